What follows belongs to an exercise in optimizing a design on an open flow for small area, a short achievable clock period and few clock cycles per item; a production flow would make more cautious choices.
In this exercise RTL edits were held to simulation tests only and were not proved equivalent to the original.
The runs stand in the order in which they began. Some may have run side by side, so a run need not build on the results above it, and the first need not be the original design.
Some runs may be left out. An edit can pass the tests and still lose a function that they never use.
No activity file was given, so power comes from the tool's default toggle rates.

$ cat design.v
module cmp_coder (
    input  wire        clk,
    input  wire        rst,
    input  wire        start,
    input  wire        cfg_cfa,
    input  wire [1:0]  cfg_depth,
    input  wire [14:0] cfg_height,
    output wire        busy,
    input  wire        in_valid,
    input  wire [15:0] in_data,
    output wire        in_ready,
    output wire        out_valid,
    output wire [31:0] out_data,
    input  wire        out_ready,
    output wire        blk_valid,
    output wire [18:0] blk_len,
    output wire [7:0]  blk_chk,
    output wire        blk_raw,
    output wire        blk_last
);
    localparam ST_IDLE  = 3'd0;
    localparam ST_IN    = 3'd1;
    localparam ST_CODE  = 3'd2;
    localparam ST_EMIT  = 3'd3;
    localparam ST_DRAIN = 3'd4;
    localparam ST_PAD   = 3'd5;
    localparam ST_BLK   = 3'd6;
    reg [2:0] state;
    reg        cfa;
    reg [1:0]  depth;
    reg [14:0] height;
    wire [4:0]  bits = 5'd10 + {2'b00, depth, 1'b0};
    wire [15:0] half = 16'd1 << (bits - 5'd1);
    wire [15:0] mask = (depth == 2'd3) ? 16'hFFFF : ((16'd1 << bits) - 16'd1);
    reg [5:0]  x;
    reg [14:0] y;
    reg [15:0] hist [1:130];
    reg [23:0] ctx_a [0:31];
    reg [6:0]  ctx_n [0:31];
    reg [15:0] raw_r;
    reg [15:0] pred_r;
    reg [4:0]  ctx_r;
    reg        blk_end_r;
    reg        frame_end_r;
    reg [4:0]  blk_lines_m1;
    reg [16:0] code_val_r;
    reg [6:0]  code_len_r;
    reg [79:0] acc;
    reg [6:0]  fill;
    reg [18:0] wcnt;
    reg [7:0]  crc;
    integer i, j, c;
    wire [15:0] pix = in_data & mask;
    wire        s2  = cfa;
    wire        y_lt_s = s2 ? (y < 15'd2) : (y < 15'd1);
    wire        x_lt_s = s2 ? (x < 6'd2) : (x < 6'd1);
    wire        d_out  = s2 ? (x >= 6'd62) : (x == 6'd63);
    wire [15:0] h_a = s2 ? hist[2]   : hist[1];
    wire [15:0] h_b = s2 ? hist[128] : hist[64];
    wire [15:0] h_c = s2 ? hist[130] : hist[65];
    wire [15:0] h_d = s2 ? hist[126] : hist[63];
    reg [15:0] na, nb, nc, nd;
    always @(*) begin
        if (y_lt_s && x_lt_s) begin
            na = half; nb = half; nc = half; nd = half;
        end else if (y_lt_s) begin
            na = h_a; nb = h_a; nc = h_a; nd = h_a;
        end else begin
            nb = h_b;
            na = x_lt_s ? h_b : h_a;
            nc = x_lt_s ? h_b : h_c;
            nd = d_out  ? h_b : h_d;
        end
    end
    wire [15:0] mx_ab = (na > nb) ? na : nb;
    wire [15:0] mn_ab = (na > nb) ? nb : na;
    reg  [15:0] pred;
    always @(*) begin
        if (nc >= mx_ab)      pred = mn_ab;
        else if (nc <= mn_ab) pred = mx_ab;
        else                  pred = na + nb - nc;
    end
    wire [15:0] g_db = (nd > nb) ? nd - nb : nb - nd;
    wire [15:0] g_bc = (nb > nc) ? nb - nc : nc - nb;
    wire [15:0] g_ca = (nc > na) ? nc - na : na - nc;
    wire [17:0] grad = {2'b00, g_db} + {2'b00, g_bc} + {2'b00, g_ca};
    wire [17:0] grad_s = grad >> (bits - 5'd8);
    wire [2:0] cls = (grad_s[17:6] != 12'd0) ? 3'd7 :
                     grad_s[5] ? 3'd6 :
                     grad_s[4] ? 3'd5 :
                     grad_s[3] ? 3'd4 :
                     grad_s[2] ? 3'd3 :
                     grad_s[1] ? 3'd2 :
                     grad_s[0] ? 3'd1 : 3'd0;
    wire [1:0] ph  = cfa ? {y[0], x[0]} : 2'b00;
    wire [4:0] ctx = {ph, cls};
    wire last_x     = (x == 6'd63);
    wire last_line  = (y == height - 15'd1);
    wire blk_end    = last_x && ((y[4:0] == 5'd31) || last_line);
    wire [15:0] diff = (raw_r - pred_r) & mask;
    wire        neg  = (diff >= half);
    wire [16:0] m    = neg ? {~diff & mask, 1'b1} : {diff, 1'b0};
    wire [23:0] cur_a = ctx_a[ctx_r];
    wire [6:0]  cur_n = ctx_n[ctx_r];
    reg [4:0] k;
    reg       k_done;
    always @(*) begin
        k = 5'd0;
        k_done = 1'b0;
        for (j = 0; j < 17; j = j + 1) begin
            if (!k_done) begin
                if ((({17'd0, cur_n} << j) < cur_a) && (j < bits))
                    k = j + 1;
                else
                    k_done = 1'b1;
            end
        end
    end
    wire [16:0] q     = m >> k;
    wire        esc   = (q >= 17'd32);
    wire [16:0] m_low = m & ((17'd1 << k) - 17'd1);
    wire [16:0] code_val = esc ? m : ((17'd1 << k) | m_low);
    wire [6:0]  code_len = esc ? (7'd32 + {2'b00, bits}) : (q[6:0] + 7'd1 + {2'b00, k});
    wire [79:0] code_shifted = {63'd0, code_val_r} << (7'd80 - fill - code_len_r);
    wire [23:0] a_inc = cur_a + {7'd0, m};
    wire [6:0]  n_inc = cur_n + 7'd1;
    reg [7:0] crc_next;
    always @(*) begin
        crc_next = crc;
        for (c = 31; c >= 0; c = c - 1)
            crc_next = {crc_next[6:0], 1'b0} ^ ((crc_next[7] ^ acc[48 + c]) ? 8'h07 : 8'h00);
    end
    wire [5:0]  blk_lines = {1'b0, blk_lines_m1} + 6'd1;
    wire [10:0] raw_words = {5'd0, blk_lines} * {5'd0, bits, 1'b0};
    assign busy      = (state != ST_IDLE);
    assign in_ready  = (state == ST_IN);
    assign out_valid = ((state == ST_DRAIN) && (fill >= 7'd32)) ||
                       ((state == ST_PAD) && (fill != 7'd0));
    assign out_data  = acc[79:48];
    assign blk_valid = (state == ST_BLK);
    assign blk_len   = wcnt;
    assign blk_chk   = crc;
    assign blk_raw   = (wcnt >= {8'd0, raw_words});
    assign blk_last  = frame_end_r;
    always @(posedge clk) begin
        if (rst) begin
            state <= ST_IDLE;
        end else begin
            case (state)
            ST_IDLE: begin
                if (start) begin
                    cfa    <= cfg_cfa;
                    depth  <= cfg_depth;
                    height <= cfg_height;
                    x      <= 6'd0;
                    y      <= 15'd0;
                    acc    <= 80'd0;
                    fill   <= 7'd0;
                    wcnt   <= 19'd0;
                    crc    <= 8'd0;
                    for (i = 0; i < 32; i = i + 1) begin
                        ctx_a[i] <= (cfg_depth == 2'd0) ? 24'd16 :
                                    (cfg_depth == 2'd1) ? 24'd64 :
                                    (cfg_depth == 2'd2) ? 24'd256 : 24'd1024;
                        ctx_n[i] <= 7'd1;
                    end
                    state <= ST_IN;
                end
            end
            ST_IN: begin
                if (in_valid) begin
                    raw_r        <= pix;
                    pred_r       <= pred;
                    ctx_r        <= ctx;
                    blk_end_r    <= blk_end;
                    frame_end_r  <= last_x && last_line;
                    blk_lines_m1 <= y[4:0];
                    hist[1] <= pix;
                    for (i = 2; i <= 130; i = i + 1)
                        hist[i] <= hist[i - 1];
                    x <= x + 6'd1;
                    if (last_x)
                        y <= y + 15'd1;
                    state <= ST_CODE;
                end
            end
            ST_CODE: begin
                code_val_r <= code_val;
                code_len_r <= code_len;
                if (n_inc == 7'd64) begin
                    ctx_a[ctx_r] <= a_inc >> 1;
                    ctx_n[ctx_r] <= 7'd32;
                end else begin
                    ctx_a[ctx_r] <= a_inc;
                    ctx_n[ctx_r] <= n_inc;
                end
                state <= ST_EMIT;
            end
            ST_EMIT: begin
                acc   <= acc | code_shifted;
                fill  <= fill + code_len_r;
                state <= ST_DRAIN;
            end
            ST_DRAIN: begin
                if (fill >= 7'd32) begin
                    if (out_ready) begin
                        acc  <= acc << 32;
                        fill <= fill - 7'd32;
                        crc  <= crc_next;
                        wcnt <= wcnt + 19'd1;
                    end
                end else if (blk_end_r) begin
                    state <= ST_PAD;
                end else begin
                    state <= ST_IN;
                end
            end
            ST_PAD: begin
                if (fill == 7'd0) begin
                    state <= ST_BLK;
                end else if (out_ready) begin
                    acc   <= 80'd0;
                    fill  <= 7'd0;
                    crc   <= crc_next;
                    wcnt  <= wcnt + 19'd1;
                    state <= ST_BLK;
                end
            end
            ST_BLK: begin
                wcnt  <= 19'd0;
                crc   <= 8'd0;
                state <= frame_end_r ? ST_IDLE : ST_IN;
            end
            default: state <= ST_IDLE;
            endcase
        end
    end
endmodule
$ cat run.sh
#!/bin/bash
# synth_recipe.tcl (not shown) runs the flow's synth.tcl, then flattens the netlist and writes it again
# the make line also repeats each setting of config.mk as NAME=value (left out here)
make -C /OpenROAD-flow-scripts/flow DESIGN_CONFIG=/design/flow/config.mk WORK_HOME=/design/flow/orfs CLKGATE_MAP_FILE= SYNTH_SCRIPT=/design/flow/synth_recipe.tcl finish
$ cat config.mk
export PLATFORM = sky130hd
export DESIGN_NAME = cmp_coder
export DESIGN_NICKNAME = cmp_coder
export VERILOG_FILES = /design/flow/design.v
export SDC_FILE = /design/flow/constraint.sdc
export NUM_CORES = 4
export LEC_CHECK = 0
export CAP_MARGIN = 20
export CORE_MARGIN = 2
export CORE_UTILIZATION = 40
export SLEW_MARGIN = 20
$ cat constraint.sdc
create_clock -name core_clock -period 11.0 [get_ports {clk}]
set_input_delay 2.2000 -clock core_clock [delete_from_list [all_inputs] [get_ports {clk}]]
set_output_delay 2.2000 -clock core_clock [all_outputs]
set_load 0.01 [all_outputs]
==> results_dict.tcl, run 1 <==
set metrics [dict create \
    status "finished clean" \
    core_area_mm2 0.339 \
    crit_path_end_kind "register" \
    tns_ps 0 \
    rows 214 \
    synth_top_area_share_pct 72.3 \
    n_fill_cell 29595 \
    synth-edff-count 3277 \
    cts_tree "built" \
    postSynthRegisterBits 3280 \
    drive_gt1_share_pct 10.7 \
    cts_buffers 333 \
    drt_iter0_markers 8188 \
    met1_usage_pct 27.8 \
    ant_nets 0 \
    overflow 0 \
    grt_max_degree 218 \
    final-setup-viol-count 0 \
    post_cts_buffers 0 \
    track_usage_pct 20.0 \
    hold_buffers 0 \
    top_usage_layer "met2" \
    wl_um 354000 \
    vias_per_cell 5.49 \
    synthFlopType "edfxtp_1" \
    multi_input_area_mm2 0.0346 \
    holdCritPathClass "reg -> reg" \
    ff2ff_setup_slack_ps 830 \
    crit_start "cfa" \
    synth_cell_types 104 \
    vias 77375 \
    skew_ps 74.1 \
    clkTransAtPathRegs_ps 60 \
    grt_util_met2_pct 31.7 \
    synth_warnings 2 \
    gp_congestion 0.908 \
    crit_top_cell "a21o_1" \
    worstSetupStartpointType "register" \
    post_synth_instance_area_mm2 0.136 \
    die_area_mm2 0.345 \
    clkSinkCount 3280 \
    avgRoutedWirePerCell_um 25.1 \
    min_from "hist[34][0]" \
    cp_slowest_cell "a2111oi_0" \
    use_met3_pct 2.92 \
    syn_area_per_cell_um2 15.0 \
    root_buffer "clkbuf_16" \
    leakage_nw 54.0 \
    hold_violations 0 \
    clock.fmax_mhz 98.3 \
    final_area_mm2 0.154 \
    seqCellArea_mm2 0.0985 \
    start_util_pct 40.1 \
    slew_violations 0 \
    critPathMaxStageDelay_ps 510 \
    antenna_found_initial 10 \
    maxCapViolations 0 \
    drc 0 \
    clock_latency_ps 910 \
    arrival_ps 10790 \
    min_to "hist[35][0]" \
    dp_hpwl_um 225000 \
    die_h_um 587 \
    final_net_count 9768 \
    timing.final.crit_period_ps 10170 \
    fin_crit_sh_pct 92.5 \
    synth.yosys.seq_area_share_pct 72.3 \
    grt_pass1_wl_um 517000 \
    power_density_mw_per_mm2 217 \
    place_area_mm2 0.143 \
    peakVddDrop_mv 0.231 \
    slew_headroom_pct 23.1 \
    r2r_start "cfa" \
    synthArstFlopShare_pct 0 \
    cp.required_ps 11620 \
    max_slew.worst_pin.slew_ps 1150 \
    areaGrowthSynthToFinish_pct 13.2 \
    portBuffers 103 \
    rsz0062_at_grt "no" \
    first_global_vias 76251 \
    critPathKind "reg -> reg" \
    io_pins 104 \
    fin_util_pct 45.4 \
    cts_buffer_depth 4 \
    yosysMostFrequentCell "edfxtp_1" \
    die_x_um 587 \
    synth_cells 9062 \
    synth_commonest_cells "edfxtp_1 (3277), nor2_1 (1171), mux2i_1 (581)" \
    rr_worst_depth 39 \
    crit_fanout 21 \
    yosys-top-cells-area "edfxtp_1 (72%), mux2i_1 (4.3%), ha_1 (3.6%)" \
    synth_area_leader_cell "edfxtp_1" \
    cts.repair.resized 0 \
    cts_htree_levels 5 \
    firstDrtPassIters 7 \
    rr_endpoint "ctx_r[0]" \
    worstHoldPathCells 0 \
]
## placed cells by master, fill, tap and decap left out, types with 31 or more instances in the layout
cell             synthesis  final
xnor2_1                211    210
o22ai_1                223    222
mux2i_1                581    568
nand4_1                 64     64
and2_1                  44     44
a21oi_1                317    313
nand3_1                 76     74
ha_1                   393    393
nor2b_1                 43     43
nor4_1                  65     59
clkbuf_1               343     57
xor2_1                  59     59
fa_1                    47     47
inv_1                  265    265
mux4_2                  52     52
edfxtp_1              3277   3277
a21o_1                 121    121
clkinv_1                 1     85
o21ai_0                353    351
mux2_2                  54     54
clkdlybuf4s50_1          0    103
o21bai_1                32     31
nand2b_1                35     35
buf_4                   46    268
nor2_1                1171   1166
clkinv_2                 0     49
nand2_1                546    511
clkbuf_16                0    339
nand2_2                  3     38
a211oi_1                34     34
nor3_1                  43     41
## how the worst max path moves through the flow
stage | end | cells past startpoint | slack, ps
6_report | ctx_r[0] | 39 | 830
5_1_grt | ctx_r[0] | 39 | 130
4_1_cts | ctx_r[0] | 40 | 600
3_5_place_dp | ctx_r[0] | 40 | 690
3_3_place_gp | ctx_r[0] | 40 | 610
2_1_floorplan | blk_end_r | 1 | -44710
## sequential cells by signal (all words and copies together) (netlist names), 8 cells and up
signal and cells:
acc 80, code_val_r 17, crc 8, ctx_a 768, ctx_n 224, height 15
hist 2080, pred_r 16, wcnt 19, y 15
## metrics by stage
step	instances	power (mW)	setup slack [ps]	hold slack, ps
2_1_floorplan	9062	20.4	-44710	400
3_3_place_gp	13484	22.4	606	401
3_5_place_dp	13485	22.4	688	405
4_1_cts	14090	33.6	596	323
5_1_grt	14100	34.9	131	329
6_report	14101	33.4	827	353
## worst max-delay path, delay by kind of cell (launching register included)
kind,cells,cell delay (ps)
adders and majority gates,3,1240
and+or+nand+nor,4,1090
DFF,1,440
xor gates and xnor gates,2,440
AOI/OAI and AO/OA,21,4600
muxes,2,630
buffers and inverters,7,1470
## cell families (layout without fill, tap and decap cells)
group           Yosys count  after routing  synth area share (%)
mux                     689            689                  5.60
flops                  3280           3280                  72.3
xor+xnor                270            270                  1.74
simple gates           2230           2230                  7.16
buf+inv                 776           1273                  2.49
other cells               1              7               0.00276
compound gates         1376           1376                  6.36
fa+ha+maj               440            440                  4.30
## power by group
part           switching (mW)  internal [mW]
logic                    4.83           2.78
clock network            4.76           6.39
registers               0.220           14.4
total                    9.81           23.6
## layout make-up
type,instances,share of cell area (%)
Sequential cell,3280,63.9
Multi-Input combinational cell,5006,22.5
Clock buffer,398,5.66
Tap cell,4536,3.68
Timing Repair Buffer,398,2.33
Clock inverter,207,1.30
Inverter,270,0.658
Antenna cell,6,0.00974
## per-layer routing
metal / share of wire (%) / vias up / wire length [um]
met5: 0 / - / 0
met4: 4.1 / 0 / 14700
met3: 7.3 / 766 / 25700
met2: 46 / 3210 / 164000
met1: 42 / 39043 / 150000
li1: - / 34356 / -
Testbench counts, summed over its fixed seeds: cycles 340,335, pixels 80,512.
==> run 2, diff against run 1 <==
==> design.v (replaced) <==
module cmp_coder (
    input  wire        clk,
    input  wire        rst,
    input  wire        start,
    input  wire        cfg_cfa,
    input  wire [1:0]  cfg_depth,
    input  wire [14:0] cfg_height,
    output wire        busy,
    input  wire        in_valid,
    input  wire [15:0] in_data,
    output wire        in_ready,
    output wire        out_valid,
    output wire [31:0] out_data,
    input  wire        out_ready,
    output wire        blk_valid,
    output wire [18:0] blk_len,
    output wire [7:0]  blk_chk,
    output wire        blk_raw,
    output wire        blk_last
);
    integer i, j;
    reg        busy_r;
    reg        stall_r;
    wire       adv = ~stall_r;
    reg        cfa;
    reg [1:0]  depth;
    reg [14:0] hm1;           
    wire [4:0]  bits = 5'd10 + {2'b00, depth, 1'b0};
    wire [15:0] mask = (depth == 2'd0) ? 16'h03FF :
                       (depth == 2'd1) ? 16'h0FFF :
                       (depth == 2'd2) ? 16'h3FFF : 16'hFFFF;
    wire [15:0] half = (depth == 2'd0) ? 16'h0200 :
                       (depth == 2'd1) ? 16'h0800 :
                       (depth == 2'd2) ? 16'h2000 : 16'h8000;
    always @(posedge clk) begin
        if (!busy_r) begin
            cfa   <= cfg_cfa;
            depth <= cfg_depth;
            hm1   <= cfg_height - 15'd1;
        end
    end
    reg [15:0] in_r;
    reg        inv_r;
    assign in_ready = ~stall_r;
    always @(posedge clk) begin
        if (adv)
            in_r <= in_data;
        if (rst)
            inv_r <= 1'b0;
        else if (adv)
            inv_r <= in_valid & (busy_r | start);
    end
    reg [5:0]  x;
    reg [14:0] y;
    wire shift_in = inv_r & adv;
    always @(posedge clk) begin
        if (!busy_r) begin
            x <= 6'd0;
            y <= 15'd0;
        end else if (shift_in) begin
            x <= x + 6'd1;
            if (x == 6'd63)
                y <= y + 15'd1;
        end
    end
    reg [15:0] hist [1:130];
    wire [15:0] pix = in_r & mask;
    always @(posedge clk) begin
        if (shift_in) begin
            hist[1] <= pix;
            for (i = 2; i <= 130; i = i + 1)
                hist[i] <= hist[i - 1];
        end
    end
    wire y_lt_s = cfa ? (y[14:1] == 14'd0) : (y == 15'd0);
    wire x_lt_s = cfa ? (x[5:1] == 5'd0) : (x == 6'd0);
    wire d_out  = cfa ? (x[5:1] == 5'd31) : (x == 6'd63);
    wire [15:0] h_a = cfa ? hist[2]   : hist[1];
    wire [15:0] h_b = cfa ? hist[128] : hist[64];
    wire [15:0] h_c = cfa ? hist[130] : hist[65];
    wire [15:0] h_d = cfa ? hist[126] : hist[63];
    reg [15:0] sa, sb, sc, sd;
    always @(*) begin
        if (y_lt_s && x_lt_s) begin
            sa = half; sb = half; sc = half; sd = half;
        end else if (y_lt_s) begin
            sa = h_a; sb = h_a; sc = h_a; sd = h_a;
        end else begin
            sb = h_b;
            sa = x_lt_s ? h_b : h_a;
            sc = x_lt_s ? h_b : h_c;
            sd = d_out  ? h_b : h_d;
        end
    end
    wire last_x    = (x == 6'd63);
    wire last_line = (y == hm1);
    reg [15:0] a1, b1, c1, d1, raw1;
    reg [1:0]  ph1;
    reg        be1, fe1, v1;
    always @(posedge clk) begin
        if (adv) begin
            a1   <= sa;
            b1   <= sb;
            c1   <= sc;
            d1   <= sd;
            raw1 <= pix;
            ph1  <= cfa ? {y[0], x[0]} : 2'b00;
            be1  <= last_x && ((y[4:0] == 5'd31) || last_line);
            fe1  <= last_x && last_line;
        end
        if (rst)
            v1 <= 1'b0;
        else if (adv)
            v1 <= inv_r;
    end
    wire        ab_gt = (a1 > b1);
    wire [15:0] mx_ab = ab_gt ? a1 : b1;
    wire [15:0] mn_ab = ab_gt ? b1 : a1;
    reg  [15:0] pred;
    always @(*) begin
        if (c1 >= mx_ab)      pred = mn_ab;
        else if (c1 <= mn_ab) pred = mx_ab;
        else                  pred = a1 + b1 - c1;
    end
    wire [15:0] g_db = (d1 > b1) ? d1 - b1 : b1 - d1;
    wire [15:0] g_bc = (b1 > c1) ? b1 - c1 : c1 - b1;
    wire [15:0] g_ca = (c1 > a1) ? c1 - a1 : a1 - c1;
    reg [15:0] pred2, raw2, gdb2, gbc2, gca2;
    reg [1:0]  ph2;
    reg        be2, fe2, v2;
    always @(posedge clk) begin
        if (adv) begin
            pred2 <= pred;
            raw2  <= raw1;
            gdb2  <= g_db;
            gbc2  <= g_bc;
            gca2  <= g_ca;
            ph2   <= ph1;
            be2   <= be1;
            fe2   <= fe1;
        end
        if (rst)
            v2 <= 1'b0;
        else if (adv)
            v2 <= v1;
    end
    wire [17:0] grad = {2'b00, gdb2} + {2'b00, gbc2} + {2'b00, gca2};
    wire [17:0] grad_s = (depth == 2'd0) ? (grad >> 2) :
                         (depth == 2'd1) ? (grad >> 4) :
                         (depth == 2'd2) ? (grad >> 6) : (grad >> 8);
    wire [2:0] cls = (grad_s[17:6] != 12'd0) ? 3'd7 :
                     grad_s[5] ? 3'd6 :
                     grad_s[4] ? 3'd5 :
                     grad_s[3] ? 3'd4 :
                     grad_s[2] ? 3'd3 :
                     grad_s[1] ? 3'd2 :
                     grad_s[0] ? 3'd1 : 3'd0;
    wire [15:0] diff = (raw2 - pred2) & mask;
    wire        neg  = |(diff & half);
    wire [16:0] m    = neg ? {~diff & mask, 1'b1} : {diff, 1'b0};
    reg [16:0] m3;
    reg [4:0]  ctx3;
    reg        be3, fe3, v3;
    always @(posedge clk) begin
        if (adv) begin
            m3   <= m;
            ctx3 <= {ph2, cls};
            be3  <= be2;
            fe3  <= fe2;
        end
        if (rst)
            v3 <= 1'b0;
        else if (adv)
            v3 <= v2;
    end
    reg [22:0] ctx_a [0:31];
    reg [5:0]  ctx_n [0:31];
    reg [31:0] ctx_ok;        
    wire [22:0] a0 = (depth == 2'd0) ? 23'd16 :
                     (depth == 2'd1) ? 23'd64 :
                     (depth == 2'd2) ? 23'd256 : 23'd1024;
    reg [22:0] ar;
    reg [5:0]  nr;
    reg [16:0] mu;
    reg [4:0]  ctxu;
    reg        beu, feu, vu;
    wire [22:0] a_sum = ar + {6'd0, mu};
    wire        n_wrap = (nr == 6'd63);
    wire [22:0] a_upd = n_wrap ? (a_sum >> 1) : a_sum;
    wire [5:0]  n_upd = n_wrap ? 6'd32 : nr + 6'd1;
    wire fwd = vu && (ctxu == ctx3);
    always @(posedge clk) begin
        if (adv) begin
            if (fwd) begin
                ar <= a_upd;
                nr <= n_upd;
            end else if (ctx_ok[ctx3]) begin
                ar <= ctx_a[ctx3];
                nr <= ctx_n[ctx3];
            end else begin
                ar <= a0;
                nr <= 6'd1;
            end
            mu   <= m3;
            ctxu <= ctx3;
            beu  <= be3;
            feu  <= fe3;
        end
        if (rst)
            vu <= 1'b0;
        else if (adv)
            vu <= v3;
    end
    always @(posedge clk) begin
        if (vu && adv) begin
            ctx_a[ctxu] <= a_upd;
            ctx_n[ctxu] <= n_upd;
        end
        if (!busy_r)
            ctx_ok <= 32'd0;
        else if (vu && adv)
            ctx_ok[ctxu] <= 1'b1;
    end
    reg [15:0] kt;
    reg [4:0]  kk;
    always @(*) begin
        for (j = 0; j < 16; j = j + 1)
            kt[j] = (((ar >> (j + 6)) != 23'd0) ||
                     ({ar[j +: 6], ((ar & ((23'd1 << j) - 23'd1)) != 23'd0)} > {nr, 1'b0}))
                    && (j < bits);
        kk = 5'd0;
        for (j = 0; j < 16; j = j + 1)
            if (kt[j]) kk = j + 1;
    end
    reg [4:0]  kc;
    reg [16:0] mc;
    reg        bec, fec, vc;
    always @(posedge clk) begin
        if (adv) begin
            kc  <= kk;
            mc  <= mu;
            bec <= beu;
            fec <= feu;
        end
        if (rst)
            vc <= 1'b0;
        else if (adv)
            vc <= vu;
    end
    wire [16:0] q     = mc >> kc;
    wire        esc   = (q[16:5] != 12'd0);
    wire [16:0] lowm  = (17'd1 << kc) - 17'd1;
    wire [16:0] cval  = esc ? mc : ((17'd1 << kc) | (mc & lowm));
    wire [5:0]  clen  = esc ? (6'd32 + {1'b0, bits}) : ({1'b0, q[4:0]} + 6'd1 + {1'b0, kc});
    reg [16:0] vp;
    reg [5:0]  lp;
    reg        bep, fep, vp_ok;
    always @(posedge clk) begin
        if (adv) begin
            vp  <= cval;
            lp  <= clen;
            bep <= bec;
            fep <= fec;
        end
        if (rst)
            vp_ok <= 1'b0;
        else if (adv)
            vp_ok <= vc;
    end
    reg [95:0]  acc;
    reg [6:0]   fill;
    reg         ov_r;         
    reg         cl;           
    reg [1:0]   cw;           
    reg [10:0]  raww;         
    reg         clast;        
    reg [11:0]  wcnt;
    reg [7:0]   crc;
    reg         bv_r, braw_r, blast_r;
    reg [11:0]  blen_r;
    reg [7:0]   bchk_r;
    wire        place = vp_ok & adv;
    wire [6:0]  e_end = fill + {1'b0, lp};
    wire [6:0]  e_rnd = bep ? ({e_end[6:5] + {1'b0, (e_end[4:0] != 5'd0)}, 5'd0}) : e_end;
    wire [63:0] tsh   = {15'd0, vp, 32'd0} >> e_end[4:0];
    wire [1:0]  ew    = e_end[6:5];
    reg  [95:0] acc_or;
    always @(*) begin
        acc_or = acc;
        if (place) begin
            case (ew)
            2'd0: acc_or[95:64] = acc[95:64] | tsh[31:0];
            2'd1: begin
                acc_or[95:64] = acc[95:64] | tsh[63:32];
                acc_or[63:32] = acc[63:32] | tsh[31:0];
            end
            2'd2: begin
                acc_or[63:32] = acc[63:32] | tsh[63:32];
                acc_or[31:0]  = acc[31:0]  | tsh[31:0];
            end
            default: acc_or[31:0] = acc[31:0] | tsh[63:32];
            endcase
        end
    end
    wire [6:0]  fill_add = place ? e_rnd : fill;
    wire        pop      = ov_r & out_ready;
    wire        lastpop  = pop & cl & (cw == 2'd1);
    wire [6:0]  fill_nx  = pop ? fill_add - 7'd32 : fill_add;
    wire        place_be = place & bep;
    wire        cl_nx    = place_be | (cl & ~lastpop);
    reg [7:0] crc_w;
    always @(*) begin
        crc_w = crc;
        for (j = 31; j >= 0; j = j - 1)
            crc_w = {crc_w[6:0], 1'b0} ^ ((crc_w[7] ^ acc[64 + j]) ? 8'h07 : 8'h00);
    end
    wire [5:0]  blines = fep ? ({1'b0, hm1[4:0]} + 6'd1) : 6'd32;
    wire [10:0] raw_nx = {5'd0, blines} * {5'd0, bits, 1'b0};
    wire        nbe = adv ? (bec & vc) : (bep & vp_ok);
    always @(posedge clk) begin
        if (!busy_r)
            acc <= 96'd0;
        else
            acc <= pop ? {acc_or[63:0], 32'd0} : acc_or;
        if (place_be) begin
            raww  <= raw_nx;
            clast <= fep;
        end
        blen_r <= wcnt + 12'd1;
        bchk_r <= crc_w;
        braw_r <= ({1'b0, wcnt} + 13'd1) >= {2'b00, raww};
        blast_r <= clast;
        if (rst) begin
            busy_r  <= 1'b0;
            stall_r <= 1'b0;
            fill    <= 7'd0;
            ov_r    <= 1'b0;
            cl      <= 1'b0;
            cw      <= 2'd0;
            wcnt    <= 12'd0;
            crc     <= 8'd0;
            bv_r    <= 1'b0;
        end else begin
            if (!busy_r)
                busy_r <= start;
            else if (bv_r && blast_r)
                busy_r <= 1'b0;
            fill    <= fill_nx;
            ov_r    <= (fill_nx >= 7'd32) && !lastpop;
            bv_r    <= lastpop;
            cl      <= cl_nx;
            if (place_be)
                cw <= e_rnd[6:5] - {1'b0, pop};
            else if (pop)
                cw <= cw - 2'd1;
            if (lastpop) begin
                wcnt <= 12'd0;
                crc  <= 8'd0;
            end else if (pop) begin
                wcnt <= wcnt + 12'd1;
                crc  <= crc_w;
            end
            stall_r <= (fill_nx > 7'd48) || (cl_nx && nbe);
        end
    end
    assign busy      = busy_r;
    assign out_valid = ov_r;
    assign out_data  = acc[95:64];
    assign blk_valid = bv_r;
    assign blk_len   = {7'd0, blen_r};
    assign blk_chk   = bchk_r;
    assign blk_raw   = braw_r;
    assign blk_last  = blast_r;
endmodule
==> results_dict.tcl, run 2 <==
set metrics [dict create \
    rr_worst_depth 20 \
    clock_latency_ps 940 \
    yosys-top-cells-area "edfxtp_1 (73%), mux4_2 (5.5%), ha_1 (3.3%)" \
    regMostFlops "hist" \
    synthFlopType "edfxtp_1" \
    p_sw_share_pct 27.2 \
    rr_endpoint "pred2[0]" \
    dp_hpwl_um 182000 \
    power_density_mw_per_mm2 225 \
    pwr-share-comb_pct 18.3 \
    synthMuxAreaShare_pct 7.18 \
    post_cts_buffers 0 \
    synth-edff-count 3346 \
    reg.largest.list "hist (2080), ctx_a (736), ctx_n (192)" \
    vias_per_cell 5.32 \
    synth_warnings 2 \
    worstHoldPathCells 0 \
    clkTransAtPathRegs_ps 60 \
    fin_crit_sh_pct 53.3 \
    drt_iter0_markers 6961 \
    slew_violations 0 \
    grt_max_degree 204 \
    synth_area_leader_cell "edfxtp_1" \
    rows 214 \
    synth_cells 7587 \
    synth.yosys.seq_area_share_pct 76.5 \
    portBuffers 96 \
    crit_fanout 47 \
    cts.repair.resized 0 \
    clock.fmax_mhz 170 \
    firstDrtPassIters 6 \
    maxCapViolations 0 \
    final_cell_mix "edfxtp_1 (3346), nor2_1 (388), nand2_1 (383)" \
    cts_buffers 358 \
    crit_buf_inv 2 \
    die_x_um 589 \
    final_area_mm2 0.155 \
    tns_ps 0 \
    grt_pass1_wl_um 444000 \
    cp_slowest_cell "nand2_1" \
    internal-power_mw 25.4 \
    hold_violations 0 \
    cts_htree_levels 5 \
    final_cells 12732 \
    r2r_start "b1[1]" \
    final_net_count 8349 \
    crit_path_end_kind "register" \
    avgRoutedWirePerCell_um 23.6 \
    synth_adder_area_share_pct 3.98 \
    final-setup-viol-count 0 \
    min_from "clast" \
    critPathMaxStageDelay_ps 680 \
    critPathKind "reg -> reg" \
    cts_buffer_depth 4 \
    hold_buffers 0 \
    clkPwrFrac_pct 34.0 \
    track_usage_pct 17.0 \
    root_buffer "clkbuf_16" \
    ff2ff_setup_slack_ps 5130 \
    first_global_vias 66855 \
    status "finished clean" \
    synth_cell_types 88 \
    holdCritPathClass "reg -> reg" \
    final_common_cell "edfxtp_1" \
    synth_top_area_share_pct 73.4 \
    start_util_pct 40.2 \
    gp_congestion 0.930 \
    drive_gt1_share_pct 13.9 \
    skew_ps 42.9 \
    cp.required_ps 11660 \
    postSynthRegisterBits 3558 \
    dp_cells 12076 \
    synthArstFlopShare_pct 0 \
    yosysMostFrequentCell "edfxtp_1" \
    peakVddDrop_mv 0.137 \
    worst_hold_slack_ps 360 \
    wl_um 300000 \
    ant_nets 0 \
    synthXorXnorAreaFrac_pct 1.81 \
    clkSinkCount 3558 \
    core_area_mm2 0.340 \
    die_area_mm2 0.347 \
    n_fill_cell 28802 \
    largest_reg_flops 2080 \
    drc 0 \
    die_h_um 589 \
    synth_commonest_cells "edfxtp_1 (3346), nor2_1 (423), nand2_1 (385)" \
    min_to "blast_r" \
    areaGrowthSynthToFinish_pct 13.4 \
    place_area_mm2 0.144 \
    rsz0062_at_grt "no" \
    vias 67716 \
    overflow 0 \
    timing.final.crit_period_ps 5870 \
    slew_headroom_pct 23.8 \
    critPathTopFamily "compound AO/OA/AOI/OAI gates" \
    post_synth_instance_area_mm2 0.137 \
    crit_top_cell "o21a_1" \
    synth_simple_gate_area_share_pct 4.38 \
    path_cells "inv_1 -> ha_1 -> nor2b_1 -> o21a_1 -> o21a_1 -> o21bai_1 -> a211oi_1 -> o21ai_4 -> buf_4 -> mux2i_1 -> ha_1 -> nor2b_1 -> o21a_1 -> o21ai_0 -> a21oi_1 -> a31oi_1 -> o21ai_0 -> nand2_1 -> mux2_2 -> mux2_2" \
    arrival_ps 6520 \
    cts_tree "built" \
    p_switching_mw 9.48 \
    leakage_nw 53.2 \
    io_pins 104 \
    power_mw 34.8 \
    worstSetupStartpointType "register" \
    synth_compound_area_share_pct 4.54 \
    synth_comb_area_leader "multiplexers" \
    syn_area_per_cell_um2 18.0 \
    antenna_found_initial 9 \
    max_slew.worst_pin.slew_ps 1140 \
    seqPwrFrac_pct 47.7 \
]
## run 2: cell count changes after synthesis, sizes merged, moves of 164 or more
cell   before  now
nor2     1174  423
dfxtp       3  212
mux2i     581  170
nand2     549  385
o21ai     362  192
mux4       52  334
o22ai     223   28
## run 2: layer usage
| metal | part of all wire, % | vias up | global-route usage (%) |
|---|---|---|---|
| li1 | - | 30129 | - |
| met1 | 47 | 35010 | 25.8 |
| met2 | 45 | 2082 | 25.5 |
| met3 | 5.9 | 495 | 2.24 |
| met4 | 2.6 | 0 | 4.86 |
| met5 | 0 | - | 0 |
## run 2: cells by family (layout without fill, tap and decap cells)
kind of cell,after synthesis,count (layout)
flops,3558,3558
other cells,1,14
mux,558,558
simple gates,1294,1294
fa+ha+maj,408,408
buf+inv,526,1122
compound gates,975,975
xor+xnor,267,267
## run 2: worst max-delay path by stage
| stage | start | to | slack [ps] | depth (start not counted) |
|---|---|---|---|---|
| after CTS | b1[1] | pred2[0] | 5150 | 20 |
| final | b1[1] | pred2[0] | 5130 | 20 |
| after global routing | b1[1] | pred2[14] | 4800 | 20 |
| after floorplan | stall_r | y[12] | 480 | 9 |
| after global placement | b1[1] | pred2[0] | 4980 | 20 |
| after detailed placement | b1[1] | pred2[0] | 5150 | 20 |
## run 2: metrics by stage
step,utilization (%),worst slack (ps)
2_1_floorplan,-,475
3_3_place_gp,42.3,4980
3_5_place_dp,42.3,5150
4_1_cts,45.6,5150
5_1_grt,45.6,4800
6_report,45.6,5130
## run 2: worst reg2reg max path, delay by kind of cell (launching register included)
kind	cells	cell delay [ps]
AO/OA/AOI/OAI	10	1640
multiplexers	3	1020
AND/OR/NAND/NOR	3	950
buffers and inverters	2	870
adder cells (fa/ha/maj)	2	600
flip-flops	1	560
## run 2: power groups by stage
stage                     Sequential, mW  Combinational [mW]  Clock [mW]
after detailed placement            16.9                6.34           0
after global placement              16.9                6.21           0
final                               16.6                6.38        11.8
after floorplan                     16.8                4.46           0
after global routing                16.7                6.99        12.7
after CTS                           16.6                6.36        12.2
## run 2: layout make-up
| class | count | area (um2) | share of cell area, % |
|---|---|---|---|
| antenna | 7 | 17.5 | 0.0113 |
| clock buffer | 443 | 9540 | 6.15 |
| clock inverter | 204 | 1860 | 1.20 |
| inverter | 233 | 885 | 0.570 |
| multi-input combinational | 3509 | 30200 | 19.5 |
| sequential | 3558 | 105000 | 67.5 |
| tap | 4536 | 5680 | 3.66 |
| timing repair buffer | 242 | 2250 | 1.45 |
Testbench counts for the RTL of run 2, summed over its fixed seeds: cycles 80,840, pixels 80,512.
==> run 3, diff against run 2 <==
--- a/design.v
+++ b/design.v
@@ -24,6 +24,7 @@
     wire       adv = ~stall_r;
     reg        cfa;
     reg [1:0]  depth;
+    reg [14:0] height;
     reg [14:0] hm1;           
     wire [4:0]  bits = 5'd10 + {2'b00, depth, 1'b0};
     wire [15:0] mask = (depth == 2'd0) ? 16'h03FF :
@@ -36,8 +37,9 @@
         if (!busy_r) begin
             cfa   <= cfg_cfa;
             depth <= cfg_depth;
-            hm1   <= cfg_height - 15'd1;
+            height <= cfg_height;
         end
+        hm1 <= height - 15'd1;
     end
     reg [15:0] in_r;
     reg        inv_r;
@@ -79,70 +81,44 @@
     wire [15:0] h_b = cfa ? hist[128] : hist[64];
     wire [15:0] h_c = cfa ? hist[130] : hist[65];
     wire [15:0] h_d = cfa ? hist[126] : hist[63];
-    reg [15:0] sa, sb, sc, sd;
+    wire        ab_gt = (h_a > h_b);
+    wire        ca_ge = (h_c >= h_a);
+    wire        cb_ge = (h_c >= h_b);
+    wire        ca_le = (h_c <= h_a);
+    wire        cb_le = (h_c <= h_b);
+    wire [15:0] abc   = h_a + h_b - h_c;
+    reg  [15:0] med;
     always @(*) begin
-        if (y_lt_s && x_lt_s) begin
-            sa = half; sb = half; sc = half; sd = half;
-        end else if (y_lt_s) begin
-            sa = h_a; sb = h_a; sc = h_a; sd = h_a;
-        end else begin
-            sb = h_b;
-            sa = x_lt_s ? h_b : h_a;
-            sc = x_lt_s ? h_b : h_c;
-            sd = d_out  ? h_b : h_d;
-        end
-    end
+        if (ca_ge && cb_ge)      med = ab_gt ? h_b : h_a;
+        else if (ca_le && cb_le) med = ab_gt ? h_a : h_b;
+        else                     med = abc;
+    end
+    wire [15:0] g_db = (h_d > h_b) ? h_d - h_b : h_b - h_d;
+    wire [15:0] g_bc = cb_ge ? h_c - h_b : h_b - h_c;
+    wire [15:0] g_ca = ca_ge ? h_c - h_a : h_a - h_c;
+    wire [15:0] pred = (y_lt_s && x_lt_s) ? half :
+                       y_lt_s ? h_a :
+                       x_lt_s ? h_b : med;
     wire last_x    = (x == 6'd63);
     wire last_line = (y == hm1);
-    reg [15:0] a1, b1, c1, d1, raw1;
-    reg [1:0]  ph1;
-    reg        be1, fe1, v1;
-    always @(posedge clk) begin
-        if (adv) begin
-            a1   <= sa;
-            b1   <= sb;
-            c1   <= sc;
-            d1   <= sd;
-            raw1 <= pix;
-            ph1  <= cfa ? {y[0], x[0]} : 2'b00;
-            be1  <= last_x && ((y[4:0] == 5'd31) || last_line);
-            fe1  <= last_x && last_line;
-        end
-        if (rst)
-            v1 <= 1'b0;
-        else if (adv)
-            v1 <= inv_r;
-    end
-    wire        ab_gt = (a1 > b1);
-    wire [15:0] mx_ab = ab_gt ? a1 : b1;
-    wire [15:0] mn_ab = ab_gt ? b1 : a1;
-    reg  [15:0] pred;
-    always @(*) begin
-        if (c1 >= mx_ab)      pred = mn_ab;
-        else if (c1 <= mn_ab) pred = mx_ab;
-        else                  pred = a1 + b1 - c1;
-    end
-    wire [15:0] g_db = (d1 > b1) ? d1 - b1 : b1 - d1;
-    wire [15:0] g_bc = (b1 > c1) ? b1 - c1 : c1 - b1;
-    wire [15:0] g_ca = (c1 > a1) ? c1 - a1 : a1 - c1;
     reg [15:0] pred2, raw2, gdb2, gbc2, gca2;
     reg [1:0]  ph2;
     reg        be2, fe2, v2;
     always @(posedge clk) begin
         if (adv) begin
             pred2 <= pred;
-            raw2  <= raw1;
-            gdb2  <= g_db;
-            gbc2  <= g_bc;
-            gca2  <= g_ca;
-            ph2   <= ph1;
-            be2   <= be1;
-            fe2   <= fe1;
+            raw2  <= pix;
+            gdb2  <= (y_lt_s || d_out) ? 16'd0 : g_db;
+            gbc2  <= (y_lt_s || x_lt_s) ? 16'd0 : g_bc;
+            gca2  <= (y_lt_s || x_lt_s) ? 16'd0 : g_ca;
+            ph2   <= cfa ? {y[0], x[0]} : 2'b00;
+            be2   <= last_x && ((y[4:0] == 5'd31) || last_line);
+            fe2   <= last_x && last_line;
         end
         if (rst)
             v2 <= 1'b0;
         else if (adv)
-            v2 <= v1;
+            v2 <= inv_r;
     end
     wire [17:0] grad = {2'b00, gdb2} + {2'b00, gbc2} + {2'b00, gca2};
     wire [17:0] grad_s = (depth == 2'd0) ? (grad >> 2) :
@@ -222,22 +198,18 @@
             ctx_ok[ctxu] <= 1'b1;
     end
     reg [15:0] kt;
-    reg [4:0]  kk;
     always @(*) begin
         for (j = 0; j < 16; j = j + 1)
             kt[j] = (((ar >> (j + 6)) != 23'd0) ||
                      ({ar[j +: 6], ((ar & ((23'd1 << j) - 23'd1)) != 23'd0)} > {nr, 1'b0}))
                     && (j < bits);
-        kk = 5'd0;
-        for (j = 0; j < 16; j = j + 1)
-            if (kt[j]) kk = j + 1;
     end
-    reg [4:0]  kc;
+    reg [15:0] ktc;
     reg [16:0] mc;
     reg        bec, fec, vc;
     always @(posedge clk) begin
         if (adv) begin
-            kc  <= kk;
+            ktc <= kt;
             mc  <= mu;
             bec <= beu;
             fec <= feu;
@@ -247,11 +219,27 @@
         else if (adv)
             vc <= vu;
     end
-    wire [16:0] q     = mc >> kc;
-    wire        esc   = (q[16:5] != 12'd0);
-    wire [16:0] lowm  = (17'd1 << kc) - 17'd1;
-    wire [16:0] cval  = esc ? mc : ((17'd1 << kc) | (mc & lowm));
-    wire [5:0]  clen  = esc ? (6'd32 + {1'b0, bits}) : ({1'b0, q[4:0]} + 6'd1 + {1'b0, kc});
+    wire [16:0] kone = {ktc, 1'b1} & ~{1'b0, ktc};    
+    wire [4:0]  kc   = {ktc[15],
+                        ktc[7] & ~ktc[15],
+                        (ktc[3] & ~ktc[7]) | (ktc[11] & ~ktc[15]),
+                        (ktc[1] & ~ktc[3]) | (ktc[5] & ~ktc[7]) | (ktc[9] & ~ktc[11]) | (ktc[13] & ~ktc[15]),
+                        (ktc[0] & ~ktc[1]) | (ktc[2] & ~ktc[3]) | (ktc[4] & ~ktc[5]) | (ktc[6] & ~ktc[7]) |
+                        (ktc[8] & ~ktc[9]) | (ktc[10] & ~ktc[11]) | (ktc[12] & ~ktc[13]) | (ktc[14] & ~ktc[15])};
+    reg  [4:0]  q5;
+    reg         esc;
+    always @(*) begin
+        for (i = 0; i < 5; i = i + 1) begin
+            q5[i] = 1'b0;
+            for (j = 0; j + i < 17; j = j + 1)
+                q5[i] = q5[i] | (kone[j] & mc[i + j]);
+        end
+        esc = 1'b0;
+        for (i = 5; i < 17; i = i + 1)
+            esc = esc | (mc[i] & ~ktc[i - 5]);
+    end
+    wire [16:0] cval = esc ? mc : ((mc & {1'b0, ktc}) | kone);
+    wire [5:0]  clen = esc ? (6'd32 + {1'b0, bits}) : ({1'b0, q5} + {1'b0, kc} + 6'd1);
     reg [16:0] vp;
     reg [5:0]  lp;
     reg        bep, fep, vp_ok;
@@ -314,8 +302,12 @@
         for (j = 31; j >= 0; j = j - 1)
             crc_w = {crc_w[6:0], 1'b0} ^ ((crc_w[7] ^ acc[64 + j]) ? 8'h07 : 8'h00);
     end
-    wire [5:0]  blines = fep ? ({1'b0, hm1[4:0]} + 6'd1) : 6'd32;
-    wire [10:0] raw_nx = {5'd0, blines} * {5'd0, bits, 1'b0};
+    reg  [10:0] raw_full, raw_last;
+    always @(posedge clk) begin
+        raw_full <= {bits, 6'd0};
+        raw_last <= ({5'd0, hm1[4:0]} + 11'd1) * {5'd0, bits, 1'b0};
+    end
+    wire [10:0] raw_nx = fep ? raw_last : raw_full;
     wire        nbe = adv ? (bec & vc) : (bep & vp_ok);
     always @(posedge clk) begin
         if (!busy_r)
==> results_dict.tcl, run 3 <==
set metrics [dict create \
    status "finished clean" \
    rr_endpoint "pred2[15]" \
    rsz0062_at_grt "no" \
    cp.required_ps 11690 \
    drc 0 \
    critPathMaxStageDelay_ps 820 \
    grt_max_degree 204 \
    die_area_mm2 0.337 \
    grt_util_met2_pct 26.0 \
    post_synth_instance_area_mm2 0.133 \
    max_slew.worst_pin.slew_ps 1250 \
    holdCritPathClass "reg -> reg" \
    tns_ps 0 \
    skew_ps 103 \
    timing.final.crit_period_ps 6540 \
    slew_violations 0 \
    avgRoutedWirePerCell_um 23.3 \
    hold_buffers 0 \
    top_usage_layer "met2" \
    synth_warnings 2 \
    seqCellArea_mm2 0.103 \
    syn_area_per_cell_um2 18.3 \
    hold_violations 0 \
    root_buffer "clkbuf_16" \
    dp_cells 11639 \
    power_density_mw_per_mm2 224 \
    synth.yosys.seq_area_share_pct 77.4 \
    final-setup-viol-count 0 \
    die_x_um 581 \
    synth-edff-count 3273 \
    areaGrowthSynthToFinish_pct 13.6 \
    critPathKind "reg -> reg" \
    regMostFlops "hist" \
    vias 64834 \
    rows 211 \
    worstSetupStartpointType "register" \
    die_h_um 581 \
    synth_cells 7291 \
    n_fill_cell 27777 \
    yosysMostFrequentCell "edfxtp_1" \
    final_cells 12283 \
    rr_worst_depth 16 \
    wl_um 286000 \
    start_util_pct 40.2 \
    antenna_found_initial 11 \
    reg.largest.list "hist (2080), ctx_a (736), ctx_n (192)" \
    cts.repair.resized 0 \
    synth_area_leader_cell "edfxtp_1" \
    dp_hpwl_um 172000 \
    clkSinkCount 3512 \
    clock_latency_ps 930 \
    arrival_ps 7230 \
    yosys-top-cells-area "edfxtp_1 (74%), mux4_2 (5.1%), dfxtp_1 (3.6%)" \
    core_area_mm2 0.331 \
    ff2ff_setup_slack_ps 4460 \
    crit_fanout 36 \
    drt_iter0_markers 6286 \
    firstDrtPassIters 8 \
    peakVddDrop_mv 0.183 \
    clkTransAtPathRegs_ps 60 \
    min_to "blast_r" \
    cts_buffer_depth 4 \
    ant_nets 0 \
    worstHoldPathCells 0 \
    slew_headroom_pct 16.7 \
    synth_cell_types 97 \
    path_cells "buf_4 -> mux2_2 -> inv_1 -> fa_1 -> inv_1 -> ha_1 -> a21o_1 -> a21o_1 -> a2111oi_0 -> o21ai_0 -> o41ai_1 -> nand2b_1 -> a21oi_1 -> xnor2_1 -> o22ai_1 -> o21a_1" \
    crit_path_end_kind "register" \
    use_met3_pct 2.42 \
    vias_per_cell 5.28 \
    cts_htree_levels 5 \
    place_area_mm2 0.140 \
    synthFlopType "edfxtp_1" \
    synthArstFlopShare_pct 0 \
    portBuffers 96 \
    clock.fmax_mhz 153 \
    r2r_start "cfa" \
    grt_pass1_wl_um 422000 \
    met1_usage_pct 23.9 \
    final_area_mm2 0.151 \
    first_global_vias 64829 \
    drive_gt1_share_pct 13.8 \
    final_net_count 8045 \
    multi_input_area_mm2 0.0282 \
    final_common_cell "edfxtp_1" \
    min_from "clast" \
    overflow 0 \
    leakage_nw 51.4 \
    post_cts_buffers 0 \
    postSynthRegisterBits 3512 \
    synth_commonest_cells "edfxtp_1 (3273), nor2_1 (451), ha_1 (331)" \
    largest_reg_flops 2080 \
    cts_buffers 354 \
    cp_slowest_cell "o41ai_1" \
    gp_congestion 0.879 \
    maxCapViolations 0 \
    cts_tree "built" \
    io_pins 104 \
    final_cell_mix "edfxtp_1 (3273), nor2_1 (416), clkbuf_16 (362)" \
    synth_top_area_share_pct 73.8 \
    fin_crit_sh_pct 59.5 \
    track_usage_pct 16.6 \
]
-- run 3: cell count changes in the layout (fill, tap and decap cells not counted), sizes merged, moves of 14 or more --
cell | before | now
edfxtp | 3346 | 3273
nor2 | 423 | 451
a21o | 86 | 70
nand2b | 37 | 23
mux4 | 334 | 302
ha | 363 | 331
nand2 | 385 | 305
a21oi | 317 | 249
o21a | 51 | 34
o21ai | 192 | 163
xnor2 | 152 | 169
a211oi | 29 | 60
dfxtp | 212 | 239
-- run 3: worst max path at each step --
stage,start,end,slack (ps)
finish,cfa,pred2[15],4460
global route,cfa,pred2[15],4170
CTS,cfa,pred2[15],4340
detailed placement,cfa,pred2[15],4350
global placement,cfa,pred2[15],4340
floorplan,inv_r,y[13],360
-- run 3: area by class of cell --
type / count / area share, %
multi-input cells: 3283 / 18.6
clock inverters: 206 / 1.32
inverters: 239 / 0.601
flip-flops and latches: 3512 / 68.2
repair buffers: 240 / 1.44
well taps: 4366 / 3.61
clock buffers: 435 / 6.20
diodes: 2 / 0.00331
-- run 3: power breakdown --
group,internal [mW],total [mW],switching [mW]
registers,15.9,16.3,0.428
logic,2.28,5.73,3.45
clock network,6.79,11.8,4.99
total,24.9,33.8,8.87
-- run 3: logic make-up after synthesis --
logic type / Yosys count / synth area share (%)
xor+xnor: 286 / 1.91
flops: 3512 / 77.4
compound gates: 880 / 4.31
other cells: 1 / 0.00282
simple gates: 1226 / 4.25
mux: 508 / 6.70
buf+inv: 502 / 1.60
fa+ha+maj: 376 / 3.79
-- run 3: critical path: cells and delay by family, from the launching register on --
kind	cells	cell delay (ps)
xor+xnor	1	210
simple gates	1	200
buf+inv	3	1140
flops	1	660
compound gates	8	2770
fa+ha+maj	2	760
mux	1	500
-- run 3: per-layer routing --
layer / up-vias / wire, um
met3: 525 / 16400
met2: 1955 / 133000
met4: 2 / 8130
met5: - / 11
met1: 33382 / 128000
li1: 28970 / -
-- run 3: per-stage QoR --
stage,power (mW),utilization (%),worst slack (ps),hold slack (ps)
global route,35.2,45.7,4170,349
floorplan,20.6,-,365,323
finish,33.8,45.7,4460,344
global placement,22.2,42.2,4340,335
detailed placement,22.3,42.2,4350,332
CTS,34.2,45.7,4340,345
Testbench counts for the RTL of run 3, summed over its fixed seeds: cycles 80,808, pixels 80,512.
==> run 4, diff against run 3 <==
==> flow/run.sh (new file) <==
#!/bin/bash
bash standard.sh SETUP_SLACK_MARGIN=7.5 finish > standard_flow.log 2>&1
==> standard.sh (new file) <==
#!/bin/bash
# synth_recipe.tcl (not shown) runs the flow's synth.tcl, then flattens the netlist and writes it again
# the make line also repeats each setting of config.mk as NAME=value (left out here)
make -C /OpenROAD-flow-scripts/flow DESIGN_CONFIG=/design/flow/config.mk WORK_HOME=/design/flow/orfs CLKGATE_MAP_FILE= SYNTH_SCRIPT=/design/flow/synth_recipe.tcl "${@:-finish}"
removed: run.sh
==> results_dict.tcl, run 4 <==
set metrics [dict create \
    hold_violations 0 \
    yosys-top-cells-area "edfxtp_1 (74%), mux4_2 (5.1%), dfxtp_1 (3.6%)" \
    postSynthRegisterBits 3512 \
    cts_htree_levels 5 \
    first_global_vias 65985 \
    slew_headroom_pct 28.4 \
    peakVddDrop_mv 0.170 \
    clock_latency_ps 940 \
    synth_commonest_cells "edfxtp_1 (3273), nor2_1 (451), ha_1 (331)" \
    hold_buffers 0 \
    start_util_pct 40.2 \
    status "finished clean" \
    clkTransAtPathRegs_ps 60 \
    regMostFlops "hist" \
    antenna_found_initial 12 \
    rr_worst_depth 18 \
    ant_nets 0 \
    final_net_count 8378 \
    maxCapViolations 0 \
    die_x_um 581 \
    r2r_start "cfa" \
    die_h_um 581 \
    rsz0062_at_grt "yes" \
    crit_fanout 4 \
    reg.largest.list "hist (2080), ctx_a (736), ctx_n (192)" \
    synth_warnings 2 \
    firstDrtPassIters 6 \
    crit_path_end_kind "register" \
    portBuffers 96 \
    synth_cell_types 97 \
    crit_start "cfa" \
    dp_cells 11640 \
    synthFlopType "edfxtp_1" \
    vias_per_cell 5.29 \
    n_fill_cell 27232 \
    final-setup-viol-count 0 \
    place_area_mm2 0.140 \
    grt_pass1_wl_um 435000 \
    final_cells 12623 \
    cts_buffer_depth 4 \
    fin_crit_sh_pct 38.4 \
    cts_tree "built" \
    vias 66791 \
    die_area_mm2 0.337 \
    drive_gt1_share_pct 23.4 \
    core_area_mm2 0.331 \
    grt_max_degree 197 \
    arrival_ps 4910 \
    synth_top_area_share_pct 73.8 \
    final_area_mm2 0.158 \
    final_common_cell "edfxtp_1" \
    worstSetupStartpointType "register" \
    io_pins 104 \
    slew_violations 0 \
    synth.yosys.seq_area_share_pct 77.4 \
    worst_hold_slack_ps 367 \
    timing.final.crit_period_ps 4230 \
    track_usage_pct 17.1 \
    syn_area_per_cell_um2 18.3 \
    root_buffer "clkbuf_16" \
    setup_ws_ps 6770 \
    clock.fmax_mhz 237 \
    synth-edff-count 3273 \
    largest_reg_flops 2080 \
    rr_endpoint "pred2[15]" \
    clkSinkCount 3512 \
    wl_um 297000 \
    post_synth_instance_area_mm2 0.133 \
    pre_cts_ws_ps 4660 \
    overflow 0 \
    holdCritPathClass "reg -> reg" \
    multi_input_area_mm2 0.0312 \
    dp_hpwl_um 172000 \
    seqCellArea_mm2 0.103 \
    max_slew.worst_pin.slew_ps 1070 \
    areaGrowthSynthToFinish_pct 19.0 \
    power_density_mw_per_mm2 219 \
    synth_cells 7291 \
    final_cell_mix "edfxtp_1 (3273), nor2_1 (393), clkbuf_16 (362)" \
    cts_buffers 354 \
    synth_area_leader_cell "edfxtp_1" \
    skew_ps 81.0 \
    leakage_nw 54.1 \
    yosysMostFrequentCell "edfxtp_1" \
    drc 0 \
    drt_iter0_markers 6156 \
    synthArstFlopShare_pct 0 \
    critPathKind "reg -> reg" \
    worstSetupEndpoint "pred2[15]" \
    cp.required_ps 11680 \
    tns_ps 0 \
    rows 211 \
    ff2ff_setup_slack_ps 6770 \
    gp_congestion 0.860 \
    avgRoutedWirePerCell_um 23.6 \
]
==> run 4: how the worst min path moves through the flow <==
stage,start,to,cells after the start
5_1_grt,hist[6][14],hist[7][14],0
2_1_floorplan,clast,blast_r,0
4_1_cts,hist[6][14],hist[7][14],0
6_report,clast,blast_r,0
3_3_place_gp,clast,blast_r,0
3_5_place_dp,clast,blast_r,0
==> run 4: critical path, cell delays in order (launching register included) <==
cell and delay, ps:
edfxtp_1 410, buf_12 170, buf_16 130, mux2_4 220, clkinvlp_4 140, fa_1 550
inv_1 60, ha_1 270, a21o_1 170, a21o_1 200, a2111oi_4 380, o21ai_2 150
o41ai_4 300, buf_4 190, nand2b_4 120, a21oi_2 70, xnor2_1 150, o22ai_1 80
o21a_1 190
==> run 4: cells by family after synthesis <==
kind of cell             after synthesis  share of synthesized area (%)
adder cells (fa/ha/maj)              376                           3.79
AO/OA/AOI/OAI                        880                           4.31
other                                  1                        0.00282
buffers and inverters                502                           1.60
AND/OR/NAND/NOR                     1226                           4.25
multiplexers                         508                           6.70
flip-flops                          3512                           77.4
XOR/XNOR                             286                           1.91
==> run 4: through the flow <==
stage               util, %  total power, mW
finish                 47.9             34.6
global route           47.9             36.0
CTS                    47.0             34.7
detailed placement     42.3             22.3
global placement       42.3             22.2
floorplan                 -             20.5
==> run 4: area by class of cell <==
type,count,share of cell area [%]
antenna,5,0.00790
clock buffer,428,5.84
clock inverter,217,1.39
inverter,239,0.587
multi-input combinational,3289,19.7
sequential,3512,65.2
tap,4366,3.45
timing repair buffer,567,3.85
==> run 4: what timing repair did <==
| item | in CTS | in global routing |
|---|---|---|
| setup endpoints to repair | 1491 | 1227 |
| resized for setup | 830 | 356 |
| cloned | 23 | 11 |
| setup buffers | 173 | 126 |
| pin swaps | 84 | 192 |
==> run 4: report_power, final <==
group	leakage, nW	internal, mW	switching (mW)
sequential	32.6	15.9	0.447
clock	5.55	6.75	5.05
combinational	15.9	2.78	3.74
total	54.1	25.4	9.24
==> run 4: routing by layer <==
| layer | track usage, % | wire length (um) |
|---|---|---|
| met1 | 25.0 | 134000 |
| met2 | 26.8 | 139000 |
| met3 | 2.17 | 16600 |
| met4 | 5.22 | 8080 |
| met5 | 0 | 13 |
==> run 5, diff against run 4 <==
--- a/design.v
+++ b/design.v
@@ -20,8 +20,8 @@
 );
     integer i, j;
     reg        busy_r;
-    reg        stall_r;
-    wire       adv = ~stall_r;
+    reg        rdy_r;         
+    wire       adv = rdy_r;
     reg        cfa;
     reg [1:0]  depth;
     reg [14:0] height;
@@ -43,7 +43,7 @@
     end
     reg [15:0] in_r;
     reg        inv_r;
-    assign in_ready = ~stall_r;
+    assign in_ready = rdy_r;
     always @(posedge clk) begin
         if (adv)
             in_r <= in_data;
@@ -77,10 +77,15 @@
     wire y_lt_s = cfa ? (y[14:1] == 14'd0) : (y == 15'd0);
     wire x_lt_s = cfa ? (x[5:1] == 5'd0) : (x == 6'd0);
     wire d_out  = cfa ? (x[5:1] == 5'd31) : (x == 6'd63);
-    wire [15:0] h_a = cfa ? hist[2]   : hist[1];
-    wire [15:0] h_b = cfa ? hist[128] : hist[64];
-    wire [15:0] h_c = cfa ? hist[130] : hist[65];
-    wire [15:0] h_d = cfa ? hist[126] : hist[63];
+    reg  [15:0] h_a, h_b, h_c, h_d;
+    always @(posedge clk) begin
+        if (shift_in) begin
+            h_a <= cfa ? hist[1]   : pix;
+            h_b <= cfa ? hist[127] : hist[63];
+            h_c <= cfa ? hist[129] : hist[64];
+            h_d <= cfa ? hist[125] : hist[62];
+        end
+    end
     wire        ab_gt = (h_a > h_b);
     wire        ca_ge = (h_c >= h_a);
     wire        cb_ge = (h_c >= h_b);
@@ -303,9 +308,13 @@
             crc_w = {crc_w[6:0], 1'b0} ^ ((crc_w[7] ^ acc[64 + j]) ? 8'h07 : 8'h00);
     end
     reg  [10:0] raw_full, raw_last;
+    reg  [5:0]  lines_last;
     always @(posedge clk) begin
-        raw_full <= {bits, 6'd0};
-        raw_last <= ({5'd0, hm1[4:0]} + 11'd1) * {5'd0, bits, 1'b0};
+        lines_last <= {1'b0, hm1[4:0]} + 6'd1;
+        raw_full   <= {bits, 6'd0};
+        raw_last   <= {1'b0, lines_last, 4'd0} + {3'd0, lines_last, 2'd0} +
+                      (depth[0] ? {3'd0, lines_last, 2'd0} : 11'd0) +
+                      (depth[1] ? {2'd0, lines_last, 3'd0} : 11'd0);
     end
     wire [10:0] raw_nx = fep ? raw_last : raw_full;
     wire        nbe = adv ? (bec & vc) : (bep & vp_ok);
@@ -324,7 +333,7 @@
         blast_r <= clast;
         if (rst) begin
             busy_r  <= 1'b0;
-            stall_r <= 1'b0;
+            rdy_r   <= 1'b1;
             fill    <= 7'd0;
             ov_r    <= 1'b0;
             cl      <= 1'b0;
@@ -352,7 +361,7 @@
                 wcnt <= wcnt + 12'd1;
                 crc  <= crc_w;
             end
-            stall_r <= (fill_nx > 7'd48) || (cl_nx && nbe);
+            rdy_r   <= !((fill_nx > 7'd48) || (cl_nx && nbe));
         end
     end
     assign busy      = busy_r;
==> flow/run.sh (replaced) <==
#!/bin/bash
set -o pipefail
bash standard.sh SETUP_SLACK_MARGIN=7.6 finish > standard_flow.log 2>&1
--- a/config.mk
+++ b/config.mk
@@ -7,5 +7,8 @@
 export LEC_CHECK = 0
 export CAP_MARGIN = 20
 export CORE_MARGIN = 2
-export CORE_UTILIZATION = 40
+export CORE_UTILIZATION = 55
+export CTS_BUF_LIST = sky130_fd_sc_hd__clkbuf_16
+export CTS_CLUSTER_DIAMETER = 100
+export CTS_CLUSTER_SIZE = 25
 export SLEW_MARGIN = 20
==> results_dict.tcl, run 5 <==
set metrics [dict create \
    status "finished clean" \
    synth_cell_types 88 \
    power_mw 29.4 \
    rsz0062_at_grt "yes" \
    cts_htree_levels 4 \
    ff2ff_setup_slack_ps 7110 \
    max_slew.worst_pin.slew_ps 1130 \
    cts_buffers 167 \
    yosys-top-cells-area "edfxtp_1 (74%), mux4_2 (5.1%), dfxtp_1 (3.6%)" \
    areaGrowthSynthToFinish_pct 11.9 \
    die_area_mm2 0.249 \
    drt_iter0_markers 7669 \
    final_net_count 8199 \
    worstSetupStartpointType "register" \
    min_from "clast" \
    timing.final.crit_period_ps 3890 \
    path_cells "fa_1 -> ha_1 -> and3_1 -> a221oi_4 -> buf_4 -> nor3_1 -> a311oi_2 -> buf_4 -> mux2i_1 -> mux2i_1 -> o21ai_1 -> a211oi_1 -> a211oi_1 -> nor3_1 -> or3_4" \
    tns_ps 0 \
    hold_buffers 0 \
    postSynthRegisterBits 3566 \
    antenna_found_initial 8 \
    overflow 0 \
    critPathMaxStageDelay_ps 510 \
    wl_um 289000 \
    cp.required_ps 11560 \
    grt_max_degree 189 \
    crit_start "gdb2[4]" \
    crit_fanout 5 \
    clock.fmax_mhz 257 \
    clkSinkCount 3566 \
    first_global_vias 62811 \
    start_util_pct 55.3 \
    vias 65613 \
    io_pins 104 \
    final_cell_mix "edfxtp_1 (3321), nor2_1 (414), nand2_1 (316)" \
    slew_violations 0 \
    synth_warnings 2 \
    synthArstFlopShare_pct 0 \
    fin_crit_sh_pct 35.3 \
    final-setup-viol-count 0 \
    critPathKind "reg -> reg" \
    synth_commonest_cells "edfxtp_1 (3321), nor2_1 (470), nand2_1 (333)" \
    synth_top_area_share_pct 74.1 \
    synth_area_leader_cell "edfxtp_1" \
    skew_ps 75.4 \
    peakVddDrop_mv 0.160 \
    holdCritPathClass "reg -> reg" \
    r2r_start "gdb2[4]" \
    ant_nets 0 \
    largest_reg_flops 2064 \
    vias_per_cell 5.94 \
    cts_buffer_depth 3 \
    root_buffer "clkbuf_16" \
    avgRoutedWirePerCell_um 26.2 \
    power_density_mw_per_mm2 195 \
    arrival_ps 4450 \
    regMostFlops "hist" \
    dp_hpwl_um 160000 \
    syn_area_per_cell_um2 18.3 \
    cp_slowest_cell "fa_1" \
    firstDrtPassIters 8 \
    clkTransAtPathRegs_ps 100 \
    critPathTopFamily "simple AND/OR/NAND/NOR gates" \
    yosysMostFrequentCell "edfxtp_1" \
    grt_pass1_wl_um 417000 \
    crit_buf_inv 2 \
    clock_latency_ps 860 \
    synth_cells 7350 \
    core_area_mm2 0.243 \
    synth.yosys.seq_area_share_pct 77.7 \
    leakage_nw 51.2 \
    crit_path_end_kind "register" \
    reg.largest.list "hist (2064), ctx_a (736), ctx_n (192)" \
    synthFlopType "edfxtp_1" \
    track_usage_pct 22.6 \
    drive_gt1_share_pct 19.8 \
    gp_congestion 0.910 \
    synth-edff-count 3321 \
    post_synth_instance_area_mm2 0.135 \
    rows 181 \
    die_x_um 499 \
    portBuffers 96 \
    die_h_um 499 \
    hold_violations 0 \
    cts_tree "built" \
    final_common_cell "edfxtp_1" \
    drc 0 \
    worst_hold_slack_ps 353 \
    maxCapViolations 0 \
    slew_headroom_pct 24.6 \
]
==> run 5: cell count changes after synthesis, moves of 11 or more <==
cell / previous run / this run
mux2i_1: 158 / 84
edfxtp_1: 3273 / 3321
mux2_2: 48 / 95
nand2_1: 305 / 333
nor2_1: 451 / 470
a31oi_1: 42 / 27
a21o_1: 68 / 81
o22ai_1: 39 / 26
a21boi_0: 13 / 2
inv_1: 235 / 246
nor2b_1: 67 / 56
==> run 5: metal layers <==
metal	wire length [um]	global-route usage, %	vias up
li1	-	-	29089
met1	134000	35.8	33967
met2	129000	33.6	2148
met3	18900	3.09	405
met4	7460	5.54	4
met5	23	0	-
==> run 5: cell type report <==
cell class	count	area (um2)
Timing Repair Buffer	515	5370
Clock inverter	39	539
Inverter	247	945
Timing Repair inverter	1	5.00
Sequential cell	3566	105000
Antenna cell	6	15.0
Multi-Input combinational cell	3290	30700
Fill cell	17249	92600
Clock buffer	171	4280
Tap cell	3202	4010
==> run 5: stage by stage <==
step | setup WS (ps) | area (um2) | cells | util, %
detailed placement | 6220 | 140000 | 10515 | 57.4
finish | 7110 | 151000 | 11037 | 61.9
floorplan | -23030 | 135000 | 7356 | -
global route | 6990 | 151000 | 11032 | 61.9
global placement | 6220 | 140000 | 10515 | 57.4
CTS | 7170 | 148000 | 10932 | 60.9
==> run 5: repair_timing <==
action,in CTS,in global routing
resized for setup,698,288
gates cloned,20,13
setup buffers,187,86
endpoints found under the setup margin,2902,1807
pin swaps,122,140
==> run 5: where the power goes <==
| group | internal (mW) | leakage, nW | total (mW) | switching (mW) |
|---|---|---|---|---|
| Combinational | 2.54 | 15.7 | 6.01 | 3.47 |
| Sequential | 16.1 | 33.1 | 16.5 | 0.433 |
| Clock | 2.88 | 2.38 | 6.92 | 4.05 |
| Total | 21.5 | 51.2 | 29.4 | 7.95 |
==> run 5: cell families after synthesis <==
logic type / after synthesis / synth area share, %
compound gates: 871 / 4.21
fa+ha+maj: 372 / 3.74
buf+inv: 509 / 1.58
mux: 484 / 6.51
simple gates: 1256 / 4.28
xor+xnor: 291 / 1.94
flops: 3566 / 77.7
other cells: 1 / 0.00279
==> run 5: worst register-to-register path: stages (launching register included) <==
cell      delay, ps
edfxtp_1        430
fa_1            510
ha_1            410
and3_1          260
a221oi_4        100
buf_4           160
nor3_1          260
a311oi_2         80
buf_4           170
mux2i_1         120
mux2i_1          80
o21ai_1         220
a211oi_1         70
a211oi_1        230
nor3_1           90
or3_4           400
==> run 5: final timing paths <==
kind	end	cells after the start
max	ctx3[0]	15
min	blast_r	0
max reg2reg	ctx3[0]	15
min reg2reg	blast_r	0
Testbench counts for the RTL of run 5, summed over its fixed seeds: cycles 80,808, pixels 80,512.
==> run 6, diff against run 5 <==
--- a/design.v
+++ b/design.v
@@ -19,9 +19,12 @@
     output wire        blk_last
 );
     integer i, j;
-    reg        busy_r;
+    reg        busy_r;        
+    reg        idle_r;        
+    reg        stall_r;       
     reg        rdy_r;         
-    wire       adv = rdy_r;
+    wire       adv = ~stall_r;
+    wire       act = ~idle_r;
     reg        cfa;
     reg [1:0]  depth;
     reg [14:0] height;
@@ -34,7 +37,7 @@
                        (depth == 2'd1) ? 16'h0800 :
                        (depth == 2'd2) ? 16'h2000 : 16'h8000;
     always @(posedge clk) begin
-        if (!busy_r) begin
+        if (idle_r) begin
             cfa   <= cfg_cfa;
             depth <= cfg_depth;
             height <= cfg_height;
@@ -50,13 +53,13 @@
         if (rst)
             inv_r <= 1'b0;
         else if (adv)
-            inv_r <= in_valid & (busy_r | start);
+            inv_r <= in_valid & (act | start);
     end
     reg [5:0]  x;
     reg [14:0] y;
     wire shift_in = inv_r & adv;
     always @(posedge clk) begin
-        if (!busy_r) begin
+        if (idle_r) begin
             x <= 6'd0;
             y <= 15'd0;
         end else if (shift_in) begin
@@ -126,26 +129,18 @@
             v2 <= inv_r;
     end
     wire [17:0] grad = {2'b00, gdb2} + {2'b00, gbc2} + {2'b00, gca2};
-    wire [17:0] grad_s = (depth == 2'd0) ? (grad >> 2) :
-                         (depth == 2'd1) ? (grad >> 4) :
-                         (depth == 2'd2) ? (grad >> 6) : (grad >> 8);
-    wire [2:0] cls = (grad_s[17:6] != 12'd0) ? 3'd7 :
-                     grad_s[5] ? 3'd6 :
-                     grad_s[4] ? 3'd5 :
-                     grad_s[3] ? 3'd4 :
-                     grad_s[2] ? 3'd3 :
-                     grad_s[1] ? 3'd2 :
-                     grad_s[0] ? 3'd1 : 3'd0;
     wire [15:0] diff = (raw2 - pred2) & mask;
     wire        neg  = |(diff & half);
     wire [16:0] m    = neg ? {~diff & mask, 1'b1} : {diff, 1'b0};
+    reg [15:0] gr3;            
     reg [16:0] m3;
-    reg [4:0]  ctx3;
+    reg [1:0]  ph3;
     reg        be3, fe3, v3;
     always @(posedge clk) begin
         if (adv) begin
+            gr3  <= grad[17:2];
             m3   <= m;
-            ctx3 <= {ph2, cls};
+            ph3  <= ph2;
             be3  <= be2;
             fe3  <= fe2;
         end
@@ -154,6 +149,31 @@
         else if (adv)
             v3 <= v2;
     end
+    wire [15:0] grad_s = (depth == 2'd0) ? gr3 :
+                         (depth == 2'd1) ? (gr3 >> 2) :
+                         (depth == 2'd2) ? (gr3 >> 4) : (gr3 >> 6);
+    wire [2:0] cls = (grad_s[15:6] != 10'd0) ? 3'd7 :
+                     grad_s[5] ? 3'd6 :
+                     grad_s[4] ? 3'd5 :
+                     grad_s[3] ? 3'd4 :
+                     grad_s[2] ? 3'd3 :
+                     grad_s[1] ? 3'd2 :
+                     grad_s[0] ? 3'd1 : 3'd0;
+    reg [16:0] m4;
+    reg [4:0]  ctx4;
+    reg        be4, fe4, v4;
+    always @(posedge clk) begin
+        if (adv) begin
+            m4   <= m3;
+            ctx4 <= {ph3, cls};
+            be4  <= be3;
+            fe4  <= fe3;
+        end
+        if (rst)
+            v4 <= 1'b0;
+        else if (adv)
+            v4 <= v3;
+    end
     reg [22:0] ctx_a [0:31];
     reg [5:0]  ctx_n [0:31];
     reg [31:0] ctx_ok;        
@@ -169,35 +189,35 @@
     wire        n_wrap = (nr == 6'd63);
     wire [22:0] a_upd = n_wrap ? (a_sum >> 1) : a_sum;
     wire [5:0]  n_upd = n_wrap ? 6'd32 : nr + 6'd1;
-    wire fwd = vu && (ctxu == ctx3);
+    wire fwd = vu && (ctxu == ctx4);
     always @(posedge clk) begin
         if (adv) begin
             if (fwd) begin
                 ar <= a_upd;
                 nr <= n_upd;
-            end else if (ctx_ok[ctx3]) begin
-                ar <= ctx_a[ctx3];
-                nr <= ctx_n[ctx3];
+            end else if (ctx_ok[ctx4]) begin
+                ar <= ctx_a[ctx4];
+                nr <= ctx_n[ctx4];
             end else begin
                 ar <= a0;
                 nr <= 6'd1;
             end
-            mu   <= m3;
-            ctxu <= ctx3;
-            beu  <= be3;
-            feu  <= fe3;
+            mu   <= m4;
+            ctxu <= ctx4;
+            beu  <= be4;
+            feu  <= fe4;
         end
         if (rst)
             vu <= 1'b0;
         else if (adv)
-            vu <= v3;
+            vu <= v4;
     end
     always @(posedge clk) begin
         if (vu && adv) begin
             ctx_a[ctxu] <= a_upd;
             ctx_n[ctxu] <= n_upd;
         end
-        if (!busy_r)
+        if (idle_r)
             ctx_ok <= 32'd0;
         else if (vu && adv)
             ctx_ok[ctxu] <= 1'b1;
@@ -319,7 +339,7 @@
     wire [10:0] raw_nx = fep ? raw_last : raw_full;
     wire        nbe = adv ? (bec & vc) : (bep & vp_ok);
     always @(posedge clk) begin
-        if (!busy_r)
+        if (idle_r)
             acc <= 96'd0;
         else
             acc <= pop ? {acc_or[63:0], 32'd0} : acc_or;
@@ -333,6 +353,8 @@
         blast_r <= clast;
         if (rst) begin
             busy_r  <= 1'b0;
+            idle_r  <= 1'b1;
+            stall_r <= 1'b0;
             rdy_r   <= 1'b1;
             fill    <= 7'd0;
             ov_r    <= 1'b0;
@@ -342,10 +364,13 @@
             crc     <= 8'd0;
             bv_r    <= 1'b0;
         end else begin
-            if (!busy_r)
+            if (idle_r) begin
                 busy_r <= start;
-            else if (bv_r && blast_r)
+                idle_r <= ~start;
+            end else if (bv_r && blast_r) begin
                 busy_r <= 1'b0;
+                idle_r <= 1'b1;
+            end
             fill    <= fill_nx;
             ov_r    <= (fill_nx >= 7'd32) && !lastpop;
             bv_r    <= lastpop;
@@ -361,6 +386,7 @@
                 wcnt <= wcnt + 12'd1;
                 crc  <= crc_w;
             end
+            stall_r <= (fill_nx > 7'd48) || (cl_nx && nbe);
             rdy_r   <= !((fill_nx > 7'd48) || (cl_nx && nbe));
         end
     end
==> results_dict.tcl, run 6 <==
set metrics [dict create \
    status "finished clean" \
    firstDrtPassIters 6 \
    rsz0062_at_grt "yes" \
    final_common_cell "edfxtp_1" \
    die_area_mm2 0.250 \
    largest_reg_flops 2064 \
    critPathTopFamily "flip-flops" \
    io_pins 104 \
    core_area_mm2 0.245 \
    skew_ps 59.0 \
    drt_iter0_markers 6755 \
    critPathMaxStageDelay_ps 410 \
    antenna_found_initial 8 \
    cts_tree "built" \
    dp_hpwl_um 159000 \
    final_cell_mix "edfxtp_1 (3358), nor2_1 (423), mux4_2 (305)" \
    reg.largest.list "hist (2064), ctx_a (736), ctx_n (192)" \
    crit_buf_inv 1 \
    die_x_um 500 \
    synth-edff-count 3358 \
    peakVddDrop_mv 0.158 \
    drive_gt1_share_pct 18.6 \
    power_density_mw_per_mm2 192 \
    ant_nets 0 \
    syn_area_per_cell_um2 18.5 \
    areaGrowthSynthToFinish_pct 10.8 \
    first_global_vias 61969 \
    power_mw 28.8 \
    crit_fanout 2 \
    fin_crit_sh_pct 32.4 \
    start_util_pct 55.2 \
    cts_htree_levels 4 \
    root_buffer "clkbuf_16" \
    yosys-top-cells-area "edfxtp_1 (74%), mux4_2 (5.1%), dfxtp_1 (3.7%)" \
    clkSinkCount 3606 \
    post_synth_instance_area_mm2 0.136 \
    grt_pass1_wl_um 402000 \
    worstSetupStartpointType "register" \
    cp.depth 1 \
    rows 182 \
    final-setup-viol-count 0 \
    maxCapViolations 0 \
    crit_path_end_kind "primary output" \
    track_usage_pct 21.5 \
    synth_cells 7311 \
    synthFlopType "edfxtp_1" \
    synth_top_area_share_pct 74.4 \
    gp_congestion 0.871 \
    cts_buffers 168 \
    synth_warnings 2 \
    cts_buffer_depth 3 \
    postSynthRegisterBits 3606 \
    clock_latency_ps 850 \
    max_slew.worst_pin.slew_ps 1130 \
    synth_area_leader_cell "edfxtp_1" \
    slew_violations 0 \
    cp_slowest_cell "dfxtp_4" \
    n_fill_cell 17494 \
    holdCritPathClass "reg -> reg" \
    grt_max_degree 193 \
    critPathKind "reg -> out" \
    tns_ps 0 \
    synth_cell_types 100 \
    cp.required_ps 8800 \
    rr_worst_depth 17 \
    vias 64497 \
    drc 0 \
    clock.fmax_mhz 281 \
    clkTransAtPathRegs_ps 100 \
    yosysMostFrequentCell "edfxtp_1" \
    wl_um 275000 \
    synthArstFlopShare_pct 0 \
    overflow 0 \
    vias_per_cell 5.87 \
    slew_headroom_pct 24.7 \
    pre_cts_ws_ps 5610 \
    setup_ws_ps 7440 \
    die_h_um 500 \
    arrival_ps 1360 \
    worstHoldPathCells 0 \
    final_net_count 8139 \
    avgRoutedWirePerCell_um 25.0 \
    regMostFlops "hist" \
    hold_violations 0 \
    synth.yosys.seq_area_share_pct 78.0 \
    portBuffers 96 \
    worst_hold_slack_ps 350 \
    leakage_nw 50.7 \
    timing.final.crit_period_ps 3560 \
    synth_commonest_cells "edfxtp_1 (3358), nor2_1 (474), ha_1 (321)" \
    path_cells "buf_6" \
]
-- run 6: final timing paths --
kind | end | slack, ps | from
setup / recovery | out_data[6] | 7440 | acc[70]
hold / removal | blast_r | 350 | clast
setup reg to reg | pred2[14] | 7450 | h_c[0]
hold reg to reg | blast_r | 350 | clast
-- run 6: area by class of cell --
class	count	area [um2]	share of cell area, %
multi-input cells	3212	29500	19.6
inverters	247	951	0.633
diodes	6	15.0	0.0100
flip-flops and latches	3606	106000	70.6
clock inverters	39	561	0.373
repair buffers	493	4920	3.27
clock buffers	170	4250	2.83
well taps	3220	4030	2.68
-- run 6: logic make-up (layout without fill, tap and decap cells) --
family          count (synthesis)  in the layout  synth area share, %
other cells                     1             13              0.00277
compound gates                880            883                 4.26
fa+ha+maj                     372            372                 3.72
simple gates                 1155           1156                 3.92
buf+inv                       503            949                 1.56
flops                        3606           3606                 78.0
mux                           502            502                 6.60
xor+xnor                      292            292                 1.90
-- run 6: what timing repair did --
item                                     CTS  global route
gates resized for setup                  557           282
setup buffers                            165            85
pin swaps                                 62           111
hold buffers                               0             0
gates cloned                               9            12
endpoints found under the setup margin  1728          1246
-- run 6: metrics by stage --
step                      cell area, um2  instances  util [%]
final                             150000      10993      61.2
after global routing              150000      10988      61.2
after CTS                         148000      10890      60.3
after detailed placement          141000      10507      57.3
after global placement            141000      10507      57.3
after floorplan                   136000       7317         -
-- run 6: report_power, final --
group          internal [mW]  total (mW)  switching, mW
clock network           2.90        6.94           4.05
logic                   2.25        5.34           3.10
registers               16.2        16.6          0.394
total                   21.3        28.8           7.54
-- run 6: metal layers --
layer | GRT usage, % | routed length (um) | vias to the layer above
met1 | 34.1 | 129000 | 33460
met4 | 4.82 | 6250 | 0
met5 | 0 | 0 | -
met3 | 2.91 | 16400 | 351
met2 | 31.9 | 124000 | 1792
li1 | - | - | 28894
Testbench counts for the RTL of run 6, summed over its fixed seeds: cycles 80,840, pixels 80,512.
==> run 7, diff against run 6 <==
--- a/design.v
+++ b/design.v
@@ -27,7 +27,6 @@
     wire       act = ~idle_r;
     reg        cfa;
     reg [1:0]  depth;
-    reg [14:0] height;
     reg [14:0] hm1;           
     wire [4:0]  bits = 5'd10 + {2'b00, depth, 1'b0};
     wire [15:0] mask = (depth == 2'd0) ? 16'h03FF :
@@ -40,9 +39,8 @@
         if (idle_r) begin
             cfa   <= cfg_cfa;
             depth <= cfg_depth;
-            height <= cfg_height;
+            hm1   <= cfg_height - 15'd1;
         end
-        hm1 <= height - 15'd1;
     end
     reg [15:0] in_r;
     reg        inv_r;
@@ -68,48 +66,53 @@
                 y <= y + 15'd1;
         end
     end
-    reg [15:0] hist [1:130];
+    reg [15:0] hist [1:125];
     wire [15:0] pix = in_r & mask;
     always @(posedge clk) begin
         if (shift_in) begin
             hist[1] <= pix;
-            for (i = 2; i <= 130; i = i + 1)
+            for (i = 2; i <= 125; i = i + 1)
                 hist[i] <= hist[i - 1];
         end
     end
     wire y_lt_s = cfa ? (y[14:1] == 14'd0) : (y == 15'd0);
     wire x_lt_s = cfa ? (x[5:1] == 5'd0) : (x == 6'd0);
     wire d_out  = cfa ? (x[5:1] == 5'd31) : (x == 6'd63);
-    reg  [15:0] h_a, h_b, h_c, h_d;
+    reg  [15:0] h_a, h_b, h_c, h_d, h_b1, h_d1;
     always @(posedge clk) begin
         if (shift_in) begin
-            h_a <= cfa ? hist[1]   : pix;
-            h_b <= cfa ? hist[127] : hist[63];
-            h_c <= cfa ? hist[129] : hist[64];
-            h_d <= cfa ? hist[125] : hist[62];
+            h_a  <= cfa ? hist[1]   : pix;
+            h_d  <= cfa ? hist[125] : hist[62];
+            h_b  <= cfa ? h_d1 : h_d;
+            h_c  <= cfa ? h_b1 : h_b;
+            h_d1 <= h_d;
+            h_b1 <= h_b;
         end
     end
-    wire        ab_gt = (h_a > h_b);
-    wire        ca_ge = (h_c >= h_a);
-    wire        cb_ge = (h_c >= h_b);
-    wire        ca_le = (h_c <= h_a);
-    wire        cb_le = (h_c <= h_b);
+    wire [16:0] d_ab = {1'b0, h_a} - {1'b0, h_b};
+    wire [16:0] d_ca = {1'b0, h_c} - {1'b0, h_a};
+    wire [16:0] d_cb = {1'b0, h_c} - {1'b0, h_b};
+    wire [16:0] d_db = {1'b0, h_d} - {1'b0, h_b};
+    wire        ab_ge = ~d_ab[16];
+    wire        ca_lt = d_ca[16];
+    wire        cb_lt = d_cb[16];
     wire [15:0] abc   = h_a + h_b - h_c;
     reg  [15:0] med;
     always @(*) begin
-        if (ca_ge && cb_ge)      med = ab_gt ? h_b : h_a;
-        else if (ca_le && cb_le) med = ab_gt ? h_a : h_b;
+        if (!ca_lt && !cb_lt)    med = ab_ge ? h_b : h_a;
+        else if (ca_lt && cb_lt) med = ab_ge ? h_a : h_b;
         else                     med = abc;
     end
-    wire [15:0] g_db = (h_d > h_b) ? h_d - h_b : h_b - h_d;
-    wire [15:0] g_bc = cb_ge ? h_c - h_b : h_b - h_c;
-    wire [15:0] g_ca = ca_ge ? h_c - h_a : h_a - h_c;
+    wire [15:0] g_db = d_db[15:0] ^ {16{d_db[16]}};
+    wire [15:0] g_bc = d_cb[15:0] ^ {16{cb_lt}};
+    wire [15:0] g_ca = d_ca[15:0] ^ {16{ca_lt}};
     wire [15:0] pred = (y_lt_s && x_lt_s) ? half :
                        y_lt_s ? h_a :
                        x_lt_s ? h_b : med;
     wire last_x    = (x == 6'd63);
     wire last_line = (y == hm1);
     reg [15:0] pred2, raw2, gdb2, gbc2, gca2;
+    reg [2:0]  gs2;
     reg [1:0]  ph2;
     reg        be2, fe2, v2;
     always @(posedge clk) begin
@@ -119,6 +122,9 @@
             gdb2  <= (y_lt_s || d_out) ? 16'd0 : g_db;
             gbc2  <= (y_lt_s || x_lt_s) ? 16'd0 : g_bc;
             gca2  <= (y_lt_s || x_lt_s) ? 16'd0 : g_ca;
+            gs2   <= {d_db[16] & ~(y_lt_s || d_out),
+                      cb_lt & ~(y_lt_s || x_lt_s),
+                      ca_lt & ~(y_lt_s || x_lt_s)};
             ph2   <= cfa ? {y[0], x[0]} : 2'b00;
             be2   <= last_x && ((y[4:0] == 5'd31) || last_line);
             fe2   <= last_x && last_line;
@@ -128,7 +134,8 @@
         else if (adv)
             v2 <= inv_r;
     end
-    wire [17:0] grad = {2'b00, gdb2} + {2'b00, gbc2} + {2'b00, gca2};
+    wire [17:0] grad = {2'b00, gdb2} + {2'b00, gbc2} + {2'b00, gca2} +
+                       {17'd0, gs2[2]} + {17'd0, gs2[1]} + {17'd0, gs2[0]};
     wire [15:0] diff = (raw2 - pred2) & mask;
     wire        neg  = |(diff & half);
     wire [16:0] m    = neg ? {~diff & mask, 1'b1} : {diff, 1'b0};
==> results_dict.tcl, run 7 <==
set metrics [dict create \
    overflow 0 \
    n_fill_cell 17251 \
    clkTransAtPathRegs_ps 100 \
    track_usage_pct 21.4 \
    areaGrowthSynthToFinish_pct 10.2 \
    crit_path_end_kind "register" \
    post_synth_instance_area_mm2 0.133 \
    hold_buffers 0 \
    setup_ws_ps 7370 \
    met2_length_um 119000 \
    rows 180 \
    syn_area_per_cell_um2 18.8 \
    final_cell_mix "edfxtp_1 (3329), nor2_1 (460), mux4_2 (302)" \
    arrival_ps 4210 \
    crit_buf_inv 3 \
    die_h_um 496 \
    skew_ps 64.0 \
    regMostFlops "hist" \
    synthFlopType "edfxtp_1" \
    slew_headroom_pct 23.9 \
    dp_hpwl_um 148000 \
    final-setup-viol-count 0 \
    synth.yosys.seq_area_share_pct 78.6 \
    holdCritPathClass "reg -> reg" \
    synth_cells 7081 \
    synth_top_area_share_pct 75.1 \
    cp_slowest_cell "fa_1" \
    leakage_nw 49.3 \
    drive_gt1_share_pct 17.2 \
    firstDrtPassIters 6 \
    synthArstFlopShare_pct 0 \
    cts_htree_levels 4 \
    p_sw_share_pct 25.6 \
    die_x_um 496 \
    clkSinkCount 3562 \
    peakVddDrop_mv 0.159 \
    final_net_count 7831 \
    largest_reg_flops 2000 \
    core_area_mm2 0.241 \
    synth-edff-count 3329 \
    vias_per_cell 5.87 \
    first_global_vias 59931 \
    cp.required_ps 11580 \
    io_pins 104 \
    cts_tree "built" \
    crit_top_cell "inv_2" \
    maxCapViolations 0 \
    start_util_pct 55.3 \
    wl_met3_um 17900 \
    max_slew.worst_pin.slew_ps 1140 \
    postSynthRegisterBits 3562 \
    final_common_cell "edfxtp_1" \
    crit_fanout 3 \
    critPathMaxStageDelay_ps 560 \
    pre_cts_ws_ps 6090 \
    grt_max_degree 204 \
    drt_iter0_markers 6728 \
    tns_ps 0 \
    clock_latency_ps 850 \
    hold_violations 0 \
    synth_warnings 2 \
    reg.largest.list "hist (2000), ctx_a (736), ctx_n (192)" \
    fin_util_pct 61.0 \
    synth_area_leader_cell "edfxtp_1" \
    clock.fmax_mhz 276 \
    slew_violations 0 \
    ant_nets 0 \
    wl_um 269000 \
    drc 0 \
    critPathTopFamily "compound AO/OA/AOI/OAI gates" \
    synth_commonest_cells "edfxtp_1 (3329), nor2_1 (503), mux4_2 (302)" \
    timing.final.crit_period_ps 3630 \
    pwr-share-comb_pct 15.8 \
    yosys-top-cells-area "edfxtp_1 (75%), mux4_2 (5.1%), dfxtp_1 (3.5%)" \
    critPathKind "reg -> reg" \
    synth_cell_types 85 \
    cts_buffer_depth 3 \
    status "finished clean" \
    yosysMostFrequentCell "edfxtp_1" \
    internal-power_mw 20.5 \
    rsz0062_at_grt "yes" \
    path_cells "fa_1 -> inv_2 -> fa_2 -> inv_2 -> ha_4 -> and3b_1 -> o21a_2 -> o2111ai_2 -> a21boi_2 -> o211ai_1 -> buf_4 -> a21oi_4 -> o31a_1 -> o21a_1 -> nor3_2 -> nor2_1" \
    portBuffers 96 \
    root_buffer "clkbuf_16" \
    highest_layer "met5" \
    die_area_mm2 0.246 \
    gp_congestion 0.843 \
    avgRoutedWirePerCell_um 25.2 \
    cts_buffers 166 \
    vias 62762 \
    seqPwrFrac_pct 59.4 \
    worstSetupStartpointType "register" \
    fin_crit_sh_pct 33.0 \
    grt_pass1_wl_um 393000 \
    power_density_mw_per_mm2 188 \
    antenna_found_initial 22 \
    p_switching_mw 7.05 \
    wirelength_met1_um 127000 \
    clkPwrFrac_pct 24.8 \
]
[run 7: cell count changes after synthesis, moves of 22 or more]
| cell | delta |
|---|---|
| inv_1 | -28 |
| xnor2_1 | +22 |
| nor3_1 | +30 |
| a21o_1 | -30 |
| nor2_1 | +29 |
| a21oi_1 | -58 |
| edfxtp_1 | -29 |
| nand2_1 | -33 |
| ha_1 | -29 |
[run 7: final timing paths]
| path | endpoint | slack [ps] | startpoint | depth (start not counted) |
|---|---|---|---|---|
| worst min-delay path | blast_r | 350 | clast | 0 |
| worst min register to register | blast_r | 350 | clast | 0 |
| worst max register to register | gr3[13] | 7370 | gs2[0] | 16 |
| worst max-delay path | gr3[13] | 7370 | gs2[0] | 16 |
[run 7: area by class of cell]
class                           instances  area (um2)  area share, %
Timing Repair Buffer                  431        4360           2.98
Antenna cell                            6        15.0         0.0102
Sequential cell                      3562      105000           71.4
Clock buffer                          168        4200           2.87
Tap cell                             3185        3990           2.72
Multi-Input combinational cell       3070       28000           19.1
Inverter                              220         846          0.577
Clock inverter                         43         463          0.316
[run 7: cells by family (layout without fill, tap and decap cells)]
kind of cell | Yosys count | in the layout | synth area share (%)
flops | 3562 | 3562 | 78.6
other cells | 1 | 13 | 0.00282
buf+inv | 465 | 862 | 1.46
xor+xnor | 324 | 324 | 2.29
simple gates | 1122 | 1125 | 3.78
compound gates | 799 | 802 | 3.97
mux | 467 | 471 | 6.41
fa+ha+maj | 341 | 341 | 3.48
[run 7: timing repair]
item / 4_1_cts / 5_1_grt
setup buffers: 113 / 82
gates cloned: 9 / 15
resized for setup: 525 / 179
pin swaps: 57 / 95
setup endpoints to repair: 1322 / 916
[run 7: power groups by stage]
stage                     clock, mW  sequential, mW  combinational, mW
final                          6.83            16.4               4.36
after global routing           7.52            16.4               4.74
after CTS                      7.09            16.4               4.15
after detailed placement          0            16.7               3.95
after global placement            0            16.7               3.89
after floorplan                   0            16.6               2.80
[run 7: per-stage QoR]
step	power, mW	std cells	hold slack (ps)	area (um2)
finish	27.6	10685	351	147000
global route	28.7	10680	377	147000
CTS	27.6	10580	356	145000
detailed placement	20.7	10247	333	138000
global placement	20.6	10247	332	138000
floorplan	19.4	7087	323	133000
[run 7: metal layers]
| layer | up-vias | global-route usage [%] |
|---|---|---|
| met5 | - | 0 |
| met1 | 32584 | 34.9 |
| met3 | 362 | 3.24 |
| li1 | 28015 | - |
| met2 | 1781 | 30.9 |
| met4 | 20 | 4.61 |
Testbench counts for the RTL of run 7, summed over its fixed seeds: cycles 80,840, pixels 80,512.
==> run 8, diff against run 7 <==
==> flow/run.sh (replaced) <==
#!/bin/bash
set -o pipefail
bash standard.sh SETUP_SLACK_MARGIN=7.45 finish > standard_flow.log 2>&1
==> results_dict.tcl, run 8 <==
set metrics [dict create \
    status "finished clean" \
    avgRoutedWirePerCell_um 25.0 \
    overflow 0 \
    crit_start "gs2[0]" \
    final_common_cell "edfxtp_1" \
    die_h_um 496 \
    synthXorXnorAreaFrac_pct 2.29 \
    synth_comb_area_leader "multiplexers" \
    rows 180 \
    areaGrowthSynthToFinish_pct 9.16 \
    grt_max_degree 204 \
    synth_compound_area_share_pct 3.97 \
    critPathTopFamily "compound AO/OA/AOI/OAI gates" \
    synth_area_leader_cell "edfxtp_1" \
    synth_adder_area_share_pct 3.48 \
    clock_latency_ps 850 \
    tns_ps 0 \
    reg.largest.list "hist (2000), ctx_a (736), ctx_n (192)" \
    yosysMostFrequentCell "edfxtp_1" \
    critPathKind "reg -> reg" \
    crit_path_end_kind "register" \
    cts_tree "built" \
    synthMuxAreaShare_pct 6.41 \
    synth_top_area_share_pct 75.1 \
    synthFlopType "edfxtp_1" \
    r2r_start "gs2[0]" \
    clkSinkCount 3562 \
    cp_slowest_cell "fa_1" \
    core_area_mm2 0.241 \
    crit_fanout 3 \
    drc 0 \
    portBuffers 96 \
    crit_buf_inv 3 \
    gp_congestion 0.843 \
    slew_violations 0 \
    drt_iter0_markers 6793 \
    final_area_mm2 0.145 \
    min_from "clast" \
    clkTransAtPathRegs_ps 100 \
    grt_pass1_wl_um 391000 \
    cp.required_ps 11580 \
    dp_hpwl_um 148000 \
    hold_violations 0 \
    cts_buffer_depth 3 \
    final_cell_mix "edfxtp_1 (3329), nor2_1 (464), mux4_2 (302)" \
    ff2ff_setup_slack_ps 7380 \
    drive_gt1_share_pct 15.6 \
    postSynthRegisterBits 3562 \
    fin_crit_sh_pct 32.9 \
    track_usage_pct 21.4 \
    die_x_um 496 \
    slew_headroom_pct 24.0 \
    setup_ws_ps 7380 \
    yosys-top-cells-area "edfxtp_1 (75%), mux4_2 (5.1%), dfxtp_1 (3.5%)" \
    timing.final.crit_period_ps 3620 \
    worstSetupStartpointType "register" \
    synthArstFlopShare_pct 0 \
    power_mw 27.4 \
    final-setup-viol-count 0 \
    peakVddDrop_mv 0.159 \
    critPathMaxStageDelay_ps 560 \
    synth_warnings 2 \
    largest_reg_flops 2000 \
    final_net_count 7759 \
    start_util_pct 55.3 \
    max_slew.worst_pin.slew_ps 1140 \
    skew_ps 65.4 \
    vias 62270 \
    ant_nets 0 \
    firstDrtPassIters 6 \
    path_cells "fa_1 -> inv_2 -> fa_2 -> inv_2 -> ha_4 -> and3b_1 -> o21a_2 -> o2111ai_2 -> a21boi_2 -> o211ai_1 -> buf_4 -> a21oi_4 -> o31a_1 -> o21a_1 -> nor3_2 -> nor2_1" \
    crit_top_cell "inv_2" \
    io_pins 104 \
    die_area_mm2 0.246 \
    first_global_vias 59694 \
    antenna_found_initial 22 \
    power_density_mw_per_mm2 188 \
    clock.fmax_mhz 276 \
    leakage_nw 48.8 \
    cts_htree_levels 4 \
    synth_cells 7081 \
    cts_buffers 166 \
    arrival_ps 4200 \
    post_synth_instance_area_mm2 0.133 \
    vias_per_cell 5.87 \
    wl_um 266000 \
    place_area_mm2 0.138 \
    synth_simple_gate_area_share_pct 3.78 \
    synth_commonest_cells "edfxtp_1 (3329), nor2_1 (503), mux4_2 (302)" \
    synth.yosys.seq_area_share_pct 78.6 \
    holdCritPathClass "reg -> reg" \
    pre_cts_ws_ps 6090 \
    rsz0062_at_grt "yes" \
    root_buffer "clkbuf_16" \
    synth_cell_types 85 \
    syn_area_per_cell_um2 18.8 \
    maxCapViolations 0 \
    synth-edff-count 3329 \
    regMostFlops "hist" \
]
-- run 8: cell count changes in the layout (fill, tap and decap cells not counted), moves of 5 or more --
cell / delta
buf_12: -10
o21ai_0: +7
clkbuf_16: -8
buf_4: -34
ha_4: -6
ha_1: +9
a21oi_1: +7
inv_1: +6
buf_6: -11
a21oi_2: -5
-- run 8: kinds of logic after synthesis --
group           after synthesis
flops                      3562
compound gates              799
mux                         467
xor+xnor                    324
simple gates               1122
other cells                   1
buf+inv                     465
fa+ha+maj                   341
-- run 8: metal layers --
metal,routed length (um),track usage [%]
met1,125000,34.7
met5,86,0
met2,117000,30.7
met3,17600,3.28
met4,5670,4.59
-- run 8: timing repair --
action / in CTS / in global routing
resized for setup: 450 / 131
pin swaps: 27 / 41
endpoints found under the setup margin: 1153 / 687
cloned: 6 / 4
hold buffers: 0 / 0
setup buffers: 81 / 56
-- run 8: per-stage QoR --
stage                     hold WS, ps  std cells  util [%]
after floorplan                   323       7087         -
after global placement            332      10247      57.5
after detailed placement          333      10247      57.5
after CTS                         356      10545      60.0
after global routing              377      10608      60.4
final                             351      10612      60.4
-- run 8: report_power, final --
part / leakage, nW / internal [mW] / switching (mW)
combinational: 13.2 / 1.61 / 2.56
sequential: 33.2 / 16.0 / 0.398
clock: 2.34 / 2.82 / 4.01
-- run 8: area by class of cell --
type | instances | area, um2
antenna | 5 | 12.5
clock buffer | 168 | 4200
clock inverter | 43 | 463
fill | 17372 | 95200
inverter | 220 | 836
multi-input combinational | 3066 | 27600
sequential | 3562 | 105000
tap | 3185 | 3990
timing repair buffer | 363 | 3470
-- run 8: final timing paths --
kind	to	cells past startpoint
min	blast_r	0
min reg2reg	blast_r	0
max reg2reg	gr3[13]	16
max	gr3[13]	16
-- run 8: worst reg2reg max path, delay by kind of cell, from the launching register on --
family,cells,cell delay (ps)
AOI/OAI and AO/OA,7,1250
adders and majority gates,3,1090
buffers and inverters,3,260
and+or+nand+nor,3,350
DFF,1,410
==> run 9, diff against run 8 <==
--- a/config.mk
+++ b/config.mk
@@ -12,3 +12,4 @@
 export CTS_CLUSTER_DIAMETER = 100
 export CTS_CLUSTER_SIZE = 25
 export SLEW_MARGIN = 20
+export TNS_END_PERCENT = 20
==> results_dict.tcl, run 9 <==
set metrics [dict create \
    status "finished clean" \
    clock_latency_ps 850 \
    drc 0 \
    die_area_mm2 0.246 \
    rsz0062_at_grt "yes" \
    cts_buffers 166 \
    ant_nets 0 \
    critPathKind "reg -> out" \
    post_synth_instance_area_mm2 0.133 \
    core_area_mm2 0.241 \
    slew_violations 0 \
    critPathTopFamily "flip-flops" \
    final_cell_mix "edfxtp_1 (3329), nor2_1 (464), mux4_2 (302)" \
    yosys-top-cells-area "edfxtp_1 (75%), mux4_2 (5.1%), dfxtp_1 (3.5%)" \
    timing.final.crit_period_ps 3670 \
    cp.required_ps 8800 \
    synth_warnings 2 \
    place_area_mm2 0.138 \
    vias 62184 \
    crit_path_end_kind "primary output" \
    overflow 0 \
    largest_reg_flops 2000 \
    areaGrowthSynthToFinish_pct 9.03 \
    synth_top_area_share_pct 75.1 \
    cts_htree_levels 4 \
    cp_slowest_cell "dfxtp_2" \
    drive_gt1_share_pct 15.0 \
    maxCapViolations 0 \
    final_area_mm2 0.145 \
    crit_buf_inv 1 \
    portBuffers 96 \
    holdCritPathClass "reg -> reg" \
    max_slew.worst_pin.slew_ps 1090 \
    vias_per_cell 5.87 \
    arrival_ps 1470 \
    fin_crit_sh_pct 33.4 \
    yosysMostFrequentCell "edfxtp_1" \
    hold_violations 0 \
    seqCellArea_mm2 0.105 \
    postSynthRegisterBits 3562 \
    multi_input_area_mm2 0.0275 \
    dp_hpwl_um 148000 \
    clkTransAtPathRegs_ps 100 \
    grt_pass1_wl_um 390000 \
    final-setup-viol-count 0 \
    final_net_count 7746 \
    leakage_nw 48.7 \
    synth_area_leader_cell "edfxtp_1" \
    power_mw 27.3 \
    synthArstFlopShare_pct 0 \
    gp_congestion 0.843 \
    dp_cells 10247 \
    synth_cells 7081 \
    synth_cell_types 85 \
    synth-edff-count 3329 \
    track_usage_pct 21.3 \
    avgRoutedWirePerCell_um 25.0 \
    synthFlopType "edfxtp_1" \
    reg.largest.list "hist (2000), ctx_a (736), ctx_n (192)" \
    tns_ps 0 \
    synth_commonest_cells "edfxtp_1 (3329), nor2_1 (503), mux4_2 (302)" \
    final_common_cell "edfxtp_1" \
    firstDrtPassIters 6 \
    die_h_um 496 \
    path_cells "dlygate4sd2_1" \
    syn_area_per_cell_um2 18.8 \
    n_fill_cell 17406 \
    critPathMaxStageDelay_ps 360 \
    synth.yosys.seq_area_share_pct 78.6 \
    worstSetupStartpointType "register" \
    cts_tree "built" \
    setup_ws_ps 7330 \
    clock.fmax_mhz 272 \
    first_global_vias 59624 \
    hold_buffers 0 \
    clkSinkCount 3562 \
    cts_buffer_depth 3 \
    rows 180 \
    die_x_um 496 \
    drt_iter0_markers 6604 \
    root_buffer "clkbuf_16" \
    pre_cts_ws_ps 6090 \
    skew_ps 64.4 \
    slew_headroom_pct 27.1 \
    peakVddDrop_mv 0.159 \
    final_cells 10599 \
    crit_fanout 3 \
    power_density_mw_per_mm2 188 \
    wl_um 265000 \
    io_pins 104 \
    regMostFlops "hist" \
    grt_max_degree 204 \
    start_util_pct 55.3 \
    antenna_found_initial 21 \
]
## run 9: cell counts after synthesis
No cell type changed its count.
## run 9: power by group
group | switching (mW) | leakage, nW | total (mW) | internal (mW)
Sequential | 0.396 | 33.2 | 16.4 | 16.0
Clock | 4.01 | 2.34 | 6.83 | 2.82
Combinational | 2.55 | 13.2 | 4.14 | 1.59
Total | 6.95 | 48.7 | 27.3 | 20.4
## run 9: path summary, 6_finish.rpt
| path | end | slack (ps) | start | cells after the start |
|---|---|---|---|---|
| min | blast_r | 350 | clast | 0 |
| max reg2reg | acc[35] | 7340 | lp[0] | 16 |
| min reg2reg | blast_r | 350 | clast | 0 |
| max | out_data[8] | 7330 | acc[72] | 1 |
## run 9: cell type report
cell class | instances | area share, %
well taps | 3185 | 2.75
multi-input cells | 3065 | 19.0
diodes | 5 | 0.00862
clock inverters | 43 | 0.319
repair buffers | 351 | 2.33
clock buffers | 168 | 2.90
inverters | 220 | 0.574
flip-flops and latches | 3562 | 72.2
## run 9: what timing repair did
action	CTS	global route
pin swaps	12	53
setup buffers	64	58
endpoints found under the hold margin	0	0
cloned	5	7
resized for setup	306	162
setup endpoints to repair	1153	810
## run 9: layer usage
| layer | global-route usage (%) | vias to the layer above | wire length (um) |
|---|---|---|---|
| li1 | - | 27826 | - |
| met1 | 34.7 | 32270 | 126000 |
| met2 | 30.6 | 1730 | 116000 |
| met3 | 3.32 | 344 | 17000 |
| met4 | 4.73 | 14 | 5790 |
| met5 | 0 | - | 86 |
## run 9: cell families (layout without fill, tap and decap cells)
logic type	Yosys count	count (layout)	share of synthesized area, %
AND/OR/NAND/NOR	1122	1124	3.78
AO/OA/AOI/OAI	799	801	3.97
multiplexers	467	468	6.41
buffers and inverters	465	782	1.46
adder cells (fa/ha/maj)	341	341	3.48
flip-flops	3562	3562	78.6
XOR/XNOR	324	324	2.29
other	1	12	0.00282
## run 9: per-stage QoR
step / util (%) / hold WS, ps
3_3_place_gp: 57.5 / 332
4_1_cts: 59.8 / 356
5_1_grt: 60.3 / 377
6_report: 60.3 / 353
3_5_place_dp: 57.5 / 333
2_1_floorplan: - / 323
## run 9: worst register-to-register path, stage by stage (launching register included)
cell       delay (ps)
edfxtp_1          380
ha_2              220
fa_2              440
a21oi_2           150
nor2_1             60
nor2_2            240
o21bai_1          150
a21oi_2           190
xnor2_2           190
inv_2             100
ha_4              200
buf_12            160
nor4_4            360
buf_4             220
clkbuf_16         160
a221oi_1           90
a211oi_1          270
==> run 10, diff against run 9 <==
--- a/config.mk
+++ b/config.mk
@@ -7,9 +7,8 @@
 export LEC_CHECK = 0
 export CAP_MARGIN = 20
 export CORE_MARGIN = 2
-export CORE_UTILIZATION = 55
+export CORE_UTILIZATION = 65
 export CTS_BUF_LIST = sky130_fd_sc_hd__clkbuf_16
 export CTS_CLUSTER_DIAMETER = 100
 export CTS_CLUSTER_SIZE = 25
 export SLEW_MARGIN = 20
-export TNS_END_PERCENT = 20
==> results_dict.tcl, run 10 <==
set metrics [dict create \
    regMostFlops "hist" \
    fin_crit_sh_pct 32.6 \
    core_area_mm2 0.204 \
    slew_violations 0 \
    met2_length_um 119000 \
    max_slew.worst_pin.slew_ps 1100 \
    synth_top_area_share_pct 75.1 \
    synthFlopType "edfxtp_1" \
    reg.largest.list "hist (2000), ctx_a (736), ctx_n (192)" \
    grt_pass1_wl_um 385000 \
    slew_headroom_pct 26.5 \
    critPathKind "reg -> reg" \
    synth_cell_types 85 \
    avgRoutedWirePerCell_um 26.1 \
    peakVddDrop_mv 0.233 \
    rsz0062_at_grt "yes" \
    skew_ps 43.4 \
    yosys-top-cells-area "edfxtp_1 (75%), mux4_2 (5.1%), dfxtp_1 (3.5%)" \
    path_cells "fa_1 -> inv_1 -> fa_2 -> inv_2 -> ha_4 -> and3b_1 -> o21a_1 -> o2111ai_2 -> a21boi_2 -> o211ai_1 -> a21oi_2 -> o31a_1 -> o21a_1 -> nor3_2 -> nor2_1" \
    tns_ps 0 \
    status "finished clean" \
    synth-edff-count 3329 \
    gp_congestion 0.865 \
    vias 62562 \
    grt_max_degree 192 \
    pwr-share-comb_pct 15.2 \
    critPathTopFamily "compound AO/OA/AOI/OAI gates" \
    start_util_pct 65.2 \
    largest_reg_flops 2000 \
    clkSinkCount 3562 \
    critPathMaxStageDelay_ps 540 \
    p_sw_share_pct 25.1 \
    dp_cells 9742 \
    final_area_mm2 0.144 \
    synth_commonest_cells "edfxtp_1 (3329), nor2_1 (503), mux4_2 (302)" \
    firstDrtPassIters 6 \
    synth_cells 7081 \
    overflow 0 \
    hold_violations 0 \
    cts_buffer_depth 3 \
    first_global_vias 60420 \
    internal-power_mw 20.3 \
    power_density_mw_per_mm2 188 \
    die_area_mm2 0.208 \
    final_net_count 7732 \
    cp.depth 15 \
    p_switching_mw 6.81 \
    clock_latency_ps 870 \
    synth_warnings 2 \
    final_cells 10084 \
    seqPwrFrac_pct 60.4 \
    crit_fanout 3 \
    crit_top_cell "o21a_1" \
    cp_slowest_cell "fa_1" \
    die_x_um 457 \
    crit_buf_inv 2 \
    power_mw 27.1 \
    syn_area_per_cell_um2 18.8 \
    worstSetupStartpointType "register" \
    wl_met3_um 20000 \
    postSynthRegisterBits 3562 \
    dp_hpwl_um 151000 \
    portBuffers 96 \
    synth_area_leader_cell "edfxtp_1" \
    vias_per_cell 6.20 \
    synth.yosys.seq_area_share_pct 78.6 \
    wirelength_met1_um 117000 \
    arrival_ps 4200 \
    crit_path_end_kind "register" \
    worst_hold_slack_ps 352 \
    leakage_nw 48.6 \
    drc 0 \
    antenna_found_initial 26 \
    cp.required_ps 11620 \
    root_buffer "clkbuf_16" \
    areaGrowthSynthToFinish_pct 8.46 \
    holdCritPathClass "reg -> reg" \
    clock.fmax_mhz 279 \
    cts_htree_levels 4 \
    final_common_cell "edfxtp_1" \
    die_h_um 457 \
    rr_worst_depth 15 \
    highest_layer "met5" \
    synthArstFlopShare_pct 0 \
    track_usage_pct 25.0 \
    rows 166 \
    cts_buffers 162 \
    cts_tree "built" \
    io_pins 104 \
    yosysMostFrequentCell "edfxtp_1" \
    timing.final.crit_period_ps 3590 \
    clkPwrFrac_pct 24.4 \
    place_area_mm2 0.138 \
    drt_iter0_markers 6986 \
    maxCapViolations 0 \
    post_synth_instance_area_mm2 0.133 \
    wl_um 263000 \
    worstHoldPathCells 0 \
    final-setup-viol-count 0 \
    ant_nets 0 \
    final_cell_mix "edfxtp_1 (3329), nor2_1 (464), mux4_2 (302)" \
    clkTransAtPathRegs_ps 100 \
    drive_gt1_share_pct 14.9 \
]
-- run 10: what timing repair did --
item / CTS / global route
resized for setup: 449 / 106
cloned: 7 / 6
pin swaps: 24 / 39
hold buffers: 0 / 0
setup endpoints to repair: 1317 / 1071
setup buffers: 71 / 50
-- run 10: worst paths after layout --
check | slack, ps | startpoint | end
max | 7410 | gs2[0] | gr3[13]
min | 350 | clast | blast_r
max reg2reg | 7410 | gs2[0] | gr3[13]
min reg2reg | 350 | clast | blast_r
-- run 10: layer usage --
layer / global-route usage, % / vias up
li1: - / 27763
met1: 39.5 / 32058
met2: 37.2 / 2324
met3: 3.81 / 409
met4: 6.61 / 8
met5: 0 / -
-- run 10: cells by family (layout without fill, tap and decap cells) --
logic type               after synthesis  in the layout  synth area share [%]
AO/OA/AOI/OAI                        799            801                  3.97
buffers and inverters                465            767                  1.46
AND/OR/NAND/NOR                     1122           1124                  3.78
flip-flops                          3562           3562                  78.6
other                                  1             10               0.00282
multiplexers                         467            467                  6.41
adder cells (fa/ha/maj)              341            341                  3.48
XOR/XNOR                             324            324                  2.29
-- run 10: area by class of cell --
class | instances | area, um2
Timing Repair Buffer | 342 | 3410
Tap cell | 2688 | 3360
Multi-Input combinational cell | 3064 | 27500
Clock buffer | 164 | 4100
Clock inverter | 41 | 407
Inverter | 220 | 848
Antenna cell | 3 | 7.51
Fill cell | 12566 | 59800
Sequential cell | 3562 | 105000
-- run 10: power groups by stage --
stage               clock [mW]  sequential [mW]  combinational, mW
floorplan                    0             16.6               2.80
global placement             0             16.7               3.85
detailed placement           0             16.7               3.92
CTS                       6.82             16.4               4.03
global route              7.22             16.4               4.48
finish                    6.62             16.4               4.13
-- run 10: stage by stage --
stage | setup WS [ps] | util (%)
6_report | 7410 | 70.7
5_1_grt | 7250 | 70.7
4_1_cts | 7350 | 70.2
3_5_place_dp | 5820 | 67.5
3_3_place_gp | 5780 | 67.5
2_1_floorplan | 4080 | -
==> run 11, diff against run 10 <==
--- a/design.v
+++ b/design.v
@@ -288,6 +288,7 @@
             vp_ok <= vc;
     end
     reg [95:0]  acc;
+    reg [31:0]  out_r;        
     reg [6:0]   fill;
     reg         ov_r;         
     reg         cl;           
@@ -350,6 +351,7 @@
             acc <= 96'd0;
         else
             acc <= pop ? {acc_or[63:0], 32'd0} : acc_or;
+        out_r <= pop ? acc_or[63:32] : acc_or[95:64];
         if (place_be) begin
             raww  <= raw_nx;
             clast <= fep;
@@ -399,7 +401,7 @@
     end
     assign busy      = busy_r;
     assign out_valid = ov_r;
-    assign out_data  = acc[95:64];
+    assign out_data  = out_r;
     assign blk_valid = bv_r;
     assign blk_len   = {7'd0, blen_r};
     assign blk_chk   = bchk_r;
==> results_dict.tcl, run 11 <==
set metrics [dict create \
    critPathTopFamily "compound AO/OA/AOI/OAI gates" \
    syn_area_per_cell_um2 18.9 \
    cp_slowest_cell "fa_1" \
    die_x_um 457 \
    hold_violations 0 \
    areaGrowthSynthToFinish_pct 8.40 \
    drc 0 \
    timing.final.crit_period_ps 3710 \
    slew_violations 0 \
    clkTransAtPathRegs_ps 100 \
    start_util_pct 65.3 \
    clkSinkCount 3594 \
    cp.required_ps 11630 \
    dp_cells 9762 \
    final_area_mm2 0.145 \
    min_to "blast_r" \
    die_area_mm2 0.209 \
    postSynthRegisterBits 3594 \
    clock_latency_ps 880 \
    track_usage_pct 24.3 \
    synth_cell_types 92 \
    grt_max_degree 224 \
    crit_buf_inv 2 \
    overflow 0 \
    reg.largest.list "hist (2000), ctx_a (736), ctx_n (192)" \
    n_fill_cell 12525 \
    synth_area_leader_cell "edfxtp_1" \
    core_area_mm2 0.204 \
    path_cells "fa_1 -> inv_2 -> fa_2 -> inv_2 -> ha_1 -> and3b_2 -> o21ai_2 -> nand2b_1 -> o41ai_4 -> o2111ai_2 -> and4_4 -> o31a_1 -> o21a_1 -> nor2_1 -> xnor2_1" \
    r2r_start "gs2[0]" \
    avgRoutedWirePerCell_um 25.4 \
    yosys-top-cells-area "edfxtp_1 (75%), mux4_2 (5.1%), dfxtp_1 (4.0%)" \
    fin_crit_sh_pct 33.7 \
    skew_ps 55.4 \
    post_synth_instance_area_mm2 0.133 \
    firstDrtPassIters 5 \
    clkPwrFrac_pct 24.7 \
    drt_iter0_markers 6671 \
    vias_per_cell 6.15 \
    power_mw 27.2 \
    first_global_vias 59121 \
    portBuffers 96 \
    synth_cells 7072 \
    dp_hpwl_um 146000 \
    final_net_count 7714 \
    grt_pass1_wl_um 376000 \
    crit_top_cell "inv_2" \
    worstHoldPathCells 0 \
    worst_hold_slack_ps 350 \
    hold_buffers 0 \
    drive_gt1_share_pct 14.7 \
    p_switching_mw 6.75 \
    arrival_ps 4340 \
    wl_um 256000 \
    peakVddDrop_mv 0.210 \
    p_sw_share_pct 24.8 \
    final_common_cell "edfxtp_1" \
    synthArstFlopShare_pct 0 \
    io_pins 104 \
    final_cells 10062 \
    yosysMostFrequentCell "edfxtp_1" \
    clock.fmax_mhz 270 \
    pwr-share-comb_pct 14.5 \
    maxCapViolations 0 \
    synth_warnings 2 \
    setup_ws_ps 7290 \
    seqPwrFrac_pct 60.8 \
    rows 166 \
    cts_tree "built" \
    power_density_mw_per_mm2 188 \
    fin_util_pct 70.8 \
    rr_endpoint "gr3[14]" \
    synth_top_area_share_pct 74.9 \
    largest_reg_flops 2000 \
    critPathMaxStageDelay_ps 560 \
    antenna_found_initial 12 \
    gp_congestion 0.854 \
    cts_buffers 164 \
    cp.depth 15 \
    regMostFlops "hist" \
    synth-edff-count 3329 \
    rr_worst_depth 15 \
    cts_buffer_depth 3 \
    final-setup-viol-count 0 \
    synthFlopType "edfxtp_1" \
    critPathKind "reg -> reg" \
    leakage_nw 48.2 \
    final_cell_mix "edfxtp_1 (3329), nor2_1 (416), mux4_2 (304)" \
    holdCritPathClass "reg -> reg" \
    max_slew.worst_pin.slew_ps 1130 \
    place_area_mm2 0.138 \
    tns_ps 0 \
    cts_htree_levels 4 \
    worstSetupStartpointType "register" \
    pre_cts_ws_ps 6180 \
    slew_headroom_pct 24.6 \
    root_buffer "clkbuf_16" \
    rsz0062_at_grt "yes" \
    min_from "clast" \
    crit_fanout 3 \
    ff2ff_setup_slack_ps 7290 \
    die_h_um 457 \
    synth_commonest_cells "edfxtp_1 (3329), nor2_1 (453), mux4_2 (304)" \
    status "finished clean" \
    vias 61921 \
    synth.yosys.seq_area_share_pct 78.9 \
    internal-power_mw 20.4 \
    ant_nets 0 \
    crit_path_end_kind "register" \
]
run 11: cell count changes after synthesis, moves of 21 or more:
cell / previous run / this run
buf_4: 41 / 9
dfxtp_1: 233 / 265
o21ai_0: 169 / 145
a21oi_1: 203 / 231
nor2_1: 503 / 453
mux2i_1: 97 / 73
nor2b_1: 55 / 93
a211oi_1: 61 / 40
nand2_1: 241 / 274
run 11: layout make-up:
type | instances | area [um2] | area share (%)
Tap cell | 2688 | 3360 | 2.33
Clock buffer | 166 | 4150 | 2.87
Timing Repair Buffer | 300 | 2970 | 2.05
Antenna cell | 5 | 12.5 | 0.00865
Sequential cell | 3594 | 105000 | 72.8
Clock inverter | 35 | 474 | 0.328
Inverter | 199 | 763 | 0.528
Multi-Input combinational cell | 3075 | 27600 | 19.1
run 11: worst max path at each step:
stage / start / slack, ps / to
final: gs2[0] / 7290 / gr3[14]
after global routing: gs2[0] / 7060 / gr3[15]
after CTS: gs2[0] / 7170 / gr3[14]
after detailed placement: out_ready / 6180 / acc[92]
after global placement: out_ready / 6170 / acc[92]
after floorplan: stall_r / 4190 / x[5]
run 11: timing repair:
action / 4_1_cts / 5_1_grt
pin swaps: 31 / 48
gates cloned: 3 / 6
setup endpoints to repair: 837 / 776
gates resized for setup: 401 / 137
setup buffers: 37 / 47
run 11: power groups by stage:
stage	registers [mW]	logic (mW)	clock network, mW
after floorplan	16.7	2.76	0
after global placement	16.8	3.68	0
after detailed placement	16.8	3.76	0
after CTS	16.5	3.84	6.94
after global routing	16.6	4.31	7.36
final	16.5	3.94	6.73
run 11: routing by layer:
layer	GRT usage [%]	routed length (um)	share of wire (%)
met1	38.8	116000	45
met2	36.6	118000	46
met3	2.87	15800	6.2
met4	5.61	5410	2.1
met5	0	13	0.0051
run 11: logic make-up after synthesis:
| group | Yosys count | share of synthesized area [%] |
|---|---|---|
| other | 1 | 0.00281 |
| flip-flops | 3594 | 78.9 |
| XOR/XNOR | 330 | 2.28 |
| multiplexers | 447 | 6.28 |
| AO/OA/AOI/OAI | 795 | 3.88 |
| AND/OR/NAND/NOR | 1152 | 3.96 |
| buffers and inverters | 412 | 1.23 |
| adder cells (fa/ha/maj) | 341 | 3.47 |
Testbench counts for the RTL of run 11, summed over its fixed seeds: cycles 80,840, pixels 80,512.
==> run 12, diff against run 11 <==
--- a/design.v
+++ b/design.v
@@ -197,14 +197,28 @@
     wire [22:0] a_upd = n_wrap ? (a_sum >> 1) : a_sum;
     wire [5:0]  n_upd = n_wrap ? 6'd32 : nr + 6'd1;
     wire fwd = vu && (ctxu == ctx4);
+    reg  [22:0] rd_a;
+    reg  [5:0]  rd_n;
+    reg         rd_ok;
+    always @(*) begin
+        rd_a  = 23'd0;
+        rd_n  = 6'd0;
+        rd_ok = 1'b0;
+        for (i = 0; i < 32; i = i + 1)
+            if (ctx4 == i && ctx_ok[i]) begin
+                rd_a  = rd_a | ctx_a[i];
+                rd_n  = rd_n | ctx_n[i];
+                rd_ok = 1'b1;
+            end
+    end
     always @(posedge clk) begin
         if (adv) begin
             if (fwd) begin
                 ar <= a_upd;
                 nr <= n_upd;
-            end else if (ctx_ok[ctx4]) begin
-                ar <= ctx_a[ctx4];
-                nr <= ctx_n[ctx4];
+            end else if (rd_ok) begin
+                ar <= rd_a;
+                nr <= rd_n;
             end else begin
                 ar <= a0;
                 nr <= 6'd1;
@@ -335,15 +349,11 @@
         for (j = 31; j >= 0; j = j - 1)
             crc_w = {crc_w[6:0], 1'b0} ^ ((crc_w[7] ^ acc[64 + j]) ? 8'h07 : 8'h00);
     end
-    reg  [10:0] raw_full, raw_last;
-    reg  [5:0]  lines_last;
-    always @(posedge clk) begin
-        lines_last <= {1'b0, hm1[4:0]} + 6'd1;
-        raw_full   <= {bits, 6'd0};
-        raw_last   <= {1'b0, lines_last, 4'd0} + {3'd0, lines_last, 2'd0} +
-                      (depth[0] ? {3'd0, lines_last, 2'd0} : 11'd0) +
-                      (depth[1] ? {2'd0, lines_last, 3'd0} : 11'd0);
-    end
+    wire [5:0]  lines_last = {1'b0, hm1[4:0]} + 6'd1;
+    wire [10:0] raw_last   = {1'b0, lines_last, 4'd0} + {3'd0, lines_last, 2'd0} +
+                             (depth[0] ? {3'd0, lines_last, 2'd0} : 11'd0) +
+                             (depth[1] ? {2'd0, lines_last, 3'd0} : 11'd0);
+    wire [10:0] raw_full   = {bits, 6'd0};
     wire [10:0] raw_nx = fep ? raw_last : raw_full;
     wire        nbe = adv ? (bec & vc) : (bep & vp_ok);
     always @(posedge clk) begin
==> results_dict.tcl, run 12 <==
set metrics [dict create \
    status "finished clean" \
    gp_congestion 0.940 \
    synth_top_area_share_pct 76.3 \
    yosys-top-cells-area "edfxtp_1 (76%), dfxtp_1 (3.8%), ha_1 (2.8%)" \
    hold_buffers 0 \
    holdCritPathClass "reg -> reg" \
    postSynthRegisterBits 3575 \
    vias_per_cell 6.41 \
    grt_max_degree 208 \
    root_buffer "clkbuf_16" \
    clock.fmax_mhz 278 \
    skew_ps 40.5 \
    power_density_mw_per_mm2 184 \
    synth_warnings 2 \
    core_area_mm2 0.200 \
    synth_cells 7414 \
    clkTransAtPathRegs_ps 100 \
    firstDrtPassIters 7 \
    path_cells "buf_6 -> ha_4 -> xor2_2 -> inv_2 -> nor2_2 -> fa_1 -> inv_1 -> fa_1 -> inv_1 -> ha_2 -> inv_2 -> fa_2 -> nor2b_2 -> o21ai_1 -> nand2b_1 -> a21o_1 -> a21oi_2 -> xnor2_1 -> nand2_1 -> o21ai_1" \
    ff2ff_setup_slack_ps 7400 \
    critPathKind "reg -> reg" \
    max_slew.worst_pin.slew_ps 1150 \
    slew_violations 0 \
    final_common_cell "edfxtp_1" \
    drive_gt1_share_pct 11.0 \
    largest_reg_flops 2000 \
    regMostFlops "hist" \
    wl_um 293000 \
    antenna_found_initial 14 \
    rows 164 \
    areaGrowthSynthToFinish_pct 8.59 \
    fin_crit_sh_pct 32.7 \
    synth_commonest_cells "edfxtp_1 (3329), nor2_1 (449), ha_1 (292)" \
    cts_tree "built" \
    cts_htree_levels 4 \
    synth-edff-count 3329 \
    io_pins 104 \
    die_x_um 453 \
    slew_headroom_pct 23.5 \
    maxCapViolations 0 \
    cp_slowest_cell "fa_1" \
    die_h_um 453 \
    grt_pass1_wl_um 421000 \
    drc 0 \
    synth_area_leader_cell "edfxtp_1" \
    start_util_pct 65.5 \
    cts_buffers 163 \
    timing.final.crit_period_ps 3600 \
    worstSetupStartpointType "register" \
    final-setup-viol-count 0 \
    first_global_vias 62874 \
    synth_cell_types 92 \
    tns_ps 0 \
    critPathMaxStageDelay_ps 480 \
    synthFlopType "edfxtp_1" \
    crit_fanout 3 \
    arrival_ps 4170 \
    dp_cells 10078 \
    final_cell_mix "edfxtp_1 (3329), nor2_1 (409), a22oi_1 (282)" \
    drt_iter0_markers 8594 \
    crit_path_end_kind "register" \
    overflow 0 \
    leakage_nw 48.2 \
    synth.yosys.seq_area_share_pct 80.1 \
    portBuffers 96 \
    final_net_count 8065 \
    post_synth_instance_area_mm2 0.131 \
    synthArstFlopShare_pct 0 \
    vias 66628 \
    peakVddDrop_mv 0.201 \
    rsz0062_at_grt "yes" \
    clock_latency_ps 860 \
    die_area_mm2 0.205 \
    cts_buffer_depth 3 \
    hold_violations 0 \
    ant_nets 0 \
    reg.largest.list "hist (2000), ctx_a (736), ctx_n (192)" \
    cp.required_ps 11580 \
    track_usage_pct 28.3 \
    avgRoutedWirePerCell_um 28.2 \
    clkSinkCount 3575 \
    fin_util_pct 71.1 \
    dp_hpwl_um 169000 \
    final_cells 10395 \
    yosysMostFrequentCell "edfxtp_1" \
    syn_area_per_cell_um2 17.7 \
]
run 12: cell types whose count changed in the layout (fill, tap and decap cells not counted), sizes merged, moves of 29 or more:
cell and change:
a22o +102, nand4 +68, nand3 +29, mux4 -296
and3 +44, a221oi +106, a22oi +256
run 12: layout make-up:
class / instances / area (um2)
fillers: 12473 / 57800
inverters: 214 / 811
multi-input cells: 3403 / 25600
diodes: 11 / 27.5
clock buffers: 165 / 4130
clock inverters: 43 / 342
flip-flops and latches: 3575 / 105000
well taps: 2656 / 3320
repair buffers: 328 / 3080
run 12: cell families (layout without fill, tap and decap cells):
family / after synthesis / count (layout) / synth area share [%]
mux: 132 / 134 / 1.16
compound gates: 1287 / 1288 / 6.87
simple gates: 1330 / 1334 / 4.88
fa+ha+maj: 341 / 341 / 3.54
flops: 3575 / 3575 / 80.1
other cells: 1 / 18 / 0.00286
xor+xnor: 299 / 299 / 2.14
buf+inv: 449 / 750 / 1.34
run 12: what timing repair did:
item / in CTS / in global routing
gates resized for setup: 428 / 125
endpoints found under the setup margin: 594 / 1153
setup buffers: 45 / 38
gates cloned: 9 / 6
pin swaps: 32 / 53
run 12: worst max-delay path: cells and delay by family, from the launching register on:
family,cells,cell delay (ps)
adder cells (fa/ha/maj),5,1570
flip-flops,1,420
buffers and inverters,5,370
AND/OR/NAND/NOR,4,350
AO/OA/AOI/OAI,4,340
XOR/XNOR,2,290
run 12: power by group:
| part | total [mW] | internal, mW | switching (mW) |
|---|---|---|---|
| Sequential | 16.4 | 16.0 | 0.429 |
| Clock | 6.62 | 2.76 | 3.86 |
| Combinational | 3.10 | 1.01 | 2.10 |
run 12: through the flow:
step	instance area [um2]	setup WS [ps]	power (mW)	hold slack [ps]
2_1_floorplan	131000	4130	18.6	323
3_3_place_gp	136000	6270	19.6	333
3_5_place_dp	136000	6210	19.6	331
4_1_cts	141000	7380	26.2	352
5_1_grt	142000	7220	27.1	356
6_report	142000	7400	26.2	350
run 12: final timing paths:
| path | start | endpoint | cells past startpoint |
|---|---|---|---|
| max | hm1[1] | raww[10] | 20 |
| min | clast | blast_r | 0 |
| max reg2reg | hm1[1] | raww[10] | 20 |
| min reg2reg | clast | blast_r | 0 |
run 12: per-layer routing:
layer / global-route usage (%) / vias to the layer above / part of all wire [%]
met5: 0 / - / 0.012
met4: 10.7 / 4 / 4.2
met3: 5.60 / 715 / 9.8
met2: 42.2 / 3329 / 45
met1: 42.2 / 33357 / 41
li1: - / 29223 / -
Testbench counts for the RTL of run 12, summed over its fixed seeds: cycles 80,840, pixels 80,512.
==> run 13, diff against run 12 <==
--- a/design.v
+++ b/design.v
@@ -350,9 +350,11 @@
             crc_w = {crc_w[6:0], 1'b0} ^ ((crc_w[7] ^ acc[64 + j]) ? 8'h07 : 8'h00);
     end
     wire [5:0]  lines_last = {1'b0, hm1[4:0]} + 6'd1;
-    wire [10:0] raw_last   = {1'b0, lines_last, 4'd0} + {3'd0, lines_last, 2'd0} +
-                             (depth[0] ? {3'd0, lines_last, 2'd0} : 11'd0) +
-                             (depth[1] ? {2'd0, lines_last, 3'd0} : 11'd0);
+    reg  [10:0] raw_last;
+    always @(posedge clk)
+        raw_last <= {1'b0, lines_last, 4'd0} + {3'd0, lines_last, 2'd0} +
+                    (depth[0] ? {3'd0, lines_last, 2'd0} : 11'd0) +
+                    (depth[1] ? {2'd0, lines_last, 3'd0} : 11'd0);
     wire [10:0] raw_full   = {bits, 6'd0};
     wire [10:0] raw_nx = fep ? raw_last : raw_full;
     wire        nbe = adv ? (bec & vc) : (bep & vp_ok);
==> results_dict.tcl, run 13 <==
set metrics [dict create \
    status "finished clean" \
    cts_buffer_depth 3 \
    maxCapViolations 0 \
    critPathMaxStageDelay_ps 500 \
    worstSetupStartpointType "register" \
    start_util_pct 65.5 \
    slew_headroom_pct 23.6 \
    portBuffers 96 \
    grt_pass1_wl_um 417000 \
    reg.largest.list "hist (2000), ctx_a (736), ctx_n (192)" \
    antenna_found_initial 9 \
    internal-power_mw 20.0 \
    drt_iter0_markers 8857 \
    arrival_ps 4360 \
    tns_ps 0 \
    clkSinkCount 3584 \
    synth_compound_area_share_pct 6.88 \
    cp.required_ps 11620 \
    drive_gt1_share_pct 12.8 \
    clock.fmax_mhz 267 \
    synth_commonest_cells "edfxtp_1 (3329), nor2_1 (481), ha_1 (292)" \
    pwr-share-comb_pct 12.8 \
    final_net_count 8124 \
    die_x_um 453 \
    first_global_vias 62755 \
    postSynthRegisterBits 3584 \
    gp_congestion 0.906 \
    synthArstFlopShare_pct 0 \
    clkPwrFrac_pct 25.4 \
    io_pins 104 \
    die_h_um 453 \
    rsz0062_at_grt "yes" \
    power_density_mw_per_mm2 185 \
    crit_fanout 2 \
    synth_comb_area_leader "compound AO/OA/AOI/OAI gates" \
    synth_area_leader_cell "edfxtp_1" \
    p_switching_mw 6.59 \
    cts_tree "built" \
    n_fill_cell 12252 \
    synthXorXnorAreaFrac_pct 2.32 \
    final_cell_mix "edfxtp_1 (3329), nor2_1 (437), ha_1 (273)" \
    synth_top_area_share_pct 76.3 \
    power_mw 26.6 \
    track_usage_pct 27.9 \
    grt_max_degree 224 \
    timing.final.crit_period_ps 3740 \
    ant_nets 0 \
    cts_htree_levels 4 \
    wl_um 293000 \
    areaGrowthSynthToFinish_pct 9.69 \
    synth.yosys.seq_area_share_pct 80.2 \
    overflow 0 \
    cp_slowest_cell "fa_1" \
    vias 67000 \
    syn_area_per_cell_um2 17.7 \
    critPathKind "reg -> reg" \
    seqPwrFrac_pct 61.9 \
    crit_path_end_kind "register" \
    rows 164 \
    p_sw_share_pct 24.8 \
    vias_per_cell 6.42 \
    setup_ws_ps 7260 \
    die_area_mm2 0.205 \
    largest_reg_flops 2000 \
    synthMuxAreaShare_pct 0.997 \
    slew_violations 0 \
    avgRoutedWirePerCell_um 28.0 \
    clock_latency_ps 880 \
    peakVddDrop_mv 0.181 \
    synthFlopType "edfxtp_1" \
    path_cells "fa_1 -> fa_2 -> ha_4 -> a31oi_4 -> o21bai_4 -> a21oi_2 -> o21bai_2 -> a21oi_2 -> o21ai_4 -> a2111oi_4 -> nor4b_4 -> o21a_1 -> o31a_1 -> or2_1" \
    yosys-top-cells-area "edfxtp_1 (76%), dfxtp_1 (3.9%), ha_1 (2.8%)" \
    drc 0 \
    skew_ps 46.2 \
    post_synth_instance_area_mm2 0.131 \
    yosysMostFrequentCell "edfxtp_1" \
    final_cells 10444 \
    hold_violations 0 \
    dp_cells 10058 \
    fin_util_pct 71.9 \
    fin_crit_sh_pct 34.0 \
    final-setup-viol-count 0 \
    synth_cell_types 88 \
    core_area_mm2 0.200 \
    clkTransAtPathRegs_ps 100 \
    regMostFlops "hist" \
    holdCritPathClass "reg -> reg" \
    root_buffer "clkbuf_16" \
    final_common_cell "edfxtp_1" \
    max_slew.worst_pin.slew_ps 1150 \
    synth_simple_gate_area_share_pct 4.79 \
    synth-edff-count 3329 \
    firstDrtPassIters 8 \
    synth_adder_area_share_pct 3.54 \
    synth_warnings 2 \
    cts_buffers 164 \
    synth_cells 7405 \
    dp_hpwl_um 165000 \
    leakage_nw 48.8 \
    crit_top_cell "a21oi_2" \
    pre_cts_ws_ps 6070 \
]
-- run 13: cell count changes after synthesis, sizes merged, moves of 13 or more --
cell and delta:
a22oi -23, a221oi +15, clkbuf +13, xnor2 +37, nand3 -17, nor2 +31
or3 -14, nand4 +16
-- run 13: logic make-up after synthesis --
kind of cell               count (synthesis)
adders and majority gates                341
xor gates and xnor gates                 322
buffers and inverters                    448
DFF                                     3584
and+or+nand+nor                         1317
other                                      1
muxes                                    115
AOI/OAI and AO/OA                       1277
-- run 13: power groups by stage --
stage	registers, mW	clock network [mW]	logic, mW
floorplan	16.6	0	2.06
global placement	16.8	0	2.91
detailed placement	16.8	0	2.96
CTS	16.5	6.91	3.14
global route	16.5	7.33	3.67
finish	16.5	6.75	3.40
-- run 13: metrics by stage --
step | hold WS [ps] | cell area [um2]
final | 360 | 144000
after global routing | 377 | 144000
after CTS | 369 | 142000
after detailed placement | 339 | 136000
after global placement | 331 | 136000
after floorplan | 323 | 131000
-- run 13: path summary, 6_finish.rpt --
check	start	end	slack (ps)	cells past startpoint
max	gbc2[0]	gr3[15]	7260	14
min	clast	blast_r	360	0
max reg2reg	gbc2[0]	gr3[15]	7260	14
min reg2reg	clast	blast_r	360	0
-- run 13: critical path: cells and delay by family (launching register included) --
kind	cells	cell delay, ps
fa+ha+maj	3	1110
compound gates	9	1660
flops	1	410
simple gates	2	310
-- run 13: what timing repair did --
| item | 4_1_cts | 5_1_grt |
|---|---|---|
| pin swaps | 73 | 94 |
| gates cloned | 6 | 16 |
| setup buffers | 83 | 70 |
| endpoints found under the setup margin | 1299 | 1859 |
| hold buffers | 0 | 0 |
| resized for setup | 491 | 221 |
-- run 13: final cells by class --
class | count | area (um2) | share of cell area, %
well taps | 2656 | 3320 | 2.31
diodes | 3 | 7.51 | 0.00522
clock buffers | 166 | 4150 | 2.89
flip-flops and latches | 3584 | 105000 | 73.1
repair buffers | 404 | 3980 | 2.77
clock inverters | 41 | 439 | 0.305
multi-input cells | 3385 | 25900 | 18.0
inverters | 205 | 781 | 0.543
-- run 13: layer usage --
layer	vias up	GRT usage (%)	share of wire, %
met3	640	5.29	10
met4	4	8.30	3.4
met5	-	0	0.0079
met2	3362	41.7	45
li1	29286	-	-
met1	33708	42.7	42
Testbench counts for the RTL of run 13, summed over its fixed seeds: cycles 80,840, pixels 80,512.
==> run 14, diff against run 13 <==
--- a/config.mk
+++ b/config.mk
@@ -9,6 +9,6 @@
 export CORE_MARGIN = 2
 export CORE_UTILIZATION = 65
 export CTS_BUF_LIST = sky130_fd_sc_hd__clkbuf_16
-export CTS_CLUSTER_DIAMETER = 100
-export CTS_CLUSTER_SIZE = 25
+export CTS_CLUSTER_DIAMETER = 80
+export CTS_CLUSTER_SIZE = 20
 export SLEW_MARGIN = 20
==> results_dict.tcl, run 14 <==
set metrics [dict create \
    n_fill_cell 12089 \
    vias 67202 \
    synth_simple_gate_area_share_pct 4.79 \
    place_area_mm2 0.136 \
    synthMuxAreaShare_pct 0.997 \
    regMostFlops "hist" \
    die_area_mm2 0.205 \
    maxCapViolations 0 \
    io_pins 104 \
    clock.fmax_mhz 266 \
    setup_ws_ps 7240 \
    clkTransAtPathRegs_ps 80 \
    dp_hpwl_um 165000 \
    timing.final.crit_period_ps 3760 \
    avgRoutedWirePerCell_um 28.1 \
    final_net_count 8158 \
    track_usage_pct 28.3 \
    synth_adder_area_share_pct 3.54 \
    areaGrowthSynthToFinish_pct 10.6 \
    peakVddDrop_mv 0.196 \
    synth.yosys.seq_area_share_pct 80.2 \
    drive_gt1_share_pct 13.2 \
    vias_per_cell 6.41 \
    cts_buffers 205 \
    final-setup-viol-count 0 \
    fin_crit_sh_pct 34.2 \
    synth_area_leader_cell "edfxtp_1" \
    die_h_um 453 \
    status "finished clean" \
    first_global_vias 63426 \
    worstSetupEndpoint "pred2[14]" \
    yosys-top-cells-area "edfxtp_1 (76%), dfxtp_1 (3.9%), ha_1 (2.8%)" \
    skew_ps 51.4 \
    syn_area_per_cell_um2 17.7 \
    core_area_mm2 0.200 \
    postSynthRegisterBits 3584 \
    clkSinkCount 3584 \
    synth_cells 7405 \
    rows 164 \
    synth_commonest_cells "edfxtp_1 (3329), nor2_1 (481), ha_1 (292)" \
    post_synth_instance_area_mm2 0.131 \
    synthXorXnorAreaFrac_pct 2.32 \
    final_area_mm2 0.145 \
    clock_latency_ps 900 \
    min_from "clast" \
    synthArstFlopShare_pct 0 \
    multi_input_area_mm2 0.0259 \
    grt_max_degree 224 \
    slew_headroom_pct 26.5 \
    synth_top_area_share_pct 76.3 \
    root_buffer "clkbuf_16" \
    portBuffers 96 \
    yosysMostFrequentCell "edfxtp_1" \
    rr_endpoint "pred2[14]" \
    drc 0 \
    drt_iter0_markers 8835 \
    cts_buffer_depth 3 \
    synthFlopType "edfxtp_1" \
    crit_path_end_kind "register" \
    synth_cell_types 88 \
    gp_congestion 0.906 \
    firstDrtPassIters 8 \
    critPathKind "reg -> reg" \
    final_cell_mix "edfxtp_1 (3329), nor2_1 (438), ha_1 (276)" \
    final_common_cell "edfxtp_1" \
    holdCritPathClass "reg -> reg" \
    antenna_found_initial 9 \
    pre_cts_ws_ps 6070 \
    arrival_ps 4370 \
    cts_htree_levels 4 \
    cts_tree "built" \
    tns_ps 0 \
    slew_violations 0 \
    synth_comb_area_leader "compound AO/OA/AOI/OAI gates" \
    grt_pass1_wl_um 422000 \
    ff2ff_setup_slack_ps 7240 \
    die_x_um 453 \
    rr_worst_depth 16 \
    synth_compound_area_share_pct 6.88 \
    largest_reg_flops 2000 \
    synth_warnings 2 \
    hold_violations 0 \
    synth-edff-count 3329 \
    r2r_start "h_a[2]" \
    crit_fanout 3 \
    crit_start "h_a[2]" \
    leakage_nw 49.4 \
    hold_buffers 0 \
    ant_nets 0 \
    reg.largest.list "hist (2000), ctx_a (736), ctx_n (192)" \
    worst_hold_slack_ps 356 \
    cp.required_ps 11610 \
    max_slew.worst_pin.slew_ps 1100 \
    rsz0062_at_grt "yes" \
    seqCellArea_mm2 0.105 \
    overflow 0 \
    wl_um 295000 \
    worstSetupStartpointType "register" \
    power_density_mw_per_mm2 190 \
    start_util_pct 65.5 \
]
run 14: cell types whose count changed in the layout (fill, tap and decap cells not counted), sizes merged:
cell / change
clkinv: +3
dlymetal6s2s: +1
clkbuf: +38
bufinv: +1
clkdlybuf4s50: -1
buf: -2
inv: +8
run 14: worst max-delay path, cell delays in order, from the launching register on:
cell	delay (ps)
edfxtp_1	420
inv_2	70
fa_1	560
inv_2	50
ha_4	240
nor2b_4	130
o21ai_2	150
a21boi_2	90
o41a_1	340
a211o_1	330
a21o_1	240
a21oi_2	180
buf_4	130
o21ai_2	50
xor2_1	170
a221oi_2	230
o21ai_1	120
run 14: through the flow:
step	cells	utilization [%]	total power, mW
CTS	10402	71.5	27.5
floorplan	7411	-	18.7
global placement	10058	67.9	19.7
global route	10490	72.4	28.5
finish	10492	72.4	27.5
detailed placement	10058	67.9	19.8
run 14: worst min path at each step:
stage,end,slack (ps),cells after the start
floorplan,blast_r,320,0
global placement,blast_r,330,0
detailed placement,blast_r,340,0
CTS,blast_r,360,0
global route,blast_r,370,0
finish,blast_r,360,0
run 14: routing by layer:
layer	wire (um)	track usage (%)	share of wire, %
met5	27	0	0.0092
met3	30200	5.65	10
met4	10600	8.84	3.6
met2	132000	41.8	45
met1	122000	43.1	41
run 14: cells by family (layout without fill, tap and decap cells):
| family | count (synthesis) | after routing |
|---|---|---|
| DFF | 3584 | 3584 |
| and+or+nand+nor | 1317 | 1317 |
| AOI/OAI and AO/OA | 1277 | 1279 |
| buffers and inverters | 448 | 864 |
| adders and majority gates | 341 | 341 |
| xor gates and xnor gates | 322 | 322 |
| muxes | 115 | 119 |
| other | 1 | 10 |
run 14: cell type report:
| class | count | share of cell area (%) |
|---|---|---|
| flip-flops and latches | 3584 | 72.5 |
| multi-input cells | 3385 | 17.9 |
| clock buffers | 209 | 3.61 |
| repair buffers | 397 | 2.69 |
| well taps | 2656 | 2.29 |
| inverters | 205 | 0.539 |
| clock inverters | 53 | 0.422 |
| diodes | 3 | 0.00518 |
run 14: timing repair:
action                     4_1_cts  5_1_grt
setup buffers                   75       75
setup endpoints to repair     1261     1832
pin swaps                       53       91
cloned                           7       10
gates resized for setup        469      236
run 14: power breakdown:
part           switching (mW)  total [mW]  internal (mW)
sequential              0.426        16.5           16.1
clock                    4.15        7.67           3.52
combinational            2.23        3.39           1.17
==> run 15, diff against run 14 <==
--- a/design.v
+++ b/design.v
@@ -103,16 +103,15 @@
         else if (ca_lt && cb_lt) med = ab_ge ? h_a : h_b;
         else                     med = abc;
     end
-    wire [15:0] g_db = d_db[15:0] ^ {16{d_db[16]}};
-    wire [15:0] g_bc = d_cb[15:0] ^ {16{cb_lt}};
-    wire [15:0] g_ca = d_ca[15:0] ^ {16{ca_lt}};
+    wire [15:0] g_db = d_db[16] ? h_b - h_d : d_db[15:0];
+    wire [15:0] g_bc = cb_lt ? h_b - h_c : d_cb[15:0];
+    wire [15:0] g_ca = ca_lt ? h_a - h_c : d_ca[15:0];
     wire [15:0] pred = (y_lt_s && x_lt_s) ? half :
                        y_lt_s ? h_a :
                        x_lt_s ? h_b : med;
     wire last_x    = (x == 6'd63);
     wire last_line = (y == hm1);
     reg [15:0] pred2, raw2, gdb2, gbc2, gca2;
-    reg [2:0]  gs2;
     reg [1:0]  ph2;
     reg        be2, fe2, v2;
     always @(posedge clk) begin
@@ -122,9 +121,6 @@
             gdb2  <= (y_lt_s || d_out) ? 16'd0 : g_db;
             gbc2  <= (y_lt_s || x_lt_s) ? 16'd0 : g_bc;
             gca2  <= (y_lt_s || x_lt_s) ? 16'd0 : g_ca;
-            gs2   <= {d_db[16] & ~(y_lt_s || d_out),
-                      cb_lt & ~(y_lt_s || x_lt_s),
-                      ca_lt & ~(y_lt_s || x_lt_s)};
             ph2   <= cfa ? {y[0], x[0]} : 2'b00;
             be2   <= last_x && ((y[4:0] == 5'd31) || last_line);
             fe2   <= last_x && last_line;
@@ -134,8 +130,7 @@
         else if (adv)
             v2 <= inv_r;
     end
-    wire [17:0] grad = {2'b00, gdb2} + {2'b00, gbc2} + {2'b00, gca2} +
-                       {17'd0, gs2[2]} + {17'd0, gs2[1]} + {17'd0, gs2[0]};
+    wire [17:0] grad = {2'b00, gdb2} + {2'b00, gbc2} + {2'b00, gca2};
     wire [15:0] diff = (raw2 - pred2) & mask;
     wire        neg  = |(diff & half);
     wire [16:0] m    = neg ? {~diff & mask, 1'b1} : {diff, 1'b0};
==> results_dict.tcl, run 15 <==
set metrics [dict create \
    leakage_nw 50.2 \
    synth-edff-count 3326 \
    post_synth_instance_area_mm2 0.133 \
    synthArstFlopShare_pct 0 \
    clkTransAtPathRegs_ps 80 \
    areaGrowthSynthToFinish_pct 10.1 \
    wl_um 331000 \
    track_usage_pct 31.1 \
    synth_commonest_cells "edfxtp_1 (3326), nor2_1 (471), ha_1 (320)" \
    critPathKind "reg -> reg" \
    synth_compound_area_share_pct 7.75 \
    clock.fmax_mhz 276 \
    synth_area_leader_cell "edfxtp_1" \
    hold_violations 0 \
    worst_hold_slack_ps 350 \
    skew_ps 93.4 \
    gp_congestion 0.907 \
    synth_comb_area_leader "compound AO/OA/AOI/OAI gates" \
    slew_headroom_pct 22.1 \
    crit_fanout 18 \
    avgRoutedWirePerCell_um 30.6 \
    hold_buffers 0 \
    root_buffer "clkbuf_16" \
    tns_ps 0 \
    ff2ff_setup_slack_ps 7380 \
    reg.largest.list "hist (2000), ctx_a (736), ctx_n (192)" \
    n_fill_cell 12090 \
    ant_nets 0 \
    grt_max_degree 213 \
    synth_simple_gate_area_share_pct 4.96 \
    synthXorXnorAreaFrac_pct 1.87 \
    synth_adder_area_share_pct 3.78 \
    synth_top_area_share_pct 75.2 \
    clkSinkCount 3581 \
    rr_endpoint "ctx_a[7][10]" \
    max_slew.worst_pin.slew_ps 1170 \
    synthFlopType "edfxtp_1" \
    firstDrtPassIters 8 \
    die_area_mm2 0.208 \
    vias 71101 \
    grt_pass1_wl_um 469000 \
    overflow 0 \
    first_global_vias 67836 \
    synth_cell_types 84 \
    fin_crit_sh_pct 32.9 \
    final_net_count 8473 \
    min_from "hist[104][12]" \
    power_mw 27.9 \
    dp_cells 10396 \
    holdCritPathClass "reg -> reg" \
    regMostFlops "hist" \
    yosys-top-cells-area "edfxtp_1 (75%), dfxtp_1 (3.8%), ha_1 (3.0%)" \
    rsz0062_at_grt "yes" \
    power_density_mw_per_mm2 191 \
    p_switching_mw 7.20 \
    postSynthRegisterBits 3581 \
    clock_latency_ps 930 \
    die_x_um 456 \
    final-setup-viol-count 0 \
    final_cells 10806 \
    synth.yosys.seq_area_share_pct 79.1 \
    die_h_um 456 \
    multi_input_area_mm2 0.0272 \
    arrival_ps 4140 \
    pwr-share-comb_pct 12.9 \
    final_common_cell "edfxtp_1" \
    cts_buffers 204 \
    drive_gt1_share_pct 11.9 \
    cts_tree "built" \
    largest_reg_flops 2000 \
    synth_cells 7731 \
    seqCellArea_mm2 0.105 \
    io_pins 104 \
    r2r_start "vu" \
    start_util_pct 65.6 \
    drc 0 \
    maxCapViolations 0 \
    final_cell_mix "edfxtp_1 (3326), nor2_1 (432), ha_1 (304)" \
    worstHoldPathCells 0 \
    vias_per_cell 6.58 \
    synthMuxAreaShare_pct 1.03 \
    cts_htree_levels 4 \
    peakVddDrop_mv 0.186 \
    rr_worst_depth 4 \
    internal-power_mw 20.7 \
    timing.final.crit_period_ps 3620 \
    seqPwrFrac_pct 59.1 \
    status "finished clean" \
    place_area_mm2 0.138 \
    final_area_mm2 0.146 \
    portBuffers 96 \
    cts_buffer_depth 3 \
    yosysMostFrequentCell "edfxtp_1" \
    rows 165 \
    worstSetupStartpointType "register" \
    crit_path_end_kind "register" \
    core_area_mm2 0.203 \
    clkPwrFrac_pct 28.0 \
    synth_warnings 2 \
    min_to "hist[105][12]" \
    drt_iter0_markers 10145 \
    p_sw_share_pct 25.8 \
    slew_violations 0 \
    syn_area_per_cell_um2 17.2 \
    cp.required_ps 11520 \
    dp_hpwl_um 189000 \
    antenna_found_initial 23 \
]
==> run 15: worst max-delay path, cell delays in order (launching register included) <==
cell	delay (ps)
dfxtp_1	490
nor2b_1	610
nand2_1	520
nor2_2	1040
buf_4	600
==> run 15: power by group through the flow <==
stage	clock [mW]	combinational, mW	sequential, mW
2_1_floorplan	0	2.06	16.6
3_3_place_gp	0	3.07	16.8
3_5_place_dp	0	3.11	16.8
4_1_cts	7.94	3.30	16.5
5_1_grt	8.37	3.86	16.6
6_report	7.82	3.59	16.5
==> run 15: area by class of cell <==
type                    instances  area share (%)
flip-flops and latches       3581            71.9
multi-input cells            3631            18.6
clock buffers                 206            3.53
repair buffers                377            2.45
well taps                    2672            2.29
inverters                     267           0.706
clock inverters                62           0.488
diodes                          9          0.0154
repair inverters                1         0.00514
==> run 15: layer usage <==
| layer | GRT usage, % | wire length, um | vias up |
|---|---|---|---|
| met5 | 0 | 106 | - |
| met4 | 11.7 | 15100 | 16 |
| met3 | 5.97 | 35900 | 824 |
| met2 | 46.6 | 148000 | 4208 |
| met1 | 46.0 | 132000 | 35565 |
| li1 | - | - | 30488 |
==> run 15: cell families after synthesis <==
| group | count (synthesis) |
|---|---|
| compound gates | 1476 |
| mux | 128 |
| simple gates | 1376 |
| fa+ha+maj | 371 |
| xor+xnor | 269 |
| other cells | 1 |
| buf+inv | 529 |
| flops | 3581 |
==> run 15: per-stage QoR <==
| step | utilization [%] | worst slack, ps |
|---|---|---|
| after CTS | 71.4 | 7360 |
| after global routing | 72.2 | 7330 |
| after detailed placement | 68.0 | 5640 |
| after floorplan | - | 4130 |
| after global placement | 68.0 | 5660 |
| final | 72.2 | 7380 |
==> run 15: worst max-delay path by stage <==
| stage | start | end | slack (ps) | cells after the start |
|---|---|---|---|---|
| 6_report | vu | ctx_a[7][10] | 7380 | 4 |
| 4_1_cts | ar[1] | ar[7] | 7360 | 12 |
| 3_5_place_dp | out_ready | cw[1] | 5640 | 9 |
| 5_1_grt | vu | ctx_a[7][12] | 7330 | 4 |
| 2_1_floorplan | stall_r | x[5] | 4130 | 5 |
| 3_3_place_gp | out_ready | cw[1] | 5660 | 9 |
==> run 15: what timing repair did <==
item / 4_1_cts / 5_1_grt
pin swaps: 24 / 62
setup buffers: 54 / 65
gates cloned: 5 / 6
gates resized for setup: 465 / 201
endpoints found under the setup margin: 723 / 1148
Testbench counts for the RTL of run 15, summed over its fixed seeds: cycles 80,840, pixels 80,512.

[re-timing with driven ports]
No port has a modelled driver above. Below, the same layouts with a new extraction and two added sets of constraints.
Step 1: set_driving_cell puts a clkbuf_16 on clk and a buf_2 on each other input, an assumption about the parent block.
Step 2, shift: input delay + t, output delay - t, t = (earliest + latest rising clock arrival at the registers) / 2. This alone moves slack from input paths to output paths.
a / b / c = ideal ports / drivers / drivers and shift; a / b = the first two.
run | shift t [ns] | setup slack, ns | worst setup path after step 2
run 1 | 0.985 | 0.827 / 0.827 / 0.827 | register to register
run 2 | 1.026 | 5.134 / 5.134 / 5.134 | register to register
run 3 | 0.987 | 4.457 / 4.457 / 4.457 | register to register
run 4 | 1.006 | 6.773 / 6.773 / 6.773 | register to register
run 5 | 0.920 | 7.113 / 7.113 / 6.834 | input to register
run 6 | 0.913 | 7.436 / 7.349 / 6.816 | input to register
run 7 | 0.916 | 7.374 / 7.334 / 6.816 | input to register
run 8 | 0.914 | 7.377 / 7.333 / 6.708 | input to register
run 9 | 0.915 | 7.329 / 7.232 / 6.690 | input to register
run 10 | 0.936 | 7.414 / 7.336 / 6.729 | input to register
run 11 | 0.938 | 7.290 / 7.290 / 6.716 | input to register
run 12 | 0.928 | 7.404 / 7.366 / 6.680 | input to register
run 13 | 0.955 | 7.260 / 7.260 / 6.647 | input to register
run 14 | 0.956 | 7.240 / 7.240 / 6.635 | input to register
run 15 | 0.966 | 7.379 / 7.331 / 6.631 | input to register
After both steps setup and hold are still met in every run listed. The setup slack of run 15, which loses most, moves by -0.048 ns with the drivers and by -0.748 ns with both steps.
